This design comes from an exercise in tuning for small area, a short achievable clock period and few clock cycles per item on the open sky130 flow, not from production work. At most, simulation tests tie the RTL to the original design; equivalence was not proved. Order is by start time. A run may have started before the one above it ended, and the first run may already hold edits. Not every run is shown, and edits may drop behaviour that the tests do not exercise. Only the layout flow was run in runs 1 to 8, 12, 15, 18 to 20, 23, 24 and 32; the RTL was not checked for function there.

==> design/flow/run.sh <==
#!/bin/bash
# synth_recipe.tcl (not shown) runs the flow's synth.tcl, then flattens the netlist and writes it again
# the make line also repeats each setting of config.mk as NAME=value (left out here)
make -C /OpenROAD-flow-scripts/flow DESIGN_CONFIG=/design/flow/config.mk WORK_HOME=/design/flow/orfs CLKGATE_MAP_FILE= SYNTH_SCRIPT=/design/flow/synth_recipe.tcl finish
==> design/flow/config.mk <==
export PLATFORM = sky130hd
export DESIGN_NAME = sha256_engine
export DESIGN_NICKNAME = sha256_engine
export VERILOG_FILES = /design/flow/design.v
export SDC_FILE = /design/flow/constraint.sdc
export NUM_CORES = 4
export LEC_CHECK = 0
export CAP_MARGIN = 20
export CORE_MARGIN = 2
export CORE_UTILIZATION = 40
export SLEW_MARGIN = 20
==> design/flow/constraint.sdc <==
create_clock -name core_clock -period 10.0 [get_ports {clk}]
set_input_delay 2.0000 -clock core_clock [delete_from_list [all_inputs] [get_ports {clk}]]
set_output_delay 2.0000 -clock core_clock [all_outputs]
set_load 0.01 [all_outputs]
==> design/flow/design.v <==
module sha256_engine (
    input  wire         clk,
    input  wire         rst,
    input  wire         in_valid,
    output wire         in_ready,
    input  wire         first,
    input  wire [511:0] block,       
    output reg          out_valid,
    output wire [255:0] digest       
);
    localparam [255:0] IV = {32'h6a09e667, 32'hbb67ae85, 32'h3c6ef372, 32'ha54ff53a,
                             32'h510e527f, 32'h9b05688c, 32'h1f83d9ab, 32'h5be0cd19};
    localparam [2047:0] KT = {
        32'h428a2f98, 32'h71374491, 32'hb5c0fbcf, 32'he9b5dba5, 32'h3956c25b, 32'h59f111f1, 32'h923f82a4, 32'hab1c5ed5,
        32'hd807aa98, 32'h12835b01, 32'h243185be, 32'h550c7dc3, 32'h72be5d74, 32'h80deb1fe, 32'h9bdc06a7, 32'hc19bf174,
        32'he49b69c1, 32'hefbe4786, 32'h0fc19dc6, 32'h240ca1cc, 32'h2de92c6f, 32'h4a7484aa, 32'h5cb0a9dc, 32'h76f988da,
        32'h983e5152, 32'ha831c66d, 32'hb00327c8, 32'hbf597fc7, 32'hc6e00bf3, 32'hd5a79147, 32'h06ca6351, 32'h14292967,
        32'h27b70a85, 32'h2e1b2138, 32'h4d2c6dfc, 32'h53380d13, 32'h650a7354, 32'h766a0abb, 32'h81c2c92e, 32'h92722c85,
        32'ha2bfe8a1, 32'ha81a664b, 32'hc24b8b70, 32'hc76c51a3, 32'hd192e819, 32'hd6990624, 32'hf40e3585, 32'h106aa070,
        32'h19a4c116, 32'h1e376c08, 32'h2748774c, 32'h34b0bcb5, 32'h391c0cb3, 32'h4ed8aa4a, 32'h5b9cca4f, 32'h682e6ff3,
        32'h748f82ee, 32'h78a5636f, 32'h84c87814, 32'h8cc70208, 32'h90befffa, 32'ha4506ceb, 32'hbef9a3f7, 32'hc67178f2};
    function [31:0] rotr;
        input [31:0] x;
        input integer n;
        rotr = (x >> n) | (x << (32 - n));
    endfunction
    reg         busy;
    reg  [5:0]  round;
    reg  [255:0] h_q;                  
    reg  [31:0] a, b, c, d, e, f, g, h;
    reg  [31:0] w [0:15];              
    assign in_ready = ~busy;
    assign digest   = h_q;
    wire take = in_valid & in_ready;
    wire [31:0] s1    = rotr(e, 6) ^ rotr(e, 11) ^ rotr(e, 25);
    wire [31:0] ch    = (e & f) ^ (~e & g);
    wire [31:0] t1    = h + s1 + ch + KT[2047 - 32*round -: 32] + w[0];
    wire [31:0] s0    = rotr(a, 2) ^ rotr(a, 13) ^ rotr(a, 22);
    wire [31:0] maj   = (a & b) ^ (a & c) ^ (b & c);
    wire [31:0] t2    = s0 + maj;
    wire [31:0] ss0   = rotr(w[1], 7) ^ rotr(w[1], 18) ^ (w[1] >> 3);
    wire [31:0] ss1   = rotr(w[14], 17) ^ rotr(w[14], 19) ^ (w[14] >> 10);
    wire [31:0] w_new = ss1 + w[9] + ss0 + w[0];
    wire [255:0] start = first ? IV : h_q;
    integer i;
    always @(posedge clk) begin
        if (rst) begin
            busy      <= 1'b0;
            round     <= 6'd0;
            out_valid <= 1'b0;
            h_q       <= IV;
        end else begin
            out_valid <= 1'b0;
            if (take) begin
                busy  <= 1'b1;
                round <= 6'd0;
                h_q   <= start;
                {a, b, c, d, e, f, g, h} <= start;
                for (i = 0; i < 16; i = i + 1)
                    w[i] <= block[511 - 32*i -: 32];
            end else if (busy) begin
                h <= g;
                g <= f;
                f <= e;
                e <= d + t1;
                d <= c;
                c <= b;
                b <= a;
                a <= t1 + t2;
                for (i = 0; i < 15; i = i + 1)
                    w[i] <= w[i+1];
                w[15] <= w_new;
                round <= round + 6'd1;
                if (round == 6'd63) begin
                    busy      <= 1'b0;
                    out_valid <= 1'b1;
                    h_q <= {h_q[255:224] + t1 + t2, h_q[223:192] + a, h_q[191:160] + b, h_q[159:128] + c,
                            h_q[127:96] + d + t1, h_q[95:64] + e, h_q[63:32] + f, h_q[31:0] + g};
                end
            end
        end
    end
endmodule
==> impl_metrics.tcl, run 1 <==
set metrics [dict create \
    ys_ff_latch 1032 \
    grt-ovfl-total 0 \
    pre_cts_ws_ns 0.9563 \
    rsz0062_at_grt "false" \
    critPathKind "flip-flop to flip-flop" \
    synth_async_sr_flop_share_pct 0 \
    max_stage_delay_ns 0.64 \
    wire_per_inst_um 26.39 \
    fin_crit_ns 9.210 \
    synth_edf_count 768 \
    drv_slew 0 \
    core_area_sq_um 178600 \
    cpMostUsedCell "buf_4" \
    die_h_um 428.0 \
    cp_max_fo 10 \
    grt_max_degree 220 \
    yosys_warnings 2 \
    setup_violations 0 \
    drcViolationCount 0 \
    worst_hold_path_type "flip-flop to flip-flop" \
    hpwl_mm 235.8 \
    final_common_cell "nand2_1" \
    startpoint_type "flip-flop" \
    post_cts_buffers 0 \
    postSynthCellCount 8214 \
    clk_latency_ns 0.83 \
    wl_mm 307.1 \
    grt_pass1_vias 62853 \
    max_cap_viol_count 0 \
    worst_setup_path_end_kind "flip-flop" \
    synth_seq_area_share_pct 39.42 \
    initialDrtViolationCount 6105 \
    synth.distinct_cells 95 \
    fin_tns_setup_ns 0 \
    antenna_found_initial 53 \
    slew_headroom_pct 21.66 \
    htreeDepth 3 \
    cts_tree "built" \
    first_pass_iters 6 \
    status "finished clean" \
    synth.avg_cell_area_sq_um 8.755 \
    clk_pin_slew_worst_paths_ns 0.06 \
    cts_inserted_buffers 121 \
    syn_area_sq_um 71910 \
    clock_sinks 1032 \
    syn_to_final_growth_pct 23.96 \
    root_buffer "clkbuf_16" \
    grt_pass1_wl_mm 438.9 \
    ctsResizeCount 0 \
    whs_ns 0.4881 \
    drive_above_1_share_pct 8.341 \
    finalWorstSetupSlack_ns 0.7898 \
    fmax_mhz 108.6 \
    num_rows 155 \
    worst_slew_pin_slew_ns 1.175 \
    layout_common_cells "2,014 x nand2_1, 771 x clkdlybuf4s50_1, 768 x edfxtp_1, 634 x a21oi_1, 581 x nor2_1" \
    arrival_ns 9.89 \
    vias 64706 \
    finalClockSkew_ns 0.07808 \
    place.port_buffers 773 \
    start_util_pct 40.26 \
    synth-main-ff-cell "edfxtp_1" \
    fin_nets 10308 \
    placed_area_sq_um 84930 \
    design_area_sq_um 89150 \
    finalHoldViolCount 0 \
    avgViaCountPerCell 5.559 \
    die_w_um 428.0 \
    cts_buffer_depth 3 \
    crit_required_ns 10.68 \
    ff2ff_setup_slack_ns 0.79 \
    grt_usage_pct 32.55 \
    detail-route-antenna-nets 0 \
    hold_buffers 0 \
    gp_congestion 1.020 \
    cp_slowest_cell "nor3_1" \
    die-area_sq_um 183200 \
    io_pins 774 \
    finalCritPeriodShare_pct 92.10 \
]
-- logic make-up (layout without fill, tap and decap cells) --
family / after synthesis / count (layout) / synth area share, %
AND/OR/NAND/NOR: 3363 / 3363 / 19.89
adder cells (fa/ha/maj): 680 / 680 / 14.02
multiplexers: 37 / 37 / 0.6055
other: 0 / 29 / 0
flip-flops: 1032 / 1032 / 39.42
AO/OA/AOI/OAI: 1696 / 1696 / 14.49
XOR/XNOR: 604 / 604 / 7.386
buffers and inverters: 802 / 1843 / 4.186
-- path summary, 6_finish.rpt --
| check | startpoint | endpoint | depth (start not counted) |
|---|---|---|---|
| max | round[2]$_SDFFE_PP0P_ | h_q[127]$_SDFFE_PP0P_ | 40 |
| min | h_q[103]$_SDFFE_PP0P_ | h_q[103]$_SDFFE_PP0P_ | 2 |
| max reg2reg | round[2]$_SDFFE_PP0P_ | h_q[127]$_SDFFE_PP0P_ | 40 |
| min reg2reg | h_q[103]$_SDFFE_PP0P_ | h_q[103]$_SDFFE_PP0P_ | 2 |
-- Yosys cell counts (all sizes together) (173+ instances only) --
cell type | n | area (sq um)
nand2 | 2018 | 7575
edfxtp | 768 | 23060
a21oi | 634 | 3173
nor2 | 583 | 2188
ha | 425 | 5318
xnor2 | 424 | 3721
o21ai | 410 | 2056
clkbuf | 406 | 1524
inv | 356 | 1336
dfxtp | 264 | 5285
fa | 221 | 4424
xor2 | 179 | 1568
nand3 | 174 | 870.8
nor3 | 173 | 865.8
-- per-stage QoR --
stage	std cells	utilization, %
after floorplan	8214	-
after global placement	11378	47.55
after global routing	11631	49.90
after detailed placement	11378	47.55
final	11639	49.91
after CTS	11610	49.87
-- routing by layer --
| layer | track usage [%] | part of all wire [%] | up-vias |
|---|---|---|---|
| li1 | - | - | 30207 |
| met1 | 40.28 | 40 | 31490 |
| met2 | 53.57 | 47 | 2396 |
| met3 | 5.930 | 6.5 | 567 |
| met4 | 18.18 | 6.1 | 46 |
| met5 | 0 | 0.10 | - |
-- critical path: cells and delay by family, from the launching register on --
kind	cells	cell delay, ns
AOI/OAI and AO/OA	16	3.32
and+or+nand+nor	7	1.79
adders and majority gates	4	1.55
buffers and inverters	9	1.34
xor gates and xnor gates	4	0.70
DFF	1	0.43
-- registers in the layout, summed over array words and instances, names as in the netlist --
signal,count
a,32
b,32
busy,1
c,32
d,32
e,32
f,32
g,32
h,32
h_q,256
out_valid,1
round,6
w,512
-- area by class of cell --
cell class | count | area (sq um)
inverters | 357 | 1340
repair buffers | 1254 | 11580
well taps | 2355 | 2947
flip-flops and latches | 1032 | 28350
clock inverters | 70 | 803.3
fillers | 16907 | 89470
diodes | 29 | 72.57
clock buffers | 162 | 3342
multi-input cells | 6380 | 40710
Power of run 1 is not shown: default switching activity piles up to over one toggle a cycle in this logic, so the estimate is an artifact.
==> run 2: changes to the inputs <==
==> design/flow/design.v (replaced) <==
module sha256_engine (
    input  wire         clk,
    input  wire         rst,
    input  wire         in_valid,
    output wire         in_ready,
    input  wire         first,
    input  wire [511:0] block,       
    output reg          out_valid,
    output wire [255:0] digest       
);
    localparam [255:0] IV = {32'h6a09e667, 32'hbb67ae85, 32'h3c6ef372, 32'ha54ff53a,
                             32'h510e527f, 32'h9b05688c, 32'h1f83d9ab, 32'h5be0cd19};
    localparam [2047:0] KT = {
        32'h428a2f98, 32'h71374491, 32'hb5c0fbcf, 32'he9b5dba5, 32'h3956c25b, 32'h59f111f1, 32'h923f82a4, 32'hab1c5ed5,
        32'hd807aa98, 32'h12835b01, 32'h243185be, 32'h550c7dc3, 32'h72be5d74, 32'h80deb1fe, 32'h9bdc06a7, 32'hc19bf174,
        32'he49b69c1, 32'hefbe4786, 32'h0fc19dc6, 32'h240ca1cc, 32'h2de92c6f, 32'h4a7484aa, 32'h5cb0a9dc, 32'h76f988da,
        32'h983e5152, 32'ha831c66d, 32'hb00327c8, 32'hbf597fc7, 32'hc6e00bf3, 32'hd5a79147, 32'h06ca6351, 32'h14292967,
        32'h27b70a85, 32'h2e1b2138, 32'h4d2c6dfc, 32'h53380d13, 32'h650a7354, 32'h766a0abb, 32'h81c2c92e, 32'h92722c85,
        32'ha2bfe8a1, 32'ha81a664b, 32'hc24b8b70, 32'hc76c51a3, 32'hd192e819, 32'hd6990624, 32'hf40e3585, 32'h106aa070,
        32'h19a4c116, 32'h1e376c08, 32'h2748774c, 32'h34b0bcb5, 32'h391c0cb3, 32'h4ed8aa4a, 32'h5b9cca4f, 32'h682e6ff3,
        32'h748f82ee, 32'h78a5636f, 32'h84c87814, 32'h8cc70208, 32'h90befffa, 32'ha4506ceb, 32'hbef9a3f7, 32'hc67178f2};
    function [31:0] rotr;
        input [31:0] x;
        input integer n;
        rotr = (x >> n) | (x << (32 - n));
    endfunction
    function [31:0] maj3;
        input [31:0] x, y, z;
        maj3 = (x & y) | (x & z) | (y & z);
    endfunction
    reg          busy;                 
    reg          prep;                 
    reg          pend;                 
    reg          fq;                   
    reg          hiv;                  
    reg          ivc;                  
    reg          rdy;
    reg  [5:0]   r;                    
    reg  [255:0] h_q;                  
    reg  [31:0]  a, b, c, d, e, f, g, h;
    reg  [31:0]  x_q;                  
    reg  [31:0]  w [0:15];             
    assign in_ready = rdy;
    assign digest   = h_q;
    wire idle = ~busy & ~prep;
    wire r62  = busy & (r == 6'd62);
    wire last = busy & (r == 6'd63);
    wire [255:0] hs = hiv ? IV : h_q;
    wire [31:0] H0 = hs[255:224], H1 = hs[223:192], H2 = hs[191:160], H3 = hs[159:128];
    wire [31:0] H4 = hs[127:96],  H5 = hs[95:64],   H6 = hs[63:32],   H7 = hs[31:0];
    wire [31:0] s1   = rotr(e, 6) ^ rotr(e, 11) ^ rotr(e, 25);
    wire [31:0] ch   = (e & f) | (~e & g);
    wire [31:0] s0   = rotr(a, 2) ^ rotr(a, 13) ^ rotr(a, 22);
    wire [31:0] mj   = maj3(a, b, c);
    wire [31:0] p1s  = x_q ^ s1 ^ ch;                    
    wire [31:0] p1c  = {maj3(x_q, s1, ch), 1'b0};
    wire [31:0] p2s  = p1s ^ p1c ^ s0;                   
    wire [31:0] p2c  = {maj3(p1s, p1c, s0), 1'b0};
    wire [31:0] p3s  = p2s ^ p2c ^ mj;                   
    wire [31:0] p3c  = {maj3(p2s, p2c, mj), 1'b0};
    wire [31:0] a_n  = p3s + p3c;
    wire [31:0] q1s  = p1s ^ p1c ^ d;                    
    wire [31:0] q1c  = {maj3(p1s, p1c, d), 1'b0};
    wire [31:0] e_n  = q1s + q1c;
    wire [31:0] b_n  = a + (last ? H1 : 32'd0);
    wire [31:0] c_n  = b + (last ? H2 : 32'd0);
    wire [31:0] d_n  = c + (r62 ? H4 : (last ? H3 : 32'd0)) + (r62 ? ~H0 : 32'd0) + {31'd0, r62};
    wire [31:0] f_n  = e + (last ? H5 : 32'd0);
    wire [31:0] g_n  = f + (last ? H6 : 32'd0);
    wire [31:0] h_n  = g + (last ? H7 : 32'd0);
    wire        ivsel = (prep & (fq | ivc)) | (last & fq);
    wire [31:0] xa  = ivsel ? IV[31:0] : (prep ? h : g);
    wire [31:0] xb  = r62 ? H0 : ((last & ~fq) ? H7 : 32'd0);
    wire [5:0]  rn  = r + 6'd1;
    wire [31:0] kn  = KT[2047 - 32*rn -: 32];
    wire [31:0] x_n = xa + xb + kn + w[0];
    wire [31:0] ss0   = rotr(w[1], 7) ^ rotr(w[1], 18) ^ (w[1] >> 3);
    wire [31:0] ss1   = rotr(w[14], 17) ^ rotr(w[14], 19) ^ (w[14] >> 10);
    wire [31:0] w_new = ss1 + w[9] + ss0 + w[0];
    wire wload  = idle | r62;
    wire load_iv = (prep & (fq | ivc)) | (last & pend & fq);
    integer i;
    always @(posedge clk) begin
        for (i = 0; i < 15; i = i + 1)
            w[i] <= wload ? block[511 - 32*i -: 32] : w[i+1];
        w[15] <= wload ? block[31:0] : w_new;
        x_q <= x_n;
        if (load_iv)
            {a, b, c, d, e, f, g, h} <= IV;
        else if (busy)
            {a, b, c, d, e, f, g, h} <= {a_n, b_n, c_n, d_n, e_n, f_n, g_n, h_n};
        if (last)
            h_q <= {a_n, b_n, c_n, d_n, e_n, f_n, g_n, h_n};
        if (rst) begin
            busy      <= 1'b0;
            prep      <= 1'b0;
            pend      <= 1'b0;
            ivc       <= 1'b1;
            rdy       <= 1'b1;
            r         <= 6'd63;
            out_valid <= 1'b0;
        end else begin
            out_valid <= last;
            if (idle) begin
                if (in_valid) begin
                    prep <= 1'b1;
                    fq   <= first;
                    rdy  <= 1'b0;
                end
            end
            if (prep) begin
                prep <= 1'b0;
                busy <= 1'b1;
                r    <= 6'd0;
                hiv  <= fq | ivc;
                ivc  <= 1'b0;
            end
            if (busy) begin
                r   <= r + 6'd1;
                rdy <= (r == 6'd61);
                if (r62 & in_valid) begin
                    pend <= 1'b1;
                    fq   <= first;
                end
                if (last) begin
                    pend <= 1'b0;
                    hiv  <= fq;
                    if (!pend) begin
                        busy <= 1'b0;
                        r    <= 6'd63;
                        rdy  <= 1'b1;
                    end
                end
            end
        end
    end
endmodule
==> impl_metrics.tcl, run 2 <==
set metrics [dict create \
    post_cts_buffers 0 \
    syn_to_final_growth_pct 21.59 \
    detail-route-antenna-nets 0 \
    synth.top_cell.area_share_pct 24.90 \
    start_util_pct 40.20 \
    critPathKind "flip-flop to flip-flop" \
    crit_required_ns 10.72 \
    worst_hold_path_type "flip-flop to flip-flop" \
    gp_congestion 0.9695 \
    vias 57015 \
    hold_buffers 0 \
    initialDrtViolationCount 5102 \
    synth.largest_area_cell "dfxtp_1" \
    drv_slew 0 \
    io_pins 774 \
    reg2reg_depth 23 \
    post-synth-top-count-cell "nand2_1" \
    grt_max_degree 208 \
    die-area_sq_um 166500 \
    grt_pass1_vias 57812 \
    synth_edf_count 258 \
    whs_ns 0.3797 \
    cts_buffer_depth 3 \
    layoutNonFillerInstCount 10546 \
    synth.avg_cell_area_sq_um 8.517 \
    synth-main-ff-cell "dfxtp_1" \
    root_buffer "clkbuf_16" \
    place_inst 10312 \
    die_w_um 408 \
    worstHoldPathCells 2 \
    ys_ff_latch 1070 \
    final_common_cell "nand2_1" \
    ff2ff_setup_slack_ns 1.64 \
    cp_max_fo 32 \
    wire_per_inst_um 26.96 \
    clock_sinks 1070 \
    fin_nets 9394 \
    syn_area_sq_um 65290 \
    holdPathEnd "w[10][7]$_DFF_P_" \
    grt_pass1_wl_mm 404.0 \
    synth.distinct_cells 89 \
    drive_above_1_share_pct 4.748 \
    startpoint_type "flip-flop" \
    worst_slew_pin_slew_ns 1.146 \
    max_stage_delay_ns 0.76 \
    clk_pin_slew_worst_paths_ns 0.06 \
    fmax_mhz 119.7 \
    critPathTopFamily "compound AO/OA/AOI/OAI gates" \
    layout_common_cells "1,878 x nand2_1, 809 x dfxtp_1, 773 x clkdlybuf4s50_1, 661 x nor2_1, 432 x inv_1" \
    max_cap_viol_count 0 \
    reg.largest.list "w (512), h_q (256)" \
    crit_buf_inv 2 \
    cp_slowest_cell "dfxtp_1" \
    drcViolationCount 0 \
    clk_latency_ns 0.81 \
    htreeDepth 3 \
    rsz0062_at_grt "false" \
    die_h_um 408 \
    rr_startpoint "r[2]$_SDFFE_PP1N_" \
    core_area_sq_um 162400 \
    path_cells "inv_1, ha_1, nand2b_1, nor2_1, xnor2_4, buf_4, nor2_1, o21ai_0, a311oi_1, o31ai_1, fa_1, fa_1, ha_1, and3_1, a221oi_1, o21ai_1, a31o_2, a21oi_2, nor3_1, o41a_1, a221o_1, a21oi_1, xnor2_1" \
    largest-register "w" \
    largest_reg_flops 512 \
    synth.area.top_cells "dfxtp_1 25%, edfxtp_1 12%, nand2_1 11%" \
    setup_violations 0 \
    fin_tns_setup_ns 0 \
    place.port_buffers 773 \
    cts_tree "built" \
    worstHoldStart "w[11][7]$_DFF_P_" \
    finalCritPeriodShare_pct 83.55 \
    num_rows 148 \
    antenna_found_initial 21 \
    synth_top_cells_by_count "1,878 x nand2_1, 812 x dfxtp_1, 665 x nor2_1, 436 x inv_1, 428 x xnor2_1" \
    ctsResizeCount 0 \
    postSynthCellCount 7665 \
    avgViaCountPerCell 5.406 \
    cts_inserted_buffers 120 \
    finalClockSkew_ns 0.06411 \
    r2r-end "x_q[31]$_DFF_P_" \
    status "finished clean" \
    finalHoldViolCount 0 \
    synth_async_sr_flop_share_pct 0 \
    wl_mm 284.3 \
    grt-ovfl-total 0 \
    slew_headroom_pct 23.57 \
    grt_usage_pct 33.27 \
    arrival_ns 9.07 \
    first_pass_iters 7 \
    synth_seq_area_share_pct 36.77 \
    worst_setup_path_end_kind "flip-flop" \
    yosys_warnings 2 \
    hpwl_mm 228.2 \
    fin_crit_ns 8.355 \
]
## run 2: changes by cell type in the layout (fill, tap and decap cells not counted), sizes merged, moves of 107 or more
| cell | change |
|---|---|
| mux2i | +158 |
| buf | -382 |
| dfxtp | +548 |
| nand3b | -107 |
| a21oi | -275 |
| edfxtp | -510 |
| nand2 | -140 |
## run 2: routing by layer
metal / GRT usage, % / part of all wire [%] / wire length [um]
met1: 38.40 / 38 / 108700
met2: 58.23 / 49 / 138900
met3: 5.190 / 5.9 / 16850
met4: 19.32 / 7.0 / 19810
met5: 0 / 0.044 / 126
## run 2: how the worst max path moves through the flow
stage | start | to | slack (ns) | depth (start not counted)
after global routing | r[2]$_SDFFE_PP1N_ | x_q[30]$_DFF_P_ | 1.08 | 24
final | r[2]$_SDFFE_PP1N_ | x_q[31]$_DFF_P_ | 1.64 | 23
after global placement | r[2]$_SDFFE_PP1N_ | x_q[31]$_DFF_P_ | 1.71 | 23
after detailed placement | r[2]$_SDFFE_PP1N_ | x_q[31]$_DFF_P_ | 1.65 | 23
after floorplan | r[2]$_SDFFE_PP1N_ | g[29]$_SDFFE_PP0P_ | 1.77 | 20
after CTS | r[2]$_SDFFE_PP1N_ | x_q[31]$_DFF_P_ | 1.66 | 23
## run 2: cells by family (layout without fill, tap and decap cells)
kind of cell,Yosys count,after routing,share of synthesized area (%)
flops,1070,1070,36.77
buf+inv,840,1537,4.864
compound gates,1338,1338,13.26
fa+ha+maj,648,648,15.58
xor+xnor,552,552,7.451
mux,197,197,3.107
simple gates,3020,3020,18.97
other cells,0,9,0
## run 2: stage by stage
stage	util (%)	cell area [sq um]	worst slack, ns
2_1_floorplan	-	65290	1.767
3_3_place_gp	46.31	75210	1.705
3_5_place_dp	46.32	75220	1.654
4_1_cts	48.86	79360	1.663
5_1_grt	48.87	79360	1.079
6_report	48.88	79380	1.645
## run 2: cell type report
type	instances	area (sq um)
clock inverter	48	590.6
antenna	9	22.52
multi-input combinational	5755	38240
tap	2175	2721
fill	15805	83020
inverter	438	1652
clock buffer	177	3545
timing repair buffer	874	8596
sequential	1070	24010
## run 2: worst min-delay path, stage by stage (launching register included)
cell	delay (ns)
dfxtp_1	0.31
nand2_1	0.04
nand2_1	0.04
Power of run 2 is left out for the same reason.
==> run 3: changes to the inputs <==
--- a/design/flow/config.mk
+++ b/design/flow/config.mk
@@ -10,2 +10,3 @@
 export CORE_UTILIZATION = 40
+export SETUP_SLACK_MARGIN = 5
 export SLEW_MARGIN = 20
==> impl_metrics.tcl, run 3 <==
set metrics [dict create \
    finalHoldViolCount 0 \
    wl_mm 286.4 \
    synth_edf_count 258 \
    largest-register "w" \
    clk_pin_slew_worst_paths_ns 0.06 \
    finalCritPeriodShare_pct 61.11 \
    grt_pass1_wl_mm 402.4 \
    avgViaCountPerCell 5.484 \
    arrival_ns 6.82 \
    reg.largest.list "w (512), h_q (256)" \
    wire_per_inst_um 26.72 \
    worst_slew_pin_slew_ns 1.094 \
    worst_setup_path_end_kind "flip-flop" \
    route.met2.wl_mm 137.9 \
    startpoint_type "flip-flop" \
    fin_nets 9550 \
    fin_crit_ns 6.111 \
    drcViolationCount 0 \
    synth.largest_area_cell "dfxtp_1" \
    root_buffer "clkbuf_16" \
    drive_above_1_share_pct 10.77 \
    cp_max_fo 8 \
    worst_hold_path_type "flip-flop to flip-flop" \
    synth_seq_area_share_pct 36.77 \
    die_w_um 408 \
    ys_ff_latch 1070 \
    met3_length_mm 19.57 \
    max_cap_viol_count 0 \
    synth.top_cell.area_share_pct 24.90 \
    initialDrtViolationCount 5624 \
    synth.area.top_cells "dfxtp_1 25%, edfxtp_1 12%, nand2_1 11%" \
    final_common_cell "nand2_1" \
    grt-ovfl-total 0 \
    drv_slew 0 \
    largest_reg_flops 512 \
    detail-route-antenna-nets 0 \
    synth.avg_cell_area_sq_um 8.517 \
    core_area_sq_um 162400 \
    clock_sinks 1070 \
    cts_inserted_buffers 120 \
    htreeDepth 3 \
    setup_violations 0 \
    wl_met1_mm 105.7 \
    top_layer "met5" \
    rsz0062_at_grt "true" \
    antenna_found_initial 27 \
    fill_cells 15251 \
    synth_async_sr_flop_share_pct 0 \
    synth.distinct_cells 89 \
    finalClockSkew_ns 0.07973 \
    clk_latency_ns 0.80 \
    slew_headroom_pct 26.17 \
    synth_top_cells_by_count "1,878 x nand2_1, 812 x dfxtp_1, 665 x nor2_1, 436 x inv_1, 428 x xnor2_1" \
    grt_max_degree 208 \
    cts_buffer_depth 3 \
    start_util_pct 40.20 \
    die_h_um 408 \
    vias 58776 \
    layout_common_cells "1,865 x nand2_1, 773 x clkdlybuf4s50_1, 766 x dfxtp_1, 640 x nor2_1, 416 x inv_1" \
    syn_area_sq_um 65290 \
    fmax_mhz 163.6 \
    first_pass_iters 8 \
    num_rows 148 \
    crit_required_ns 10.70 \
    critPathKind "flip-flop to flip-flop" \
    rr_startpoint "r[0]$_SDFFE_PP1N_" \
    yosys_warnings 2 \
    grt_usage_pct 33.02 \
    place.port_buffers 773 \
    status "finished clean" \
    die-area_sq_um 166500 \
    gp_congestion 0.9689 \
    syn_to_final_growth_pct 28.60 \
    cts_tree "built" \
    hpwl_mm 219.8 \
    crit_start "r[0]$_SDFFE_PP1N_" \
    postSynthCellCount 7665 \
    fin_tns_setup_ns 0 \
    io_pins 774 \
    grt_pass1_vias 58134 \
    post-synth-top-count-cell "nand2_1" \
    synth-main-ff-cell "dfxtp_1" \
    worstHoldStart "w[4][15]$_DFF_P_" \
]
## run 3: path summary, 6_finish.rpt
| path | to | depth (start not counted) | slack [ns] |
|---|---|---|---|
| max | x_q[31]$_DFF_P_ | 25 | 3.89 |
| min | w[3][15]$_DFF_P_ | 2 | 0.38 |
| max reg2reg | x_q[31]$_DFF_P_ | 25 | 3.89 |
| min reg2reg | w[3][15]$_DFF_P_ | 2 | 0.38 |
## run 3: area by class of cell
cell class | instances | area (sq um) | area share (%)
clock buffer | 165 | 3518 | 4.191
multi-input combinational | 5757 | 40460 | 48.19
timing repair inverter | 2 | 17.52 | 0.02086
tap | 2175 | 2721 | 3.241
inverter | 438 | 1718 | 2.046
antenna | 20 | 50.05 | 0.05961
timing repair buffer | 1026 | 10430 | 12.43
clock inverter | 65 | 909.6 | 1.083
sequential | 1070 | 24130 | 28.74
## run 3: per-layer routing
layer | global-route usage [%] | up-vias
li1 | - | 27106
met1 | 37.84 | 28312
met2 | 56.50 | 2638
met3 | 5.259 | 708
met4 | 22.54 | 12
met5 | 0 | -
## run 3: worst max-delay path, cell delays in order, from the launching register on
cell and delay (ns):
dfxtp_4 0.43, ha_4 0.20, inv_6 0.04, ha_4 0.28
inv_2 0.09, ha_4 0.40, buf_4 0.18, nand2_4 0.12
a31oi_4 0.23, nor2_1 0.07, a311oi_2 0.27, nor3_4 0.10
fa_1 0.56, fa_1 0.42, ha_2 0.21, fa_2 0.39
a21o_1 0.23, a211oi_4 0.27, o21ai_2 0.11, a31o_4 0.25
a21oi_4 0.18, nor3_2 0.07, o41a_1 0.35, a221o_1 0.35
a21oi_2 0.13, xnor2_1 0.12
## run 3: logic make-up (layout without fill, tap and decap cells)
family	count (synthesis)	in the layout	synth area share [%]
compound gates	1338	1338	13.26
xor+xnor	552	554	7.451
fa+ha+maj	648	648	15.58
buf+inv	840	1696	4.864
flops	1070	1070	36.77
mux	197	197	3.107
other cells	0	20	0
simple gates	3020	3020	18.97
## run 3: timing repair
| item | 4_1_cts | 5_1_grt |
|---|---|---|
| hold buffers | 0 | 0 |
| setup buffers | 112 | 60 |
| setup endpoints to repair | 290 | 113 |
| pin swaps | 99 | 126 |
| resized for setup | 329 | 258 |
| cloned | 6 | 9 |
| endpoints found under the hold margin | 0 | 0 |
## run 3: metrics by stage
step	hold WS, ns	area [sq um]	setup slack, ns	utilization, %	cells
after floorplan	0.3918	65750	4.157	-	7665
final	0.3798	83960	3.889	51.70	10718
after CTS	0.3833	82130	3.743	50.57	10629
after global placement	0.3984	75240	1.962	46.33	10281
after detailed placement	0.3972	75240	1.993	46.33	10281
after global routing	0.4077	83940	3.708	51.69	10713
Power of run 3 is left out for the same reason.
==> run 4: changes to the inputs <==
--- a/design/flow/design.v
+++ b/design/flow/design.v
@@ -12,11 +12,11 @@
                              32'h510e527f, 32'h9b05688c, 32'h1f83d9ab, 32'h5be0cd19};
-    localparam [2047:0] KT = {
-        32'h428a2f98, 32'h71374491, 32'hb5c0fbcf, 32'he9b5dba5, 32'h3956c25b, 32'h59f111f1, 32'h923f82a4, 32'hab1c5ed5,
-        32'hd807aa98, 32'h12835b01, 32'h243185be, 32'h550c7dc3, 32'h72be5d74, 32'h80deb1fe, 32'h9bdc06a7, 32'hc19bf174,
-        32'he49b69c1, 32'hefbe4786, 32'h0fc19dc6, 32'h240ca1cc, 32'h2de92c6f, 32'h4a7484aa, 32'h5cb0a9dc, 32'h76f988da,
-        32'h983e5152, 32'ha831c66d, 32'hb00327c8, 32'hbf597fc7, 32'hc6e00bf3, 32'hd5a79147, 32'h06ca6351, 32'h14292967,
-        32'h27b70a85, 32'h2e1b2138, 32'h4d2c6dfc, 32'h53380d13, 32'h650a7354, 32'h766a0abb, 32'h81c2c92e, 32'h92722c85,
-        32'ha2bfe8a1, 32'ha81a664b, 32'hc24b8b70, 32'hc76c51a3, 32'hd192e819, 32'hd6990624, 32'hf40e3585, 32'h106aa070,
-        32'h19a4c116, 32'h1e376c08, 32'h2748774c, 32'h34b0bcb5, 32'h391c0cb3, 32'h4ed8aa4a, 32'h5b9cca4f, 32'h682e6ff3,
-        32'h748f82ee, 32'h78a5636f, 32'h84c87814, 32'h8cc70208, 32'h90befffa, 32'ha4506ceb, 32'hbef9a3f7, 32'hc67178f2};
+    localparam [2047:0] KR = {
+        32'hb5c0fbcf, 32'he9b5dba5, 32'h3956c25b, 32'h59f111f1, 32'h923f82a4, 32'hab1c5ed5, 32'hd807aa98, 32'h12835b01,
+        32'h243185be, 32'h550c7dc3, 32'h72be5d74, 32'h80deb1fe, 32'h9bdc06a7, 32'hc19bf174, 32'he49b69c1, 32'hefbe4786,
+        32'h0fc19dc6, 32'h240ca1cc, 32'h2de92c6f, 32'h4a7484aa, 32'h5cb0a9dc, 32'h76f988da, 32'h983e5152, 32'ha831c66d,
+        32'hb00327c8, 32'hbf597fc7, 32'hc6e00bf3, 32'hd5a79147, 32'h06ca6351, 32'h14292967, 32'h27b70a85, 32'h2e1b2138,
+        32'h4d2c6dfc, 32'h53380d13, 32'h650a7354, 32'h766a0abb, 32'h81c2c92e, 32'h92722c85, 32'ha2bfe8a1, 32'ha81a664b,
+        32'hc24b8b70, 32'hc76c51a3, 32'hd192e819, 32'hd6990624, 32'hf40e3585, 32'h106aa070, 32'h19a4c116, 32'h1e376c08,
+        32'h2748774c, 32'h34b0bcb5, 32'h391c0cb3, 32'h4ed8aa4a, 32'h5b9cca4f, 32'h682e6ff3, 32'h748f82ee, 32'h78a5636f,
+        32'h84c87814, 32'h8cc70208, 32'h90befffa, 32'ha4506ceb, 32'hbef9a3f7, 32'hc67178f2, 32'h428a2f98, 32'h71374491};
     function [31:0] rotr;
@@ -38,2 +38,4 @@
     reg  [5:0]   r;                    
+    reg          f61, f62, f63;        
+    reg  [31:0]  k_q;                  
     reg  [255:0] h_q;                  
@@ -45,4 +47,4 @@
     wire idle = ~busy & ~prep;
-    wire r62  = busy & (r == 6'd62);
-    wire last = busy & (r == 6'd63);
+    wire r62  = f62;
+    wire last = f63;
     wire [255:0] hs = hiv ? IV : h_q;
@@ -64,14 +66,19 @@
     wire [31:0] e_n  = q1s + q1c;
-    wire [31:0] b_n  = a + (last ? H1 : 32'd0);
-    wire [31:0] c_n  = b + (last ? H2 : 32'd0);
-    wire [31:0] d_n  = c + (r62 ? H4 : (last ? H3 : 32'd0)) + (r62 ? ~H0 : 32'd0) + {31'd0, r62};
-    wire [31:0] f_n  = e + (last ? H5 : 32'd0);
-    wire [31:0] g_n  = f + (last ? H6 : 32'd0);
-    wire [31:0] h_n  = g + (last ? H7 : 32'd0);
-    wire        ivsel = (prep & (fq | ivc)) | (last & fq);
-    wire [31:0] xa  = ivsel ? IV[31:0] : (prep ? h : g);
-    wire [31:0] xb  = r62 ? H0 : ((last & ~fq) ? H7 : 32'd0);
-    wire [5:0]  rn  = r + 6'd1;
-    wire [31:0] kn  = KT[2047 - 32*rn -: 32];
-    wire [31:0] x_n = xa + xb + kn + w[0];
+    wire        r61 = f61;
+    wire [31:0] ha  = r61 ? H3 : (r62 ? H2 : H1);
+    wire [31:0] he  = r61 ? H7 : (r62 ? H6 : H5);
+    wire [31:0] za  = a + ha;
+    wire [31:0] ze  = e + he;
+    wire [31:0] d_s = c + (r62 ? H4 : 32'd0) + (r62 ? ~H0 : 32'd0) + {31'd0, r62};
+    wire        xfer    = last | prep;
+    wire        load_iv = (prep & (fq | ivc)) | (last & pend & fq);
+    wire [31:0] a_in = load_iv ? IV[255:224] : (prep ? h_q[255:224] : a_n);
+    wire [31:0] b_in = load_iv ? IV[223:192] : (prep ? h_q[223:192] : (last ? za : a));
+    wire [31:0] c_in = load_iv ? IV[191:160] : (xfer ? h_q[191:160] : b);
+    wire [31:0] d_in = load_iv ? IV[159:128] : (xfer ? h_q[159:128] : d_s);
+    wire [31:0] e_in = load_iv ? IV[127:96]  : (prep ? h_q[127:96]  : e_n);
+    wire [31:0] f_in = load_iv ? IV[95:64]   : (prep ? h_q[95:64]   : (last ? ze : e));
+    wire [31:0] g_in = load_iv ? IV[63:32]   : (xfer ? h_q[63:32]   : f);
+    wire [31:0] h_in = load_iv ? IV[31:0]    : (xfer ? h_q[31:0]    : g);
+    wire [31:0] x_n = h_in + (r62 ? H0 : 32'd0) + k_q + w[0];
     wire [31:0] ss0   = rotr(w[1], 7) ^ rotr(w[1], 18) ^ (w[1] >> 3);
@@ -80,3 +87,2 @@
     wire wload  = idle | r62;
-    wire load_iv = (prep & (fq | ivc)) | (last & pend & fq);
     integer i;
@@ -87,8 +93,18 @@
         x_q <= x_n;
-        if (load_iv)
-            {a, b, c, d, e, f, g, h} <= IV;
-        else if (busy)
-            {a, b, c, d, e, f, g, h} <= {a_n, b_n, c_n, d_n, e_n, f_n, g_n, h_n};
-        if (last)
-            h_q <= {a_n, b_n, c_n, d_n, e_n, f_n, g_n, h_n};
+        k_q <= KR[2047 - 32*r -: 32];
+        {a, b, c, d, e, f, g, h} <= {a_in, b_in, c_in, d_in, e_in, f_in, g_in, h_in};
+        if (r61) begin
+            h_q[159:128] <= za;
+            h_q[31:0]    <= ze;
+        end
+        if (r62) begin
+            h_q[191:160] <= za;
+            h_q[63:32]   <= ze;
+        end
+        if (last) begin
+            h_q[255:224] <= a_n;
+            h_q[223:192] <= za;
+            h_q[127:96]  <= e_n;
+            h_q[95:64]   <= ze;
+        end
         if (rst) begin
@@ -99,3 +115,6 @@
             rdy       <= 1'b1;
-            r         <= 6'd63;
+            r         <= 6'd62;
+            f61       <= 1'b0;
+            f62       <= 1'b0;
+            f63       <= 1'b0;
             out_valid <= 1'b0;
@@ -103,2 +122,5 @@
             out_valid <= last;
+            f61 <= busy & (r == 6'd60);
+            f62 <= f61;
+            f63 <= f62;
             if (idle) begin
@@ -108,2 +130,3 @@
                     rdy  <= 1'b0;
+                    r    <= 6'd63;
                 end
@@ -119,3 +142,3 @@
                 r   <= r + 6'd1;
-                rdy <= (r == 6'd61);
+                rdy <= f61;
                 if (r62 & in_valid) begin
@@ -129,3 +152,3 @@
                         busy <= 1'b0;
-                        r    <= 6'd63;
+                        r    <= 6'd62;
                         rdy  <= 1'b1;
==> impl_metrics.tcl, run 4 <==
set metrics [dict create \
    fin_crit_ns 4.908 \
    max_cap_viol_count 0 \
    finalCritPeriodShare_pct 49.08 \
    clock_sinks 1073 \
    worst_slew_pin_slew_ns 1.177 \
    gp_congestion 0.9649 \
    rsz0062_at_grt "true" \
    setup_violations 0 \
    grt_max_degree 193 \
    critPathKind "flip-flop to flip-flop" \
    synth.avg_cell_area_sq_um 9.928 \
    post-synth-top-count-cell "dfxtp_1" \
    postSynthCellCount 6077 \
    slew_headroom_pct 21.54 \
    finalHoldViolCount 0 \
    grt-ovfl-total 0 \
    layoutNonFillerInstCount 8837 \
    vias 49861 \
    hold_buffers 0 \
    yosys_warnings 2 \
    synth_seq_area_share_pct 39.88 \
    fin_nets 7705 \
    synth.area.top_cells "dfxtp_1 27%, edfxtp_1 13%, mux2_2 8.8%" \
    worstHoldStart "f[23]$_SDFF_PN0_" \
    start_util_pct 40.28 \
    grt_pass1_vias 48421 \
    synth.distinct_cells 93 \
    htreeDepth 3 \
    synth_top_cells_by_count "815 x dfxtp_1, 590 x nand2_1, 471 x mux2_2, 382 x inv_1, 368 x a21oi_1" \
    ys_ff_latch 1073 \
    initialDrtViolationCount 5191 \
    cts_inserted_buffers 118 \
    cp_max_fo 6 \
    crit_start "e[28]$_SDFF_PN1_" \
    finalClockSkew_ns 0.1158 \
    drcViolationCount 0 \
    final_common_cell "dfxtp_1" \
    startpoint_type "flip-flop" \
    clk_latency_ns 0.82 \
    cts_tree "built" \
    worst_hold_path_type "flip-flop to flip-flop" \
    arrival_ns 5.59 \
    reg.largest.list "w (512), h_q (256)" \
    die-area_sq_um 154000 \
    die_h_um 392.4 \
    fmax_mhz 203.7 \
    crit_required_ns 10.68 \
    num_rows 142 \
    synth_edf_count 258 \
    synth_async_sr_flop_share_pct 0 \
    largest_reg_flops 512 \
    io_pins 774 \
    status "finished clean" \
    drive_above_1_share_pct 13.61 \
    synth.top_cell.area_share_pct 27.04 \
    place_inst 8570 \
    rr_startpoint "e[28]$_SDFF_PN1_" \
    die_w_um 392.4 \
    layout_common_cells "778 x dfxtp_1, 773 x clkdlybuf4s50_1, 586 x nand2_1, 471 x mux2_2, 378 x inv_1" \
    antenna_found_initial 41 \
    detail-route-antenna-nets 0 \
    synth-main-ff-cell "dfxtp_1" \
    syn_area_sq_um 60330 \
    wire_per_inst_um 29.29 \
    cts_buffer_depth 3 \
    grt_usage_pct 32.15 \
    clk_pin_slew_worst_paths_ns 0.06 \
    root_buffer "clkbuf_16" \
    drv_slew 0 \
    worst_setup_path_end_kind "flip-flop" \
    wl_mm 258.8 \
    syn_to_final_growth_pct 24.21 \
    grt_pass1_wl_mm 354.3 \
    fin_tns_setup_ns 0 \
    avgViaCountPerCell 5.642 \
    synth.largest_area_cell "dfxtp_1" \
    largest-register "w" \
    hpwl_mm 199.2 \
    first_pass_iters 6 \
    core_area_sq_um 149800 \
    place.port_buffers 773 \
]
## run 4: cell count changes in the layout (fill, tap and decap cells not counted), sizes merged, moves of 27 or more
cell / delta
ha: -104
buf: -151
xnor2: -91
mux2i: -63
nand3: +41
inv: -57
o21ai: +28
fa: -32
and3: -68
nand2: -1286
nor2: -350
mux2: +446
a22oi: +27
## run 4: metal layers
layer | GRT usage (%) | wire length, um | up-vias
met1 | 40.30 | 100600 | 24261
met2 | 53.19 | 122400 | 2540
met3 | 5.858 | 20810 | 608
li1 | - | - | 22406
met5 | 0 | 294 | -
met4 | 15.71 | 14750 | 46
## run 4: worst max-delay path, stage by stage (launching register included)
cell,delay (ns)
dfxtp_1,0.30
buf_4,0.19
xor2_2,0.20
xnor2_2,0.32
fa_2,0.54
xor2_2,0.21
xor2_1,0.16
ha_1,0.37
o21ai_0,0.16
o211a_1,0.26
o21ai_0,0.59
o21ai_1,0.32
o311ai_1,0.59
a31oi_1,0.19
xnor2_1,0.17
o22a_1,0.20
## run 4: kinds of logic after synthesis
logic type	synth area share, %
AOI/OAI and AO/OA	14.24
xor gates and xnor gates	6.997
adders and majority gates	13.88
buffers and inverters	4.697
DFF	39.88
muxes	10.60
and+or+nand+nor	9.697
## run 4: area by class of cell
type,count,area (sq um)
flip-flops and latches,1073,24130
clock inverters,69,905.9
diodes,9,22.52
multi-input cells,4258,33930
clock buffers,157,3289
inverters,386,1453
well taps,2016,2522
repair buffers,869,8685
fillers,13771,74840
## run 4: worst paths after layout
check,cells after the start,slack (ns),endpoint
min reg2reg,2,0.42,g[23]$_SDFF_PN1_
min,2,0.42,g[23]$_SDFF_PN1_
max reg2reg,15,5.09,e[30]$_SDFF_PN1_
max,15,5.09,e[30]$_SDFF_PN1_
## run 4: repair_timing
action | in CTS | in global routing
endpoints found under the setup margin | 115 | 98
gates cloned | 1 | 5
setup buffers | 11 | 15
gates resized for setup | 53 | 58
pin swaps | 4 | 18
## run 4: through the flow
step | util (%) | hold slack [ns] | area (sq um) | worst slack [ns]
floorplan | - | 0.4316 | 60530 | 4.725
global placement | 46.72 | 0.4360 | 69970 | 4.409
detailed placement | 46.72 | 0.4404 | 69970 | 4.298
CTS | 49.73 | 0.3943 | 74480 | 4.988
global route | 50.03 | 0.4244 | 74930 | 4.969
finish | 50.03 | 0.4151 | 74940 | 5.092
Power of run 4 is left out for the same reason.
==> run 5: changes to the inputs <==
--- a/design/flow/config.mk
+++ b/design/flow/config.mk
@@ -7,2 +7,3 @@
 export LEC_CHECK = 0
+export ABC_CLOCK_PERIOD_IN_PS = 5000
 export CAP_MARGIN = 20
==> impl_metrics.tcl, run 5 <==
set metrics [dict create \
    finalHoldViolCount 0 \
    max_cap_viol_count 0 \
    start_util_pct 40.28 \
    grt_pass1_vias 48421 \
    largest-register "w" \
    wl_mm 258.8 \
    globalRouteMet2Util_pct 53.19 \
    clk_latency_ns 0.82 \
    vias 49861 \
    worst_setup_path_end_kind "flip-flop" \
    grt_max_degree 193 \
    r2r-end "e[30]$_SDFF_PN1_" \
    startpoint_type "flip-flop" \
    die_w_um 392.4 \
    final_common_cell "dfxtp_1" \
    synth_edf_count 258 \
    syn_to_final_growth_pct 24.21 \
    num_rows 142 \
    critPathKind "flip-flop to flip-flop" \
    worstHoldStart "f[23]$_SDFF_PN0_" \
    rr_startpoint "e[28]$_SDFF_PN1_" \
    syn_area_sq_um 60330 \
    holdPathEnd "g[23]$_SDFF_PN1_" \
    finalClockSkew_ns 0.1158 \
    synth.top_cell.area_share_pct 27.04 \
    fin_nets 7705 \
    post-synth-top-count-cell "dfxtp_1" \
    busiest_layer "met2" \
    reg.largest.list "w (512), h_q (256)" \
    synth-main-ff-cell "dfxtp_1" \
    ff2ff_setup_slack_ns 5.09 \
    htreeDepth 3 \
    postSynthCellCount 6077 \
    root_buffer "clkbuf_16" \
    synth.distinct_cells 93 \
    worst_hold_path_type "flip-flop to flip-flop" \
    synth_async_sr_flop_share_pct 0 \
    grt-ovfl-total 0 \
    grt_pass1_wl_mm 354.3 \
    setup_violations 0 \
    status "finished clean" \
    synth_seq_area_share_pct 39.88 \
    antenna_found_initial 41 \
    cts_inserted_buffers 118 \
    rsz0062_at_grt "true" \
    hpwl_mm 199.2 \
    core_area_sq_um 149800 \
    arrival_ns 5.59 \
    drive_above_1_share_pct 13.61 \
    clock_sinks 1073 \
    fin_crit_ns 4.908 \
    cts_tree "built" \
    fill_cells 13771 \
    wire_per_inst_um 29.29 \
    seq_area_sq_um 24130 \
    grt_usage_pct 32.15 \
    finalCritPeriodShare_pct 49.08 \
    io_pins 774 \
    fin_tns_setup_ns 0 \
    drcViolationCount 0 \
    synth_top_cells_by_count "815 x dfxtp_1, 590 x nand2_1, 471 x mux2_2, 382 x inv_1, 368 x a21oi_1" \
    drv_slew 0 \
    worst_slew_pin_slew_ns 1.177 \
    synth.avg_cell_area_sq_um 9.928 \
    die-area_sq_um 154000 \
    cp_max_fo 6 \
    worstHoldPathCells 2 \
    place.port_buffers 773 \
    multi_input_area_sq_um 33930 \
    largest_reg_flops 512 \
    layout_common_cells "778 x dfxtp_1, 773 x clkdlybuf4s50_1, 586 x nand2_1, 471 x mux2_2, 378 x inv_1" \
    synth.largest_area_cell "dfxtp_1" \
    die_h_um 392.4 \
    reg2reg_depth 15 \
    slew_headroom_pct 21.54 \
    fmax_mhz 203.7 \
    avgViaCountPerCell 5.642 \
    initialDrtViolationCount 5191 \
    cts_buffer_depth 3 \
    gr-usage-met3_pct 5.858 \
    crit_required_ns 10.68 \
    gp_congestion 0.9649 \
    grtUsageMet1_pct 40.30 \
    detail-route-antenna-nets 0 \
    first_pass_iters 6 \
    synth.area.top_cells "dfxtp_1 27%, edfxtp_1 13%, mux2_2 8.8%" \
    yosys_warnings 2 \
    ys_ff_latch 1073 \
    clk_pin_slew_worst_paths_ns 0.06 \
]
[run 5: final cells by class]
| class | count | area share [%] |
|---|---|---|
| inverter | 386 | 1.938 |
| multi-input combinational | 4258 | 45.28 |
| clock inverter | 69 | 1.209 |
| tap | 2016 | 3.366 |
| timing repair buffer | 869 | 11.59 |
| clock buffer | 157 | 4.389 |
| sequential | 1073 | 32.20 |
| antenna | 9 | 0.03005 |
[run 5: through the flow]
| step | setup slack, ns | instance area, sq um | cells | hold slack [ns] | utilization [%] |
|---|---|---|---|---|---|
| after global placement | 4.409 | 69970 | 8570 | 0.4360 | 46.72 |
| after detailed placement | 4.298 | 69970 | 8570 | 0.4404 | 46.72 |
| after floorplan | 4.725 | 60530 | 6077 | 0.4316 | - |
| final | 5.092 | 74940 | 8837 | 0.4151 | 50.03 |
| after CTS | 4.988 | 74480 | 8808 | 0.3943 | 49.73 |
| after global routing | 4.969 | 74930 | 8832 | 0.4244 | 50.03 |
[run 5: repair_timing]
action                     4_1_cts  5_1_grt
resized for setup               53       58
setup endpoints to repair      115       98
setup buffers                   11       15
hold buffers                     0        0
pin swaps                        4       18
gates cloned                     1        5
[run 5: metal layers]
metal	vias up	routed length (um)
met5	-	294
met4	46	14750
met3	608	20810
met2	2540	122400
met1	24261	100600
li1	22406	-
[run 5: kinds of logic (layout without fill, tap and decap cells)]
family | after synthesis | in the layout | share of synthesized area, %
AO/OA/AOI/OAI | 1350 | 1350 | 14.24
AND/OR/NAND/NOR | 1320 | 1321 | 9.697
flip-flops | 1073 | 1073 | 39.88
buffers and inverters | 747 | 1481 | 4.697
multiplexers | 579 | 579 | 10.60
adder cells (fa/ha/maj) | 526 | 526 | 13.88
XOR/XNOR | 482 | 482 | 6.997
other | 0 | 9 | 0
[run 5: worst max path at each step]
stage | start | endpoint | slack, ns | cells after the start
final | e[28]$_SDFF_PN1_ | e[30]$_SDFF_PN1_ | 5.09 | 15
after global routing | e[26]$_SDFF_PN0_ | a[29]$_SDFF_PN1_ | 4.97 | 20
after CTS | e[24]$_SDFF_PN1_ | a[31]$_SDFF_PN0_ | 4.99 | 15
after detailed placement | prep$_SDFF_PP0_ | x_q[31]$_DFF_P_ | 4.30 | 19
after global placement | prep$_SDFF_PP0_ | x_q[29]$_DFF_P_ | 4.41 | 19
after floorplan | f63$_SDFF_PP0_ | x_q[29]$_DFF_P_ | 4.72 | 23
[run 5: worst max-delay path, cell delays in order, from the launching register on]
cell and delay, ns:
dfxtp_1 0.30, buf_4 0.19, xor2_2 0.20, xnor2_2 0.32, fa_2 0.54, xor2_2 0.21, xor2_1 0.16, ha_1 0.37
o21ai_0 0.16, o211a_1 0.26, o21ai_0 0.59, o21ai_1 0.32, o311ai_1 0.59, a31oi_1 0.19, xnor2_1 0.17, o22a_1 0.20
Power of run 5 is left out for the same reason.
==> run 6: changes to the inputs <==
--- a/design/flow/design.v
+++ b/design/flow/design.v
@@ -30,2 +30,26 @@
     endfunction
+    function [31:0] add32;
+        input [31:0] x, y;
+        reg   [31:0] gg, pp, gn, pn;
+        integer i, k;
+        begin
+            gg = x & y;
+            pp = x ^ y;
+            for (k = 1; k < 32; k = k * 2) begin
+                gn = gg;
+                pn = pp;
+                for (i = k; i < 32; i = i + 1) begin
+                    gn[i] = gg[i] | (pp[i] & gg[i-k]);
+                    pn[i] = pp[i] & pp[i-k];
+                end
+                gg = gn;
+                pp = pn;
+            end
+            add32 = x ^ y ^ {gg[30:0], 1'b0};
+        end
+    endfunction
+    function [63:0] csa;
+        input [31:0] x, y, z;
+        csa = {maj3(x, y, z) << 1, x ^ y ^ z};
+    endfunction
     reg          busy;                 
@@ -56,12 +80,8 @@
     wire [31:0] mj   = maj3(a, b, c);
-    wire [31:0] p1s  = x_q ^ s1 ^ ch;                    
-    wire [31:0] p1c  = {maj3(x_q, s1, ch), 1'b0};
-    wire [31:0] p2s  = p1s ^ p1c ^ s0;                   
-    wire [31:0] p2c  = {maj3(p1s, p1c, s0), 1'b0};
-    wire [31:0] p3s  = p2s ^ p2c ^ mj;                   
-    wire [31:0] p3c  = {maj3(p2s, p2c, mj), 1'b0};
-    wire [31:0] a_n  = p3s + p3c;
-    wire [31:0] q1s  = p1s ^ p1c ^ d;                    
-    wire [31:0] q1c  = {maj3(p1s, p1c, d), 1'b0};
-    wire [31:0] e_n  = q1s + q1c;
+    wire [63:0] p1   = csa(x_q, s1, ch);                 
+    wire [63:0] p2   = csa(p1[31:0], p1[63:32], s0);     
+    wire [63:0] p3   = csa(p2[31:0], p2[63:32], mj);     
+    wire [31:0] a_n  = add32(p3[31:0], p3[63:32]);
+    wire [63:0] q1   = csa(p1[31:0], p1[63:32], d);      
+    wire [31:0] e_n  = add32(q1[31:0], q1[63:32]);
     wire        r61 = f61;
@@ -69,5 +89,6 @@
     wire [31:0] he  = r61 ? H7 : (r62 ? H6 : H5);
-    wire [31:0] za  = a + ha;
-    wire [31:0] ze  = e + he;
-    wire [31:0] d_s = c + (r62 ? H4 : 32'd0) + (r62 ? ~H0 : 32'd0) + {31'd0, r62};
+    wire [31:0] za  = add32(a, ha);
+    wire [31:0] ze  = add32(e, he);
+    wire [63:0] dd  = csa(c, r62 ? H4 : 32'd0, r62 ? ~H0 : 32'd0);
+    wire [31:0] d_s = add32(dd[31:0], {dd[63:33], dd[32] | r62});    
     wire        xfer    = last | prep;
@@ -82,6 +103,10 @@
     wire [31:0] h_in = load_iv ? IV[31:0]    : (xfer ? h_q[31:0]    : g);
-    wire [31:0] x_n = h_in + (r62 ? H0 : 32'd0) + k_q + w[0];
+    wire [63:0] x1  = csa(k_q, w[0], r62 ? H0 : 32'd0);
+    wire [63:0] x2  = csa(x1[31:0], x1[63:32], h_in);
+    wire [31:0] x_n = add32(x2[31:0], x2[63:32]);
     wire [31:0] ss0   = rotr(w[1], 7) ^ rotr(w[1], 18) ^ (w[1] >> 3);
     wire [31:0] ss1   = rotr(w[14], 17) ^ rotr(w[14], 19) ^ (w[14] >> 10);
-    wire [31:0] w_new = ss1 + w[9] + ss0 + w[0];
+    wire [63:0] m1    = csa(w[0], w[9], ss0);
+    wire [63:0] m2    = csa(m1[31:0], m1[63:32], ss1);
+    wire [31:0] w_new = add32(m2[31:0], m2[63:32]);
     wire wload  = idle | r62;
--- a/design/flow/config.mk
+++ b/design/flow/config.mk
@@ -7,3 +7,2 @@
 export LEC_CHECK = 0
-export ABC_CLOCK_PERIOD_IN_PS = 5000
 export CAP_MARGIN = 20
==> impl_metrics.tcl, run 6 <==
set metrics [dict create \
    setup_violations 0 \
    initialDrtViolationCount 6476 \
    critPathKind "flip-flop to flip-flop" \
    yosys_warnings 2 \
    ys_ff_latch 1073 \
    clk_latency_ns 0.79 \
    gp_congestion 0.9904 \
    finalClockSkew_ns 0.06346 \
    fin_crit_ns 5.017 \
    worst_setup_path_end_kind "flip-flop" \
    rr_startpoint "hiv$_DFFE_PN_" \
    max_cap_viol_count 0 \
    worst_hold_path_type "flip-flop to flip-flop" \
    die-area_sq_um 155000 \
    htreeDepth 3 \
    clk_pin_slew_worst_paths_ns 0.06 \
    io_pins 774 \
    fin_nets 8682 \
    drive_above_1_share_pct 6.064 \
    hpwl_mm 202.4 \
    grt_max_degree 193 \
    synth.top_cell.area_share_pct 26.87 \
    synth.distinct_cells 96 \
    fmax_mhz 199.3 \
    wl_mm 264.4 \
    finalCritPeriodShare_pct 50.17 \
    die_h_um 393.7 \
    synth_edf_count 258 \
    syn_to_final_growth_pct 24.14 \
    syn_area_sq_um 60730 \
    drcViolationCount 0 \
    reg.largest.list "w (512), h_q (256)" \
    ff2ff_setup_slack_ns 4.98 \
    largest_reg_flops 512 \
    rsz0062_at_grt "true" \
    cp_max_fo 28 \
    arrival_ns 5.69 \
    crit_start "hiv$_DFFE_PN_" \
    grt-ovfl-total 0 \
    layout_common_cells "1,979 x nand2_1, 776 x dfxtp_1, 773 x clkdlybuf4s50_1, 402 x inv_1, 359 x a21oi_1" \
    worst_slew_pin_slew_ns 1.243 \
    synth_xor_xnor_area_share_pct 6.937 \
    synth.avg_cell_area_sq_um 8.568 \
    finalHoldViolCount 0 \
    synthSimpleGateAreaFrac_pct 18.13 \
    grt_usage_pct 32.47 \
    synth-adder-area-share_pct 13.90 \
    largest-register "w" \
    crit_required_ns 10.68 \
    die_w_um 393.7 \
    synth_comb_area_leader "simple AND/OR/NAND/NOR gates" \
    cts_buffer_depth 3 \
    place.port_buffers 773 \
    hold_buffers 0 \
    final_common_cell "nand2_1" \
    synth_seq_area_share_pct 39.62 \
    detail-route-antenna-nets 0 \
    num_rows 142 \
    grt_pass1_vias 51597 \
    post-synth-top-count-cell "nand2_1" \
    avgViaCountPerCell 5.596 \
    synth_top_cells_by_count "1,982 x nand2_1, 815 x dfxtp_1, 405 x inv_1, 368 x clkbuf_1, 365 x a21oi_1" \
    synth-main-ff-cell "dfxtp_1" \
    postSynthCellCount 7088 \
    slew_headroom_pct 17.02 \
    core_area_sq_um 150300 \
    synth.area.top_cells "dfxtp_1 27%, edfxtp_1 13%, nand2_1 12%" \
    grt_pass1_wl_mm 368.4 \
    status "finished clean" \
    fin_tns_setup_ns 0 \
    start_util_pct 40.40 \
    synth_async_sr_flop_share_pct 0 \
    wire_per_inst_um 26.95 \
    worstHoldStart "w[13][11]$_DFF_P_" \
    synth.mux.area_fraction_pct 2.085 \
    synth_compound_area_share_pct 14.27 \
    cts_inserted_buffers 116 \
    antenna_found_initial 30 \
    drv_slew 0 \
    first_pass_iters 8 \
    clock_sinks 1073 \
    startpoint_type "flip-flop" \
    cts_tree "built" \
    synth.largest_area_cell "dfxtp_1" \
    vias 54924 \
    root_buffer "clkbuf_16" \
]
## run 6: cell types whose count changed after synthesis, sizes merged, moves of 13 or more
cell and change:
mux2 -465, o211ai -16, o31ai +20, a211oi -13, xor2 +21, buf -18, nand2 +1391, a21o -19
o311ai -13, clkbuf +65, inv +24, xnor2 -22
## run 6: cell families after synthesis
family,after synthesis
AOI/OAI and AO/OA,1360
xor gates and xnor gates,481
adders and majority gates,531
buffers and inverters,817
DFF,1073
muxes,122
and+or+nand+nor,2704
## run 6: worst max-delay path, cell delays in order (launching register included)
cell,delay [ns]
edfxtp_1,0.56
buf_12,0.24
buf_8,0.18
nor2b_4,0.17
buf_12,0.16
nand2_1,0.07
fa_1,0.47
fa_1,0.49
inv_1,0.04
ha_1,0.35
a21oi_2,0.17
nor2b_1,0.09
o31ai_4,0.32
a311oi_4,0.19
a41o_1,0.32
o41a_1,0.39
a311o_1,0.39
a21oi_2,0.15
xnor2_1,0.13
## run 6: area by class of cell
cell class,instances,area [sq um]
clock inverter,63,788.3
multi-input combinational,5203,34210
fill,14295,74920
sequential,1073,24140
antenna,14,35.03
timing repair buffer,878,8828
inverter,409,1554
clock buffer,158,3318
tap,2016,2522
## run 6: worst paths after layout
check,endpoint,cells after the start
min reg2reg,w[12][11]$_DFF_P_,2
max,x_q[28]$_DFF_P_,18
min,w[12][11]$_DFF_P_,2
max reg2reg,x_q[28]$_DFF_P_,18
## run 6: metrics by stage
stage | util, % | cell area, sq um | cells | hold slack (ns) | worst slack [ns]
global route | 50.15 | 75390 | 9812 | 0.4199 | 4.848
CTS | 49.74 | 74760 | 9771 | 0.4117 | 4.878
detailed placement | 46.73 | 70230 | 9536 | 0.3976 | 3.922
global placement | 46.72 | 70230 | 9536 | 0.3948 | 4.005
floorplan | - | 60790 | 7088 | 0.3918 | 4.862
finish | 50.16 | 75390 | 9814 | 0.4112 | 4.983
## run 6: repair_timing
item,CTS,global route
gates cloned,3,4
endpoints found under the setup margin,162,69
gates resized for setup,72,81
setup buffers,11,25
hold endpoints to repair,0,0
pin swaps,6,18
## run 6: routing by layer
| metal | vias to the layer above | wire length [um] | track usage (%) |
|---|---|---|---|
| met4 | 14 | 12180 | 12.97 |
| met3 | 520 | 24530 | 5.994 |
| li1 | 24820 | - | - |
| met1 | 26609 | 108100 | 43.80 |
| met2 | 2961 | 119500 | 51.35 |
| met5 | - | 96 | 0 |
Power of run 6 is left out for the same reason.
==> run 7: changes to the inputs <==
--- a/design/flow/design.v
+++ b/design/flow/design.v
@@ -50,2 +50,22 @@
     endfunction
+    function [31:0] add32s;
+        input [31:0] x, y;
+        reg   [31:0] gg, pp;
+        integer i, k;
+        begin
+            gg = x & y;
+            pp = x ^ y;
+            for (k = 1; k < 32; k = k * 2)
+                for (i = 2*k - 1; i < 32; i = i + 2*k) begin
+                    gg[i] = gg[i] | (pp[i] & gg[i-k]);
+                    pp[i] = pp[i] & pp[i-k];
+                end
+            for (k = 8; k >= 1; k = k / 2)
+                for (i = 3*k - 1; i < 32; i = i + 2*k) begin
+                    gg[i] = gg[i] | (pp[i] & gg[i-k]);
+                    pp[i] = pp[i] & pp[i-k];
+                end
+            add32s = x ^ y ^ {gg[30:0], 1'b0};
+        end
+    endfunction
     function [63:0] csa;
@@ -59,2 +79,4 @@
     reg          hiv;                  
+    reg          f0;                   
+    reg          liv_q, xfer_q;        
     reg          ivc;                  
@@ -73,3 +95,3 @@
     wire last = f63;
-    wire [255:0] hs = hiv ? IV : h_q;
+    wire [255:0] hs = h_q;
     wire [31:0] H0 = hs[255:224], H1 = hs[223:192], H2 = hs[191:160], H3 = hs[159:128];
@@ -89,8 +111,8 @@
     wire [31:0] he  = r61 ? H7 : (r62 ? H6 : H5);
-    wire [31:0] za  = add32(a, ha);
-    wire [31:0] ze  = add32(e, he);
+    wire [31:0] za  = add32s(a, ha);
+    wire [31:0] ze  = add32s(e, he);
     wire [63:0] dd  = csa(c, r62 ? H4 : 32'd0, r62 ? ~H0 : 32'd0);
-    wire [31:0] d_s = add32(dd[31:0], {dd[63:33], dd[32] | r62});    
-    wire        xfer    = last | prep;
-    wire        load_iv = (prep & (fq | ivc)) | (last & pend & fq);
+    wire [31:0] d_s = add32s(dd[31:0], {dd[63:33], dd[32] | r62});    
+    wire        xfer    = xfer_q;      
+    wire        load_iv = liv_q;       
     wire [31:0] a_in = load_iv ? IV[255:224] : (prep ? h_q[255:224] : a_n);
@@ -120,2 +142,4 @@
         {a, b, c, d, e, f, g, h} <= {a_in, b_in, c_in, d_in, e_in, f_in, g_in, h_in};
+        if ((prep & (fq | ivc)) | (f0 & hiv))
+            h_q <= IV;
         if (r61) begin
@@ -141,2 +165,5 @@
             r         <= 6'd62;
+            f0        <= 1'b0;
+            liv_q     <= 1'b0;
+            xfer_q    <= 1'b0;
             f61       <= 1'b0;
@@ -147,2 +174,5 @@
             out_valid <= last;
+            f0  <= prep | (last & pend);
+            liv_q  <= in_valid & ((idle & (first | ivc)) | (r62 & first));
+            xfer_q <= (idle & in_valid) | r62;
             f61 <= busy & (r == 6'd60);
==> impl_metrics.tcl, run 7 <==
set metrics [dict create \
    cts_tree "built" \
    final_common_cell "dfxtp_1" \
    place.port_buffers 773 \
    layoutNonFillerInstCount 8873 \
    start_util_pct 40.15 \
    root_buffer "clkbuf_16" \
    grt_max_degree 169 \
    reg.largest.list "w (512), h_q (256)" \
    gp_congestion 0.9970 \
    reg2reg_depth 21 \
    finalClockSkew_ns 0.05608 \
    die-area_sq_um 155300 \
    status "finished clean" \
    syn_area_sq_um 60850 \
    syn_to_final_growth_pct 26.55 \
    grt_pass1_vias 46387 \
    arrival_ns 5.85 \
    synth_edf_count 258 \
    drcViolationCount 0 \
    die_h_um 394.0 \
    max_cap_viol_count 0 \
    crit_required_ns 10.62 \
    synth.area.top_cells "dfxtp_1 27%, edfxtp_1 13%, fa_1 9.9%" \
    wl_mm 248.7 \
    first_pass_iters 9 \
    finalCritPeriodShare_pct 52.32 \
    die_w_um 394.0 \
    synth.largest_area_cell "dfxtp_1" \
    clock_sinks 1076 \
    largest_reg_flops 512 \
    route.met2.wl_mm 109.2 \
    antenna_found_initial 26 \
    worst_setup_path_end_kind "flip-flop" \
    io_pins 774 \
    htreeDepth 3 \
    top_layer "met5" \
    place_inst 8544 \
    placed_area_sq_um 70440 \
    finalHoldViolCount 0 \
    num_rows 143 \
    fin_tns_setup_ns 0 \
    finalWorstSetupSlack_ns 4.768 \
    vias 48533 \
    pre_cts_ws_ns 3.548 \
    drive_above_1_share_pct 15.72 \
    avgViaCountPerCell 5.470 \
    cp_max_fo 3 \
    startpoint_type "flip-flop" \
    synth.distinct_cells 83 \
    post-synth-top-count-cell "dfxtp_1" \
    hold_buffers 0 \
    postSynthCellCount 6033 \
    synth_top_cells_by_count "818 x dfxtp_1, 466 x inv_1, 456 x mux2_2, 448 x nand2_1, 382 x o21ai_0" \
    setup_violations 0 \
    clk_latency_ns 0.77 \
    met3_length_mm 24.20 \
    synth_async_sr_flop_share_pct 0 \
    detail-route-antenna-nets 0 \
    fill_cells 13782 \
    cts_inserted_buffers 120 \
    ys_ff_latch 1076 \
    grt_pass1_wl_mm 344.4 \
    design_area_sq_um 77010 \
    worstHoldPathCells 1 \
    slew_headroom_pct 27.31 \
    synth-main-ff-cell "dfxtp_1" \
    yosys_warnings 2 \
    layout_common_cells "775 x dfxtp_1, 773 x clkdlybuf4s50_1, 461 x inv_1, 456 x mux2_2, 443 x nand2_1" \
    worst_slew_pin_slew_ns 1.077 \
    drv_slew 0 \
    synth.avg_cell_area_sq_um 10.09 \
    hpwl_mm 189.3 \
    core_area_sq_um 151500 \
    fin_nets 7765 \
    critPathKind "flip-flop to flip-flop" \
    wire_per_inst_um 28.03 \
    synth_seq_area_share_pct 39.64 \
    fmax_mhz 191.1 \
    synth.top_cell.area_share_pct 26.91 \
    clk_pin_slew_worst_paths_ns 0.06 \
    initialDrtViolationCount 5124 \
    cts_buffer_depth 3 \
    rsz0062_at_grt "true" \
    grt_usage_pct 30.74 \
    fin_crit_ns 5.232 \
    worst_hold_path_type "flip-flop to flip-flop" \
    grt-ovfl-total 0 \
    wl_met1_mm 108.6 \
    largest-register "w" \
]
-- run 7: worst max-delay path, stage by stage, from the launching register on --
cell and delay [ns]:
edfxtp_1 0.41, nand2b_4 0.16, fa_1 0.50, inv_1 0.05
ha_1 0.20, fa_2 0.45, a211oi_4 0.30, o21ai_2 0.11
a21o_1 0.23, nor2_2 0.15, a21oi_2 0.11, a221o_2 0.41
a2111oi_4 0.42, nor4_2 0.07, a211oi_2 0.24, a21oi_2 0.11
fa_2 0.36, xor2_1 0.18, xnor2_1 0.20, xnor2_1 0.14
nor2_1 0.05, a211o_1 0.24
-- run 7: area by class of cell --
cell class,instances,area (sq um),share of cell area (%)
Inverter,471,1768,2.296
Tap cell,2030,2540,3.298
Clock buffer,175,3502,4.548
Sequential cell,1076,24240,31.48
Timing Repair Buffer,923,9346,12.14
Multi-Input combinational cell,4133,34890,45.30
Clock inverter,53,699.4,0.9082
Antenna cell,12,30.03,0.03899
-- run 7: routing by layer --
metal | GRT usage [%] | up-vias
met1 | 43.79 | 24106
met3 | 7.275 | 295
met5 | 0 | -
met2 | 46.35 | 2241
li1 | - | 21887
met4 | 8.559 | 4
-- run 7: worst paths after layout --
kind	startpoint	end	slack, ns
max	h_q[224]$_SDFFCE_PN1P_	d[31]$_SDFF_PP1_	4.77
min	w[7][9]$_DFF_P_	w[6][9]$_DFF_P_	0.44
max reg2reg	h_q[224]$_SDFFCE_PN1P_	d[31]$_SDFF_PP1_	4.77
min reg2reg	w[7][9]$_DFF_P_	w[6][9]$_DFF_P_	0.44
-- run 7: cell families after synthesis --
kind of cell	synth area share [%]
flip-flops	39.64
AND/OR/NAND/NOR	10.41
XOR/XNOR	6.678
AO/OA/AOI/OAI	11.96
multiplexers	11.02
adder cells (fa/ha/maj)	15.20
buffers and inverters	5.083
-- run 7: repair_timing --
action,CTS,global route
setup endpoints to repair,155,77
cloned,5,7
setup buffers,31,45
resized for setup,160,159
pin swaps,45,84
-- run 7: stage by stage --
stage	hold slack [ns]	util, %
3_5_place_dp	0.4398	46.48
4_1_cts	0.4380	49.96
2_1_floorplan	0.4340	-
5_1_grt	0.4587	50.81
3_3_place_gp	0.4358	46.48
6_report	0.4385	50.82
Power of run 7 is left out for the same reason.
==> run 8: changes to the inputs <==
==> design/flow/flow/run.sh (new file) <==
#!/bin/bash
# The standard layout, with repair aiming for more setup slack and with port buffers
# of the smallest buffer cell. Each tool's output is in orfs/logs; make's in standard.log.
set -euo pipefail
export SETUP_SLACK_MARGIN=6
export BUFFER_PORTS_ARGS="-buffer_cell sky130_fd_sc_hd__buf_1"
bash standard.sh > standard.log 2>&1
==> design/flow/standard.sh (new file) <==
#!/bin/bash
# synth_recipe.tcl (not shown) runs the flow's synth.tcl, then flattens the netlist and writes it again
# the make line also repeats each setting of config.mk as NAME=value (left out here)
make -C /OpenROAD-flow-scripts/flow DESIGN_CONFIG=/design/flow/config.mk WORK_HOME=/design/flow/orfs CLKGATE_MAP_FILE= SYNTH_SCRIPT=/design/flow/synth_recipe.tcl "${@:-finish}"
--- a/design/flow/config.mk
+++ b/design/flow/config.mk
@@ -10,3 +10,2 @@
 export CORE_UTILIZATION = 40
-export SETUP_SLACK_MARGIN = 5
 export SLEW_MARGIN = 20
removed: design/flow/run.sh
==> impl_metrics.tcl, run 8 <==
set metrics [dict create \
    ys_ff_latch 1076 \
    drive_above_1_share_pct 23.54 \
    startpoint_type "flip-flop" \
    setup_violations 0 \
    antenna_found_initial 27 \
    io_pins 774 \
    postSynthCellCount 6033 \
    hold_buffers 0 \
    grt_pass1_wl_mm 345.5 \
    synth_top_cells_by_count "818 x dfxtp_1, 466 x inv_1, 456 x mux2_2, 448 x nand2_1, 382 x o21ai_0" \
    synth.avg_cell_area_sq_um 10.09 \
    worst_hold_path_type "flip-flop to flip-flop" \
    finalClockSkew_ns 0.06291 \
    worst_setup_path_end_kind "flip-flop" \
    fmax_mhz 195.2 \
    drcViolationCount 0 \
    layout_common_cells "773 x buf_1, 760 x dfxtp_1, 455 x mux2_2, 444 x inv_1, 421 x nand2_1" \
    multi_input_area_sq_um 37360 \
    synth.top_cell.area_share_pct 26.91 \
    cts_tree "built" \
    htreeDepth 3 \
    initialDrtViolationCount 5384 \
    yosys_warnings 2 \
    cp_max_fo 7 \
    cts_buffer_depth 3 \
    synth_compound_area_share_pct 11.96 \
    fin_tns_setup_ns 0 \
    reg.largest.list "w (512), h_q (256)" \
    max_cap_viol_count 0 \
    synth_async_sr_flop_share_pct 0 \
    seq_area_sq_um 24290 \
    core_area_sq_um 151500 \
    largest_reg_flops 512 \
    slew_headroom_pct 20.73 \
    finalHoldViolCount 0 \
    grt_pass1_vias 47973 \
    synth-adder-area-share_pct 15.20 \
    fin_crit_ns 5.124 \
    critPathKind "flip-flop to flip-flop" \
    num_rows 143 \
    worst_slew_pin_slew_ns 1.189 \
    synth_edf_count 258 \
    die_w_um 394.0 \
    status "finished clean" \
    synth_xor_xnor_area_share_pct 6.678 \
    rsz0062_at_grt "true" \
    vias 50006 \
    grt_max_degree 168 \
    place.port_buffers 773 \
    arrival_ns 5.77 \
    post-synth-top-count-cell "dfxtp_1" \
    finalCritPeriodShare_pct 51.24 \
    first_pass_iters 6 \
    synthSimpleGateAreaFrac_pct 10.41 \
    start_util_pct 40.15 \
    syn_to_final_growth_pct 26.08 \
    wl_mm 250.4 \
    die-area_sq_um 155300 \
    detail-route-antenna-nets 0 \
    synth-main-ff-cell "dfxtp_1" \
    drv_slew 0 \
    final_common_cell "buf_1" \
    gp_congestion 1.001 \
    largest-register "w" \
    clock_sinks 1076 \
    synth.area.top_cells "dfxtp_1 27%, edfxtp_1 13%, fa_1 9.9%" \
    root_buffer "clkbuf_16" \
    fill_cells 13929 \
    crit_required_ns 10.65 \
    synth.mux.area_fraction_pct 11.02 \
    cts_inserted_buffers 120 \
    wire_per_inst_um 27.61 \
    grt-ovfl-total 0 \
    synth.largest_area_cell "dfxtp_1" \
    die_h_um 394.0 \
    synth.distinct_cells 83 \
    clk_pin_slew_worst_paths_ns 0.06 \
    synth_comb_area_leader "adder cells" \
    synth_seq_area_share_pct 39.64 \
    syn_area_sq_um 60850 \
    hpwl_mm 182.9 \
    fin_nets 7963 \
    grt_usage_pct 30.70 \
    avgViaCountPerCell 5.513 \
    clk_latency_ns 0.78 \
    whs_ns 0.4402 \
]
## run 8: cell counts after synthesis
No cell type changed its count.
## run 8: critical path: stages (launching register included)
cell and delay, ns:
dfxtp_4 0.47, buf_12 0.16, nand2_4 0.05, fa_1 0.53, inv_2 0.05, ha_4 0.15, fa_2 0.36, a211oi_2 0.25
o21ai_2 0.10, a21o_1 0.25, nor2_4 0.14, a21oi_4 0.08, a221o_2 0.41, a2111oi_4 0.35, nor4_2 0.07, a211oi_2 0.24
a21oi_1 0.14, fa_1 0.39, xor2_1 0.16, xnor2_1 0.17, xnor2_1 0.13, nor2_1 0.05, a211o_1 0.26
## run 8: path summary, 6_finish.rpt
check / startpoint / to / slack (ns) / cells after the start
min: w[3][7]$_DFF_P_ / w[2][7]$_DFF_P_ / 0.44 / 1
max: f62$_SDFF_PP0_ / d[31]$_SDFF_PP1_ / 4.88 / 22
max reg2reg: f62$_SDFF_PP0_ / d[31]$_SDFF_PP1_ / 4.88 / 22
min reg2reg: w[3][7]$_DFF_P_ / w[2][7]$_DFF_P_ / 0.44 / 1
## run 8: logic make-up after synthesis
logic type	after synthesis
compound gates	1144
buf+inv	824
xor+xnor	464
mux	612
simple gates	1345
fa+ha+maj	568
flops	1076
## run 8: through the flow
| step | area [sq um] | cells | setup slack (ns) | utilization (%) |
|---|---|---|---|---|
| floorplan | 61260 | 6033 | 5.066 | - |
| global placement | 65870 | 8540 | 3.758 | 43.46 |
| detailed placement | 65870 | 8540 | 3.759 | 43.46 |
| CTS | 74170 | 8936 | 4.749 | 48.94 |
| global route | 76710 | 9064 | 4.682 | 50.62 |
| finish | 76720 | 9070 | 4.876 | 50.63 |
## run 8: timing repair
item                                   in CTS  in global routing
endpoints found under the hold margin       0                  0
pin swaps                                 262                271
gates cloned                                8                  5
resized for setup                         586                359
setup endpoints to repair                 698                309
setup buffers                             164                112
## run 8: cell type report
cell class	instances	area share (%)
multi-input combinational	4133	48.70
tap	2030	3.311
sequential	1076	31.66
clock inverter	56	0.8807
inverter	471	2.319
antenna	15	0.04893
timing repair buffer	1121	8.458
clock buffer	168	4.628
## run 8: metal layers
layer | wire (um) | GRT usage (%) | vias to the layer above
li1 | - | - | 22305
met1 | 105800 | 42.69 | 24878
met2 | 109600 | 45.70 | 2453
met3 | 27010 | 9.094 | 368
met4 | 7995 | 9.599 | 2
met5 | 11 | 0 | -
Power of run 8 is left out for the same reason.
==> run 9: changes to the inputs <==
--- a/design/flow/design.v
+++ b/design/flow/design.v
@@ -102,8 +102,12 @@
     wire [31:0] mj   = maj3(a, b, c);
+    wire [31:0] z0   = last ? hs[255:224] : 32'd0;
+    wire [31:0] z4   = last ? hs[127:96]  : 32'd0;
     wire [63:0] p1   = csa(x_q, s1, ch);                 
-    wire [63:0] p2   = csa(p1[31:0], p1[63:32], s0);     
-    wire [63:0] p3   = csa(p2[31:0], p2[63:32], mj);     
-    wire [31:0] a_n  = add32(p3[31:0], p3[63:32]);
+    wire [63:0] p2   = csa(s0, mj, z0);                  
+    wire [63:0] p3   = csa(p1[31:0], p1[63:32], p2[31:0]);
+    wire [63:0] p4   = csa(p3[31:0], p3[63:32], p2[63:32]);
+    wire [31:0] a_n  = add32(p4[31:0], p4[63:32]);
     wire [63:0] q1   = csa(p1[31:0], p1[63:32], d);      
-    wire [31:0] e_n  = add32(q1[31:0], q1[63:32]);
+    wire [63:0] q2   = csa(q1[31:0], q1[63:32], z4);
+    wire [31:0] e_n  = add32(q2[31:0], q2[63:32]);
     wire        r61 = f61;
@@ -113,4 +117,2 @@
     wire [31:0] ze  = add32s(e, he);
-    wire [63:0] dd  = csa(c, r62 ? H4 : 32'd0, r62 ? ~H0 : 32'd0);
-    wire [31:0] d_s = add32s(dd[31:0], {dd[63:33], dd[32] | r62});    
     wire        xfer    = xfer_q;      
@@ -120,3 +122,3 @@
     wire [31:0] c_in = load_iv ? IV[191:160] : (xfer ? h_q[191:160] : b);
-    wire [31:0] d_in = load_iv ? IV[159:128] : (xfer ? h_q[159:128] : d_s);
+    wire [31:0] d_in = load_iv ? IV[159:128] : (xfer ? h_q[159:128] : c);
     wire [31:0] e_in = load_iv ? IV[127:96]  : (prep ? h_q[127:96]  : e_n);
@@ -125,5 +127,4 @@
     wire [31:0] h_in = load_iv ? IV[31:0]    : (xfer ? h_q[31:0]    : g);
-    wire [63:0] x1  = csa(k_q, w[0], r62 ? H0 : 32'd0);
-    wire [63:0] x2  = csa(x1[31:0], x1[63:32], h_in);
-    wire [31:0] x_n = add32(x2[31:0], x2[63:32]);
+    wire [63:0] x1  = csa(k_q, w[0], h_in);
+    wire [31:0] x_n = add32(x1[31:0], x1[63:32]);
     wire [31:0] ss0   = rotr(w[1], 7) ^ rotr(w[1], 18) ^ (w[1] >> 3);
==> design/flow/run.sh (new file) <==
#!/bin/bash
# synth_recipe.tcl (not shown) runs the flow's synth.tcl, then flattens the netlist and writes it again
# the make line also repeats each setting of config.mk as NAME=value (left out here)
make -C /OpenROAD-flow-scripts/flow DESIGN_CONFIG=/design/flow/config.mk WORK_HOME=/design/flow/orfs CLKGATE_MAP_FILE= SYNTH_SCRIPT=/design/flow/synth_recipe.tcl finish
--- a/design/flow/config.mk
+++ b/design/flow/config.mk
@@ -10,2 +10,3 @@
 export CORE_UTILIZATION = 40
+export SETUP_SLACK_MARGIN = 5
 export SLEW_MARGIN = 20
removed: design/flow/flow/run.sh
removed: design/flow/standard.sh
==> impl_metrics.tcl, run 9 <==
set metrics [dict create \
    r2r-end "h_q[254]$_SDFFCE_PN1P_" \
    vias 51534 \
    largest_reg_flops 512 \
    critPathTopFamily "adder cells" \
    synth_async_sr_flop_share_pct 0 \
    crit_required_ns 10.47 \
    synth-adder-area-share_pct 14.42 \
    synth.largest_area_cell "dfxtp_1" \
    cpMostUsedCell "fa_1" \
    post-synth-top-count-cell "nand2_1" \
    synth.top_cell.area_share_pct 27.38 \
    max_stage_delay_ns 0.50 \
    initialDrtViolationCount 5237 \
    status "finished clean" \
    place.port_buffers 773 \
    critPathKind "flip-flop to flip-flop" \
    path_cells "xor2_1, xnor2_2, fa_1, inv_1, fa_1, fa_1, ha_1, a211oi_1, o21a_1, o31a_1, or2_2, a41oi_4, or4_4, a31oi_4, xor2_2, nand2_1" \
    synth.distinct_cells 85 \
    crit_cells 16 \
    postSynthCellCount 6846 \
    hpwl_mm 187.9 \
    rr_startpoint "e[7]$_SDFF_PP0_" \
    cp_slowest_cell "fa_1" \
    max_cap_viol_count 0 \
    detail-route-antenna-nets 0 \
    drcViolationCount 0 \
    rsz0062_at_grt "true" \
    worst_slew_pin_slew_ns 1.036 \
    cp_max_fo 6 \
    grt_usage_pct 31.17 \
    clk_latency_ns 0.79 \
    crit_buf_inv 1 \
    fmax_mhz 199.3 \
    first_pass_iters 8 \
    ff2ff_setup_slack_ns 4.98 \
    synth.mux.area_fraction_pct 3.799 \
    synthSimpleGateAreaFrac_pct 18.41 \
    seq_area_sq_um 24330 \
    clock_sinks 1076 \
    startpoint_type "flip-flop" \
    arrival_ns 5.49 \
    grt_max_degree 182 \
    grt_pass1_vias 48647 \
    cts_buffer_depth 3 \
    worst_setup_path_end_kind "flip-flop" \
    finalClockSkew_ns 0.06326 \
    multi_input_area_sq_um 33560 \
    io_pins 774 \
    worst_hold_path_type "flip-flop to flip-flop" \
    clk_pin_slew_worst_paths_ns 0.06 \
    yosys_warnings 2 \
    synth_compound_area_share_pct 11.93 \
    drv_slew 0 \
    grt_pass1_wl_mm 345.9 \
    core_area_sq_um 148000 \
    slew_headroom_pct 29.14 \
    synth.avg_cell_area_sq_um 8.736 \
    start_util_pct 40.40 \
    fin_crit_ns 5.018 \
    synth_comb_area_leader "simple AND/OR/NAND/NOR gates" \
    reg2reg_depth 16 \
    synth_top_cells_by_count "1,903 x nand2_1, 818 x dfxtp_1, 450 x inv_1, 400 x o21ai_0, 345 x clkbuf_1" \
    synth.area.top_cells "dfxtp_1 27%, edfxtp_1 13%, nand2_1 12%" \
    layout_common_cells "1,903 x nand2_1, 773 x clkdlybuf4s50_1, 748 x dfxtp_1, 431 x inv_1, 380 x o21ai_0" \
    cts_tree "built" \
    avgViaCountPerCell 5.420 \
    ys_ff_latch 1076 \
    grt-ovfl-total 0 \
    synth_edf_count 258 \
    cts_inserted_buffers 119 \
    drive_above_1_share_pct 7.997 \
    synth_seq_area_share_pct 40.34 \
    syn_to_final_growth_pct 25.98 \
    htreeDepth 3 \
    synth_xor_xnor_area_share_pct 5.697 \
    root_buffer "clkbuf_16" \
    wl_mm 247.5 \
    num_rows 141 \
    fin_tns_setup_ns 0 \
    finalCritPeriodShare_pct 50.18 \
    antenna_found_initial 24 \
    gp_congestion 0.9874 \
    synth-main-ff-cell "dfxtp_1" \
    largest-register "w" \
    final_common_cell "nand2_1" \
    wire_per_inst_um 26.03 \
    syn_area_sq_um 59800 \
    crit_path_end "h_q[254]$_SDFFCE_PN1P_" \
    reg.largest.list "w (512), h_q (256)" \
    setup_violations 0 \
    die-area_sq_um 152600 \
    finalHoldViolCount 0 \
    fin_nets 8481 \
    die_h_um 390.7 \
    crit_start "e[7]$_SDFF_PP0_" \
    fill_cells 13807 \
    die_w_um 390.7 \
]
## run 9: routing by layer
layer	GRT usage, %	part of all wire (%)	vias up
li1	-	-	23646
met5	0	0.043	-
met3	5.583	8.6	408
met4	10.85	3.6	16
met2	47.98	45	2355
met1	43.85	43	25109
## run 9: through the flow
step	cell area (sq um)	setup slack [ns]	utilization, %	hold slack, ns	cells
6_report	75340	4.982	50.90	0.3818	9508
5_1_grt	75330	4.927	50.89	0.3875	9503
4_1_cts	74200	4.948	50.13	0.3628	9453
3_5_place_dp	69040	3.754	46.64	0.3976	9199
3_3_place_gp	69040	3.807	46.64	0.3951	9199
2_1_floorplan	59860	5.005	-	0.3918	6846
## run 9: final cells by class
cell class	instances	share of cell area [%]
multi-input combinational	4909	44.54
sequential	1076	32.30
timing repair buffer	904	12.09
clock buffer	175	4.635
tap	1930	3.205
inverter	454	2.277
clock inverter	47	0.9100
antenna	13	0.04318
## run 9: worst min-delay path by stage
| stage | start | end | cells past startpoint |
|---|---|---|---|
| detailed placement | w[11][11]$_DFF_P_ | w[10][11]$_DFF_P_ | 2 |
| global route | w[15][10]$_DFF_P_ | w[14][10]$_DFF_P_ | 2 |
| global placement | w[6][16]$_DFF_P_ | w[5][16]$_DFF_P_ | 2 |
| finish | w[15][10]$_DFF_P_ | w[14][10]$_DFF_P_ | 2 |
| floorplan | w[11][0]$_DFF_P_ | w[10][0]$_DFF_P_ | 2 |
| CTS | w[15][10]$_DFF_P_ | w[14][10]$_DFF_P_ | 2 |
## run 9: worst register-to-register path, stage by stage, from the launching register on
cell	delay, ns
dfxtp_4	0.46
xor2_1	0.26
xnor2_2	0.17
fa_1	0.45
inv_1	0.24
fa_1	0.50
fa_1	0.38
ha_1	0.37
a211oi_1	0.25
o21a_1	0.16
o31a_1	0.19
or2_2	0.18
a41oi_4	0.16
or4_4	0.47
a31oi_4	0.21
xor2_2	0.18
nand2_1	0.08
## run 9: cell families after synthesis
| group | count (synthesis) |
|---|---|
| adders and majority gates | 505 |
| buffers and inverters | 861 |
| muxes | 225 |
| AOI/OAI and AO/OA | 1140 |
| xor gates and xnor gates | 389 |
| DFF | 1076 |
| and+or+nand+nor | 2650 |
## run 9: what timing repair did
action,CTS,global route
cloned,1,3
gates resized for setup,192,153
hold buffers,0,0
setup buffers,31,38
pin swaps,21,43
setup endpoints to repair,147,72
Testbench counts for the RTL of run 9, summed over its fixed seeds: cycles 81,944, blocks 1,280.
Power of run 9 is left out for the same reason.
==> run 10: changes to the inputs <==
==> design/flow/flow/run.sh (new file) <==
#!/bin/bash
# The standard layout, with port buffers of the smallest buffer cell.
# Each tool's output is in orfs/logs; make's in standard.log.
set -euo pipefail
export BUFFER_PORTS_ARGS="-buffer_cell sky130_fd_sc_hd__buf_1"
bash standard.sh > standard.log 2>&1
==> design/flow/standard.sh (new file) <==
#!/bin/bash
# synth_recipe.tcl (not shown) runs the flow's synth.tcl, then flattens the netlist and writes it again
# the make line also repeats each setting of config.mk as NAME=value (left out here)
make -C /OpenROAD-flow-scripts/flow DESIGN_CONFIG=/design/flow/config.mk WORK_HOME=/design/flow/orfs CLKGATE_MAP_FILE= SYNTH_SCRIPT=/design/flow/synth_recipe.tcl "${@:-finish}"
removed: design/flow/run.sh
==> impl_metrics.tcl, run 10 <==
set metrics [dict create \
    max_cap_viol_count 0 \
    cts_inserted_buffers 117 \
    detail-route-antenna-nets 0 \
    vias 51835 \
    die_h_um 390.7 \
    largest-register "w" \
    grt_max_degree 230 \
    drive_above_1_share_pct 7.604 \
    fin_nets 8452 \
    die_w_um 390.7 \
    fmax_mhz 201.4 \
    clock_sinks 1076 \
    synth_edf_count 258 \
    post-synth-top-count-cell "nand2_1" \
    synth_seq_area_share_pct 40.34 \
    worst_setup_path_end_kind "flip-flop" \
    cp_max_fo 4 \
    cts_tree "built" \
    syn_area_sq_um 59800 \
    finalClockSkew_ns 0.09654 \
    worst_slew_pin_slew_ns 1.200 \
    globalRouteMet2Util_pct 46.65 \
    hold_buffers 0 \
    synth.area.top_cells "dfxtp_1 27%, edfxtp_1 13%, nand2_1 12%" \
    gr-usage-met3_pct 6.185 \
    start_util_pct 40.40 \
    yosys_warnings 2 \
    wl_mm 243.7 \
    setup_violations 0 \
    worst_hold_path_type "flip-flop to flip-flop" \
    num_rows 141 \
    whs_ns 0.4062 \
    final_core_util_pct 47.34 \
    rr_startpoint "a[15]$_SDFF_PP1_" \
    initialDrtViolationCount 6328 \
    startpoint_type "flip-flop" \
    grt_usage_pct 30.79 \
    synth_async_sr_flop_share_pct 0 \
    postSynthCellCount 6846 \
    synth.distinct_cells 85 \
    die-area_sq_um 152600 \
    busiest_layer "met2" \
    synth_top_cells_by_count "1,903 x nand2_1, 818 x dfxtp_1, 450 x inv_1, 400 x o21ai_0, 345 x clkbuf_1" \
    wire_per_inst_um 25.70 \
    critPathKind "flip-flop to flip-flop" \
    hpwl_mm 183.9 \
    root_buffer "clkbuf_16" \
    drcViolationCount 0 \
    drv_slew 0 \
    design_area_sq_um 70070 \
    gp_congestion 0.9992 \
    status "finished clean" \
    antenna_found_initial 29 \
    reg.largest.list "w (512), h_q (256)" \
    place.port_buffers 773 \
    finalHoldViolCount 0 \
    grt_pass1_wl_mm 342.8 \
    largest_reg_flops 512 \
    arrival_ns 5.43 \
    final_common_cell "nand2_1" \
    crit_start "a[15]$_SDFF_PP1_" \
    synth-main-ff-cell "dfxtp_1" \
    grtUsageMet1_pct 43.21 \
    placed_area_sq_um 64200 \
    slew_headroom_pct 19.72 \
    fill_cells 14399 \
    rsz0062_at_grt "true" \
    layout_common_cells "1,903 x nand2_1, 773 x buf_1, 748 x dfxtp_1, 428 x inv_1, 377 x o21ai_0" \
    syn_to_final_growth_pct 17.16 \
    cts_buffer_depth 3 \
    core_area_sq_um 148000 \
    grt_pass1_vias 48944 \
    worstHoldStart "w[5][15]$_DFF_P_" \
    fin_crit_ns 4.966 \
    first_pass_iters 13 \
    ys_ff_latch 1076 \
    grt-ovfl-total 0 \
    fin_tns_setup_ns 0 \
    synth.largest_area_cell "dfxtp_1" \
    clk_latency_ns 0.79 \
    synth.top_cell.area_share_pct 27.38 \
    htreeDepth 3 \
    avgViaCountPerCell 5.467 \
    crit_required_ns 10.46 \
    finalCritPeriodShare_pct 49.66 \
    synth.avg_cell_area_sq_um 8.736 \
    clk_pin_slew_worst_paths_ns 0.07 \
    io_pins 774 \
]
-- run 10: layout make-up --
type | count | area, sq um | area share, %
multi-input combinational | 4909 | 33370 | 47.62
sequential | 1076 | 24330 | 34.72
timing repair buffer | 877 | 4099 | 5.850
clock buffer | 166 | 3437 | 4.905
tap | 1930 | 2415 | 3.446
inverter | 454 | 1718 | 2.452
clock inverter | 54 | 670.6 | 0.9571
antenna | 15 | 37.54 | 0.05357
-- run 10: what timing repair did --
item	4_1_cts	5_1_grt
pin swaps	17	35
gates resized for setup	186	136
setup endpoints to repair	142	77
hold endpoints to repair	0	0
cloned	4	0
setup buffers	35	15
-- run 10: kinds of logic after synthesis --
| kind of cell | synth area share, % |
|---|---|
| adders and majority gates | 14.42 |
| buffers and inverters | 5.412 |
| DFF | 40.34 |
| AOI/OAI and AO/OA | 11.93 |
| muxes | 3.799 |
| xor gates and xnor gates | 5.697 |
| and+or+nand+nor | 18.41 |
-- run 10: through the flow --
stage,setup WS [ns],std cells
6_report,5.034,9481
5_1_grt,4.883,9477
4_1_cts,4.980,9451
3_5_place_dp,3.677,9192
3_3_place_gp,3.762,9192
2_1_floorplan,5.005,6846
-- run 10: path summary, 6_finish.rpt --
kind	cells after the start	slack, ns	end
setup / recovery	17	5.03	h_q[254]$_SDFFCE_PN1P_
hold / removal	2	0.41	w[4][15]$_DFF_P_
setup reg to reg	17	5.03	h_q[254]$_SDFFCE_PN1P_
hold reg to reg	2	0.41	w[4][15]$_DFF_P_
-- run 10: critical path, stage by stage (launching register included) --
cell and delay [ns]:
dfxtp_4 0.38, xor2_1 0.18, xnor2_1 0.14, fa_1 0.53, inv_2 0.08, fa_2 0.60, fa_1 0.46, ha_2 0.21
fa_2 0.37, a211oi_4 0.27, o21a_1 0.18, o21ai_2 0.08, nand3_4 0.11, a41oi_4 0.13, or4_1 0.43, a31oi_1 0.22
xor2_1 0.21, nand2_1 0.07
-- run 10: routing by layer --
layer	part of all wire (%)	vias to the layer above
met4	4.1	26
met3	9.4	437
met5	0.068	-
met2	44	2552
met1	42	25219
li1	-	23601
Power of run 10 is left out for the same reason.
==> run 11: changes to the inputs <==
--- a/design/flow/flow/run.sh
+++ b/design/flow/flow/run.sh
@@ -4,2 +4,3 @@
 set -euo pipefail
+export SETUP_SLACK_MARGIN=6
 export BUFFER_PORTS_ARGS="-buffer_cell sky130_fd_sc_hd__buf_1"
--- a/design/flow/config.mk
+++ b/design/flow/config.mk
@@ -10,3 +10,2 @@
 export CORE_UTILIZATION = 40
-export SETUP_SLACK_MARGIN = 5
 export SLEW_MARGIN = 20
==> impl_metrics.tcl, run 11 <==
set metrics [dict create \
    clock_sinks 1076 \
    max_cap_viol_count 0 \
    cts_inserted_buffers 116 \
    start_util_pct 40.40 \
    finalHoldViolCount 0 \
    arrival_ns 5.50 \
    largest-register "w" \
    setup_violations 0 \
    root_buffer "clkbuf_16" \
    synth.distinct_cells 85 \
    slew_headroom_pct 23.40 \
    synth_seq_area_share_pct 40.34 \
    rsz0062_at_grt "true" \
    avgViaCountPerCell 5.487 \
    wl_mm 251.2 \
    place.port_buffers 773 \
    num_rows 141 \
    detail-route-antenna-nets 0 \
    first_pass_iters 6 \
    drv_slew 0 \
    hold_buffers 0 \
    die_h_um 390.7 \
    antenna_found_initial 17 \
    synth_async_sr_flop_share_pct 0 \
    largest_reg_flops 512 \
    syn_to_final_growth_pct 26.40 \
    die-area_sq_um 152600 \
    post-synth-top-count-cell "nand2_1" \
    critPathTopFamily "adder cells" \
    synth.top_cell.area_share_pct 27.38 \
    synth_top_cells_by_count "1,903 x nand2_1, 818 x dfxtp_1, 450 x inv_1, 400 x o21ai_0, 345 x clkbuf_1" \
    critPathKind "flip-flop to flip-flop" \
    io_pins 774 \
    finalCritPeriodShare_pct 50.31 \
    cts_buffer_depth 3 \
    design_area_sq_um 75590 \
    synth_edf_count 258 \
    path_cells "buf_6, xor2_4, xnor2_2, fa_1, inv_4, fa_1, fa_1, ha_1, and4_1, nand4_1, or2_2, o221ai_2, a31oi_2, buf_4, buf_4, xnor2_1, and2_1" \
    worst_slew_pin_slew_ns 1.149 \
    ys_ff_latch 1076 \
    cts_tree "built" \
    cpMostUsedCell "fa_1" \
    fin_tns_setup_ns 0 \
    grt_pass1_vias 50238 \
    crit_buf_inv 4 \
    die_w_um 390.7 \
    wire_per_inst_um 25.81 \
    synth-main-ff-cell "dfxtp_1" \
    htreeDepth 3 \
    status "finished clean" \
    grt_usage_pct 31.42 \
    grt-ovfl-total 0 \
    clk_latency_ns 0.81 \
    synth.avg_cell_area_sq_um 8.736 \
    cp_slowest_cell "fa_1" \
    cp_max_fo 7 \
    fin_nets 8704 \
    vias 53392 \
    worst_setup_path_end_kind "flip-flop" \
    final_common_cell "nand2_1" \
    placed_area_sq_um 64870 \
    reg.largest.list "w (512), h_q (256)" \
    syn_area_sq_um 59800 \
    grt_max_degree 200 \
    core_area_sq_um 148000 \
    drive_above_1_share_pct 16.44 \
    postSynthCellCount 6846 \
    clk_pin_slew_worst_paths_ns 0.06 \
    crit_required_ns 10.47 \
    startpoint_type "flip-flop" \
    yosys_warnings 2 \
    layout_common_cells "1,870 x nand2_1, 773 x buf_1, 724 x dfxtp_1, 403 x inv_1, 289 x o21ai_0" \
    synth.largest_area_cell "dfxtp_1" \
    worst_hold_path_type "flip-flop to flip-flop" \
    max_stage_delay_ns 0.60 \
    fmax_mhz 198.8 \
    fin_crit_ns 5.031 \
    drcViolationCount 0 \
    hpwl_mm 184.3 \
    grt_pass1_wl_mm 350.8 \
    synth.area.top_cells "dfxtp_1 27%, edfxtp_1 13%, nand2_1 12%" \
    gp_congestion 0.9909 \
    initialDrtViolationCount 6262 \
    finalClockSkew_ns 0.09578 \
]
[run 11: cell types whose count changed in the layout (fill, tap and decap cells not counted), sizes merged]
cell      delta
buf        +248
clkinvlp     +3
bufbuf       +5
bufinv       +1
clkinv       +1
clkbuf       -2
inv          -1
diode        -5
[run 11: kinds of logic after synthesis]
family,synth area share (%)
AOI/OAI and AO/OA,11.93
adders and majority gates,14.42
muxes,3.799
and+or+nand+nor,18.41
buffers and inverters,5.412
xor gates and xnor gates,5.697
DFF,40.34
[run 11: tightest hold or removal path, stage by stage, from the launching register on]
cell and delay, ns:
dfxtp_1 0.31, nand2_1 0.04, nand2_1 0.04
[run 11: through the flow]
step	setup slack (ns)	util (%)	hold WS, ns	std cells
after floorplan	5.141	-	0.3918	6846
after global placement	4.175	43.83	0.3947	9196
after detailed placement	4.149	43.83	0.3974	9196
after CTS	5.047	49.07	0.3965	9584
after global routing	4.878	51.06	0.4109	9726
final	4.969	51.07	0.4108	9731
[run 11: cell type report]
| type | instances | area, sq um |
|---|---|---|
| Sequential cell | 1076 | 24400 |
| Inverter | 454 | 1732 |
| Fill cell | 13743 | 72430 |
| Multi-Input combinational cell | 4909 | 36350 |
| Tap cell | 1930 | 2415 |
| Antenna cell | 10 | 25.02 |
| Timing Repair Buffer | 1130 | 6621 |
| Clock inverter | 58 | 732.0 |
| Clock buffer | 164 | 3316 |
[run 11: per-layer routing]
layer	global-route usage, %	part of all wire (%)	up-vias
li1	-	-	24063
met1	44.62	42	26016
met2	47.36	44	2833
met3	5.765	9.7	472
met4	11.95	4.2	8
met5	0	0.021	-
[run 11: path summary, 6_finish.rpt]
check | slack [ns] | endpoint | cells after the start | from
worst max-delay path | 4.97 | h_q[125]$_SDFFCE_PN0P_ | 17 | e[12]$_SDFF_PP1_
worst min-delay path | 0.41 | w[3][25]$_DFF_P_ | 2 | w[4][25]$_DFF_P_
worst max register to register | 4.97 | h_q[125]$_SDFFCE_PN0P_ | 17 | e[12]$_SDFF_PP1_
worst min register to register | 0.41 | w[3][25]$_DFF_P_ | 2 | w[4][25]$_DFF_P_
[run 11: repair_timing]
action / CTS / global route
pin swaps: 210 / 232
setup buffers: 156 / 136
endpoints found under the setup margin: 360 / 278
resized for setup: 523 / 418
cloned: 10 / 1
Power of run 11 is left out for the same reason.
==> run 12: changes to the inputs <==
--- a/design/flow/design.v
+++ b/design/flow/design.v
@@ -68,2 +68,15 @@
             add32s = x ^ y ^ {gg[30:0], 1'b0};
+        end
+    endfunction
+    function [63:0] c42;
+        input [31:0] x1, x2, x3, x4;
+        reg   [31:0] t12, t34, t, co, ci, cy;
+        begin
+            t12 = x1 ^ x2;
+            t34 = x3 ^ x4;
+            co  = (t12 & x3) | (~t12 & x1);        
+            ci  = {co[30:0], 1'b0};
+            t   = t12 ^ t34;
+            cy  = (t & ci) | (~t & x4);
+            c42 = {cy[30:0], 1'b0, t ^ ci};
         end
@@ -104,10 +117,8 @@
     wire [31:0] z4   = last ? hs[127:96]  : 32'd0;
-    wire [63:0] p1   = csa(x_q, s1, ch);                 
-    wire [63:0] p2   = csa(s0, mj, z0);                  
-    wire [63:0] p3   = csa(p1[31:0], p1[63:32], p2[31:0]);
-    wire [63:0] p4   = csa(p3[31:0], p3[63:32], p2[63:32]);
-    wire [31:0] a_n  = add32(p4[31:0], p4[63:32]);
-    wire [63:0] q1   = csa(p1[31:0], p1[63:32], d);      
-    wire [63:0] q2   = csa(q1[31:0], q1[63:32], z4);
-    wire [31:0] e_n  = add32(q2[31:0], q2[63:32]);
+    wire [63:0] u1   = csa(x_q, d, z4);                  
+    wire [63:0] u2   = c42(u1[31:0], u1[63:32], s1, ch);
+    wire [31:0] e_n  = add32(u2[31:0], u2[63:32]);
+    wire [63:0] v1   = c42(x_q, z0, s1, ch);             
+    wire [63:0] v2   = c42(v1[31:0], v1[63:32], s0, mj);
+    wire [31:0] a_n  = add32(v2[31:0], v2[63:32]);
     wire        r61 = f61;
@@ -131,5 +142,4 @@
     wire [31:0] ss1   = rotr(w[14], 17) ^ rotr(w[14], 19) ^ (w[14] >> 10);
-    wire [63:0] m1    = csa(w[0], w[9], ss0);
-    wire [63:0] m2    = csa(m1[31:0], m1[63:32], ss1);
-    wire [31:0] w_new = add32(m2[31:0], m2[63:32]);
+    wire [63:0] m1    = c42(w[0], w[9], ss0, ss1);
+    wire [31:0] w_new = add32(m1[31:0], m1[63:32]);
     wire wload  = idle | r62;
--- a/design/flow/flow/run.sh
+++ b/design/flow/flow/run.sh
@@ -4,3 +4,2 @@
 set -euo pipefail
-export SETUP_SLACK_MARGIN=6
 export BUFFER_PORTS_ARGS="-buffer_cell sky130_fd_sc_hd__buf_1"
--- a/design/flow/config.mk
+++ b/design/flow/config.mk
@@ -10,2 +10,3 @@
 export CORE_UTILIZATION = 40
+export SETUP_SLACK_MARGIN = 5
 export SLEW_MARGIN = 20
==> impl_metrics.tcl, run 12 <==
set metrics [dict create \
    status "finished clean" \
    antenna_found_initial 28 \
    grt_pass1_wl_mm 350.1 \
    worst_slew_pin_slew_ns 1.081 \
    synth_edf_count 258 \
    finalHoldViolCount 0 \
    die_h_um 396.1 \
    initialDrtViolationCount 5235 \
    synth.top_cell.area_share_pct 26.63 \
    fin_crit_ns 4.883 \
    synth.avg_cell_area_sq_um 9.798 \
    crit_required_ns 10.69 \
    core_area_sq_um 152300 \
    clk_latency_ns 0.80 \
    worst_setup_path_end_kind "flip-flop" \
    synth-main-ff-cell "dfxtp_1" \
    wire_per_inst_um 27.55 \
    cts_inserted_buffers 119 \
    fmax_mhz 204.8 \
    startpoint_type "flip-flop" \
    final_common_cell "dfxtp_1" \
    yosys_warnings 2 \
    syn_area_sq_um 61500 \
    reg.largest.list "w (512), h_q (256)" \
    synth.area.top_cells "dfxtp_1 27%, edfxtp_1 13%, mux2_2 9.2%" \
    synth_seq_area_share_pct 39.22 \
    cts_tree "built" \
    synth_top_cells_by_count "818 x dfxtp_1, 640 x nand2_1, 596 x xnor2_1, 505 x mux2_2, 367 x o21ai_0" \
    syn_to_final_growth_pct 18.66 \
    vias 50189 \
    clk_pin_slew_worst_paths_ns 0.06 \
    finalClockSkew_ns 0.08669 \
    die-area_sq_um 156900 \
    worst_hold_path_type "flip-flop to flip-flop" \
    die_w_um 396.1 \
    num_rows 143 \
    synth.distinct_cells 81 \
    drcViolationCount 0 \
    place.port_buffers 773 \
    post-synth-top-count-cell "dfxtp_1" \
    grt_pass1_vias 48626 \
    synth_async_sr_flop_share_pct 0 \
    gp_congestion 0.9602 \
    cts_buffer_depth 3 \
    detail-route-antenna-nets 0 \
    ff2ff_setup_slack_ns 5.12 \
    cp_max_fo 4 \
    largest_reg_flops 512 \
    avgViaCountPerCell 5.500 \
    rsz0062_at_grt "true" \
    first_pass_iters 8 \
    start_util_pct 40.39 \
    root_buffer "clkbuf_16" \
    postSynthCellCount 6277 \
    layout_common_cells "783 x dfxtp_1, 773 x buf_1, 640 x nand2_1, 512 x xnor2_1, 505 x mux2_2" \
    wl_mm 251.4 \
    setup_violations 0 \
    hpwl_mm 192.9 \
    grt_max_degree 85 \
    drv_slew 0 \
    critPathKind "flip-flop to flip-flop" \
    slew_headroom_pct 27.93 \
    clock_sinks 1076 \
    hold_buffers 0 \
    fin_nets 7788 \
    htreeDepth 3 \
    synth.largest_area_cell "dfxtp_1" \
    largest-register "w" \
    drive_above_1_share_pct 16.09 \
    ys_ff_latch 1076 \
    finalCritPeriodShare_pct 48.83 \
    fin_tns_setup_ns 0 \
    max_cap_viol_count 0 \
    grt-ovfl-total 0 \
    io_pins 774 \
    arrival_ns 5.58 \
    grt_usage_pct 30.66 \
]
## run 12: path summary, 6_finish.rpt
kind,start,to,cells after the start
min reg2reg,w[15][10]$_DFF_P_,w[14][10]$_DFF_P_,1
max reg2reg,e[14]$_SDFF_PP1_,a[31]$_SDFF_PP0_,18
min,w[15][10]$_DFF_P_,w[14][10]$_DFF_P_,1
max,e[14]$_SDFF_PP1_,a[31]$_SDFF_PP0_,18
## run 12: per-layer routing
metal  global-route usage, %  vias up  part of all wire (%)
met1                   41.37    24517                    42
met3                   5.996      402                   8.5
li1                        -    22982                     -
met2                   48.47     2278                    45
met5                       0        -                 0.027
met4                   11.38       10                   4.3
## run 12: layout make-up
cell class	count	area, sq um
clock buffer	168	3435
inverter	307	1171
multi-input combinational	4552	36520
tap	2030	2540
timing repair buffer	928	4432
fill	14336	79290
antenna	11	27.53
clock inverter	53	620.6
sequential	1076	24230
## run 12: stage by stage
stage	setup slack, ns	hold slack, ns	cell area (sq um)	std cells	util, %
CTS	4.949	0.3791	71510	9061	46.96
global placement	3.930	0.4373	66250	8797	43.51
detailed placement	3.796	0.4398	66250	8797	43.51
finish	5.117	0.3842	72980	9125	47.93
global route	4.929	0.4158	72960	9118	47.92
floorplan	4.933	0.4340	61650	6277	-
## run 12: cells by family after synthesis
family	share of synthesized area (%)
xor+xnor	12.99
compound gates	11.18
simple gates	10.09
buf+inv	4.044
fa+ha+maj	9.859
flops	39.22
mux	12.62
## run 12: what timing repair did
action / CTS / global route
setup buffers: 38 / 52
pin swaps: 24 / 64
setup endpoints to repair: 211 / 65
endpoints found under the hold margin: 0 / 0
cloned: 5 / 1
gates resized for setup: 139 / 196
## run 12: critical path, stage by stage (launching register included)
cell,delay (ns)
dfxtp_4,0.38
clkinvlp_4,0.18
buf_4,0.21
xnor2_4,0.27
inv_1,0.07
maj3_1,0.37
maj3_1,0.39
maj3_1,0.41
maj3_1,0.37
ha_1,0.34
nand4_1,0.25
nor2_2,0.29
o211ai_1,0.31
nand3_2,0.22
o2111ai_2,0.17
nand3_1,0.13
a21o_1,0.13
a21oi_1,0.06
o21a_1,0.21
Power of run 12 is left out for the same reason.
==> run 13: changes to the inputs <==
--- a/design/flow/design.v
+++ b/design/flow/design.v
@@ -68,15 +68,2 @@
             add32s = x ^ y ^ {gg[30:0], 1'b0};
-        end
-    endfunction
-    function [63:0] c42;
-        input [31:0] x1, x2, x3, x4;
-        reg   [31:0] t12, t34, t, co, ci, cy;
-        begin
-            t12 = x1 ^ x2;
-            t34 = x3 ^ x4;
-            co  = (t12 & x3) | (~t12 & x1);        
-            ci  = {co[30:0], 1'b0};
-            t   = t12 ^ t34;
-            cy  = (t & ci) | (~t & x4);
-            c42 = {cy[30:0], 1'b0, t ^ ci};
         end
@@ -117,8 +104,10 @@
     wire [31:0] z4   = last ? hs[127:96]  : 32'd0;
-    wire [63:0] u1   = csa(x_q, d, z4);                  
-    wire [63:0] u2   = c42(u1[31:0], u1[63:32], s1, ch);
-    wire [31:0] e_n  = add32(u2[31:0], u2[63:32]);
-    wire [63:0] v1   = c42(x_q, z0, s1, ch);             
-    wire [63:0] v2   = c42(v1[31:0], v1[63:32], s0, mj);
-    wire [31:0] a_n  = add32(v2[31:0], v2[63:32]);
+    wire [63:0] p1   = csa(x_q, s1, ch);                 
+    wire [63:0] p2   = csa(s0, mj, z0);                  
+    wire [63:0] p3   = csa(p1[31:0], p1[63:32], p2[31:0]);
+    wire [63:0] p4   = csa(p3[31:0], p3[63:32], p2[63:32]);
+    wire [31:0] a_n  = add32(p4[31:0], p4[63:32]);
+    wire [63:0] q1   = csa(p1[31:0], p1[63:32], d);      
+    wire [63:0] q2   = csa(q1[31:0], q1[63:32], z4);
+    wire [31:0] e_n  = add32(q2[31:0], q2[63:32]);
     wire        r61 = f61;
@@ -142,4 +131,5 @@
     wire [31:0] ss1   = rotr(w[14], 17) ^ rotr(w[14], 19) ^ (w[14] >> 10);
-    wire [63:0] m1    = c42(w[0], w[9], ss0, ss1);
-    wire [31:0] w_new = add32(m1[31:0], m1[63:32]);
+    wire [63:0] m1    = csa(w[0], w[9], ss0);
+    wire [63:0] m2    = csa(m1[31:0], m1[63:32], ss1);
+    wire [31:0] w_new = add32(m2[31:0], m2[63:32]);
     wire wload  = idle | r62;
--- a/design/flow/config.mk
+++ b/design/flow/config.mk
@@ -9,3 +9,4 @@
 export CORE_MARGIN = 2
-export CORE_UTILIZATION = 40
+export CORE_UTILIZATION = 55
+export CTS_BUF_LIST = sky130_fd_sc_hd__clkbuf_4 sky130_fd_sc_hd__clkbuf_8
 export SETUP_SLACK_MARGIN = 5
==> impl_metrics.tcl, run 13 <==
set metrics [dict create \
    status "finished clean" \
    fin_crit_ns 5.157 \
    wl_mm 238.0 \
    root_buffer "clkbuf_8" \
    drv_slew 0 \
    grt_max_degree 237 \
    setup_violations 0 \
    worst_slew_pin_slew_ns 1.232 \
    crit_required_ns 10.61 \
    finalCritPeriodShare_pct 51.57 \
    die_h_um 333.8 \
    max_cap_viol_count 0 \
    clock_sinks 1076 \
    synth.avg_cell_area_sq_um 8.736 \
    layout_common_cells "1,903 x nand2_1, 773 x buf_1, 748 x dfxtp_1, 428 x inv_1, 382 x o21ai_0" \
    grt_pass1_vias 49273 \
    pre_cts_ws_ns 3.446 \
    cp_max_fo 6 \
    post-synth-top-count-cell "nand2_1" \
    drive_above_1_share_pct 9.815 \
    critPathKind "flip-flop to flip-flop" \
    cts_tree "built" \
    worst_setup_path_end_kind "flip-flop" \
    core_area_sq_um 107500 \
    synth_top_cells_by_count "1,903 x nand2_1, 818 x dfxtp_1, 450 x inv_1, 400 x o21ai_0, 345 x clkbuf_1" \
    rsz0062_at_grt "true" \
    startpoint_type "flip-flop" \
    largest_reg_flops 512 \
    drcViolationCount 0 \
    syn_area_sq_um 59800 \
    largest-register "w" \
    place.port_buffers 773 \
    avgViaCountPerCell 5.825 \
    antenna_found_initial 33 \
    synth.top_cell.area_share_pct 27.38 \
    synth_seq_area_share_pct 40.34 \
    finalHoldViolCount 0 \
    whs_ns 0.4016 \
    hpwl_mm 175.2 \
    yosys_warnings 2 \
    grt-ovfl-total 0 \
    num_rows 120 \
    gp_congestion 1.006 \
    finalWorstSetupSlack_ns 4.843 \
    wire_per_inst_um 26.13 \
    cts_inserted_buffers 178 \
    vias 53052 \
    reg.largest.list "w (512), h_q (256)" \
    fin_tns_setup_ns 0 \
    grt_usage_pct 41.20 \
    synth_async_sr_flop_share_pct 0 \
    detail-route-antenna-nets 0 \
    die_w_um 333.8 \
    initialDrtViolationCount 6696 \
    synth.distinct_cells 85 \
    fmax_mhz 193.9 \
    grt_pass1_wl_mm 335.0 \
    worst_hold_path_type "flip-flop to flip-flop" \
    clk_pin_slew_worst_paths_ns 0.07 \
    io_pins 774 \
    postSynthCellCount 6846 \
    synth-main-ff-cell "dfxtp_1" \
    clk_latency_ns 0.90 \
    htreeDepth 4 \
    arrival_ns 5.77 \
    fin_nets 8544 \
    syn_to_final_growth_pct 16.98 \
    die-area_sq_um 111400 \
    final_common_cell "nand2_1" \
    ys_ff_latch 1076 \
    synth_edf_count 258 \
    synth.largest_area_cell "dfxtp_1" \
    slew_headroom_pct 17.55 \
    cts_buffer_depth 3 \
    synth.area.top_cells "dfxtp_1 27%, edfxtp_1 13%, nand2_1 12%" \
    finalClockSkew_ns 0.06647 \
    first_pass_iters 6 \
    start_util_pct 55.63 \
]
run 13: changes by cell type after synthesis, moves of 18 or more:
cell,delta
o21ai_0,+33
nor2_1,-57
nand2_1,+1263
fa_1,+210
xor3_1,-22
xor2_1,-72
buf_1,+18
clkbuf_1,+62
maj3_1,-166
xnor2_1,-367
mux2_2,-489
a21oi_1,-44
inv_1,+147
run 13: kinds of logic (layout without fill, tap and decap cells):
| kind of cell | count (synthesis) | count (layout) | synth area share [%] |
|---|---|---|---|
| buffers and inverters | 861 | 1697 | 5.412 |
| other | 0 | 23 | 0 |
| muxes | 225 | 225 | 3.799 |
| AOI/OAI and AO/OA | 1140 | 1140 | 11.93 |
| DFF | 1076 | 1076 | 40.34 |
| and+or+nand+nor | 2650 | 2650 | 18.41 |
| adders and majority gates | 505 | 505 | 14.42 |
| xor gates and xnor gates | 389 | 389 | 5.697 |
run 13: per-stage QoR:
step / cell area, sq um / instances / util (%)
floorplan: 59860 / 6846 / -
global placement: 63540 / 8669 / 59.11
detailed placement: 63540 / 8669 / 59.11
CTS: 68740 / 9037 / 63.94
global route: 69950 / 9106 / 65.07
finish: 69960 / 9108 / 65.08
run 13: critical path: stages, from the launching register on:
cell and delay (ns):
dfxtp_4 0.46, mux2i_4 0.44, fa_2 0.57, inv_1 0.13, fa_2 0.48, fa_1 0.62
ha_4 0.23, a211oi_1 0.24, o21a_1 0.19, o31a_1 0.20, or2_2 0.19, a41oi_4 0.16
or4_4 0.46, a31oi_4 0.22, xor2_2 0.18, nand2_1 0.07
run 13: area by class of cell:
class	count	area [sq um]
clock buffer	280	3528
multi-input combinational	4909	33600
inverter	454	1717
tap	1403	1755
fill	9285	37540
timing repair buffer	908	4407
sequential	1076	24350
clock inverter	55	548.0
antenna	23	57.56
run 13: path summary, 6_finish.rpt:
path / from / endpoint / slack [ns] / depth (start not counted)
max: e[15]$_SDFF_PP0_ / h_q[254]$_SDFFCE_PN1P_ / 4.84 / 15
min: w[13][9]$_DFF_P_ / w[12][9]$_DFF_P_ / 0.40 / 2
max reg2reg: e[15]$_SDFF_PP0_ / h_q[254]$_SDFFCE_PN1P_ / 4.84 / 15
min reg2reg: w[13][9]$_DFF_P_ / w[12][9]$_DFF_P_ / 0.40 / 2
run 13: timing repair:
action,in CTS,in global routing
resized for setup,201,165
hold buffers,0,0
endpoints found under the setup margin,170,88
pin swaps,24,62
gates cloned,3,2
setup buffers,30,46
run 13: per-layer routing:
metal | track usage [%] | routed length [um] | vias up
li1 | - | - | 23840
met1 | 56.78 | 94000 | 25479
met2 | 60.35 | 102700 | 3221
met3 | 12.32 | 30350 | 502
met4 | 17.21 | 10910 | 10
met5 | 0 | 54 | -
Testbench counts for the RTL of run 13, summed over its fixed seeds: cycles 81,944, blocks 1,280.
Power of run 13 is left out for the same reason.
==> run 14: changes to the inputs <==
==> design/flow/flow/run.sh (replaced) <==
#!/bin/bash
# The standard layout, without full/half adder cell extraction in synthesis,
# and with port buffers of the smallest buffer cell.
# Each tool's output is in orfs/logs; make's in standard.log.
set -euo pipefail
export ADDER_MAP_FILE=
export BUFFER_PORTS_ARGS="-buffer_cell sky130_fd_sc_hd__buf_1"
bash standard.sh > standard.log 2>&1
--- a/design/flow/config.mk
+++ b/design/flow/config.mk
@@ -9,4 +9,3 @@
 export CORE_MARGIN = 2
-export CORE_UTILIZATION = 55
-export CTS_BUF_LIST = sky130_fd_sc_hd__clkbuf_4 sky130_fd_sc_hd__clkbuf_8
+export CORE_UTILIZATION = 40
 export SETUP_SLACK_MARGIN = 5
==> impl_metrics.tcl, run 14 <==
set metrics [dict create \
    status "finished clean" \
    drv_slew 0 \
    max_cap_viol_count 0 \
    reg2reg_depth 21 \
    worstHoldPathCells 1 \
    syn_area_sq_um 61910 \
    core_area_sq_um 153900 \
    grt-ovfl-total 0 \
    syn_to_final_growth_pct 24.14 \
    synth-main-ff-cell "dfxtp_1" \
    synth_edf_count 258 \
    fin_crit_ns 5.738 \
    max_stage_delay_ns 0.45 \
    clk_pin_slew_worst_paths_ns 0.06 \
    vias 52270 \
    cp_slowest_cell "a221oi_2" \
    synth_comb_area_leader "XOR/XNOR gates" \
    worst_hold_path_type "flip-flop to flip-flop" \
    cpMostUsedCell "maj3_2" \
    arrival_ns 6.27 \
    drive_above_1_share_pct 23.40 \
    finalCritPeriodShare_pct 57.38 \
    gp_congestion 0.9513 \
    initialDrtViolationCount 4797 \
    finalHoldViolCount 0 \
    synth_async_sr_flop_share_pct 0 \
    postSynthCellCount 6361 \
    startpoint_type "flip-flop" \
    final_common_cell "buf_1" \
    drcViolationCount 0 \
    avgViaCountPerCell 5.528 \
    hpwl_mm 180.9 \
    setup_violations 0 \
    critPathKind "flip-flop to flip-flop" \
    finalWorstSetupSlack_ns 4.262 \
    htreeDepth 3 \
    detail-route-antenna-nets 0 \
    synth_top_cells_by_count "818 x dfxtp_1, 666 x nand2_1, 611 x xnor2_1, 541 x nor2_1, 505 x mux2_2" \
    cp_max_fo 3 \
    synth_compound_area_share_pct 11.18 \
    fin_nets 7810 \
    synthSimpleGateAreaFrac_pct 11.11 \
    synth.top_cell.area_share_pct 26.45 \
    synth.avg_cell_area_sq_um 9.732 \
    grt_pass1_wl_mm 345.9 \
    grt_pass1_vias 49941 \
    worst_setup_path_end_kind "flip-flop" \
    grt_usage_pct 29.90 \
    synth.area.top_cells "dfxtp_1 26%, edfxtp_1 13%, mux2_2 9.2%" \
    fin_tns_setup_ns 0 \
    layout_common_cells "773 x buf_1, 717 x dfxtp_1, 658 x nand2_1, 529 x xnor2_1, 521 x nor2_1" \
    clock_sinks 1076 \
    slew_headroom_pct 26.76 \
    synth_seq_area_share_pct 38.97 \
    cts_inserted_buffers 120 \
    finalClockSkew_ns 0.06468 \
    crit_required_ns 10.53 \
    yosys_warnings 2 \
    cts_tree "built" \
    first_pass_iters 6 \
    ys_ff_latch 1076 \
    io_pins 774 \
    clk_latency_ns 0.80 \
    synth-adder-area-share_pct 4.897 \
    synth.mux.area_fraction_pct 12.68 \
    synth_xor_xnor_area_share_pct 17.86 \
    antenna_found_initial 29 \
    wl_mm 248.6 \
    fill_cells 14124 \
    die-area_sq_um 157900 \
    worst_slew_pin_slew_ns 1.099 \
    largest_reg_flops 512 \
    rsz0062_at_grt "true" \
    path_cells "xnor3_1, xnor3_2, xor3_1, maj3_2, buf_4, nor2b_4, or2_4, nor4_1, a221oi_2, a21oi_4, o211ai_1, a21oi_2, a2bb2oi_2, or2_1, a21boi_2, o31ai_2, o21bai_1, maj3_2, maj3_2, xnor2_1, and2_1" \
    pre_cts_ws_ns 3.316 \
    post-synth-top-count-cell "dfxtp_1" \
    num_rows 144 \
    place.port_buffers 773 \
    synth.distinct_cells 93 \
    synth.largest_area_cell "dfxtp_1" \
    largest-register "w" \
    grt_max_degree 154 \
    wire_per_inst_um 26.29 \
    reg.largest.list "w (512), h_q (256)" \
    cts_buffer_depth 3 \
    fmax_mhz 174.3 \
    root_buffer "clkbuf_16" \
    start_util_pct 40.23 \
    die_h_um 397.4 \
    hold_buffers 0 \
    die_w_um 397.4 \
]
-- run 14: area by class of cell --
| cell class | count | area (sq um) | area share [%] |
|---|---|---|---|
| multi-input cells | 4759 | 38450 | 50.03 |
| flip-flops and latches | 1076 | 24410 | 31.76 |
| repair buffers | 1169 | 6615 | 8.608 |
| clock buffers | 171 | 3440 | 4.476 |
| well taps | 2044 | 2557 | 3.328 |
| clock inverters | 59 | 713.2 | 0.9281 |
| inverters | 168 | 639.4 | 0.8320 |
| diodes | 9 | 22.52 | 0.02931 |
-- run 14: cells by family (layout without fill, tap and decap cells) --
family	Yosys count	count (layout)
compound gates	1120	1120
xor+xnor	1025	1025
fa+ha+maj	300	300
buf+inv	526	1567
flops	1076	1076
mux	721	721
other cells	0	9
simple gates	1593	1593
-- run 14: final timing paths --
| check | slack [ns] | from | endpoint |
|---|---|---|---|
| worst max-delay path | 4.26 | e[1]$_SDFF_PP1_ | h_q[127]$_SDFFCE_PN0P_ |
| worst min-delay path | 0.42 | w[15][26]$_DFF_P_ | w[14][26]$_DFF_P_ |
| worst max register to register | 4.26 | e[1]$_SDFF_PP1_ | h_q[127]$_SDFFCE_PN0P_ |
| worst min register to register | 0.42 | w[15][26]$_DFF_P_ | w[14][26]$_DFF_P_ |
-- run 14: repair_timing --
action	4_1_cts	5_1_grt
pin swaps	197	152
setup endpoints to repair	228	129
gates cloned	8	1
resized for setup	499	239
setup buffers	214	122
-- run 14: layer usage --
layer / track usage [%] / part of all wire, %
met2: 51.57 / 49
met4: 14.60 / 5.7
met3: 5.713 / 8.1
met5: 0 / 0.076
met1: 35.52 / 38
-- run 14: worst max-delay path, delay by kind of cell (launching register included) --
kind / cells / cell delay (ns)
AOI/OAI and AO/OA: 8 / 1.83
and+or+nand+nor: 5 / 0.76
adders and majority gates: 3 / 0.95
DFF: 1 / 0.39
buffers and inverters: 1 / 0.15
xor gates and xnor gates: 4 / 1.41
-- run 14: stage by stage --
stage          std cells  util, %  hold slack [ns]  cell area, sq um
3_3_place_gp        8871    43.39           0.4361             66760
2_1_floorplan       6361        -           0.4340             62330
5_1_grt             9454    49.94           0.4429             76850
4_1_cts             9323    48.63           0.4359             74830
3_5_place_dp        8871    43.39           0.4398             66760
6_report            9455    49.94           0.4175             76850
Power of run 14 is left out for the same reason.
==> run 15: changes to the inputs <==
--- a/design/flow/design.v
+++ b/design/flow/design.v
@@ -13,10 +13,10 @@
     localparam [2047:0] KR = {
-        32'hb5c0fbcf, 32'he9b5dba5, 32'h3956c25b, 32'h59f111f1, 32'h923f82a4, 32'hab1c5ed5, 32'hd807aa98, 32'h12835b01,
-        32'h243185be, 32'h550c7dc3, 32'h72be5d74, 32'h80deb1fe, 32'h9bdc06a7, 32'hc19bf174, 32'he49b69c1, 32'hefbe4786,
-        32'h0fc19dc6, 32'h240ca1cc, 32'h2de92c6f, 32'h4a7484aa, 32'h5cb0a9dc, 32'h76f988da, 32'h983e5152, 32'ha831c66d,
-        32'hb00327c8, 32'hbf597fc7, 32'hc6e00bf3, 32'hd5a79147, 32'h06ca6351, 32'h14292967, 32'h27b70a85, 32'h2e1b2138,
-        32'h4d2c6dfc, 32'h53380d13, 32'h650a7354, 32'h766a0abb, 32'h81c2c92e, 32'h92722c85, 32'ha2bfe8a1, 32'ha81a664b,
-        32'hc24b8b70, 32'hc76c51a3, 32'hd192e819, 32'hd6990624, 32'hf40e3585, 32'h106aa070, 32'h19a4c116, 32'h1e376c08,
-        32'h2748774c, 32'h34b0bcb5, 32'h391c0cb3, 32'h4ed8aa4a, 32'h5b9cca4f, 32'h682e6ff3, 32'h748f82ee, 32'h78a5636f,
-        32'h84c87814, 32'h8cc70208, 32'h90befffa, 32'ha4506ceb, 32'hbef9a3f7, 32'hc67178f2, 32'h428a2f98, 32'h71374491};
+        32'h71374491, 32'hb5c0fbcf, 32'he9b5dba5, 32'h3956c25b, 32'h59f111f1, 32'h923f82a4, 32'hab1c5ed5, 32'hd807aa98,
+        32'h12835b01, 32'h243185be, 32'h550c7dc3, 32'h72be5d74, 32'h80deb1fe, 32'h9bdc06a7, 32'hc19bf174, 32'he49b69c1,
+        32'hefbe4786, 32'h0fc19dc6, 32'h240ca1cc, 32'h2de92c6f, 32'h4a7484aa, 32'h5cb0a9dc, 32'h76f988da, 32'h983e5152,
+        32'ha831c66d, 32'hb00327c8, 32'hbf597fc7, 32'hc6e00bf3, 32'hd5a79147, 32'h06ca6351, 32'h14292967, 32'h27b70a85,
+        32'h2e1b2138, 32'h4d2c6dfc, 32'h53380d13, 32'h650a7354, 32'h766a0abb, 32'h81c2c92e, 32'h92722c85, 32'ha2bfe8a1,
+        32'ha81a664b, 32'hc24b8b70, 32'hc76c51a3, 32'hd192e819, 32'hd6990624, 32'hf40e3585, 32'h106aa070, 32'h19a4c116,
+        32'h1e376c08, 32'h2748774c, 32'h34b0bcb5, 32'h391c0cb3, 32'h4ed8aa4a, 32'h5b9cca4f, 32'h682e6ff3, 32'h748f82ee,
+        32'h78a5636f, 32'h84c87814, 32'h8cc70208, 32'h90befffa, 32'ha4506ceb, 32'hbef9a3f7, 32'hc67178f2, 32'h428a2f98};
     function [31:0] rotr;
@@ -85,3 +85,2 @@
     reg          f61, f62, f63;        
-    reg  [31:0]  k_q;                  
     reg  [255:0] h_q;                  
@@ -127,3 +126,4 @@
     wire [31:0] h_in = load_iv ? IV[31:0]    : (xfer ? h_q[31:0]    : g);
-    wire [63:0] x1  = csa(k_q, w[0], h_in);
+    wire [31:0] kn  = KR[2047 - 32*r -: 32];
+    wire [63:0] x1  = csa(kn, w[0], h_in);
     wire [31:0] x_n = add32(x1[31:0], x1[63:32]);
@@ -141,3 +141,2 @@
         x_q <= x_n;
-        k_q <= KR[2047 - 32*r -: 32];
         {a, b, c, d, e, f, g, h} <= {a_in, b_in, c_in, d_in, e_in, f_in, g_in, h_in};
==> design/flow/flow/run.sh (replaced) <==
#!/bin/bash
# The standard layout, with port buffers of the smallest buffer cell.
# Each tool's output is in orfs/logs; make's in standard.log.
set -euo pipefail
export BUFFER_PORTS_ARGS="-buffer_cell sky130_fd_sc_hd__buf_1"
bash standard.sh > standard.log 2>&1
--- a/design/flow/config.mk
+++ b/design/flow/config.mk
@@ -10,2 +10,4 @@
 export CORE_UTILIZATION = 40
+export CTS_CLUSTER_DIAMETER = 60
+export CTS_CLUSTER_SIZE = 30
 export SETUP_SLACK_MARGIN = 5
==> impl_metrics.tcl, run 15 <==
set metrics [dict create \
    die_w_um 388.2 \
    wire_per_inst_um 25.95 \
    grt_pass1_vias 50117 \
    fin_tns_setup_ns 0 \
    clk_pin_slew_worst_paths_ns 0.09 \
    synth.top_cell.area_share_pct 26.65 \
    yosys_warnings 2 \
    largest_reg_flops 512 \
    final_core_util_pct 48.25 \
    setup_violations 0 \
    synth-main-ff-cell "dfxtp_1" \
    cp_slowest_cell "or4_4" \
    initialDrtViolationCount 5250 \
    antenna_found_initial 4 \
    path_cells "buf_6, or4_4, and2_4, bufbuf_16, nand2b_2, a31oi_1, o211ai_1, a31oi_1, fa_1, ha_2, a21o_1, o21bai_1, a311oi_2, a32oi_2, a311oi_2, o21ai_1, xnor2_1" \
    fmax_mhz 198.3 \
    syn_area_sq_um 59050 \
    synth_seq_area_share_pct 39.77 \
    finalCritPeriodShare_pct 50.43 \
    syn_to_final_growth_pct 19.37 \
    critPathKind "flip-flop to flip-flop" \
    drive_above_1_share_pct 9.969 \
    cts_buffer_depth 3 \
    synth_async_sr_flop_share_pct 0 \
    slew_headroom_pct 20.60 \
    grt_usage_pct 31.39 \
    cts_inserted_buffers 96 \
    htreeDepth 3 \
    worst_slew_pin_slew_ns 1.191 \
    vias 51499 \
    drcViolationCount 0 \
    postSynthCellCount 6757 \
    finalClockSkew_ns 0.05275 \
    synth.avg_cell_area_sq_um 8.739 \
    grt_max_degree 226 \
    place.port_buffers 773 \
    first_pass_iters 8 \
    fin_crit_ns 5.043 \
    io_pins 774 \
    hpwl_mm 180.7 \
    grt_pass1_wl_mm 346.5 \
    synth.largest_area_cell "dfxtp_1" \
    layout_common_cells "1,926 x nand2_1, 773 x buf_1, 713 x dfxtp_1, 379 x inv_1, 329 x o21ai_0" \
    max_cap_viol_count 0 \
    cts_tree "built" \
    avgViaCountPerCell 5.470 \
    wl_mm 244.3 \
    clock_sinks 1044 \
    critPathTopFamily "compound AO/OA/AOI/OAI gates" \
    root_buffer "clkbuf_16" \
    finalHoldViolCount 0 \
    status "finished clean" \
    rsz0062_at_grt "true" \
    arrival_ns 5.64 \
    core_area_sq_um 146100 \
    max_stage_delay_ns 0.56 \
    crit_required_ns 10.60 \
    synth_top_cells_by_count "1,940 x nand2_1, 786 x dfxtp_1, 395 x inv_1, 355 x o21ai_0, 354 x clkbuf_1" \
    synth.distinct_cells 88 \
    die_h_um 388.2 \
    post-synth-top-count-cell "nand2_1" \
    crit_buf_inv 2 \
    clk_latency_ns 0.76 \
    worst_hold_path_type "flip-flop to flip-flop" \
    detail-route-antenna-nets 0 \
    num_rows 140 \
    gp_congestion 0.9698 \
    startpoint_type "flip-flop" \
    synth_edf_count 258 \
    synth.area.top_cells "dfxtp_1 27%, edfxtp_1 13%, nand2_1 12%" \
    grt-ovfl-total 0 \
    final_common_cell "nand2_1" \
    fin_nets 8434 \
    die-area_sq_um 150700 \
    cp_max_fo 14 \
    drv_slew 0 \
    whs_ns 0.3770 \
    start_util_pct 40.42 \
    ys_ff_latch 1044 \
    largest-register "w" \
    reg.largest.list "w (512), h_q (256)" \
    worst_setup_path_end_kind "flip-flop" \
]
run 15: worst min-delay path: cells and delay by family (launching register included):
family	cells	cell delay (ns)
DFF	1	0.30
and+or+nand+nor	2	0.09
run 15: layout make-up:
type                       instances  area (sq um)
timing repair buffer             963          5066
inverter                         399          1559
clock inverter                    70         948.4
antenna                            4         10.01
clock buffer                     110          2537
multi-input combinational       4906         34250
sequential                      1044         23710
timing repair inverter             1         8.758
tap                             1917          2399
fill                           14192         75610
run 15: per-layer routing:
metal	vias up	part of all wire, %	track usage [%]
li1	23530	-	-
met1	24735	39	39.17
met2	2697	46	51.31
met3	537	8.7	6.003
met4	0	6.4	16.84
met5	-	0	0
run 15: stage by stage:
stage	cells	cell area [sq um]	setup slack (ns)
after global placement	9089	63390	3.523
after floorplan	6757	59210	4.994
after CTS	9347	68710	4.966
final	9414	70480	4.957
after detailed placement	9089	63390	3.465
after global routing	9413	70480	4.849
run 15: kinds of logic after synthesis:
group                    count (synthesis)  synth area share, %
flip-flops                            1044                39.77
multiplexers                           229                3.920
AO/OA/AOI/OAI                         1114                11.96
buffers and inverters                  808                5.204
adder cells (fa/ha/maj)                511                14.73
AND/OR/NAND/NOR                       2657                18.58
XOR/XNOR                               394                5.844
run 15: final timing paths:
kind                           from                end  slack (ns)  cells past startpoint
hold reg to reg   w[11][31]$_DFF_P_  w[10][31]$_DFF_P_        0.38                      2
setup / recovery  r[1]$_SDFFE_PP1P_    x_q[31]$_DFF_P_        4.96                     17
hold / removal    w[11][31]$_DFF_P_  w[10][31]$_DFF_P_        0.38                      2
setup reg to reg  r[1]$_SDFFE_PP1P_    x_q[31]$_DFF_P_        4.96                     17
run 15: what timing repair did:
| item | CTS | global route |
|---|---|---|
| cloned | 12 | 5 |
| setup buffers | 66 | 58 |
| resized for setup | 242 | 271 |
| setup endpoints to repair | 149 | 82 |
| hold buffers | 0 | 0 |
| pin swaps | 43 | 106 |
Power of run 15 is left out for the same reason.
==> run 16: changes to the inputs <==
==> design/flow/design.v: back to that of run 9 <==
==> impl_metrics.tcl, run 16 <==
set metrics [dict create \
    grt_usage_pct 30.69 \
    place.port_buffers 773 \
    syn_to_final_growth_pct 16.43 \
    slew_headroom_pct 18.28 \
    worst_slew_pin_slew_ns 1.221 \
    synth.avg_cell_area_sq_um 8.736 \
    io_pins 774 \
    reg.largest.list "w (512), h_q (256)" \
    placed_area_sq_um 64200 \
    arrival_ns 5.54 \
    largest_reg_flops 512 \
    yosys_warnings 2 \
    first_pass_iters 9 \
    cp_max_fo 5 \
    synth.top_cell.area_share_pct 27.38 \
    clk_latency_ns 0.76 \
    ys_ff_latch 1076 \
    postSynthCellCount 6846 \
    die_w_um 390.7 \
    antenna_found_initial 26 \
    status "finished clean" \
    initialDrtViolationCount 6120 \
    grt_pass1_wl_mm 342.0 \
    fin_tns_setup_ns 0 \
    root_buffer "clkbuf_16" \
    drcViolationCount 0 \
    fmax_mhz 197.6 \
    detail-route-antenna-nets 0 \
    vias 51837 \
    worst_hold_path_type "flip-flop to flip-flop" \
    fin_nets 8440 \
    grt_max_degree 230 \
    synth-main-ff-cell "dfxtp_1" \
    rsz0062_at_grt "true" \
    synth_edf_count 258 \
    clk_pin_slew_worst_paths_ns 0.08 \
    synth_async_sr_flop_share_pct 0 \
    cts_inserted_buffers 103 \
    worst_setup_path_end_kind "flip-flop" \
    synth.distinct_cells 85 \
    finalCritPeriodShare_pct 50.61 \
    wl_mm 244.0 \
    pre_cts_ws_ns 3.677 \
    layout_common_cells "1,903 x nand2_1, 773 x buf_1, 745 x dfxtp_1, 428 x inv_1, 384 x o21ai_0" \
    num_rows 141 \
    critPathKind "flip-flop to flip-flop" \
    design_area_sq_um 69630 \
    drv_slew 0 \
    synth.area.top_cells "dfxtp_1 27%, edfxtp_1 13%, nand2_1 12%" \
    start_util_pct 40.40 \
    grt-ovfl-total 0 \
    max_cap_viol_count 0 \
    startpoint_type "flip-flop" \
    gp_congestion 0.9992 \
    grt_pass1_vias 48964 \
    htreeDepth 3 \
    finalHoldViolCount 0 \
    final_common_cell "nand2_1" \
    core_area_sq_um 148000 \
    wire_per_inst_um 25.81 \
    post-synth-top-count-cell "nand2_1" \
    cts_buffer_depth 3 \
    hpwl_mm 183.9 \
    largest-register "w" \
    fin_crit_ns 5.061 \
    finalClockSkew_ns 0.04874 \
    synth_seq_area_share_pct 40.34 \
    synth_top_cells_by_count "1,903 x nand2_1, 818 x dfxtp_1, 450 x inv_1, 400 x o21ai_0, 345 x clkbuf_1" \
    die_h_um 390.7 \
    syn_area_sq_um 59800 \
    die-area_sq_um 152600 \
    clock_sinks 1076 \
    synth.largest_area_cell "dfxtp_1" \
    setup_violations 0 \
    cts_tree "built" \
    drive_above_1_share_pct 7.374 \
    hold_buffers 0 \
    finalWorstSetupSlack_ns 4.939 \
    crit_required_ns 10.48 \
    avgViaCountPerCell 5.484 \
]
-- run 16: cells by family after synthesis --
group	Yosys count	synth area share, %
fa+ha+maj	505	14.42
compound gates	1140	11.93
flops	1076	40.34
buf+inv	861	5.412
xor+xnor	389	5.697
mux	225	3.799
simple gates	2650	18.41
-- run 16: worst paths after layout --
path                startpoint                     end  slack (ns)  depth (start not counted)
min reg2reg  w[15][10]$_DFF_P_       w[14][10]$_DFF_P_        0.39                          2
max reg2reg   a[15]$_SDFF_PP1_  h_q[254]$_SDFFCE_PN1P_        4.94                         17
min          w[15][10]$_DFF_P_       w[14][10]$_DFF_P_        0.39                          2
max           a[15]$_SDFF_PP1_  h_q[254]$_SDFFCE_PN1P_        4.94                         17
-- run 16: final cells by class --
class	count	area (sq um)
fill	14453	78390
inverter	454	1715
antenna	10	25.02
sequential	1076	24330
clock buffer	125	2771
multi-input combinational	4909	33270
clock inverter	70	918.4
timing repair buffer	879	4178
tap	1930	2415
-- run 16: routing by layer --
metal	up-vias	track usage, %	share of wire [%]
li1	23565	-	-
met1	25228	43.11	43
met2	2562	46.70	44
met3	456	5.875	9.0
met4	26	11.47	4.2
met5	-	0	0.065
-- run 16: per-stage QoR --
step | std cells | hold slack, ns | utilization, %
after floorplan | 6846 | 0.3918 | -
after global placement | 9192 | 0.3938 | 43.37
after detailed placement | 9192 | 0.3966 | 43.37
after CTS | 9416 | 0.3963 | 46.48
after global routing | 9452 | 0.4168 | 47.04
final | 9453 | 0.3880 | 47.04
-- run 16: critical path: stages, from the launching register on --
cell,delay (ns)
dfxtp_4,0.40
xor2_1,0.18
xnor2_1,0.14
fa_1,0.53
inv_2,0.08
fa_2,0.59
fa_1,0.46
ha_2,0.22
fa_2,0.42
a211oi_4,0.27
o21a_1,0.19
o21ai_2,0.07
nand3_2,0.15
a41oi_4,0.14
or4_1,0.42
a31oi_1,0.22
xor2_1,0.22
nand2_1,0.07
-- run 16: what timing repair did --
| item | CTS | global route |
|---|---|---|
| resized for setup | 174 | 135 |
| setup endpoints to repair | 142 | 81 |
| gates cloned | 4 | 1 |
| pin swaps | 17 | 50 |
| setup buffers | 25 | 26 |
Testbench counts for the RTL of run 16, summed over its fixed seeds: cycles 81,944, blocks 1,280.
Power of run 16 is left out for the same reason.
==> run 17: changes to the inputs <==
--- a/design/flow/config.mk
+++ b/design/flow/config.mk
@@ -7,2 +7,3 @@
 export LEC_CHECK = 0
+export ABC_AREA = 1
 export CAP_MARGIN = 20
@@ -10,4 +11,2 @@
 export CORE_UTILIZATION = 40
-export CTS_CLUSTER_DIAMETER = 60
-export CTS_CLUSTER_SIZE = 30
 export SETUP_SLACK_MARGIN = 5
==> impl_metrics.tcl, run 17 <==
set metrics [dict create \
    status "finished clean" \
    synth.largest_area_cell "dfxtp_1" \
    avgViaCountPerCell 5.286 \
    rr_startpoint "e[15]$_SDFF_PP0_" \
    grt_pass1_vias 53288 \
    synth_async_sr_flop_share_pct 0 \
    cp_max_fo 7 \
    hpwl_mm 211.1 \
    synth.distinct_cells 56 \
    finalWorstSetupSlack_ns 5.093 \
    seq_area_sq_um 24160 \
    worst_setup_path_end_kind "flip-flop" \
    rsz0062_at_grt "true" \
    slew_headroom_pct 29.50 \
    ys_ff_latch 1076 \
    final_common_cell "nand2_1" \
    grt_usage_pct 33.39 \
    cts_inserted_buffers 116 \
    r2r-end "e[26]$_SDFF_PP0_" \
    reg.largest.list "w (512), h_q (256)" \
    root_buffer "clkbuf_16" \
    core_area_sq_um 151500 \
    num_rows 143 \
    crit_start "e[15]$_SDFF_PP0_" \
    fmax_mhz 203.8 \
    wl_mm 268.4 \
    arrival_ns 5.54 \
    io_pins 774 \
    vias 55865 \
    grt_pass1_wl_mm 377.0 \
    die_w_um 394.1 \
    synth_edf_count 258 \
    synth.avg_cell_area_sq_um 7.744 \
    crit_required_ns 10.64 \
    finalClockSkew_ns 0.07769 \
    fin_crit_ns 4.907 \
    critPathKind "flip-flop to flip-flop" \
    layout_common_cells "2,635 x nand2_1, 872 x inv_1, 797 x dfxtp_1, 773 x buf_1, 515 x a21oi_1" \
    finalCritPeriodShare_pct 49.07 \
    clk_pin_slew_worst_paths_ns 0.06 \
    worstHoldPathCells 2 \
    cts_buffer_depth 3 \
    detail-route-antenna-nets 0 \
    drive_above_1_share_pct 3.941 \
    worst_hold_path_type "flip-flop to flip-flop" \
    clock_sinks 1076 \
    grt_max_degree 201 \
    largest-register "w" \
    reg2reg_depth 16 \
    synth.area.top_cells "dfxtp_1 27%, nand2_1 16%, edfxtp_1 13%" \
    syn_to_final_growth_pct 14.05 \
    fill_cells 15514 \
    synth-main-ff-cell "dfxtp_1" \
    finalHoldViolCount 0 \
    start_util_pct 40.17 \
    initialDrtViolationCount 6095 \
    worst_slew_pin_slew_ns 1.057 \
    crit_path_end "e[26]$_SDFF_PP0_" \
    htreeDepth 3 \
    gp_congestion 1.022 \
    die_h_um 394.1 \
    ff2ff_setup_slack_ns 5.09 \
    multi_input_area_sq_um 31930 \
    antenna_found_initial 31 \
    drv_slew 0 \
    wire_per_inst_um 25.40 \
    place.port_buffers 773 \
    startpoint_type "flip-flop" \
    syn_area_sq_um 60880 \
    grt-ovfl-total 0 \
    cts_tree "built" \
    post-synth-top-count-cell "nand2_1" \
    yosys_warnings 2 \
    hold_buffers 0 \
    clk_latency_ns 0.79 \
    max_cap_viol_count 0 \
    fin_nets 9441 \
    die-area_sq_um 155300 \
    setup_violations 0 \
    largest_reg_flops 512 \
    pre_cts_ws_ns 4.812 \
    fin_tns_setup_ns 0 \
    first_pass_iters 6 \
    synth.top_cell.area_share_pct 26.90 \
    synth_top_cells_by_count "2,640 x nand2_1, 876 x inv_1, 818 x dfxtp_1, 515 x a21oi_1, 508 x nor2_1" \
    synth_seq_area_share_pct 39.62 \
    drcViolationCount 0 \
    postSynthCellCount 7862 \
]
==> run 17: cell types whose count changed after synthesis, moves of 113 or more <==
cell	previous run	this run
nand3_1	49	282
inv_1	450	876
a21oi_1	244	515
mux2i_1	209	5
nand2_1	1903	2640
and2_1	114	1
nor2_1	289	508
==> run 17: kinds of logic (layout without fill, tap and decap cells) <==
family	count (synthesis)	after routing	share of synthesized area [%]
AOI/OAI and AO/OA	1095	1095	9.889
xor gates and xnor gates	352	352	5.076
adders and majority gates	503	503	14.13
buffers and inverters	1257	1921	8.029
DFF	1076	1076	39.62
muxes	5	5	0.08221
other	0	12	0
and+or+nand+nor	3574	3574	23.17
==> run 17: critical path, cell delays in order, from the launching register on <==
cell     delay, ns
dfxtp_1       0.66
xnor2_1       0.20
xor2_1        0.22
fa_1          0.47
inv_1         0.14
fa_1          0.47
fa_1          0.45
ha_1          0.39
nand2_1       0.24
nor2_1        0.32
nand3_1       0.21
nand3_1       0.29
nand3_1       0.19
nand3_1       0.15
nand3_1       0.08
nand2_1       0.17
inv_1         0.12
==> run 17: worst min-delay path by stage <==
| stage | from | endpoint |
|---|---|---|
| 4_1_cts | w[15][28]$_DFF_P_ | w[14][28]$_DFF_P_ |
| 2_1_floorplan | w[11][0]$_DFF_P_ | w[10][0]$_DFF_P_ |
| 5_1_grt | w[15][28]$_DFF_P_ | w[14][28]$_DFF_P_ |
| 3_5_place_dp | w[4][28]$_DFF_P_ | w[3][28]$_DFF_P_ |
| 3_3_place_gp | w[4][17]$_DFF_P_ | w[3][17]$_DFF_P_ |
| 6_report | w[15][28]$_DFF_P_ | w[14][28]$_DFF_P_ |
==> run 17: timing repair <==
item / CTS / global route
setup endpoints to repair: 11 / 38
setup buffers: 1 / 1
gates resized for setup: 1 / 23
cloned: 1 / 1
pin swaps: 0 / 0
==> run 17: layout make-up <==
class                      instances  share of cell area (%)
sequential                      1076                   34.80
antenna                           12                 0.04325
clock inverter                    60                  0.9875
clock buffer                     160                   4.873
timing repair buffer             815                   4.817
tap                             2030                   3.658
multi-input combinational       5529                   45.99
inverter                         886                   4.833
==> run 17: through the flow <==
stage | utilization [%] | hold WS [ns] | cell area, sq um | std cells
finish | 45.82 | 0.3921 | 69430 | 10568
global route | 45.81 | 0.4127 | 69420 | 10564
CTS | 45.73 | 0.3923 | 69300 | 10554
detailed placement | 43.01 | 0.4073 | 65180 | 10332
global placement | 43.01 | 0.4054 | 65180 | 10332
floorplan | - | 0.4030 | 60880 | 7862
==> run 17: routing by layer <==
| layer | GRT usage, % | part of all wire, % | vias to the layer above |
|---|---|---|---|
| met5 | 0 | 0.062 | - |
| met4 | 14.24 | 4.9 | 24 |
| met3 | 6.577 | 8.6 | 483 |
| met2 | 54.26 | 46 | 2600 |
| met1 | 43.19 | 40 | 26919 |
| li1 | - | - | 25839 |
Power of run 17 is left out for the same reason.
==> run 18: changes to the inputs <==
--- a/design/flow/design.v
+++ b/design/flow/design.v
@@ -13,10 +13,10 @@
     localparam [2047:0] KR = {
-        32'hb5c0fbcf, 32'he9b5dba5, 32'h3956c25b, 32'h59f111f1, 32'h923f82a4, 32'hab1c5ed5, 32'hd807aa98, 32'h12835b01,
-        32'h243185be, 32'h550c7dc3, 32'h72be5d74, 32'h80deb1fe, 32'h9bdc06a7, 32'hc19bf174, 32'he49b69c1, 32'hefbe4786,
-        32'h0fc19dc6, 32'h240ca1cc, 32'h2de92c6f, 32'h4a7484aa, 32'h5cb0a9dc, 32'h76f988da, 32'h983e5152, 32'ha831c66d,
-        32'hb00327c8, 32'hbf597fc7, 32'hc6e00bf3, 32'hd5a79147, 32'h06ca6351, 32'h14292967, 32'h27b70a85, 32'h2e1b2138,
-        32'h4d2c6dfc, 32'h53380d13, 32'h650a7354, 32'h766a0abb, 32'h81c2c92e, 32'h92722c85, 32'ha2bfe8a1, 32'ha81a664b,
-        32'hc24b8b70, 32'hc76c51a3, 32'hd192e819, 32'hd6990624, 32'hf40e3585, 32'h106aa070, 32'h19a4c116, 32'h1e376c08,
-        32'h2748774c, 32'h34b0bcb5, 32'h391c0cb3, 32'h4ed8aa4a, 32'h5b9cca4f, 32'h682e6ff3, 32'h748f82ee, 32'h78a5636f,
-        32'h84c87814, 32'h8cc70208, 32'h90befffa, 32'ha4506ceb, 32'hbef9a3f7, 32'hc67178f2, 32'h428a2f98, 32'h71374491};
+        32'h71374491, 32'hb5c0fbcf, 32'he9b5dba5, 32'h3956c25b, 32'h59f111f1, 32'h923f82a4, 32'hab1c5ed5, 32'hd807aa98,
+        32'h12835b01, 32'h243185be, 32'h550c7dc3, 32'h72be5d74, 32'h80deb1fe, 32'h9bdc06a7, 32'hc19bf174, 32'he49b69c1,
+        32'hefbe4786, 32'h0fc19dc6, 32'h240ca1cc, 32'h2de92c6f, 32'h4a7484aa, 32'h5cb0a9dc, 32'h76f988da, 32'h983e5152,
+        32'ha831c66d, 32'hb00327c8, 32'hbf597fc7, 32'hc6e00bf3, 32'hd5a79147, 32'h06ca6351, 32'h14292967, 32'h27b70a85,
+        32'h2e1b2138, 32'h4d2c6dfc, 32'h53380d13, 32'h650a7354, 32'h766a0abb, 32'h81c2c92e, 32'h92722c85, 32'ha2bfe8a1,
+        32'ha81a664b, 32'hc24b8b70, 32'hc76c51a3, 32'hd192e819, 32'hd6990624, 32'hf40e3585, 32'h106aa070, 32'h19a4c116,
+        32'h1e376c08, 32'h2748774c, 32'h34b0bcb5, 32'h391c0cb3, 32'h4ed8aa4a, 32'h5b9cca4f, 32'h682e6ff3, 32'h748f82ee,
+        32'h78a5636f, 32'h84c87814, 32'h8cc70208, 32'h90befffa, 32'ha4506ceb, 32'hbef9a3f7, 32'hc67178f2, 32'h428a2f98};
     function [31:0] rotr;
@@ -50,2 +50,19 @@
     endfunction
+    function [31:0] add32k;
+        input [31:0] x, y;
+        reg   [31:0] gg, pp;
+        integer i, k, j;
+        begin
+            gg = x & y;
+            pp = x ^ y;
+            for (k = 1; k < 32; k = k * 2)
+                for (i = 0; i < 32; i = i + 1)
+                    if (i & k) begin
+                        j = (i / k) * k - 1;
+                        gg[i] = gg[i] | (pp[i] & gg[j]);
+                        pp[i] = pp[i] & pp[j];
+                    end
+            add32k = x ^ y ^ {gg[30:0], 1'b0};
+        end
+    endfunction
     function [31:0] add32s;
@@ -85,3 +102,2 @@
     reg          f61, f62, f63;        
-    reg  [31:0]  k_q;                  
     reg  [255:0] h_q;                  
@@ -127,4 +143,5 @@
     wire [31:0] h_in = load_iv ? IV[31:0]    : (xfer ? h_q[31:0]    : g);
-    wire [63:0] x1  = csa(k_q, w[0], h_in);
-    wire [31:0] x_n = add32(x1[31:0], x1[63:32]);
+    wire [31:0] kn  = KR[2047 - 32*r -: 32];
+    wire [63:0] x1  = csa(kn, w[0], h_in);
+    wire [31:0] x_n = add32k(x1[31:0], x1[63:32]);
     wire [31:0] ss0   = rotr(w[1], 7) ^ rotr(w[1], 18) ^ (w[1] >> 3);
@@ -133,3 +150,3 @@
     wire [63:0] m2    = csa(m1[31:0], m1[63:32], ss1);
-    wire [31:0] w_new = add32(m2[31:0], m2[63:32]);
+    wire [31:0] w_new = add32k(m2[31:0], m2[63:32]);
     wire wload  = idle | r62;
@@ -141,3 +158,2 @@
         x_q <= x_n;
-        k_q <= KR[2047 - 32*r -: 32];
         {a, b, c, d, e, f, g, h} <= {a_in, b_in, c_in, d_in, e_in, f_in, g_in, h_in};
--- a/design/flow/config.mk
+++ b/design/flow/config.mk
@@ -7,3 +7,2 @@
 export LEC_CHECK = 0
-export ABC_AREA = 1
 export CAP_MARGIN = 20
==> impl_metrics.tcl, run 18 <==
set metrics [dict create \
    place.port_buffers 773 \
    reg2reg_depth 16 \
    ys_ff_latch 1044 \
    hpwl_mm 178.7 \
    grt_pass1_wl_mm 329.8 \
    final_core_util_pct 49.13 \
    start_util_pct 40.29 \
    drv_slew 0 \
    grt_usage_pct 31.19 \
    synth_async_sr_flop_share_pct 0 \
    syn_to_final_growth_pct 21.96 \
    critPathKind "flip-flop to flip-flop" \
    wire_per_inst_um 28.41 \
    synth-main-ff-cell "dfxtp_1" \
    worst_hold_path_type "flip-flop to flip-flop" \
    cts_inserted_buffers 115 \
    synth_edf_count 258 \
    gp_congestion 1.004 \
    clk_latency_ns 0.78 \
    root_buffer "clkbuf_16" \
    finalCritPeriodShare_pct 51.19 \
    status "finished clean" \
    cp_max_fo 6 \
    crit_required_ns 10.52 \
    fin_nets 7430 \
    synth.distinct_cells 80 \
    io_pins 774 \
    final_common_cell "buf_1" \
    rsz0062_at_grt "true" \
    core_area_sq_um 143500 \
    busiest_layer "met2" \
    layoutNonFillerInstCount 8410 \
    setup_violations 0 \
    finalClockSkew_ns 0.09440 \
    synth.top_cell.area_share_pct 27.22 \
    finalHoldViolCount 0 \
    globalRouteMet2Util_pct 54.13 \
    place_inst 8025 \
    fin_crit_ns 5.119 \
    wl_mm 238.9 \
    grtUsageMet1_pct 36.76 \
    worstHoldStart "w[15][26]$_DFF_P_" \
    synth_seq_area_share_pct 40.62 \
    rr_startpoint "a[15]$_SDFF_PP1_" \
    drcViolationCount 0 \
    drive_above_1_share_pct 19.51 \
    die-area_sq_um 147600 \
    detail-route-antenna-nets 0 \
    worst_slew_pin_slew_ns 1.091 \
    fin_tns_setup_ns 0 \
    yosys_warnings 2 \
    reg.largest.list "w (512), h_q (256)" \
    htreeDepth 3 \
    antenna_found_initial 12 \
    worstHoldPathCells 1 \
    grt_max_degree 159 \
    layout_common_cells "773 x buf_1, 713 x dfxtp_1, 556 x nand2_1, 466 x mux2_2, 369 x inv_1" \
    holdPathEnd "w[14][26]$_DFF_P_" \
    syn_area_sq_um 57810 \
    grt_pass1_vias 45481 \
    grt-ovfl-total 0 \
    gr-usage-met3_pct 5.808 \
    largest-register "w" \
    die_w_um 384.2 \
    finalWorstSetupSlack_ns 4.881 \
    synth.avg_cell_area_sq_um 10.27 \
    clk_pin_slew_worst_paths_ns 0.06 \
    die_h_um 384.2 \
    avgViaCountPerCell 5.476 \
    pre_cts_ws_ns 2.920 \
    num_rows 139 \
    startpoint_type "flip-flop" \
    clock_sinks 1044 \
    initialDrtViolationCount 3937 \
    post-synth-top-count-cell "dfxtp_1" \
    first_pass_iters 8 \
    slew_headroom_pct 26.51 \
    synth.largest_area_cell "dfxtp_1" \
    cts_buffer_depth 3 \
    cts_tree "built" \
    synth.area.top_cells "dfxtp_1 27%, edfxtp_1 13%, fa_1 11%" \
    fmax_mhz 195.3 \
    worst_setup_path_end_kind "flip-flop" \
    r2r-end "h_q[254]$_SDFFCE_PN1P_" \
    vias 46052 \
    postSynthCellCount 5628 \
    arrival_ns 5.64 \
    ff2ff_setup_slack_ns 4.88 \
    max_cap_viol_count 0 \
    synth_top_cells_by_count "786 x dfxtp_1, 573 x nand2_1, 466 x mux2_2, 401 x inv_1, 367 x o21ai_0" \
    largest_reg_flops 512 \
]
==> run 18: cell types whose count changed in the layout (fill, tap and decap cells not counted), moves of 118 or more <==
cell / change
nor2_1: -238
mux2i_1: +202
inv_1: -503
nand2_1: -2079
mux2_2: +466
nand3_1: -233
and2_1: +118
a21oi_1: -338
==> run 18: timing repair <==
action                                  CTS  global route
setup buffers                            69            75
gates resized for setup                 315           226
pin swaps                                51            94
endpoints found under the setup margin  186            64
gates cloned                             11             7
hold buffers                              0             0
endpoints found under the hold margin     0             0
==> run 18: worst max-delay path by stage <==
stage / slack [ns] / start / depth (start not counted) / end
6_report: 4.88 / a[15]$_SDFF_PP1_ / 16 / h_q[254]$_SDFFCE_PN1P_
5_1_grt: 4.73 / e[13]$_SDFF_PP0_ / 18 / h_q[254]$_SDFFCE_PN1P_
4_1_cts: 4.90 / e[13]$_SDFF_PP0_ / 18 / h_q[254]$_SDFFCE_PN1P_
3_5_place_dp: 2.92 / r[0]$_SDFFE_PP0P_ / 24 / x_q[22]$_DFF_P_
3_3_place_gp: 2.89 / r[0]$_SDFFE_PP0P_ / 24 / x_q[22]$_DFF_P_
2_1_floorplan: 4.93 / r[0]$_SDFFE_PP0P_ / 27 / x_q[22]$_DFF_P_
==> run 18: stage by stage <==
stage                     hold WS [ns]  area [sq um]
final                           0.4395         70500
after CTS                       0.4457         68690
after global placement          0.4361         62520
after floorplan                 0.4340         57960
after detailed placement        0.4398         62520
after global routing            0.4601         70490
==> run 18: kinds of logic after synthesis <==
logic type	after synthesis	synth area share, %
buffers and inverters	745	4.864
AND/OR/NAND/NOR	1247	9.628
XOR/XNOR	403	6.106
flip-flops	1044	40.62
multiplexers	690	13.00
AO/OA/AOI/OAI	982	10.53
adder cells (fa/ha/maj)	517	15.25
==> run 18: worst max-delay path, stage by stage, from the launching register on <==
cell and delay (ns):
dfxtp_4 0.37, buf_12 0.13, o21ai_0 0.52, fa_1 0.53, inv_1 0.11, fa_1 0.41
fa_1 0.44, ha_1 0.37, a21oi_1 0.20, o21ai_0 0.19, a311oi_2 0.42, a311o_1 0.30
a21oi_2 0.10, o41a_1 0.37, a21oi_2 0.16, xor2_1 0.16, nand2_1 0.06
==> run 18: metal layers <==
| metal | share of wire [%] | routed length [um] | up-vias |
|---|---|---|---|
| met5 | 0.029 | 70 | - |
| met4 | 5.8 | 13760 | 10 |
| met3 | 7.6 | 18260 | 495 |
| met2 | 49 | 118100 | 2216 |
| met1 | 37 | 88750 | 22687 |
| li1 | - | - | 20644 |
==> run 18: area by class of cell <==
cell class | count | area [sq um]
clock buffers | 161 | 3323
flip-flops and latches | 1044 | 23690
multi-input cells | 3839 | 33320
fillers | 13416 | 72980
repair buffers | 997 | 5568
diodes | 7 | 17.52
clock inverters | 55 | 648.1
well taps | 1903 | 2381
inverters | 404 | 1558
Power of run 18 is left out for the same reason.
==> run 19: changes to the inputs <==
--- a/design/flow/design.v
+++ b/design/flow/design.v
@@ -13,10 +13,10 @@
     localparam [2047:0] KR = {
-        32'h71374491, 32'hb5c0fbcf, 32'he9b5dba5, 32'h3956c25b, 32'h59f111f1, 32'h923f82a4, 32'hab1c5ed5, 32'hd807aa98,
-        32'h12835b01, 32'h243185be, 32'h550c7dc3, 32'h72be5d74, 32'h80deb1fe, 32'h9bdc06a7, 32'hc19bf174, 32'he49b69c1,
-        32'hefbe4786, 32'h0fc19dc6, 32'h240ca1cc, 32'h2de92c6f, 32'h4a7484aa, 32'h5cb0a9dc, 32'h76f988da, 32'h983e5152,
-        32'ha831c66d, 32'hb00327c8, 32'hbf597fc7, 32'hc6e00bf3, 32'hd5a79147, 32'h06ca6351, 32'h14292967, 32'h27b70a85,
-        32'h2e1b2138, 32'h4d2c6dfc, 32'h53380d13, 32'h650a7354, 32'h766a0abb, 32'h81c2c92e, 32'h92722c85, 32'ha2bfe8a1,
-        32'ha81a664b, 32'hc24b8b70, 32'hc76c51a3, 32'hd192e819, 32'hd6990624, 32'hf40e3585, 32'h106aa070, 32'h19a4c116,
-        32'h1e376c08, 32'h2748774c, 32'h34b0bcb5, 32'h391c0cb3, 32'h4ed8aa4a, 32'h5b9cca4f, 32'h682e6ff3, 32'h748f82ee,
-        32'h78a5636f, 32'h84c87814, 32'h8cc70208, 32'h90befffa, 32'ha4506ceb, 32'hbef9a3f7, 32'hc67178f2, 32'h428a2f98};
+        32'hb5c0fbcf, 32'he9b5dba5, 32'h3956c25b, 32'h59f111f1, 32'h923f82a4, 32'hab1c5ed5, 32'hd807aa98, 32'h12835b01,
+        32'h243185be, 32'h550c7dc3, 32'h72be5d74, 32'h80deb1fe, 32'h9bdc06a7, 32'hc19bf174, 32'he49b69c1, 32'hefbe4786,
+        32'h0fc19dc6, 32'h240ca1cc, 32'h2de92c6f, 32'h4a7484aa, 32'h5cb0a9dc, 32'h76f988da, 32'h983e5152, 32'ha831c66d,
+        32'hb00327c8, 32'hbf597fc7, 32'hc6e00bf3, 32'hd5a79147, 32'h06ca6351, 32'h14292967, 32'h27b70a85, 32'h2e1b2138,
+        32'h4d2c6dfc, 32'h53380d13, 32'h650a7354, 32'h766a0abb, 32'h81c2c92e, 32'h92722c85, 32'ha2bfe8a1, 32'ha81a664b,
+        32'hc24b8b70, 32'hc76c51a3, 32'hd192e819, 32'hd6990624, 32'hf40e3585, 32'h106aa070, 32'h19a4c116, 32'h1e376c08,
+        32'h2748774c, 32'h34b0bcb5, 32'h391c0cb3, 32'h4ed8aa4a, 32'h5b9cca4f, 32'h682e6ff3, 32'h748f82ee, 32'h78a5636f,
+        32'h84c87814, 32'h8cc70208, 32'h90befffa, 32'ha4506ceb, 32'hbef9a3f7, 32'hc67178f2, 32'h428a2f98, 32'h71374491};
     function [31:0] rotr;
@@ -50,19 +50,2 @@
     endfunction
-    function [31:0] add32k;
-        input [31:0] x, y;
-        reg   [31:0] gg, pp;
-        integer i, k, j;
-        begin
-            gg = x & y;
-            pp = x ^ y;
-            for (k = 1; k < 32; k = k * 2)
-                for (i = 0; i < 32; i = i + 1)
-                    if (i & k) begin
-                        j = (i / k) * k - 1;
-                        gg[i] = gg[i] | (pp[i] & gg[j]);
-                        pp[i] = pp[i] & pp[j];
-                    end
-            add32k = x ^ y ^ {gg[30:0], 1'b0};
-        end
-    endfunction
     function [31:0] add32s;
@@ -102,2 +85,3 @@
     reg          f61, f62, f63;        
+    reg  [31:0]  k_q;                  
     reg  [255:0] h_q;                  
@@ -124,6 +108,8 @@
     wire [63:0] p4   = csa(p3[31:0], p3[63:32], p2[63:32]);
-    wire [31:0] a_n  = add32(p4[31:0], p4[63:32]);
+    wire [31:0] a_n;
+    sha256_engine_ks32 u_add_a (.x(p4[31:0]), .y(p4[63:32]), .s(a_n));
     wire [63:0] q1   = csa(p1[31:0], p1[63:32], d);      
     wire [63:0] q2   = csa(q1[31:0], q1[63:32], z4);
-    wire [31:0] e_n  = add32(q2[31:0], q2[63:32]);
+    wire [31:0] e_n;
+    sha256_engine_ks32 u_add_e (.x(q2[31:0]), .y(q2[63:32]), .s(e_n));
     wire        r61 = f61;
@@ -143,5 +129,4 @@
     wire [31:0] h_in = load_iv ? IV[31:0]    : (xfer ? h_q[31:0]    : g);
-    wire [31:0] kn  = KR[2047 - 32*r -: 32];
-    wire [63:0] x1  = csa(kn, w[0], h_in);
-    wire [31:0] x_n = add32k(x1[31:0], x1[63:32]);
+    wire [63:0] x1  = csa(k_q, w[0], h_in);
+    wire [31:0] x_n = add32(x1[31:0], x1[63:32]);
     wire [31:0] ss0   = rotr(w[1], 7) ^ rotr(w[1], 18) ^ (w[1] >> 3);
@@ -150,3 +135,3 @@
     wire [63:0] m2    = csa(m1[31:0], m1[63:32], ss1);
-    wire [31:0] w_new = add32k(m2[31:0], m2[63:32]);
+    wire [31:0] w_new = add32(m2[31:0], m2[63:32]);
     wire wload  = idle | r62;
@@ -158,2 +143,3 @@
         x_q <= x_n;
+        k_q <= KR[2047 - 32*r -: 32];
         {a, b, c, d, e, f, g, h} <= {a_in, b_in, c_in, d_in, e_in, f_in, g_in, h_in};
@@ -232 +218,24 @@
 endmodule
+module sha256_engine_ks32 (
+    input  wire [31:0] x,
+    input  wire [31:0] y,
+    output wire [31:0] s
+);
+    reg [31:0] gg, pp, gn, pn;
+    integer i, k;
+    always @(*) begin
+        gg = x & y;
+        pp = x ^ y;
+        for (k = 1; k < 32; k = k * 2) begin
+            gn = gg;
+            pn = pp;
+            for (i = k; i < 32; i = i + 1) begin
+                gn[i] = gg[i] | (pp[i] & gg[i-k]);
+                pn[i] = pp[i] & pp[i-k];
+            end
+            gg = gn;
+            pp = pn;
+        end
+    end
+    assign s = x ^ y ^ {gg[30:0], 1'b0};
+endmodule
--- a/design/flow/config.mk
+++ b/design/flow/config.mk
@@ -12 +12,2 @@
 export SLEW_MARGIN = 20
+export SYNTH_HIERARCHICAL = 1
==> impl_metrics.tcl, run 19 <==
set metrics [dict create \
    die_h_um 393.6 \
    worst_setup_path_end_kind "flip-flop" \
    cts_tree "built" \
    grt_pass1_wl_mm 360.0 \
    die_w_um 393.6 \
    crit_required_ns 10.49 \
    synth.area.top_cells "dfxtp_1 27%, edfxtp_1 13%, nand2_1 11%" \
    synth.largest_area_cell "dfxtp_1" \
    fmax_mhz 201.7 \
    synth.distinct_cells 94 \
    num_rows 142 \
    fin_tns_setup_ns 0 \
    synth.top_cell.area_share_pct 26.97 \
    setup_violations 0 \
    htreeDepth 3 \
    finalClockSkew_ns 0.07784 \
    grt_pass1_vias 49484 \
    synth.avg_cell_area_sq_um 8.883 \
    grt_max_degree 229 \
    critPathTopFamily "adder cells" \
    largest-register "w" \
    syn_to_final_growth_pct 15.37 \
    antenna_found_initial 16 \
    slew_headroom_pct 20.73 \
    drv_slew 0 \
    synth-main-ff-cell "dfxtp_1" \
    ys_ff_latch 1076 \
    synth_edf_count 258 \
    worst_hold_path_type "flip-flop to flip-flop" \
    largest_reg_flops 512 \
    startpoint_type "flip-flop" \
    die-area_sq_um 154900 \
    core_area_sq_um 150300 \
    status "finished clean" \
    fin_crit_ns 4.958 \
    initialDrtViolationCount 5923 \
    path_cells "xnor2_1, xnor2_1, fa_1, fa_1, fa_1, ha_1, a21o_1, a31o_2, a221oi_1, o22ai_1, or3_1, and2_1" \
    finalCritPeriodShare_pct 49.58 \
    start_util_pct 40.39 \
    detail-route-antenna-nets 0 \
    yosys_warnings 9 \
    first_pass_iters 7 \
    drive_above_1_share_pct 6.361 \
    synth_top_cells_by_count "1,744 x nand2_1, 818 x dfxtp_1, 399 x inv_1, 359 x clkbuf_1, 310 x fa_1" \
    worst_slew_pin_slew_ns 1.182 \
    crit_buf_inv 0 \
    synth_async_sr_flop_share_pct 0 \
    clk_latency_ns 0.79 \
    avgViaCountPerCell 5.492 \
    wire_per_inst_um 27.20 \
    post-synth-top-count-cell "nand2_1" \
    max_stage_delay_ns 0.59 \
    root_buffer "clkbuf_16" \
    rsz0062_at_grt "true" \
    place.port_buffers 773 \
    cts_buffer_depth 3 \
    reg.largest.list "w (512), h_q (256)" \
    drcViolationCount 0 \
    synth_seq_area_share_pct 39.73 \
    grt-ovfl-total 0 \
    cp_slowest_cell "fa_1" \
    max_cap_viol_count 0 \
    cp_max_fo 8 \
    grt_usage_pct 31.93 \
    hpwl_mm 200.7 \
    fin_nets 8404 \
    postSynthCellCount 6835 \
    finalHoldViolCount 0 \
    gp_congestion 1.047 \
    wl_mm 258.7 \
    clk_pin_slew_worst_paths_ns 0.07 \
    arrival_ns 5.45 \
    cts_inserted_buffers 116 \
    io_pins 774 \
    vias 52226 \
    critPathKind "flip-flop to flip-flop" \
    clock_sinks 1076 \
    final_common_cell "nand2_1" \
    syn_area_sq_um 60720 \
    cpMostUsedCell "fa_1" \
    layout_common_cells "1,744 x nand2_1, 773 x buf_1, 754 x dfxtp_1, 390 x inv_1, 304 x fa_1" \
]
[run 19: cell types whose count changed after synthesis, sizes merged, moves of 26 or more]
cell    before   now
nand2      573  1744
mux2       466     1
a211o       20   101
nor2b       28   101
clkbuf     297   359
and2       124   171
a21oi      209   243
mux2i      222   188
nand2b      69   102
xnor2      243   276
dfxtp      786   818
xor2       160   129
maj3         4    33
o211ai      59    33
[run 19: layout make-up]
type	count	area (sq um)
fill	14823	80260
multi-input combinational	4932	33880
sequential	1076	24260
timing repair buffer	849	3749
clock buffer	174	3458
tap	2016	2522
inverter	406	1536
clock inverter	46	613.1
antenna	11	27.53
[run 19: metrics by stage]
stage	cells	worst slack [ns]	hold slack [ns]	instance area, sq um	utilization [%]
final	9510	5.042	0.3934	70050	46.60
after global placement	9255	4.115	0.3948	65100	43.31
after global routing	9508	4.914	0.4196	70040	46.60
after CTS	9484	5.004	0.3901	69500	46.24
after detailed placement	9255	4.104	0.3970	65100	43.31
after floorplan	6838	5.044	0.3918	60730	-
[run 19: timing repair]
action | in CTS | in global routing
setup buffers | 9 | 13
pin swaps | 2 | 13
gates resized for setup | 83 | 97
setup endpoints to repair | 123 | 98
cloned | 0 | 2
hold buffers | 0 | 0
[run 19: worst reg2reg max path: cells and delay by family, from the launching register on]
kind                       cells  cell delay [ns]
xor gates and xnor gates       2             0.62
and+or+nand+nor                2             0.60
AOI/OAI and AO/OA              4             0.98
DFF                            1             0.52
adders and majority gates      4             2.00
[run 19: kinds of logic after synthesis]
kind of cell | count (synthesis) | share of synthesized area [%]
adder cells (fa/ha/maj) | 540 | 14.83
AND/OR/NAND/NOR | 2650 | 18.77
multiplexers | 191 | 3.192
other | 1 | 0.006176
buffers and inverters | 830 | 5.240
AO/OA/AOI/OAI | 1142 | 12.36
XOR/XNOR | 405 | 5.867
flip-flops | 1076 | 39.73
[run 19: path summary, 6_finish.rpt]
path / start / endpoint / slack [ns] / depth (start not counted)
max: a[5]$_SDFF_PP1_ / h_q[255]$_SDFFCE_PN0P_ / 5.04 / 12
min: w[4][5]$_DFF_P_ / w[3][5]$_DFF_P_ / 0.39 / 2
max reg2reg: a[5]$_SDFF_PP1_ / h_q[255]$_SDFFCE_PN0P_ / 5.04 / 12
min reg2reg: w[4][5]$_DFF_P_ / w[3][5]$_DFF_P_ / 0.39 / 2
[run 19: metal layers]
metal	track usage, %	part of all wire, %	up-vias	routed length, um
met2	48.22	43	2613	112400
met4	12.30	4.4	8	11480
met1	44.05	42	25571	109600
met5	0	0.020	-	52
met3	7.693	9.7	423	25210
li1	-	-	23611	-
[run 19: modules after synthesis, one instance, submodules excluded]
| module | flops+latches | cells inside |
|---|---|---|
| sha256_engine_ks32 | 0 | 282 |
| sha256_engine | 1076 | 6271 |
Power of run 19 is left out for the same reason.
==> run 20: changes to the inputs <==
==> design/flow/design.v: back to that of run 18 <==
--- a/design/flow/config.mk
+++ b/design/flow/config.mk
@@ -7,2 +7,3 @@
 export LEC_CHECK = 0
+export ABC_AREA = 1
 export CAP_MARGIN = 20
@@ -12,2 +13 @@
 export SLEW_MARGIN = 20
-export SYNTH_HIERARCHICAL = 1
==> impl_metrics.tcl, run 20 <==
set metrics [dict create \
    synth_async_sr_flop_share_pct 0 \
    startpoint_type "flip-flop" \
    arrival_ns 5.37 \
    synth_compound_area_share_pct 9.377 \
    fin_tns_setup_ns 0 \
    finalHoldViolCount 0 \
    hold_buffers 0 \
    largest-register "w" \
    worst_setup_path_end_kind "flip-flop" \
    wl_mm 258.2 \
    die-area_sq_um 151000 \
    synth.mux.area_fraction_pct 0.2875 \
    synth_xor_xnor_area_share_pct 5.102 \
    worst_slew_pin_slew_ns 1.182 \
    synth_seq_area_share_pct 39.68 \
    r2r-end "h_q[244]$_SDFFCE_PN0P_" \
    crit_required_ns 10.47 \
    cts_tree "built" \
    drcViolationCount 0 \
    post-synth-top-count-cell "nand2_1" \
    setup_violations 0 \
    grt_max_degree 217 \
    slew_headroom_pct 21.22 \
    synth.distinct_cells 58 \
    crit_start "e[24]$_SDFF_PP1_" \
    avgViaCountPerCell 5.273 \
    die_w_um 388.6 \
    synthSimpleGateAreaFrac_pct 22.97 \
    synth_top_cells_by_count "2,546 x nand2_1, 787 x inv_1, 786 x dfxtp_1, 476 x a21oi_1, 452 x nor2_1" \
    synth.area.top_cells "dfxtp_1 27%, nand2_1 16%, edfxtp_1 13%" \
    gp_congestion 0.9840 \
    place.port_buffers 773 \
    root_buffer "clkbuf_16" \
    cp_max_fo 8 \
    synth-adder-area-share_pct 14.86 \
    fin_nets 9144 \
    drv_slew 0 \
    grt_usage_pct 33.40 \
    finalClockSkew_ns 0.05173 \
    clk_latency_ns 0.77 \
    core_area_sq_um 147300 \
    grt-ovfl-total 0 \
    wire_per_inst_um 25.43 \
    grt_pass1_wl_mm 365.9 \
    cts_buffer_depth 3 \
    initialDrtViolationCount 5006 \
    critPathKind "flip-flop to flip-flop" \
    clk_pin_slew_worst_paths_ns 0.06 \
    synth_edf_count 258 \
    yosys_warnings 2 \
    synth.avg_cell_area_sq_um 7.851 \
    synth.largest_area_cell "dfxtp_1" \
    hpwl_mm 202.9 \
    final_core_util_pct 46.14 \
    clock_sinks 1044 \
    layout_common_cells "2,537 x nand2_1, 781 x inv_1, 773 x buf_1, 746 x dfxtp_1, 473 x a21oi_1" \
    max_cap_viol_count 0 \
    fmax_mhz 204.1 \
    start_util_pct 40.17 \
    detail-route-antenna-nets 0 \
    holdPathEnd "w[5][18]$_DFF_P_" \
    fin_crit_ns 4.900 \
    ff2ff_setup_slack_ns 5.10 \
    reg2reg_depth 13 \
    worst_hold_path_type "flip-flop to flip-flop" \
    syn_area_sq_um 59180 \
    cts_inserted_buffers 116 \
    htreeDepth 3 \
    finalCritPeriodShare_pct 49.00 \
    reg.largest.list "w (512), h_q (256)" \
    first_pass_iters 6 \
    rsz0062_at_grt "true" \
    die_h_um 388.6 \
    synth_comb_area_leader "simple AND/OR/NAND/NOR gates" \
    postSynthCellCount 7538 \
    rr_startpoint "e[24]$_SDFF_PP1_" \
    syn_to_final_growth_pct 14.85 \
    final_common_cell "nand2_1" \
    synth-main-ff-cell "dfxtp_1" \
    worstHoldStart "w[6][18]$_DFF_P_" \
    status "finished clean" \
    vias 53534 \
    io_pins 774 \
    largest_reg_flops 512 \
    num_rows 141 \
    drive_above_1_share_pct 4.748 \
    ys_ff_latch 1044 \
    synth.top_cell.area_share_pct 26.59 \
    antenna_found_initial 17 \
    grt_pass1_vias 52092 \
    worstHoldPathCells 2 \
]
-- run 20: layout make-up --
class | count | area (sq um)
clock inverters | 36 | 449.2
inverters | 802 | 3059
repair buffers | 837 | 3592
flip-flops and latches | 1044 | 23570
diodes | 8 | 20.02
multi-input cells | 5314 | 31440
clock buffers | 181 | 3431
fillers | 14818 | 79340
well taps | 1930 | 2415
-- run 20: worst max path at each step --
stage / slack, ns / end / cells past startpoint
3_3_place_gp: 3.25 / x_q[17]$_DFF_P_ / 19
2_1_floorplan: 5.16 / h_q[238]$_SDFFCE_PN1P_ / 18
3_5_place_dp: 3.25 / x_q[17]$_DFF_P_ / 19
5_1_grt: 4.97 / x_q[31]$_DFF_P_ / 26
4_1_cts: 4.92 / x_q[17]$_DFF_P_ / 21
6_report: 5.10 / h_q[244]$_SDFFCE_PN0P_ / 13
-- run 20: through the flow --
step           hold WS (ns)  setup slack [ns]  instance area, sq um  cells
2_1_floorplan        0.4030             5.158                 59180   7538
3_3_place_gp         0.4064             3.255                 63430   9911
3_5_place_dp         0.4103             3.246                 63430   9911
4_1_cts              0.4207             4.925                 67680  10137
5_1_grt              0.4382             4.972                 67970  10151
6_report             0.4217             5.100                 67970  10152
-- run 20: layer usage --
metal	wire length (um)	track usage [%]	vias up
li1	-	-	24889
met1	102100	41.65	25628
met2	119200	54.44	2484
met3	20280	6.481	521
met4	16530	18.23	12
met5	79	0	-
-- run 20: logic make-up after synthesis --
logic type | after synthesis
AND/OR/NAND/NOR | 3436
buffers and inverters | 1180
flip-flops | 1044
AO/OA/AOI/OAI | 1003
adder cells (fa/ha/maj) | 515
XOR/XNOR | 343
multiplexers | 17
-- run 20: what timing repair did --
action	in CTS	in global routing
gates cloned	2	0
setup buffers	7	6
resized for setup	66	63
pin swaps	0	3
setup endpoints to repair	114	83
-- run 20: critical path, cell delays in order, from the launching register on --
cell and delay, ns:
dfxtp_1 0.75, xnor2_1 0.20, xor2_1 0.19, fa_1 0.44, inv_1 0.18, fa_1 0.50, fa_1 0.39, ha_1 0.40
a21oi_1 0.23, o21ai_0 0.25, nor2_1 0.25, nand3_1 0.23, xnor2_1 0.49, nor2_1 0.08
Power of run 20 is left out for the same reason.
==> run 21: changes to the inputs <==
==> design/flow/design.v: back to that of run 9 <==
--- a/design/flow/flow/run.sh
+++ b/design/flow/flow/run.sh
@@ -4,2 +4,3 @@
 set -euo pipefail
+export SETUP_SLACK_MARGIN=6
 export BUFFER_PORTS_ARGS="-buffer_cell sky130_fd_sc_hd__buf_1"
--- a/design/flow/config.mk
+++ b/design/flow/config.mk
@@ -11,3 +11,2 @@
 export CORE_UTILIZATION = 40
-export SETUP_SLACK_MARGIN = 5
 export SLEW_MARGIN = 20
==> impl_metrics.tcl, run 21 <==
set metrics [dict create \
    fmax_mhz 235.8 \
    cts_buffer_depth 3 \
    cp_slowest_cell "fa_1" \
    cp_max_fo 5 \
    fill_cells 14911 \
    syn_area_sq_um 60880 \
    synth.avg_cell_area_sq_um 7.744 \
    start_util_pct 40.17 \
    synth.area.top_cells "dfxtp_1 27%, nand2_1 16%, edfxtp_1 13%" \
    rsz0062_at_grt "true" \
    drv_slew 0 \
    die_w_um 394.1 \
    clk_pin_slew_worst_paths_ns 0.06 \
    pre_cts_ws_ns 4.336 \
    max_stage_delay_ns 0.58 \
    status "finished clean" \
    synth_edf_count 258 \
    r2r-end "h_q[123]$_SDFFCE_PN0P_" \
    synth_async_sr_flop_share_pct 0 \
    place_inst 10335 \
    drcViolationCount 0 \
    fin_tns_setup_ns 0 \
    postSynthCellCount 7862 \
    finalHoldViolCount 0 \
    grt_pass1_wl_mm 392.2 \
    root_buffer "clkbuf_16" \
    path_cells "xnor2_2, xor2_2, fa_1, inv_1, fa_2, fa_2, ha_4, a21oi_4, buf_4, o21ai_2, nand3b_1, buf_4, nand3_2, nand2_1, nand2_1, a21oi_1" \
    max_cap_viol_count 0 \
    ff2ff_setup_slack_ns 5.76 \
    fin_crit_ns 4.242 \
    num_rows 143 \
    io_pins 774 \
    hpwl_mm 212.5 \
    crit_start "e[14]$_SDFF_PP1_" \
    worst_slew_pin_slew_ns 1.085 \
    ys_ff_latch 1076 \
    post-synth-top-count-cell "nand2_1" \
    core_area_sq_um 151500 \
    syn_to_final_growth_pct 24.72 \
    slew_headroom_pct 27.70 \
    fin_nets 9651 \
    synth.largest_area_cell "dfxtp_1" \
    finalClockSkew_ns 0.1038 \
    largest-register "w" \
    final_common_cell "nand2_1" \
    synth.top_cell.area_share_pct 26.90 \
    clock_sinks 1076 \
    synth_seq_area_share_pct 39.62 \
    cts_inserted_buffers 117 \
    setup_violations 0 \
    avgViaCountPerCell 5.329 \
    layout_common_cells "2,498 x nand2_1, 797 x inv_1, 773 x buf_1, 726 x dfxtp_1, 449 x nor2_1" \
    reg.largest.list "w (512), h_q (256)" \
    synthSimpleGateAreaFrac_pct 23.17 \
    worst_hold_path_type "flip-flop to flip-flop" \
    synth_compound_area_share_pct 9.889 \
    synth.mux.area_fraction_pct 0.08221 \
    place.port_buffers 773 \
    reg2reg_depth 16 \
    vias 57435 \
    detail-route-antenna-nets 0 \
    rr_startpoint "e[14]$_SDFF_PP1_" \
    largest_reg_flops 512 \
    crit_required_ns 10.49 \
    wire_per_inst_um 26.11 \
    synth-adder-area-share_pct 14.13 \
    synth.distinct_cells 56 \
    finalCritPeriodShare_pct 42.42 \
    holdPathEnd "w[14][19]$_DFF_P_" \
    worstHoldPathCells 2 \
    finalWorstSetupSlack_ns 5.758 \
    first_pass_iters 9 \
    startpoint_type "flip-flop" \
    synth_top_cells_by_count "2,640 x nand2_1, 876 x inv_1, 818 x dfxtp_1, 515 x a21oi_1, 508 x nor2_1" \
    worstHoldStart "w[15][19]$_DFF_P_" \
    critPathKind "flip-flop to flip-flop" \
    yosys_warnings 2 \
    hold_buffers 0 \
    htreeDepth 3 \
    initialDrtViolationCount 5836 \
    drive_above_1_share_pct 14.70 \
    synth_comb_area_leader "simple AND/OR/NAND/NOR gates" \
    antenna_found_initial 30 \
    die-area_sq_um 155300 \
    wl_mm 281.4 \
    die_h_um 394.1 \
    grt_pass1_vias 55041 \
    synth_xor_xnor_area_share_pct 5.076 \
    grt_max_degree 148 \
    worst_setup_path_end_kind "flip-flop" \
    synth-main-ff-cell "dfxtp_1" \
    arrival_ns 4.74 \
    clk_latency_ns 0.81 \
    cts_tree "built" \
    gp_congestion 0.9897 \
    grt-ovfl-total 0 \
    grt_usage_pct 34.80 \
    layoutNonFillerInstCount 10777 \
]
[run 21: cell types whose count changed after synthesis, sizes merged, moves of 7 or more]
cell / before / now
a21oi: 477 / 515
buf: 120 / 127
clkbuf: 258 / 244
dfxtp: 786 / 818
inv: 801 / 886
mux2i: 17 / 5
nand2: 2550 / 2645
nand3: 323 / 284
nor2: 454 / 516
nor3: 24 / 41
o21ai: 323 / 369
xor2: 168 / 176
[run 21: cell families (layout without fill, tap and decap cells)]
family,Yosys count,count (layout)
simple gates,3574,3575
buf+inv,1257,2129
compound gates,1095,1095
flops,1076,1076
fa+ha+maj,503,503
xor+xnor,352,352
mux,5,5
other cells,0,12
[run 21: timing repair]
action / in CTS / in global routing
resized for setup: 856 / 298
hold endpoints to repair: 0 / 0
cloned: 8 / 4
setup endpoints to repair: 594 / 170
setup buffers: 134 / 64
pin swaps: 214 / 149
[run 21: worst max-delay path: cells and delay by family, from the launching register on]
family | cells | cell delay, ns
fa+ha+maj | 4 | 1.90
buf+inv | 3 | 0.42
flops | 1 | 0.47
simple gates | 4 | 0.44
compound gates | 3 | 0.34
xor+xnor | 2 | 0.36
[run 21: how the worst max path moves through the flow]
stage | to | depth (start not counted)
after floorplan | h_q[238]$_SDFFCE_PN1P_ | 17
after global placement | f[31]$_SDFF_PP1_ | 23
after detailed placement | b[31]$_SDFF_PP1_ | 24
after CTS | h_q[124]$_SDFFCE_PN1P_ | 17
after global routing | a[23]$_SDFF_PP0_ | 19
final | h_q[123]$_SDFFCE_PN0P_ | 16
[run 21: area by class of cell]
type / count / area (sq um) / share of cell area (%)
Tap cell: 2030 / 2540 / 3.345
Timing Repair Buffer: 1021 / 5555 / 7.316
Sequential cell: 1076 / 24410 / 32.14
Clock buffer: 170 / 3441 / 4.532
Antenna cell: 12 / 30.03 / 0.03955
Inverter: 886 / 3435 / 4.523
Timing Repair inverter: 2 / 27.53 / 0.03625
Multi-Input combinational cell: 5530 / 35900 / 47.28
Clock inverter: 50 / 598.1 / 0.7877
[run 21: through the flow]
stage,hold slack (ns),utilization (%),instance area [sq um]
2_1_floorplan,0.4030,-,61040
3_3_place_gp,0.4056,43.10,65310
3_5_place_dp,0.4074,43.10,65310
4_1_cts,0.4035,48.88,74070
5_1_grt,0.4292,50.10,75920
6_report,0.3925,50.10,75930
[run 21: per-layer routing]
metal  share of wire (%)  global-route usage (%)  wire (um)  up-vias
li1                    -                       -          -    26264
met1                  40                   45.34     112600    27824
met2                  46                   56.52     130500     2783
met3                 8.5                   6.391      23960      544
met4                 5.1                   14.94      14250       20
met5               0.045                       0        126        -
Testbench counts for the RTL of run 21, summed over its fixed seeds: cycles 81,944, blocks 1,280.
Power of run 21 is left out for the same reason.
==> run 22: changes to the inputs <==
==> design/flow/flow/run.sh (replaced) <==
#!/bin/bash
set -euo pipefail
export SETUP_SLACK_MARGIN=7
export BUFFER_PORTS_ARGS="-buffer_cell sky130_fd_sc_hd__buf_1"
bash standard.sh > standard.log 2>&1
==> impl_metrics.tcl, run 22 <==
set metrics [dict create \
    status "finished clean" \
    synth_async_sr_flop_share_pct 0 \
    rsz0062_at_grt "true" \
    die_h_um 394.1 \
    hold_buffers 0 \
    r2r-end "h_q[124]$_SDFFCE_PN1P_" \
    synth_seq_area_share_pct 39.62 \
    cp_max_fo 5 \
    reg.largest.list "w (512), h_q (256)" \
    synth.largest_area_cell "dfxtp_1" \
    antenna_found_initial 32 \
    gp_congestion 1.006 \
    finalClockSkew_ns 0.06750 \
    worst_slew_pin_slew_ns 1.044 \
    fmax_mhz 238.7 \
    synth.top_cell.area_share_pct 26.90 \
    reg2reg_depth 20 \
    synth.distinct_cells 56 \
    num_rows 143 \
    critPathKind "flip-flop to flip-flop" \
    die_w_um 394.1 \
    grt_pass1_wl_mm 414.5 \
    multi_input_area_sq_um 40930 \
    clock_sinks 1076 \
    max_cap_viol_count 0 \
    die-area_sq_um 155300 \
    synth_top_cells_by_count "2,640 x nand2_1, 876 x inv_1, 818 x dfxtp_1, 515 x a21oi_1, 508 x nor2_1" \
    start_util_pct 40.17 \
    finalHoldViolCount 0 \
    rr_startpoint "e[12]$_SDFF_PP1_" \
    setup_violations 0 \
    fin_tns_setup_ns 0 \
    ys_ff_latch 1076 \
    fin_crit_ns 4.189 \
    arrival_ns 4.71 \
    startpoint_type "flip-flop" \
    grt_pass1_vias 59009 \
    hpwl_mm 212.5 \
    drcViolationCount 0 \
    first_pass_iters 8 \
    avgViaCountPerCell 5.396 \
    cts_tree "built" \
    cts_inserted_buffers 118 \
    core_area_sq_um 151500 \
    clk_latency_ns 0.80 \
    crit_path_end "h_q[124]$_SDFFCE_PN1P_" \
    postSynthCellCount 7862 \
    clk_pin_slew_worst_paths_ns 0.06 \
    worst_setup_path_end_kind "flip-flop" \
    seq_area_sq_um 24490 \
    drive_above_1_share_pct 30.58 \
    initialDrtViolationCount 6344 \
    synth.area.top_cells "dfxtp_1 27%, nand2_1 16%, edfxtp_1 13%" \
    syn_area_sq_um 60880 \
    grt-ovfl-total 0 \
    synth.avg_cell_area_sq_um 7.744 \
    wire_per_inst_um 26.47 \
    syn_to_final_growth_pct 43.55 \
    synth_edf_count 258 \
    finalCritPeriodShare_pct 41.89 \
    post-synth-top-count-cell "nand2_1" \
    cts_buffer_depth 3 \
    synth-main-ff-cell "dfxtp_1" \
    grt_usage_pct 36.66 \
    vias 61207 \
    worst_hold_path_type "flip-flop to flip-flop" \
    grt_max_degree 155 \
    layout_common_cells "2,328 x nand2_1, 715 x inv_1, 714 x dfxtp_1, 575 x buf_1, 563 x buf_4" \
    io_pins 774 \
    largest-register "w" \
    detail-route-antenna-nets 0 \
    drv_slew 0 \
    final_common_cell "nand2_1" \
    root_buffer "clkbuf_16" \
    wl_mm 300.3 \
    htreeDepth 3 \
    crit_start "e[12]$_SDFF_PP1_" \
    crit_required_ns 10.52 \
    yosys_warnings 2 \
    place.port_buffers 773 \
    ff2ff_setup_slack_ns 5.81 \
    slew_headroom_pct 30.40 \
    largest_reg_flops 512 \
    fill_cells 13591 \
    fin_nets 10212 \
]
==> run 22: cell count changes in the layout (fill, tap and decap cells not counted), sizes merged, moves of 3 or more <==
cell / previous run / this run
inv: 891 / 888
diode: 12 / 17
clkinv: 33 / 47
buf: 1013 / 1468
clkbuf: 173 / 259
clkinvlp: 7 / 10
bufbuf: 5 / 13
==> run 22: worst min-delay path by stage <==
stage | from | endpoint | slack, ns | cells past startpoint
3_5_place_dp | w[3][27]$_DFF_P_ | w[2][27]$_DFF_P_ | 0.41 | 2
2_1_floorplan | w[2][19]$_DFF_P_ | w[1][19]$_DFF_P_ | 0.40 | 2
5_1_grt | w[15][21]$_DFF_P_ | w[14][21]$_DFF_P_ | 0.42 | 2
6_report | w[15][21]$_DFF_P_ | w[14][21]$_DFF_P_ | 0.40 | 2
3_3_place_gp | w[5][6]$_DFF_P_ | w[4][6]$_DFF_P_ | 0.41 | 2
4_1_cts | w[15][21]$_DFF_P_ | w[14][21]$_DFF_P_ | 0.40 | 2
==> run 22: logic make-up (layout without fill, tap and decap cells) <==
logic type	Yosys count	after routing	synth area share, %
simple gates	3574	3574	23.17
buf+inv	1257	2691	8.029
compound gates	1095	1095	9.889
flops	1076	1076	39.62
fa+ha+maj	503	503	14.13
xor+xnor	352	352	5.076
mux	5	5	0.08221
other cells	0	17	0
==> run 22: cell type report <==
| cell class | instances | area share [%] |
|---|---|---|
| multi-input cells | 5529 | 46.83 |
| flip-flops and latches | 1076 | 28.02 |
| repair buffers | 1576 | 13.50 |
| inverters | 886 | 4.023 |
| clock buffers | 164 | 3.883 |
| well taps | 2030 | 2.906 |
| clock inverters | 57 | 0.6872 |
| repair inverters | 8 | 0.09879 |
| diodes | 17 | 0.04868 |
==> run 22: worst max-delay path: stages, from the launching register on <==
cell     delay [ns]
dfxtp_4        0.41
xnor2_4        0.17
xor2_2         0.19
fa_1           0.51
inv_2          0.05
fa_1           0.55
inv_1          0.07
fa_1           0.51
inv_2          0.06
ha_4           0.28
buf_12         0.14
nand2_8        0.12
nor2_4         0.05
nor2_4         0.11
nand2_4        0.11
a21oi_4        0.19
inv_1          0.07
nand2_2        0.10
nand3_1        0.11
nand2_1        0.07
nand2_1        0.06
==> run 22: repair_timing <==
action | 4_1_cts | 5_1_grt
setup buffers | 533 | 213
pin swaps | 479 | 452
cloned | 25 | 3
resized for setup | 1737 | 817
endpoints found under the setup margin | 1228 | 803
==> run 22: through the flow <==
| stage | std cells | hold slack (ns) | setup slack (ns) | cell area (sq um) | util, % |
|---|---|---|---|---|---|
| after global routing | 11340 | 0.4202 | 5.740 | 87390 | 57.66 |
| after global placement | 10331 | 0.4060 | 4.561 | 66630 | 43.97 |
| final | 11343 | 0.3994 | 5.811 | 87390 | 57.67 |
| after floorplan | 7862 | 0.4029 | 6.053 | 62620 | - |
| after detailed placement | 10331 | 0.4073 | 4.510 | 66630 | 43.97 |
| after CTS | 11110 | 0.3988 | 5.894 | 82360 | 54.34 |
==> run 22: per-layer routing <==
layer	GRT usage (%)	part of all wire, %
met5	0	0.043
met3	8.375	11
met2	58.22	45
met4	18.94	6.5
met1	46.58	38
Power of run 22 is left out for the same reason.
==> run 23: changes to the inputs <==
==> design/flow/design.v: back to that of run 18 <==
==> design/flow/flow/run.sh (replaced) <==
#!/bin/bash
set -euo pipefail
export SETUP_SLACK_MARGIN=6
export BUFFER_PORTS_ARGS="-buffer_cell sky130_fd_sc_hd__buf_1"
bash standard.sh > standard.log 2>&1
==> impl_metrics.tcl, run 23 <==
set metrics [dict create \
    cp_slowest_cell "fa_2" \
    synth.mux.area_fraction_pct 0.2875 \
    path_cells "xnor2_4, xor2_4, fa_1, inv_2, buf_6, buf_6, fa_1, fa_2, inv_2, fa_2, inv_2, buf_6, nand3_2, nand3b_1, nand4_1, nand3_2, a21oi_2" \
    die_w_um 388.6 \
    fin_crit_ns 4.420 \
    fin_tns_setup_ns 0 \
    synth-main-ff-cell "dfxtp_1" \
    clock_sinks 1044 \
    grt_usage_pct 35.59 \
    worst_slew_pin_slew_ns 1.119 \
    wl_mm 279.2 \
    rr_startpoint "e[13]$_SDFF_PP0_" \
    synth.largest_area_cell "dfxtp_1" \
    root_buffer "clkbuf_16" \
    synth_edf_count 258 \
    synth_compound_area_share_pct 9.377 \
    ff2ff_setup_slack_ns 5.58 \
    wl_met1_mm 105.0 \
    synth_xor_xnor_area_share_pct 5.102 \
    top_layer "met5" \
    start_util_pct 40.17 \
    yosys_warnings 2 \
    grt_pass1_vias 55123 \
    first_pass_iters 6 \
    route.met2.wl_mm 129.2 \
    htreeDepth 3 \
    finalClockSkew_ns 0.06638 \
    cts_tree "built" \
    synth_comb_area_leader "simple AND/OR/NAND/NOR gates" \
    synth_async_sr_flop_share_pct 0 \
    post-synth-top-count-cell "nand2_1" \
    antenna_found_initial 19 \
    max_cap_viol_count 0 \
    cts_buffer_depth 3 \
    finalCritPeriodShare_pct 44.20 \
    grt_max_degree 170 \
    drv_slew 0 \
    largest_reg_flops 512 \
    placed_area_sq_um 63730 \
    startpoint_type "flip-flop" \
    met3_length_mm 26.24 \
    initialDrtViolationCount 5828 \
    synth.distinct_cells 58 \
    postSynthCellCount 7538 \
    final_common_cell "nand2_1" \
    arrival_ns 4.89 \
    fin_nets 9428 \
    die-area_sq_um 151000 \
    slew_headroom_pct 25.39 \
    finalHoldViolCount 0 \
    drive_above_1_share_pct 18.56 \
    layout_common_cells "2,358 x nand2_1, 773 x buf_1, 702 x dfxtp_1, 688 x inv_1, 365 x a21oi_1" \
    syn_area_sq_um 59180 \
    synth.avg_cell_area_sq_um 7.851 \
    holdPathEnd "w[1][22]$_DFF_P_" \
    num_rows 141 \
    worst_hold_path_type "flip-flop to flip-flop" \
    synth-adder-area-share_pct 14.86 \
    grt-ovfl-total 0 \
    reg2reg_depth 17 \
    r2r-end "h_q[123]$_SDFFCE_PN0P_" \
    clk_pin_slew_worst_paths_ns 0.06 \
    max_stage_delay_ns 0.58 \
    hold_buffers 0 \
    worst_setup_path_end_kind "flip-flop" \
    drcViolationCount 0 \
    rsz0062_at_grt "true" \
    hpwl_mm 207.2 \
    setup_violations 0 \
    die_h_um 388.6 \
    status "finished clean" \
    crit_required_ns 10.47 \
    cp_max_fo 3 \
    syn_to_final_growth_pct 30.37 \
    worstHoldStart "w[2][22]$_DFF_P_" \
    vias 56282 \
    reg.largest.list "w (512), h_q (256)" \
    cts_inserted_buffers 117 \
    wire_per_inst_um 26.75 \
    clk_latency_ns 0.79 \
    ys_ff_latch 1044 \
    design_area_sq_um 77150 \
    gp_congestion 0.9955 \
    synthSimpleGateAreaFrac_pct 22.97 \
    fill_cells 14065 \
    critPathKind "flip-flop to flip-flop" \
    synth_top_cells_by_count "2,546 x nand2_1, 787 x inv_1, 786 x dfxtp_1, 476 x a21oi_1, 452 x nor2_1" \
    largest-register "w" \
    core_area_sq_um 147300 \
    detail-route-antenna-nets 0 \
    worstHoldPathCells 2 \
    fmax_mhz 226.3 \
    avgViaCountPerCell 5.392 \
    io_pins 774 \
    place.port_buffers 773 \
    synth.top_cell.area_share_pct 26.59 \
    synth_seq_area_share_pct 39.68 \
    grt_pass1_wl_mm 389.1 \
    synth.area.top_cells "dfxtp_1 27%, nand2_1 16%, edfxtp_1 13%" \
]
-- run 23: worst max path at each step --
stage	cells past startpoint	end	startpoint	slack (ns)
floorplan	18	h_q[238]$_SDFFCE_PN1P_	f63$_SDFF_PP0_	5.97
global placement	14	h_q[240]$_SDFFCE_PN1P_	f63$_SDFF_PP0_	4.58
detailed placement	14	h_q[240]$_SDFFCE_PN1P_	f63$_SDFF_PP0_	4.63
CTS	20	a[22]$_SDFF_PP0_	a[4]$_SDFF_PP0_	5.74
global route	17	h_q[238]$_SDFFCE_PN1P_	e[13]$_SDFF_PP0_	5.53
finish	17	h_q[123]$_SDFFCE_PN0P_	e[13]$_SDFF_PP0_	5.58
-- run 23: logic make-up (layout without fill, tap and decap cells) --
family                   after synthesis  count (layout)
XOR/XNOR                             343             343
multiplexers                          17              17
flip-flops                          1044            1044
adder cells (fa/ha/maj)              515             515
buffers and inverters               1180            2140
other                                  0              10
AND/OR/NAND/NOR                     3436            3436
AO/OA/AOI/OAI                       1003            1003
-- run 23: final cells by class --
| type | instances | area (sq um) | area share (%) |
|---|---|---|---|
| multi-input cells | 5314 | 36820 | 47.73 |
| clock buffers | 169 | 3452 | 4.474 |
| repair inverters | 2 | 20.02 | 0.02595 |
| flip-flops and latches | 1044 | 23750 | 30.78 |
| diodes | 10 | 25.02 | 0.03243 |
| well taps | 1930 | 2415 | 3.130 |
| inverters | 802 | 3149 | 4.082 |
| repair buffers | 1118 | 6860 | 8.892 |
| clock inverters | 49 | 663.1 | 0.8595 |
-- run 23: metal layers --
layer,up-vias,GRT usage [%]
met3,673,7.935
met4,4,19.74
met2,2969,57.72
li1,25494,-
met5,-,0
met1,27142,43.85
-- run 23: what timing repair did --
action	4_1_cts	5_1_grt
pin swaps	213	308
setup buffers	176	96
setup endpoints to repair	367	162
gates cloned	19	7
gates resized for setup	1001	522
-- run 23: metrics by stage --
| step | setup slack, ns | util (%) | cells | hold slack (ns) |
|---|---|---|---|---|
| finish | 5.580 | 52.38 | 10438 | 0.4061 |
| floorplan | 5.966 | - | 7538 | 0.4030 |
| global placement | 4.582 | 43.26 | 9912 | 0.4057 |
| detailed placement | 4.626 | 43.26 | 9912 | 0.4088 |
| CTS | 5.745 | 50.16 | 10325 | 0.4098 |
| global route | 5.528 | 52.37 | 10436 | 0.4311 |
-- run 23: worst max-delay path, delay by kind of cell (launching register included) --
kind            cells  cell delay (ns)
compound gates      1             0.06
xor+xnor            2             0.50
buf+inv             6             0.56
simple gates        4             0.77
flops               1             0.38
fa+ha+maj           4             1.84
Power of run 23 is left out for the same reason.
==> run 24: changes to the inputs <==
==> design/flow/flow/run.sh (replaced) <==
#!/bin/bash
set -euo pipefail
export SETUP_SLACK_MARGIN=6.4
export BUFFER_PORTS_ARGS="-buffer_cell sky130_fd_sc_hd__buf_1"
bash standard.sh > standard.log 2>&1
==> impl_metrics.tcl, run 24 <==
set metrics [dict create \
    finalHoldViolCount 0 \
    holdPathEnd "w[2][14]$_DFF_P_" \
    largest-register "w" \
    worst_slew_pin_slew_ns 1.063 \
    die_w_um 388.6 \
    synth.avg_cell_area_sq_um 7.851 \
    busiest_layer "met2" \
    grt_max_degree 228 \
    synth_async_sr_flop_share_pct 0 \
    largest_reg_flops 512 \
    slew_headroom_pct 28.70 \
    synth_edf_count 258 \
    finalClockSkew_ns 0.05906 \
    worstHoldPathCells 2 \
    avgViaCountPerCell 5.421 \
    wl_mm 283.2 \
    postSynthCellCount 7538 \
    drcViolationCount 0 \
    cp_max_fo 4 \
    start_util_pct 40.17 \
    crit_required_ns 10.49 \
    fin_tns_setup_ns 0 \
    grt_pass1_vias 55194 \
    yosys_warnings 2 \
    setup_violations 0 \
    die-area_sq_um 151000 \
    synth_seq_area_share_pct 39.68 \
    wire_per_inst_um 26.87 \
    fin_nets 9540 \
    detail-route-antenna-nets 0 \
    synth.largest_area_cell "dfxtp_1" \
    first_pass_iters 6 \
    layout_common_cells "2,298 x nand2_1, 757 x buf_1, 682 x dfxtp_1, 668 x inv_1, 347 x nor2_1" \
    grt-ovfl-total 0 \
    grt_usage_pct 35.78 \
    globalRouteMet2Util_pct 56.78 \
    synth.distinct_cells 58 \
    drive_above_1_share_pct 23.04 \
    worstHoldStart "w[3][14]$_DFF_P_" \
    antenna_found_initial 14 \
    grt_pass1_wl_mm 390.9 \
    finalCritPeriodShare_pct 42.88 \
    critPathKind "flip-flop to flip-flop" \
    die_h_um 388.6 \
    vias 57153 \
    clk_latency_ns 0.78 \
    ff2ff_setup_slack_ns 5.71 \
    synth-main-ff-cell "dfxtp_1" \
    clock_sinks 1044 \
    synth.area.top_cells "dfxtp_1 27%, nand2_1 16%, edfxtp_1 13%" \
    clk_pin_slew_worst_paths_ns 0.06 \
    reg.largest.list "w (512), h_q (256)" \
    drv_slew 0 \
    fmax_mhz 233.2 \
    post-synth-top-count-cell "nand2_1" \
    core_area_sq_um 147300 \
    cts_inserted_buffers 115 \
    reg2reg_depth 24 \
    htreeDepth 3 \
    syn_to_final_growth_pct 34.86 \
    initialDrtViolationCount 6657 \
    ys_ff_latch 1044 \
    gr-usage-met3_pct 8.003 \
    gp_congestion 0.9868 \
    cts_buffer_depth 3 \
    place.port_buffers 773 \
    final_common_cell "nand2_1" \
    worst_setup_path_end_kind "flip-flop" \
    grtUsageMet1_pct 44.98 \
    startpoint_type "flip-flop" \
    status "finished clean" \
    worst_hold_path_type "flip-flop to flip-flop" \
    rsz0062_at_grt "true" \
    syn_area_sq_um 59180 \
    max_cap_viol_count 0 \
    hpwl_mm 205.3 \
    io_pins 774 \
    num_rows 141 \
    arrival_ns 4.78 \
    root_buffer "clkbuf_16" \
    r2r-end "h_q[115]$_SDFFCE_PN1P_" \
    synth_top_cells_by_count "2,546 x nand2_1, 787 x inv_1, 786 x dfxtp_1, 476 x a21oi_1, 452 x nor2_1" \
    rr_startpoint "e[12]$_SDFF_PP1_" \
    cts_tree "built" \
    fin_crit_ns 4.288 \
    synth.top_cell.area_share_pct 26.59 \
]
run 24: area by class of cell:
class	count	area (sq um)
Antenna cell	7	17.52
Clock buffer	151	3196
Clock inverter	61	739.5
Fill cell	13596	67500
Inverter	802	3137
Multi-Input combinational cell	5315	38490
Sequential cell	1044	23820
Tap cell	1930	2415
Timing Repair Buffer	1232	7983
Timing Repair inverter	1	8.758
run 24: cells by family after synthesis:
kind of cell | Yosys count | share of synthesized area [%]
adder cells (fa/ha/maj) | 515 | 14.86
flip-flops | 1044 | 39.68
XOR/XNOR | 343 | 5.102
AND/OR/NAND/NOR | 3436 | 22.97
buffers and inverters | 1180 | 7.719
multiplexers | 17 | 0.2875
AO/OA/AOI/OAI | 1003 | 9.377
run 24: metrics by stage:
step / instance area (sq um) / setup WS (ns) / std cells / util [%] / hold WS [ns]
floorplan: 60840 / 5.967 / 7538 / - / 0.4030
global placement: 64860 / 4.768 / 9909 / 44.03 / 0.4072
detailed placement: 64860 / 4.770 / 9909 / 44.03 / 0.4081
CTS: 75350 / 5.849 / 10368 / 51.15 / 0.4126
global route: 79810 / 5.614 / 10543 / 54.18 / 0.4351
finish: 79810 / 5.712 / 10543 / 54.18 / 0.4214
run 24: worst max path at each step:
stage,endpoint,from,depth (start not counted)
after floorplan,h_q[238]$_SDFFCE_PN1P_,f63$_SDFF_PP0_,18
after global placement,x_q[16]$_DFF_P_,r[0]$_SDFFE_PP0P_,18
after detailed placement,x_q[17]$_DFF_P_,r[2]$_SDFFE_PP1P_,17
after CTS,h_q[254]$_SDFFCE_PN1P_,e[13]$_SDFF_PP0_,18
after global routing,h_q[115]$_SDFFCE_PN1P_,e[6]$_SDFF_PP1_,24
final,h_q[115]$_SDFFCE_PN1P_,e[12]$_SDFF_PP1_,24
run 24: repair_timing:
item	4_1_cts	5_1_grt
pin swaps	255	347
resized for setup	1066	638
endpoints found under the setup margin	590	283
setup buffers	232	160
gates cloned	15	8
hold buffers	0	0
run 24: critical path, stage by stage, from the launching register on:
cell and delay (ns):
dfxtp_4 0.44, xnor2_4 0.16, xor2_4 0.28, fa_1 0.49
inv_2 0.11, nor2_4 0.04, inv_2 0.05, nand2_2 0.06
xor2_2 0.15, fa_1 0.47, inv_2 0.08, ha_4 0.12
inv_2 0.04, fa_2 0.41, inv_2 0.12, nand3_4 0.09
nand2_4 0.08, nand2_2 0.05, nand2_2 0.08, nand3_2 0.11
nand2_4 0.16, a21oi_4 0.09, xor2_2 0.20, nand2_1 0.06
nand2_1 0.04
run 24: per-layer routing:
layer	part of all wire, %	wire length, um
met4	7.0	19710
met5	0.023	64
met3	10	28190
met1	38	107100
met2	45	128200
Power of run 24 is left out for the same reason.
==> run 25: changes to the inputs <==
==> design/flow/design.v: back to that of run 9 <==
==> design/flow/flow/run.sh (replaced) <==
#!/bin/bash
set -euo pipefail
export SETUP_SLACK_MARGIN=6
export BUFFER_PORTS_ARGS="-buffer_cell sky130_fd_sc_hd__buf_1"
bash standard.sh > standard.log 2>&1
--- a/design/flow/config.mk
+++ b/design/flow/config.mk
@@ -11,2 +11,3 @@
 export CORE_UTILIZATION = 40
+export PLACE_DENSITY = 0.75
 export SLEW_MARGIN = 20
==> impl_metrics.tcl, run 25 <==
set metrics [dict create \
    status "finished clean" \
    synth_top_cells_by_count "2,640 x nand2_1, 876 x inv_1, 818 x dfxtp_1, 515 x a21oi_1, 508 x nor2_1" \
    max_cap_viol_count 0 \
    slew_headroom_pct 28.86 \
    crit_required_ns 10.57 \
    cts_buffer_depth 3 \
    cts_inserted_buffers 117 \
    synth_edf_count 258 \
    largest-register "w" \
    cp_max_fo 6 \
    wl_mm 275.7 \
    placed_area_sq_um 65270 \
    finalCritPeriodShare_pct 42.59 \
    fmax_mhz 234.8 \
    post-synth-top-count-cell "nand2_1" \
    top_layer "met5" \
    drcViolationCount 0 \
    grt_pass1_wl_mm 385.0 \
    initialDrtViolationCount 6777 \
    grt-ovfl-total 0 \
    setup_violations 0 \
    startpoint_type "flip-flop" \
    core_area_sq_um 151500 \
    layout_common_cells "2,503 x nand2_1, 795 x inv_1, 773 x buf_1, 738 x dfxtp_1, 450 x nor2_1" \
    place.port_buffers 773 \
    die_h_um 394.1 \
    ff2ff_setup_slack_ns 5.74 \
    num_rows 143 \
    synth.distinct_cells 56 \
    largest_reg_flops 512 \
    htreeDepth 3 \
    root_buffer "clkbuf_16" \
    finalClockSkew_ns 0.1180 \
    synth_async_sr_flop_share_pct 0 \
    detail-route-antenna-nets 0 \
    wire_per_inst_um 25.66 \
    final_core_util_pct 49.73 \
    synth.largest_area_cell "dfxtp_1" \
    grt_max_degree 218 \
    syn_to_final_growth_pct 23.79 \
    finalHoldViolCount 0 \
    antenna_found_initial 38 \
    hold_buffers 0 \
    worst_slew_pin_slew_ns 1.067 \
    design_area_sq_um 75370 \
    io_pins 774 \
    vias 57695 \
    worst_hold_path_type "flip-flop to flip-flop" \
    start_util_pct 40.17 \
    gp_congestion 1.047 \
    synth-main-ff-cell "dfxtp_1" \
    avgViaCountPerCell 5.370 \
    ys_ff_latch 1076 \
    fin_tns_setup_ns 0 \
    grt_pass1_vias 55205 \
    cts_tree "built" \
    arrival_ns 4.83 \
    hpwl_mm 209.8 \
    synth.avg_cell_area_sq_um 7.744 \
    reg.largest.list "w (512), h_q (256)" \
    first_pass_iters 8 \
    die-area_sq_um 155300 \
    synth.area.top_cells "dfxtp_1 27%, nand2_1 16%, edfxtp_1 13%" \
    clock_sinks 1076 \
    clk_latency_ns 0.83 \
    wl_met1_mm 104.0 \
    drv_slew 0 \
    fin_nets 9612 \
    syn_area_sq_um 60880 \
    yosys_warnings 2 \
    fin_crit_ns 4.259 \
    critPathKind "flip-flop to flip-flop" \
    synth_seq_area_share_pct 39.62 \
    die_w_um 394.1 \
    postSynthCellCount 7862 \
    synth.top_cell.area_share_pct 26.90 \
    drive_above_1_share_pct 13.84 \
    fill_cells 14543 \
    rsz0062_at_grt "true" \
    grt_usage_pct 33.94 \
    final_common_cell "nand2_1" \
    met3_length_mm 26.59 \
    worst_setup_path_end_kind "flip-flop" \
    clk_pin_slew_worst_paths_ns 0.06 \
    route.met2.wl_mm 125.2 \
]
[run 25: changes by cell type in the layout (fill, tap and decap cells not counted), moves of 56 or more]
| cell | previous run | this run |
|---|---|---|
| nand2_1 | 2298 | 2503 |
| buf_4 | 294 | 155 |
| a21oi_1 | 293 | 428 |
| inv_1 | 668 | 795 |
| o21ai_0 | 192 | 308 |
| nor2_1 | 347 | 450 |
| a21oi_2 | 128 | 66 |
| dfxtp_1 | 682 | 738 |
[run 25: final timing paths]
check,from,endpoint,cells after the start
worst max-delay path,e[15]$_SDFF_PP0_,h_q[243]$_SDFFCE_PN1P_,18
worst min-delay path,w[15][11]$_DFF_P_,w[14][11]$_DFF_P_,2
worst max register to register,e[15]$_SDFF_PP0_,h_q[243]$_SDFFCE_PN1P_,18
worst min register to register,w[15][11]$_DFF_P_,w[14][11]$_DFF_P_,2
[run 25: worst max-delay path, stage by stage, from the launching register on]
cell,delay (ns)
dfxtp_4,0.49
xnor2_4,0.13
xor2_4,0.22
fa_1,0.56
inv_2,0.05
fa_1,0.50
inv_2,0.04
fa_1,0.51
inv_2,0.05
ha_4,0.27
nand2_4,0.08
nand2_4,0.05
nand2_4,0.08
nand3_4,0.15
nand2_2,0.13
nand2_4,0.09
a21oi_4,0.20
xnor2_2,0.11
or2_2,0.29
[run 25: area by class of cell]
type	count	area [sq um]	area share, %
well taps	2030	2540	3.370
inverters	886	3401	4.512
clock buffers	175	3512	4.660
flip-flops and latches	1076	24380	32.34
repair buffers	984	5051	6.702
repair inverters	1	11.26	0.01494
clock inverters	49	729.5	0.9679
multi-input cells	5529	35710	47.39
diodes	13	32.53	0.04316
[run 25: kinds of logic after synthesis]
family          synth area share, %
compound gates                9.889
xor+xnor                      5.076
fa+ha+maj                     14.13
buf+inv                       8.029
flops                         39.62
mux                         0.08221
simple gates                  23.17
[run 25: through the flow]
stage / setup WS [ns] / cells / hold slack [ns]
CTS: 5.851 / 10654 / 0.3675
finish: 5.741 / 10743 / 0.3613
global placement: 4.375 / 10332 / 0.4060
floorplan: 5.997 / 7862 / 0.4030
detailed placement: 4.432 / 10332 / 0.4087
global route: 5.693 / 10738 / 0.3844
[run 25: what timing repair did]
action / CTS / global route
pin swaps: 92 / 143
cloned: 4 / 2
endpoints found under the setup margin: 657 / 188
gates resized for setup: 639 / 422
setup buffers: 94 / 74
[run 25: routing by layer]
layer,vias up,track usage [%]
met5,-,0
met2,3343,54.52
li1,26213,-
met1,27421,42.10
met4,34,20.02
met3,684,7.027
Testbench counts for the RTL of run 25, summed over its fixed seeds: cycles 81,944, blocks 1,280.
Power of run 25 is left out for the same reason.
==> run 26: changes to the inputs <==
--- a/design/flow/design.v
+++ b/design/flow/design.v
@@ -68,2 +68,15 @@
             add32s = x ^ y ^ {gg[30:0], 1'b0};
+        end
+    endfunction
+    function [63:0] c42;
+        input [31:0] x1, x2, x3, x4;
+        reg   [31:0] t12, t34, t, co, ci, cy;
+        begin
+            t12 = x1 ^ x2;
+            t34 = x3 ^ x4;
+            co  = (t12 & x3) | (~t12 & x1);        
+            ci  = {co[30:0], 1'b0};
+            t   = t12 ^ t34;
+            cy  = (t & ci) | (~t & x4);
+            c42 = {cy[30:0], 1'b0, t ^ ci};
         end
@@ -106,7 +119,6 @@
     wire [63:0] p2   = csa(s0, mj, z0);                  
-    wire [63:0] p3   = csa(p1[31:0], p1[63:32], p2[31:0]);
-    wire [63:0] p4   = csa(p3[31:0], p3[63:32], p2[63:32]);
-    wire [31:0] a_n  = add32(p4[31:0], p4[63:32]);
-    wire [63:0] q1   = csa(p1[31:0], p1[63:32], d);      
-    wire [63:0] q2   = csa(q1[31:0], q1[63:32], z4);
+    wire [63:0] p3   = c42(p1[31:0], p1[63:32], p2[31:0], p2[63:32]);
+    wire [31:0] a_n  = add32(p3[31:0], p3[63:32]);
+    wire [63:0] q1   = csa(x_q, d, z4);                  
+    wire [63:0] q2   = c42(q1[31:0], q1[63:32], ch, s1);    
     wire [31:0] e_n  = add32(q2[31:0], q2[63:32]);
--- a/design/flow/config.mk
+++ b/design/flow/config.mk
@@ -11,3 +11,2 @@
 export CORE_UTILIZATION = 40
-export PLACE_DENSITY = 0.75
 export SLEW_MARGIN = 20
==> impl_metrics.tcl, run 26 <==
set metrics [dict create \
    worstHoldStart "w[6][31]$_DFF_P_" \
    ff2ff_setup_slack_ns 5.99 \
    synth.distinct_cells 57 \
    post-synth-top-count-cell "nand2_1" \
    grt_usage_pct 33.82 \
    detail-route-antenna-nets 0 \
    cts_tree "built" \
    max_cap_viol_count 0 \
    synth-main-ff-cell "dfxtp_1" \
    synth.largest_area_cell "dfxtp_1" \
    design_area_sq_um 77080 \
    postSynthCellCount 8150 \
    cpMostUsedCell "buf_12" \
    cts_buffer_depth 3 \
    drive_above_1_share_pct 13.61 \
    largest-register "w" \
    yosys_warnings 2 \
    final_common_cell "nand2_1" \
    worst_slew_pin_slew_ns 1.177 \
    synth_top_cells_by_count "2,676 x nand2_1, 891 x inv_1, 818 x dfxtp_1, 545 x nor2_1, 480 x a21oi_1" \
    clk_latency_ns 0.80 \
    io_pins 774 \
    multi_input_area_sq_um 36710 \
    root_buffer "clkbuf_16" \
    hold_buffers 0 \
    start_util_pct 40.28 \
    synth.area.top_cells "dfxtp_1 26%, nand2_1 16%, edfxtp_1 12%" \
    max_stage_delay_ns 0.54 \
    synth.avg_cell_area_sq_um 7.622 \
    grt_pass1_vias 55494 \
    syn_area_sq_um 62120 \
    critPathKind "flip-flop to flip-flop" \
    crit_required_ns 10.56 \
    fin_nets 9926 \
    r2r-end "h_q[240]$_SDFFCE_PN1P_" \
    path_cells "buf_12, buf_12, buf_16, buf_12, nand2_1, fa_1, xnor2_2, xnor2_2, xnor2_1, inv_1, ha_4, nand2_2, nor4_4, nand2_1, nand2_4, xor2_4, or2_4" \
    setup_violations 0 \
    reg.largest.list "w (512), h_q (256)" \
    clk_pin_slew_worst_paths_ns 0.06 \
    seq_area_sq_um 24370 \
    critPathTopFamily "simple AND/OR/NAND/NOR gates" \
    layout_common_cells "2,581 x nand2_1, 863 x inv_1, 773 x buf_1, 726 x dfxtp_1, 488 x nor2_1" \
    finalHoldViolCount 0 \
    gp_congestion 0.9862 \
    worstHoldPathCells 2 \
    place.port_buffers 773 \
    antenna_found_initial 19 \
    ys_ff_latch 1076 \
    fin_crit_ns 4.015 \
    die-area_sq_um 158500 \
    synth_seq_area_share_pct 38.83 \
    wire_per_inst_um 25.48 \
    rsz0062_at_grt "true" \
    fill_cells 15230 \
    first_pass_iters 9 \
    crit_buf_inv 5 \
    rr_startpoint "f63$_SDFF_PP0_" \
    grt_max_degree 225 \
    worst_setup_path_end_kind "flip-flop" \
    worst_hold_path_type "flip-flop to flip-flop" \
    reg2reg_depth 17 \
    drv_slew 0 \
    htreeDepth 3 \
    cts_inserted_buffers 119 \
    finalCritPeriodShare_pct 40.15 \
    arrival_ns 4.57 \
    slew_headroom_pct 21.56 \
    whs_ns 0.3840 \
    place_inst 10658 \
    die_w_um 398.1 \
    syn_to_final_growth_pct 24.08 \
    status "finished clean" \
    synth_edf_count 258 \
    fmax_mhz 249.1 \
    largest_reg_flops 512 \
    synth.top_cell.area_share_pct 26.36 \
    startpoint_type "flip-flop" \
    grt_pass1_wl_mm 389.2 \
    holdPathEnd "w[5][31]$_DFF_P_" \
    finalClockSkew_ns 0.09242 \
    num_rows 144 \
    vias 59440 \
    grt-ovfl-total 0 \
    initialDrtViolationCount 6425 \
    avgViaCountPerCell 5.338 \
    hpwl_mm 215.5 \
    synth_async_sr_flop_share_pct 0 \
    clock_sinks 1076 \
    die_h_um 398.1 \
    placed_area_sq_um 66590 \
    cp_max_fo 9 \
    drcViolationCount 0 \
    core_area_sq_um 154200 \
    cp_slowest_cell "fa_1" \
    layoutNonFillerInstCount 11135 \
    wl_mm 283.7 \
    fin_tns_setup_ns 0 \
]
-- run 26: final cells by class --
| type | instances | share of cell area [%] |
|---|---|---|
| diodes | 18 | 0.05843 |
| clock buffers | 174 | 4.475 |
| clock inverters | 53 | 0.7986 |
| inverters | 897 | 4.493 |
| multi-input cells | 5814 | 47.62 |
| flip-flops and latches | 1076 | 31.61 |
| well taps | 2044 | 3.318 |
| repair buffers | 1056 | 7.587 |
| repair inverters | 3 | 0.03733 |
-- run 26: worst max path at each step --
| stage | endpoint | start | cells past startpoint |
|---|---|---|---|
| floorplan | h_q[238]$_SDFFCE_PN1P_ | f63$_SDFF_PP0_ | 20 |
| global placement | h_q[240]$_SDFFCE_PN1P_ | f63$_SDFF_PP0_ | 14 |
| detailed placement | h_q[240]$_SDFFCE_PN1P_ | f63$_SDFF_PP0_ | 14 |
| CTS | e[20]$_SDFF_PP0_ | f63$_SDFF_PP0_ | 20 |
| global route | h_q[240]$_SDFFCE_PN1P_ | e[3]$_SDFF_PP1_ | 15 |
| finish | h_q[240]$_SDFFCE_PN1P_ | f63$_SDFF_PP0_ | 17 |
-- run 26: cell families (layout without fill, tap and decap cells) --
kind of cell | Yosys count | count (layout) | synth area share [%]
adders and majority gates | 461 | 461 | 11.88
AOI/OAI and AO/OA | 1211 | 1211 | 10.94
buffers and inverters | 1260 | 2183 | 7.877
xor gates and xnor gates | 514 | 514 | 7.259
DFF | 1076 | 1076 | 38.83
and+or+nand+nor | 3609 | 3609 | 22.87
other | 0 | 18 | 0
muxes | 19 | 19 | 0.3404
-- run 26: timing repair --
action	CTS	global route
pin swaps	68	226
endpoints found under the setup margin	368	163
hold endpoints to repair	0	0
gates resized for setup	421	581
cloned	6	12
setup buffers	64	150
-- run 26: worst register-to-register path, stage by stage (launching register included) --
cell and delay (ns):
dfxtp_4 0.45, buf_12 0.21, buf_12 0.15, buf_16 0.15, buf_12 0.12, nand2_1 0.07, fa_1 0.54, xnor2_2 0.18
xnor2_2 0.25, xnor2_1 0.17, inv_1 0.09, ha_4 0.33, nand2_2 0.12, nor4_4 0.36, nand2_1 0.17, nand2_4 0.14
xor2_4 0.10, or2_4 0.23
-- run 26: stage by stage --
step | util [%] | setup slack, ns
3_3_place_gp | 43.17 | 4.585
6_report | 49.98 | 5.985
4_1_cts | 47.32 | 5.960
2_1_floorplan | - | 5.921
5_1_grt | 49.97 | 5.870
3_5_place_dp | 43.18 | 4.620
-- run 26: layer usage --
| metal | part of all wire [%] | GRT usage, % |
|---|---|---|
| met1 | 41 | 44.97 |
| met2 | 45 | 52.87 |
| met3 | 9.3 | 7.204 |
| met4 | 5.2 | 14.81 |
| met5 | 0.0046 | 0 |
Testbench counts for the RTL of run 26, summed over its fixed seeds: cycles 81,944, blocks 1,280.
Power of run 26 is left out for the same reason.
==> run 27: changes to the inputs <==
==> design/flow/flow/run.sh (replaced) <==
#!/bin/bash
set -euo pipefail
export SETUP_SLACK_MARGIN=6.4
export BUFFER_PORTS_ARGS="-buffer_cell sky130_fd_sc_hd__buf_1"
bash standard.sh > standard.log 2>&1
--- a/design/flow/config.mk
+++ b/design/flow/config.mk
@@ -11,2 +11,3 @@
 export CORE_UTILIZATION = 40
+export PLACE_DENSITY = 0.75
 export SLEW_MARGIN = 20
==> impl_metrics.tcl, run 27 <==
set metrics [dict create \
    largest_reg_flops 512 \
    rr_startpoint "e[13]$_SDFF_PP0_" \
    worst_slew_pin_slew_ns 1.124 \
    finalWorstSetupSlack_ns 5.785 \
    cts_buffer_depth 3 \
    pre_cts_ws_ns 4.899 \
    clk_pin_slew_worst_paths_ns 0.07 \
    grt-ovfl-total 0 \
    grt_pass1_vias 59671 \
    core_area_sq_um 154200 \
    syn_area_sq_um 62120 \
    fin_tns_setup_ns 0 \
    worst_setup_path_end_kind "flip-flop" \
    layoutNonFillerInstCount 11281 \
    grt_max_degree 204 \
    cts_inserted_buffers 117 \
    grt_pass1_wl_mm 411.7 \
    crit_start "e[13]$_SDFF_PP0_" \
    synth.avg_cell_area_sq_um 7.622 \
    num_rows 144 \
    drv_slew 0 \
    synth_edf_count 258 \
    synth_seq_area_share_pct 38.83 \
    place.port_buffers 773 \
    wl_mm 306.0 \
    htreeDepth 3 \
    fin_crit_ns 4.215 \
    reg.largest.list "w (512), h_q (256)" \
    synth.area.top_cells "dfxtp_1 26%, nand2_1 16%, edfxtp_1 12%" \
    finalCritPeriodShare_pct 42.15 \
    antenna_found_initial 52 \
    vias 63127 \
    die-area_sq_um 158500 \
    detail-route-antenna-nets 0 \
    yosys_warnings 2 \
    wire_per_inst_um 27.12 \
    place_inst 10651 \
    worstHoldStart "w[5][3]$_DFF_P_" \
    synth.distinct_cells 57 \
    die_w_um 398.1 \
    cts_tree "built" \
    first_pass_iters 7 \
    fill_cells 14047 \
    start_util_pct 40.28 \
    postSynthCellCount 8150 \
    clk_latency_ns 0.83 \
    ys_ff_latch 1076 \
    setup_violations 0 \
    drcViolationCount 0 \
    final_common_cell "nand2_1" \
    synth.largest_area_cell "dfxtp_1" \
    rsz0062_at_grt "true" \
    startpoint_type "flip-flop" \
    drive_above_1_share_pct 20.62 \
    slew_headroom_pct 25.09 \
    synth_async_sr_flop_share_pct 0 \
    layout_common_cells "2,475 x nand2_1, 800 x inv_1, 763 x buf_1, 726 x dfxtp_1, 436 x nor2_1" \
    crit_required_ns 10.65 \
    hpwl_mm 219.1 \
    finalHoldViolCount 0 \
    root_buffer "clkbuf_16" \
    critPathKind "flip-flop to flip-flop" \
    worst_hold_path_type "flip-flop to flip-flop" \
    arrival_ns 4.87 \
    post-synth-top-count-cell "nand2_1" \
    avgViaCountPerCell 5.596 \
    synth.top_cell.area_share_pct 26.36 \
    synth-main-ff-cell "dfxtp_1" \
    fin_nets 10063 \
    clock_sinks 1076 \
    largest-register "w" \
    finalClockSkew_ns 0.1369 \
    grt_usage_pct 35.93 \
    synth_top_cells_by_count "2,676 x nand2_1, 891 x inv_1, 818 x dfxtp_1, 545 x nor2_1, 480 x a21oi_1" \
    gp_congestion 1.028 \
    fmax_mhz 237.2 \
    die_h_um 398.1 \
    syn_to_final_growth_pct 32.53 \
    status "finished clean" \
    initialDrtViolationCount 8088 \
    io_pins 774 \
    max_cap_viol_count 0 \
    cp_max_fo 5 \
]
## run 27: cell counts after synthesis
Identical to the previous run, type by type.
## run 27: metal layers
metal / global-route usage (%) / up-vias / wire, um
met5: 0 / - / 471
met1: 42.27 / 29725 / 106100
met3: 9.147 / 1292 / 35300
met2: 57.26 / 4407 / 135900
li1: - / 27644 / -
met4: 25.22 / 59 / 28270
## run 27: logic make-up after synthesis
logic type / after synthesis / share of synthesized area [%]
buffers and inverters: 1260 / 7.877
DFF: 1076 / 38.83
muxes: 19 / 0.3404
xor gates and xnor gates: 514 / 7.259
AOI/OAI and AO/OA: 1211 / 10.94
and+or+nand+nor: 3609 / 22.87
adders and majority gates: 461 / 11.88
## run 27: final timing paths
check	endpoint	slack [ns]	cells past startpoint
hold / removal	w[4][3]$_DFF_P_	0.33	2
setup / recovery	h_q[235]$_SDFFCE_PN0P_	5.78	17
setup reg to reg	h_q[235]$_SDFFCE_PN0P_	5.78	17
hold reg to reg	w[4][3]$_DFF_P_	0.33	2
## run 27: timing repair
item | in CTS | in global routing
gates resized for setup | 1090 | 682
hold endpoints to repair | 0 | 0
hold buffers | 0 | 0
setup buffers | 241 | 117
setup endpoints to repair | 799 | 284
pin swaps | 272 | 299
gates cloned | 16 | 4
## run 27: layout make-up
class | instances | area (sq um) | area share, %
Inverter | 897 | 3476 | 4.222
Antenna cell | 28 | 70.07 | 0.08510
Timing Repair Buffer | 1198 | 7493 | 9.101
Clock inverter | 75 | 1156 | 1.404
Tap cell | 2044 | 2557 | 3.106
Sequential cell | 1076 | 24370 | 29.60
Clock buffer | 149 | 3241 | 3.936
Multi-Input combinational cell | 5814 | 39970 | 48.55
## run 27: worst max-delay path: stages (launching register included)
cell	delay, ns
dfxtp_4	0.40
buf_12	0.15
xnor2_4	0.23
xor2_2	0.23
fa_2	0.52
nor2_4	0.29
nor2_4	0.09
a21oi_1	0.28
xnor2_1	0.18
inv_1	0.12
ha_4	0.39
a21oi_4	0.09
and2_1	0.20
a22oi_2	0.29
buf_4	0.19
xor2_2	0.19
inv_1	0.11
nor2_1	0.13
## run 27: metrics by stage
step	util (%)	area, sq um	hold slack, ns
finish	53.38	82330	0.3301
global route	53.37	82310	0.3880
CTS	50.75	78260	0.3493
detailed placement	43.38	66910	0.4074
global placement	43.38	66910	0.4057
floorplan	-	62640	0.4030
Power of run 27 is left out for the same reason.
==> run 28: changes to the inputs <==
==> design/flow/flow/run.sh (replaced) <==
#!/bin/bash
set -euo pipefail
export SETUP_SLACK_MARGIN=6
export BUFFER_PORTS_ARGS="-buffer_cell sky130_fd_sc_hd__buf_1"
bash standard.sh > standard.log 2>&1
--- a/design/flow/config.mk
+++ b/design/flow/config.mk
@@ -11,2 +11,4 @@
 export CORE_UTILIZATION = 40
+export CTS_CLUSTER_DIAMETER = 60
+export CTS_CLUSTER_SIZE = 30
 export PLACE_DENSITY = 0.75
==> impl_metrics.tcl, run 28 <==
set metrics [dict create \
    status "finished clean" \
    core_area_sq_um 154200 \
    synth_top_cells_by_count "2,676 x nand2_1, 891 x inv_1, 818 x dfxtp_1, 545 x nor2_1, 480 x a21oi_1" \
    rr_startpoint "f63$_SDFF_PP0_" \
    htreeDepth 3 \
    critPathTopFamily "adder cells" \
    arrival_ns 4.71 \
    root_buffer "clkbuf_16" \
    holdPathEnd "w[11][19]$_DFF_P_" \
    seq_area_sq_um 24340 \
    path_cells "buf_12, buf_6, buf_16, nand2_1, fa_1, xnor2_2, xor2_2, buf_4, xor2_1, ha_1, a21oi_2, nand2_4, buf_6, a21o_4, nand2_1, nand2_2, xor2_1, or2_2" \
    max_cap_viol_count 0 \
    post-synth-top-count-cell "nand2_1" \
    vias 60869 \
    crit_buf_inv 5 \
    syn_to_final_growth_pct 23.15 \
    fin_tns_setup_ns 0 \
    r2r-end "h_q[113]$_SDFFCE_PN1P_" \
    ff2ff_setup_slack_ns 5.79 \
    cts_inserted_buffers 94 \
    final_common_cell "nand2_1" \
    first_pass_iters 8 \
    detail-route-antenna-nets 0 \
    die_h_um 398.1 \
    place.port_buffers 773 \
    cp_slowest_cell "fa_1" \
    synth.distinct_cells 57 \
    synth.largest_area_cell "dfxtp_1" \
    clk_pin_slew_worst_paths_ns 0.10 \
    avgViaCountPerCell 5.508 \
    startpoint_type "flip-flop" \
    crit_required_ns 10.49 \
    multi_input_area_sq_um 36950 \
    fin_crit_ns 4.211 \
    crit_start "f63$_SDFF_PP0_" \
    layout_common_cells "2,577 x nand2_1, 849 x inv_1, 773 x buf_1, 733 x dfxtp_1, 478 x nor2_1" \
    reg.largest.list "w (512), h_q (256)" \
    cts_buffer_depth 3 \
    drcViolationCount 0 \
    largest_reg_flops 512 \
    reg2reg_depth 18 \
    met3_length_mm 30.62 \
    top_layer "met5" \
    synth.avg_cell_area_sq_um 7.622 \
    syn_area_sq_um 62120 \
    synth.top_cell.area_share_pct 26.36 \
    setup_violations 0 \
    synth.area.top_cells "dfxtp_1 26%, nand2_1 16%, edfxtp_1 12%" \
    cts_tree "built" \
    finalClockSkew_ns 0.04565 \
    drv_slew 0 \
    grt_pass1_wl_mm 395.1 \
    drive_above_1_share_pct 13.62 \
    initialDrtViolationCount 7239 \
    synth_async_sr_flop_share_pct 0 \
    die_w_um 398.1 \
    fill_cells 14793 \
    clk_latency_ns 0.77 \
    num_rows 144 \
    cp_max_fo 7 \
    io_pins 774 \
    wl_met1_mm 104.9 \
    synth_seq_area_share_pct 38.83 \
    hold_buffers 0 \
    gp_congestion 1.045 \
    clock_sinks 1076 \
    grt-ovfl-total 0 \
    finalHoldViolCount 0 \
    die-area_sq_um 158500 \
    grt_pass1_vias 57134 \
    wire_per_inst_um 26.37 \
    rsz0062_at_grt "true" \
    worst_setup_path_end_kind "flip-flop" \
    ys_ff_latch 1076 \
    fmax_mhz 237.5 \
    route.met2.wl_mm 132.6 \
    wl_mm 291.5 \
    postSynthCellCount 8150 \
    fin_nets 9872 \
    max_stage_delay_ns 0.56 \
    critPathKind "flip-flop to flip-flop" \
    worstHoldStart "w[12][19]$_DFF_P_" \
    worst_slew_pin_slew_ns 1.091 \
    synth_edf_count 258 \
    antenna_found_initial 36 \
    grt_max_degree 225 \
    worstHoldPathCells 2 \
    synth-main-ff-cell "dfxtp_1" \
    start_util_pct 40.28 \
    yosys_warnings 2 \
    largest-register "w" \
    slew_headroom_pct 27.28 \
    grt_usage_pct 34.42 \
    worst_hold_path_type "flip-flop to flip-flop" \
    hpwl_mm 219.6 \
    finalCritPeriodShare_pct 42.11 \
]
-- run 28: cell count changes in the layout (fill, tap and decap cells not counted), sizes merged --
cell | before | now
buf | 1181 | 1019
inv | 894 | 932
diode | 28 | 15
bufbuf | 10 | 4
clkbuf | 156 | 108
clkinv | 39 | 29
clkinvlp | 17 | 9
bufinv | 22 | 2
-- run 28: how the worst max path moves through the flow --
stage / endpoint / cells past startpoint / slack (ns)
finish: h_q[113]$_SDFFCE_PN1P_ / 18 / 5.79
global route: h_q[113]$_SDFFCE_PN1P_ / 18 / 5.65
global placement: f[15]$_SDFF_PP0_ / 19 / 4.93
detailed placement: f[15]$_SDFF_PP0_ / 19 / 4.95
floorplan: h_q[238]$_SDFFCE_PN1P_ / 20 / 5.92
CTS: h_q[115]$_SDFFCE_PN1P_ / 21 / 5.93
-- run 28: worst reg2reg max path, cell delays in order (launching register included) --
cell and delay [ns]:
dfxtp_4 0.40, buf_12 0.13, buf_6 0.12, buf_16 0.13
nand2_1 0.09, fa_1 0.56, xnor2_2 0.27, xor2_2 0.24
buf_4 0.16, xor2_1 0.18, ha_1 0.33, a21oi_2 0.20
nand2_4 0.14, buf_6 0.16, a21o_4 0.24, nand2_1 0.08
nand2_2 0.07, xor2_1 0.16, or2_2 0.27
-- run 28: cell type report --
type,count,area share [%]
timing repair buffer,1030,7.440
clock buffer,101,3.204
tap,2044,3.343
inverter,897,4.486
clock inverter,75,1.353
sequential,1076,31.82
antenna,15,0.04906
multi-input combinational,5814,48.30
-- run 28: per-stage QoR --
stage	worst slack (ns)	cell area, sq um	hold WS [ns]	std cells	util, %
finish	5.789	76500	0.4181	11052	49.60
CTS	5.928	73280	0.4147	10951	47.51
global route	5.647	76490	0.4416	11045	49.59
detailed placement	4.955	66610	0.4080	10651	43.19
floorplan	5.921	62190	0.4030	8150	-
global placement	4.934	66610	0.4048	10651	43.19
-- run 28: cell families (layout without fill, tap and decap cells) --
kind of cell | count (synthesis) | count (layout) | share of synthesized area [%]
AND/OR/NAND/NOR | 3609 | 3609 | 22.87
AO/OA/AOI/OAI | 1211 | 1211 | 10.94
adder cells (fa/ha/maj) | 461 | 461 | 11.88
multiplexers | 19 | 19 | 0.3404
XOR/XNOR | 514 | 514 | 7.259
flip-flops | 1076 | 1076 | 38.83
other | 0 | 15 | 0
buffers and inverters | 1260 | 2103 | 7.877
-- run 28: routing by layer --
| layer | track usage, % | vias up |
|---|---|---|
| met5 | 0 | - |
| met4 | 20.84 | 34 |
| met3 | 7.654 | 930 |
| met2 | 56.05 | 3768 |
| met1 | 41.47 | 28908 |
| li1 | - | 27229 |
-- run 28: timing repair --
item | CTS | global route
cloned | 8 | 7
gates resized for setup | 479 | 560
endpoints found under the setup margin | 639 | 316
setup buffers | 116 | 79
pin swaps | 96 | 172
Power of run 28 is left out for the same reason.
==> run 29: changes to the inputs <==
--- a/design/flow/config.mk
+++ b/design/flow/config.mk
@@ -11,4 +11,2 @@
 export CORE_UTILIZATION = 40
-export CTS_CLUSTER_DIAMETER = 60
-export CTS_CLUSTER_SIZE = 30
 export PLACE_DENSITY = 0.75
==> impl_metrics.tcl, run 29 <==
set metrics [dict create \
    setup_violations 0 \
    final_core_util_pct 49.80 \
    grt_pass1_vias 57457 \
    whs_ns 0.3908 \
    finalCritPeriodShare_pct 42.56 \
    htreeDepth 3 \
    grt_pass1_wl_mm 396.7 \
    cp_slowest_cell "dfxtp_1" \
    placed_area_sq_um 66610 \
    largest-register "w" \
    synth.distinct_cells 57 \
    cts_buffer_depth 3 \
    cts_inserted_buffers 118 \
    finalClockSkew_ns 0.1140 \
    clk_latency_ns 0.82 \
    reg2reg_depth 21 \
    drcViolationCount 0 \
    synth_async_sr_flop_share_pct 0 \
    io_pins 774 \
    r2r-end "h_q[243]$_SDFFCE_PN1P_" \
    clock_sinks 1076 \
    rsz0062_at_grt "true" \
    crit_start "g[10]$_SDFF_PP0_" \
    worst_hold_path_type "flip-flop to flip-flop" \
    num_rows 144 \
    max_stage_delay_ns 0.44 \
    grt-ovfl-total 0 \
    max_cap_viol_count 0 \
    layout_common_cells "2,585 x nand2_1, 857 x inv_1, 773 x buf_1, 736 x dfxtp_1, 483 x nor2_1" \
    final_common_cell "nand2_1" \
    design_area_sq_um 76800 \
    path_cells "inv_1, o21ai_0, inv_1, fa_2, nand2_1, inv_1, nor2_4, xnor2_2, or2_2, nand3_1, nand2_1, ha_4, nand2_2, nor2_2, inv_2, nor3_4, nand2_2, nand3_4, a21oi_2, xnor2_2, or2_2" \
    finalHoldViolCount 0 \
    fmax_mhz 235.0 \
    synth.area.top_cells "dfxtp_1 26%, nand2_1 16%, edfxtp_1 12%" \
    arrival_ns 4.80 \
    syn_area_sq_um 62120 \
    worst_setup_path_end_kind "flip-flop" \
    first_pass_iters 9 \
    startpoint_type "flip-flop" \
    die-area_sq_um 158500 \
    fin_tns_setup_ns 0 \
    cts_tree "built" \
    avgViaCountPerCell 5.491 \
    largest_reg_flops 512 \
    critPathKind "flip-flop to flip-flop" \
    grt_max_degree 225 \
    syn_to_final_growth_pct 23.63 \
    place.port_buffers 773 \
    grt_usage_pct 34.53 \
    synth_seq_area_share_pct 38.83 \
    cpMostUsedCell "inv_1" \
    wl_mm 291.3 \
    crit_required_ns 10.54 \
    rr_startpoint "g[10]$_SDFF_PP0_" \
    hpwl_mm 219.6 \
    status "finished clean" \
    worst_slew_pin_slew_ns 1.099 \
    slew_headroom_pct 26.71 \
    vias 60932 \
    synth.largest_area_cell "dfxtp_1" \
    synth-main-ff-cell "dfxtp_1" \
    detail-route-antenna-nets 0 \
    wire_per_inst_um 26.25 \
    clk_pin_slew_worst_paths_ns 0.06 \
    synth_top_cells_by_count "2,676 x nand2_1, 891 x inv_1, 818 x dfxtp_1, 545 x nor2_1, 480 x a21oi_1" \
    reg.largest.list "w (512), h_q (256)" \
    yosys_warnings 2 \
    post-synth-top-count-cell "nand2_1" \
    gp_congestion 1.045 \
    core_area_sq_um 154200 \
    antenna_found_initial 41 \
    initialDrtViolationCount 7164 \
    crit_path_end "h_q[243]$_SDFFCE_PN1P_" \
    fin_nets 9894 \
    synth_edf_count 258 \
    synth.avg_cell_area_sq_um 7.622 \
    drive_above_1_share_pct 13.09 \
    fin_crit_ns 4.256 \
    postSynthCellCount 8150 \
    drv_slew 0 \
    ff2ff_setup_slack_ns 5.74 \
    start_util_pct 40.28 \
    die_w_um 398.1 \
    root_buffer "clkbuf_16" \
    synth.top_cell.area_share_pct 26.36 \
    ys_ff_latch 1076 \
    die_h_um 398.1 \
    cp_max_fo 4 \
]
-- run 29: critical path: cells and delay by family (launching register included) --
kind / cells / cell delay [ns]
compound gates: 2 / 0.50
xor+xnor: 2 / 0.26
fa+ha+maj: 2 / 0.74
buf+inv: 4 / 0.39
flops: 1 / 0.44
simple gates: 11 / 1.69
-- run 29: worst min path at each step --
stage                            startpoint                 to  slack, ns  cells after the start
after floorplan            w[11][0]$_DFF_P_   w[10][0]$_DFF_P_       0.40                      2
final                      w[8][31]$_DFF_P_   w[7][31]$_DFF_P_       0.39                      2
after global routing        w[4][5]$_DFF_P_    w[3][5]$_DFF_P_       0.42                      2
after global placement      w[6][0]$_DFF_P_    w[5][0]$_DFF_P_       0.40                      2
after detailed placement  w[11][12]$_DFF_P_  w[10][12]$_DFF_P_       0.41                      2
after CTS                   w[4][5]$_DFF_P_    w[3][5]$_DFF_P_       0.39                      2
-- run 29: what timing repair did --
action,CTS,global route
gates resized for setup,412,550
cloned,8,5
setup buffers,89,106
hold buffers,0,0
pin swaps,75,216
setup endpoints to repair,626,271
-- run 29: cell type report --
cell class              count  area [sq um]
diodes                     16         40.04
multi-input cells        5814         36640
clock inverters            45         585.6
repair buffers           1028          5625
clock buffers             177          3585
flip-flops and latches   1076         24330
inverters                 897          3437
fillers                 14854         77420
well taps                2044          2557
-- run 29: kinds of logic after synthesis --
kind of cell,count (synthesis),synth area share [%]
simple gates,3609,22.87
buf+inv,1260,7.877
compound gates,1211,10.94
flops,1076,38.83
xor+xnor,514,7.259
fa+ha+maj,461,11.88
mux,19,0.3404
-- run 29: metal layers --
| layer | vias up | track usage, % | part of all wire (%) |
|---|---|---|---|
| met5 | - | 0 | 0.090 |
| met4 | 40 | 20.96 | 8.0 |
| met3 | 998 | 7.896 | 11 |
| met2 | 3900 | 56.00 | 45 |
| met1 | 28737 | 41.64 | 36 |
| li1 | 27257 | - | - |
-- run 29: per-stage QoR --
step	instances	worst slack [ns]
final	11097	5.744
after detailed placement	10651	4.955
after floorplan	8150	5.921
after CTS	10970	5.862
after global routing	11090	5.676
after global placement	10651	4.934
Power of run 29 is left out for the same reason.
==> run 30: changes to the inputs <==
==> design/flow/flow/run.sh (replaced) <==
#!/bin/bash
set -euo pipefail
export SETUP_SLACK_MARGIN=5.8
export BUFFER_PORTS_ARGS="-buffer_cell sky130_fd_sc_hd__buf_1"
bash standard.sh > standard.log 2>&1
--- a/design/flow/config.mk
+++ b/design/flow/config.mk
@@ -11,3 +11,2 @@
 export CORE_UTILIZATION = 40
-export PLACE_DENSITY = 0.75
 export SLEW_MARGIN = 20
==> impl_metrics.tcl, run 30 <==
set metrics [dict create \
    die_h_um 398.1 \
    wire_per_inst_um 25.40 \
    die-area_sq_um 158500 \
    wl_mm 279.3 \
    worst_hold_path_type "flip-flop to flip-flop" \
    syn_area_sq_um 62120 \
    antenna_found_initial 22 \
    final_common_cell "nand2_1" \
    first_pass_iters 6 \
    grt_usage_pct 33.74 \
    vias 58526 \
    synth.distinct_cells 57 \
    grt_pass1_wl_mm 387.5 \
    worst_slew_pin_slew_ns 1.191 \
    initialDrtViolationCount 6137 \
    grtUsageMet1_pct 45.93 \
    detail-route-antenna-nets 0 \
    grt-ovfl-total 0 \
    clk_latency_ns 0.80 \
    post-synth-top-count-cell "nand2_1" \
    cts_buffer_depth 3 \
    core_area_sq_um 154200 \
    drcViolationCount 0 \
    largest_reg_flops 512 \
    crit_required_ns 10.46 \
    synth.area.top_cells "dfxtp_1 26%, nand2_1 16%, edfxtp_1 12%" \
    worst_setup_path_end_kind "flip-flop" \
    critPathKind "flip-flop to flip-flop" \
    reg.largest.list "w (512), h_q (256)" \
    hpwl_mm 213.3 \
    largest-register "w" \
    worstHoldStart "w[11][19]$_DFF_P_" \
    synth_async_sr_flop_share_pct 0 \
    crit_start "a[29]$_SDFF_PP1_" \
    root_buffer "clkbuf_16" \
    place.port_buffers 773 \
    startpoint_type "flip-flop" \
    cts_inserted_buffers 119 \
    syn_to_final_growth_pct 19.03 \
    synth_seq_area_share_pct 38.83 \
    ys_ff_latch 1076 \
    layout_common_cells "2,650 x nand2_1, 876 x inv_1, 773 x buf_1, 739 x dfxtp_1, 529 x nor2_1" \
    grt_pass1_vias 54857 \
    drv_slew 0 \
    slew_headroom_pct 20.57 \
    rsz0062_at_grt "true" \
    fin_crit_ns 4.196 \
    finalClockSkew_ns 0.1052 \
    fin_tns_setup_ns 0 \
    busiest_layer "met2" \
    synth.top_cell.area_share_pct 26.36 \
    io_pins 774 \
    synth_top_cells_by_count "2,676 x nand2_1, 891 x inv_1, 818 x dfxtp_1, 545 x nor2_1, 480 x a21oi_1" \
    grt_max_degree 214 \
    finalHoldViolCount 0 \
    num_rows 144 \
    yosys_warnings 2 \
    fmax_mhz 238.3 \
    gr-usage-met3_pct 5.977 \
    avgViaCountPerCell 5.323 \
    cp_max_fo 6 \
    finalCritPeriodShare_pct 41.96 \
    postSynthCellCount 8150 \
    start_util_pct 40.28 \
    clk_pin_slew_worst_paths_ns 0.06 \
    htreeDepth 3 \
    synth.avg_cell_area_sq_um 7.622 \
    max_cap_viol_count 0 \
    setup_violations 0 \
    arrival_ns 4.66 \
    fin_nets 9793 \
    rr_startpoint "a[29]$_SDFF_PP1_" \
    die_w_um 398.1 \
    globalRouteMet2Util_pct 52.95 \
    drive_above_1_share_pct 8.659 \
    synth.largest_area_cell "dfxtp_1" \
    synth-main-ff-cell "dfxtp_1" \
    cts_tree "built" \
    status "finished clean" \
    gp_congestion 1.007 \
    clock_sinks 1076 \
    synth_edf_count 258 \
]
[run 30: cell counts after synthesis]
No cell type changed its count.
[run 30: timing repair]
item / 4_1_cts / 5_1_grt
setup endpoints to repair: 300 / 138
gates resized for setup: 233 / 237
pin swaps: 18 / 46
hold buffers: 0 / 0
setup buffers: 41 / 55
gates cloned: 6 / 5
[run 30: area by class of cell]
class | count | area (sq um)
repair buffers | 924 | 4589
repair inverters | 2 | 20.02
well taps | 2044 | 2557
fillers | 15498 | 80280
clock buffers | 174 | 3605
multi-input cells | 5814 | 34760
inverters | 897 | 3458
diodes | 11 | 27.53
flip-flops and latches | 1076 | 24320
clock inverters | 52 | 606.8
[run 30: kinds of logic after synthesis]
kind of cell             after synthesis  synth area share (%)
buffers and inverters               1260                 7.877
AND/OR/NAND/NOR                     3609                 22.87
adder cells (fa/ha/maj)              461                 11.88
XOR/XNOR                             514                 7.259
AO/OA/AOI/OAI                       1211                 10.94
multiplexers                          19                0.3404
flip-flops                          1076                 38.83
[run 30: final timing paths]
check                           depth (start not counted)                     end  slack [ns]
worst max-delay path                                   15  h_q[243]$_SDFFCE_PN1P_        5.80
worst min register to register                          2       w[10][19]$_DFF_P_        0.42
worst min-delay path                                    2       w[10][19]$_DFF_P_        0.42
worst max register to register                         15  h_q[243]$_SDFFCE_PN1P_        5.80
[run 30: through the flow]
stage,hold slack [ns],util [%],area (sq um),std cells,worst slack (ns)
after floorplan,0.4030,-,62140,8150,5.726
after global routing,0.4384,47.95,73940,10993,5.629
final,0.4191,47.95,73950,10994,5.804
after CTS,0.4196,46.83,72220,10923,5.780
after detailed placement,0.4073,43.17,66580,10650,4.747
after global placement,0.4045,43.17,66580,10650,4.824
[run 30: critical path, stage by stage, from the launching register on]
cell,delay (ns)
dfxtp_2,0.47
xnor2_1,0.16
xor2_1,0.33
fa_1,0.53
xnor2_1,0.22
xor2_1,0.24
mux2_2,0.37
inv_1,0.06
ha_2,0.32
a21oi_4,0.20
o21ai_1,0.10
nand2_1,0.11
nand3_2,0.17
a21oi_1,0.21
xnor2_1,0.10
or2_2,0.27
[run 30: per-layer routing]
layer | wire length (um) | up-vias
li1 | - | 27063
met1 | 115700 | 28213
met2 | 126000 | 2787
met3 | 25190 | 453
met4 | 12360 | 10
met5 | 61 | -
Power of run 30 is left out for the same reason.
==> run 31: changes to the inputs <==
==> design/flow/flow/run.sh (replaced) <==
#!/bin/bash
set -euo pipefail
export SETUP_SLACK_MARGIN=6.2
export BUFFER_PORTS_ARGS="-buffer_cell sky130_fd_sc_hd__buf_1"
bash standard.sh > standard.log 2>&1
==> impl_metrics.tcl, run 31 <==
set metrics [dict create \
    status "finished clean" \
    clock_sinks 1076 \
    placed_area_sq_um 66600 \
    crit_required_ns 10.65 \
    synth_seq_area_share_pct 38.83 \
    worstHoldStart "w[15][5]$_DFF_P_" \
    drive_above_1_share_pct 17.84 \
    grt_pass1_vias 57541 \
    hold_buffers 0 \
    rr_startpoint "f63$_SDFF_PP0_" \
    grt_usage_pct 35.60 \
    wire_per_inst_um 26.49 \
    wl_mm 298.0 \
    max_stage_delay_ns 0.50 \
    fin_crit_ns 4.067 \
    worst_slew_pin_slew_ns 1.139 \
    drv_slew 0 \
    startpoint_type "flip-flop" \
    worst_hold_path_type "flip-flop to flip-flop" \
    synth.largest_area_cell "dfxtp_1" \
    setup_violations 0 \
    synth.distinct_cells 57 \
    grt_max_degree 217 \
    finalClockSkew_ns 0.1114 \
    io_pins 774 \
    cp_slowest_cell "fa_1" \
    synth.avg_cell_area_sq_um 7.622 \
    ys_ff_latch 1076 \
    syn_to_final_growth_pct 29.31 \
    antenna_found_initial 28 \
    place.port_buffers 773 \
    start_util_pct 40.28 \
    yosys_warnings 2 \
    largest_reg_flops 512 \
    grt-ovfl-total 0 \
    synth.area.top_cells "dfxtp_1 26%, nand2_1 16%, edfxtp_1 12%" \
    worstHoldPathCells 2 \
    hpwl_mm 218.6 \
    gp_congestion 0.9992 \
    synth_top_cells_by_count "2,676 x nand2_1, 891 x inv_1, 818 x dfxtp_1, 545 x nor2_1, 480 x a21oi_1" \
    detail-route-antenna-nets 0 \
    final_common_cell "nand2_1" \
    slew_headroom_pct 24.08 \
    die-area_sq_um 158500 \
    root_buffer "clkbuf_16" \
    largest-register "w" \
    first_pass_iters 6 \
    arrival_ns 4.72 \
    max_cap_viol_count 0 \
    syn_area_sq_um 62120 \
    r2r-end "h_q[125]$_SDFFCE_PN0P_" \
    ff2ff_setup_slack_ns 5.93 \
    cts_inserted_buffers 120 \
    finalHoldViolCount 0 \
    fin_nets 10052 \
    postSynthCellCount 8150 \
    finalWorstSetupSlack_ns 5.933 \
    clk_latency_ns 0.84 \
    post-synth-top-count-cell "nand2_1" \
    reg2reg_depth 20 \
    synth_async_sr_flop_share_pct 0 \
    critPathKind "flip-flop to flip-flop" \
    synth_edf_count 258 \
    num_rows 144 \
    initialDrtViolationCount 6669 \
    design_area_sq_um 80330 \
    rsz0062_at_grt "true" \
    cpMostUsedCell "nand2_4" \
    htreeDepth 3 \
    fin_tns_setup_ns 0 \
    synth-main-ff-cell "dfxtp_1" \
    holdPathEnd "w[14][5]$_DFF_P_" \
    layout_common_cells "2,506 x nand2_1, 822 x inv_1, 773 x buf_1, 725 x dfxtp_1, 466 x nor2_1" \
    core_area_sq_um 154200 \
    die_h_um 398.1 \
    clk_pin_slew_worst_paths_ns 0.07 \
    fmax_mhz 245.9 \
    cts_tree "built" \
    finalCritPeriodShare_pct 40.67 \
    reg.largest.list "w (512), h_q (256)" \
    vias 60912 \
    avgViaCountPerCell 5.414 \
    path_cells "buf_6, buf_6, buf_16, nand2_4, fa_1, or2_4, nand2_4, xor2_2, xor2_1, inv_1, fa_2, nand3b_1, nand2_4, a21o_1, nand2_1, nand2_2, nand3b_1, nand2_1, nand2_2, a21oi_2" \
    synth.top_cell.area_share_pct 26.36 \
    pre_cts_ws_ns 4.473 \
    die_w_um 398.1 \
    cp_max_fo 5 \
    worst_setup_path_end_kind "flip-flop" \
    cts_buffer_depth 3 \
    drcViolationCount 0 \
    grt_pass1_wl_mm 405.8 \
]
## run 31: cells by family (layout without fill, tap and decap cells)
kind of cell | Yosys count | count (layout) | share of synthesized area [%]
adder cells (fa/ha/maj) | 461 | 461 | 11.88
multiplexers | 19 | 19 | 0.3404
buffers and inverters | 1260 | 2305 | 7.877
other | 0 | 10 | 0
AO/OA/AOI/OAI | 1211 | 1211 | 10.94
flip-flops | 1076 | 1076 | 38.83
AND/OR/NAND/NOR | 3609 | 3610 | 22.87
XOR/XNOR | 514 | 514 | 7.259
## run 31: routing by layer
| metal | global-route usage [%] | vias to the layer above | wire, um |
|---|---|---|---|
| li1 | - | 27586 | - |
| met1 | 47.26 | 29413 | 119600 |
| met2 | 55.25 | 3146 | 132400 |
| met3 | 6.406 | 741 | 27220 |
| met4 | 18.64 | 26 | 18720 |
| met5 | 0 | - | 161 |
## run 31: worst max path at each step
stage | slack (ns) | cells after the start | start | to
finish | 5.93 | 20 | f63$_SDFF_PP0_ | h_q[125]$_SDFFCE_PN0P_
global route | 5.82 | 21 | e[13]$_SDFF_PP0_ | h_q[252]$_SDFFCE_PN0P_
CTS | 6.01 | 18 | f63$_SDFF_PP0_ | h_q[108]$_SDFFCE_PN1P_
detailed placement | 4.47 | 16 | f63$_SDFF_PP0_ | h_q[108]$_SDFFCE_PN1P_
global placement | 4.16 | 20 | f62$_SDFF_PP0_ | f[15]$_SDFF_PP0_
floorplan | 6.13 | 24 | f63$_SDFF_PP0_ | h_q[115]$_SDFFCE_PN1P_
## run 31: critical path: cells and delay by family, from the launching register on
kind            cells  cell delay (ns)
simple gates       10             1.40
fa+ha+maj           2             0.88
flops               1             0.44
buf+inv             4             0.44
xor+xnor            2             0.43
compound gates      2             0.35
## run 31: through the flow
| stage | utilization, % | instances | hold slack (ns) |
|---|---|---|---|
| after floorplan | - | 8150 | 0.4030 |
| after global placement | 43.18 | 10650 | 0.4063 |
| after detailed placement | 43.18 | 10651 | 0.4086 |
| after CTS | 49.55 | 11102 | 0.3791 |
| after global routing | 52.08 | 11247 | 0.4369 |
| final | 52.09 | 11250 | 0.3854 |
## run 31: what timing repair did
action                     CTS  global route
setup endpoints to repair  849           270
cloned                      18             9
resized for setup          834           671
setup buffers              208           129
pin swaps                  213           322
## run 31: layout make-up
type / count / area, sq um
fill: 14877 / 73890
antenna: 10 / 25.02
multi-input combinational: 5815 / 38430
clock buffer: 183 / 3512
clock inverter: 42 / 508.0
sequential: 1076 / 24400
timing repair inverter: 4 / 37.54
inverter: 897 / 3487
tap: 2044 / 2557
timing repair buffer: 1179 / 7385
Power of run 31 is left out for the same reason.
==> run 32: changes to the inputs <==
--- a/design/flow/design.v
+++ b/design/flow/design.v
@@ -50,6 +50,6 @@
     endfunction
-    function [31:0] add32s;
+    function [31:0] add32k;
         input [31:0] x, y;
         reg   [31:0] gg, pp;
-        integer i, k;
+        integer i, k, j;
         begin
@@ -58,12 +58,9 @@
             for (k = 1; k < 32; k = k * 2)
-                for (i = 2*k - 1; i < 32; i = i + 2*k) begin
-                    gg[i] = gg[i] | (pp[i] & gg[i-k]);
-                    pp[i] = pp[i] & pp[i-k];
-                end
-            for (k = 8; k >= 1; k = k / 2)
-                for (i = 3*k - 1; i < 32; i = i + 2*k) begin
-                    gg[i] = gg[i] | (pp[i] & gg[i-k]);
-                    pp[i] = pp[i] & pp[i-k];
-                end
-            add32s = x ^ y ^ {gg[30:0], 1'b0};
+                for (i = 0; i < 32; i = i + 1)
+                    if (i & k) begin
+                        j = (i / k) * k - 1;
+                        gg[i] = gg[i] | (pp[i] & gg[j]);
+                        pp[i] = pp[i] & pp[j];
+                    end
+            add32k = x ^ y ^ {gg[30:0], 1'b0};
         end
@@ -127,4 +124,4 @@
     wire [31:0] he  = r61 ? H7 : (r62 ? H6 : H5);
-    wire [31:0] za  = add32s(a, ha);
-    wire [31:0] ze  = add32s(e, he);
+    wire [31:0] za  = add32k(a, ha);
+    wire [31:0] ze  = add32k(e, he);
     wire        xfer    = xfer_q;      
==> design/flow/flow/run.sh (replaced) <==
#!/bin/bash
set -euo pipefail
export SETUP_SLACK_MARGIN=6
export BUFFER_PORTS_ARGS="-buffer_cell sky130_fd_sc_hd__buf_1"
bash standard.sh > standard.log 2>&1
==> impl_metrics.tcl, run 32 <==
set metrics [dict create \
    synth-main-ff-cell "dfxtp_1" \
    arrival_ns 4.69 \
    synth-adder-area-share_pct 10.99 \
    wire_per_inst_um 25.05 \
    grt_usage_pct 33.92 \
    startpoint_type "flip-flop" \
    core_area_sq_um 156000 \
    rsz0062_at_grt "true" \
    finalCritPeriodShare_pct 41.93 \
    post-synth-top-count-cell "nand2_1" \
    critPathKind "flip-flop to flip-flop" \
    synth.area.top_cells "dfxtp_1 26%, nand2_1 17%, edfxtp_1 12%" \
    grt_pass1_vias 56620 \
    synth_comb_area_leader "simple AND/OR/NAND/NOR gates" \
    num_rows 145 \
    met3_length_mm 25.89 \
    synthSimpleGateAreaFrac_pct 24.96 \
    placed_area_sq_um 67250 \
    clk_pin_slew_worst_paths_ns 0.07 \
    cp_slowest_cell "fa_2" \
    avgViaCountPerCell 5.349 \
    synth_seq_area_share_pct 38.43 \
    synth.largest_area_cell "dfxtp_1" \
    clock_sinks 1076 \
    wl_met1_mm 114.7 \
    worst_slew_pin_slew_ns 1.142 \
    largest-register "w" \
    status "finished clean" \
    grt_pass1_wl_mm 394.4 \
    final_common_cell "nand2_1" \
    drv_slew 0 \
    synth.top_cell.area_share_pct 26.09 \
    synth_compound_area_share_pct 10.53 \
    postSynthCellCount 8447 \
    first_pass_iters 14 \
    route.met2.wl_mm 127.7 \
    hold_buffers 0 \
    largest_reg_flops 512 \
    finalHoldViolCount 0 \
    worst_hold_path_type "flip-flop to flip-flop" \
    cp_max_fo 4 \
    fmax_mhz 238.5 \
    reg.largest.list "w (512), h_q (256)" \
    fin_nets 10117 \
    grt-ovfl-total 0 \
    fin_tns_setup_ns 0 \
    place.port_buffers 773 \
    synth_xor_xnor_area_share_pct 6.989 \
    cpMostUsedCell "nand2_2" \
    max_stage_delay_ns 0.62 \
    cts_inserted_buffers 119 \
    path_cells "xnor2_4, xor2_2, buf_6, fa_2, xnor2_2, xor2_2, xor2_1, xor2_1, inv_1, ha_4, fa_2, nand2_2, nand2_2, o21ai_4, inv_2, a21o_1, nand2_1, nand2_2, nand2_4, nand2_2, nand2_2, nand3_2" \
    initialDrtViolationCount 6151 \
    die-area_sq_um 160100 \
    detail-route-antenna-nets 0 \
    top_layer "met5" \
    synth_top_cells_by_count "2,847 x nand2_1, 891 x inv_1, 818 x dfxtp_1, 596 x nor2_1, 561 x a21oi_1" \
    crit_required_ns 10.50 \
    ys_ff_latch 1076 \
    clk_latency_ns 0.82 \
    layout_common_cells "2,780 x nand2_1, 878 x inv_1, 773 x buf_1, 738 x dfxtp_1, 538 x nor2_1" \
    drcViolationCount 0 \
    max_cap_viol_count 0 \
    syn_to_final_growth_pct 20.15 \
    slew_headroom_pct 23.87 \
    worst_setup_path_end_kind "flip-flop" \
    antenna_found_initial 26 \
    cts_tree "built" \
    cts_buffer_depth 3 \
    setup_violations 0 \
    fin_crit_ns 4.193 \
    die_h_um 400.1 \
    vias 60706 \
    synth.mux.area_fraction_pct 0.3369 \
    io_pins 774 \
    grt_max_degree 210 \
    hpwl_mm 217.0 \
    synth_async_sr_flop_share_pct 0 \
    synth.distinct_cells 56 \
    final_core_util_pct 48.33 \
    yosys_warnings 2 \
    drive_above_1_share_pct 10.33 \
    htreeDepth 3 \
    synth.avg_cell_area_sq_um 7.430 \
    start_util_pct 40.23 \
    design_area_sq_um 75410 \
    finalClockSkew_ns 0.1032 \
    root_buffer "clkbuf_16" \
    die_w_um 400.1 \
    syn_area_sq_um 62760 \
    gp_congestion 1.023 \
    wl_mm 284.3 \
    synth_edf_count 258 \
]
-- run 32: cells by family (layout without fill, tap and decap cells) --
| kind of cell | Yosys count | count (layout) |
|---|---|---|
| simple gates | 3949 | 3949 |
| mux | 19 | 19 |
| other cells | 0 | 13 |
| flops | 1076 | 1076 |
| fa+ha+maj | 434 | 434 |
| buf+inv | 1256 | 2086 |
| compound gates | 1213 | 1213 |
| xor+xnor | 500 | 500 |
-- run 32: what timing repair did --
item / in CTS / in global routing
pin swaps: 49 / 117
cloned: 5 / 2
setup buffers: 54 / 80
gates resized for setup: 317 / 392
setup endpoints to repair: 339 / 184
-- run 32: worst paths after layout --
path              slack, ns  cells after the start                endpoint               from
setup / recovery       5.81                     22  h_q[254]$_SDFFCE_PN1P_   e[13]$_SDFF_PP0_
hold / removal         0.38                      2       w[14][10]$_DFF_P_  w[15][10]$_DFF_P_
setup reg to reg       5.81                     22  h_q[254]$_SDFFCE_PN1P_   e[13]$_SDFF_PP0_
hold reg to reg        0.38                      2       w[14][10]$_DFF_P_  w[15][10]$_DFF_P_
-- run 32: layout make-up --
type,count,area (sq um)
Fill cell,15759,80610
Clock buffer,179,3497
Tap cell,2058,2575
Sequential cell,1076,24330
Clock inverter,41,571.8
Inverter,902,3458
Multi-Input combinational cell,6115,36120
Antenna cell,13,32.53
Timing Repair Buffer,964,4825
-- run 32: worst max-delay path, delay by kind of cell (launching register included) --
kind	cells	cell delay (ns)
and+or+nand+nor	8	0.63
AOI/OAI and AO/OA	2	0.30
DFF	1	0.40
xor gates and xnor gates	6	1.13
buffers and inverters	3	0.29
adders and majority gates	3	1.20
-- run 32: stage by stage --
| stage | hold slack, ns | cells | setup WS, ns |
|---|---|---|---|
| after floorplan | 0.4030 | 8447 | 5.968 |
| after global placement | 0.4059 | 10973 | 4.894 |
| after detailed placement | 0.4075 | 10973 | 4.835 |
| after CTS | 0.3790 | 11252 | 5.850 |
| after global routing | 0.3944 | 11343 | 5.713 |
| final | 0.3777 | 11348 | 5.807 |
-- run 32: layer usage --
metal	up-vias	global-route usage, %
met5	-	0
met1	28918	44.91
met2	3014	53.05
met4	30	16.22
li1	28104	-
met3	640	6.635
Power of run 32 is left out for the same reason.
==> run 33: changes to the inputs <==
--- a/design/flow/design.v
+++ b/design/flow/design.v
@@ -32,4 +32,3 @@
         input [31:0] x, y;
-        reg   [31:0] gg, pp, gn, pn;
-        integer i, k;
+        reg   [31:0] gg, pp;
         begin
@@ -37,12 +36,7 @@
             pp = x ^ y;
-            for (k = 1; k < 32; k = k * 2) begin
-                gn = gg;
-                pn = pp;
-                for (i = k; i < 32; i = i + 1) begin
-                    gn[i] = gg[i] | (pp[i] & gg[i-k]);
-                    pn[i] = pp[i] & pp[i-k];
-                end
-                gg = gn;
-                pp = pn;
-            end
+            gg = gg | (pp & (gg << 1));   pp = pp & (pp << 1);
+            gg = gg | (pp & (gg << 2));   pp = pp & (pp << 2);
+            gg = gg | (pp & (gg << 4));   pp = pp & (pp << 4);
+            gg = gg | (pp & (gg << 8));   pp = pp & (pp << 8);
+            gg = gg | (pp & (gg << 16));
             add32 = x ^ y ^ {gg[30:0], 1'b0};
@@ -50,6 +44,5 @@
     endfunction
-    function [31:0] add32k;
+    function [31:0] add32s;
         input [31:0] x, y;
         reg   [31:0] gg, pp;
-        integer i, k, j;
         begin
@@ -57,10 +50,12 @@
             pp = x ^ y;
-            for (k = 1; k < 32; k = k * 2)
-                for (i = 0; i < 32; i = i + 1)
-                    if (i & k) begin
-                        j = (i / k) * k - 1;
-                        gg[i] = gg[i] | (pp[i] & gg[j]);
-                        pp[i] = pp[i] & pp[j];
-                    end
-            add32k = x ^ y ^ {gg[30:0], 1'b0};
+            gg = gg | (32'haaaaaaaa & pp & (gg << 1));   pp = (pp & ~32'haaaaaaaa) | (32'haaaaaaaa & pp & (pp << 1));
+            gg = gg | (32'h88888888 & pp & (gg << 2));   pp = (pp & ~32'h88888888) | (32'h88888888 & pp & (pp << 2));
+            gg = gg | (32'h80808080 & pp & (gg << 4));   pp = (pp & ~32'h80808080) | (32'h80808080 & pp & (pp << 4));
+            gg = gg | (32'h80008000 & pp & (gg << 8));   pp = (pp & ~32'h80008000) | (32'h80008000 & pp & (pp << 8));
+            gg = gg | (32'h80000000 & pp & (gg << 16));   pp = (pp & ~32'h80000000) | (32'h80000000 & pp & (pp << 16));
+            gg = gg | (32'h00800000 & pp & (gg << 8));   pp = (pp & ~32'h00800000) | (32'h00800000 & pp & (pp << 8));
+            gg = gg | (32'h08080800 & pp & (gg << 4));   pp = (pp & ~32'h08080800) | (32'h08080800 & pp & (pp << 4));
+            gg = gg | (32'h22222220 & pp & (gg << 2));   pp = (pp & ~32'h22222220) | (32'h22222220 & pp & (pp << 2));
+            gg = gg | (32'h55555554 & pp & (gg << 1));   pp = (pp & ~32'h55555554) | (32'h55555554 & pp & (pp << 1));
+            add32s = x ^ y ^ {gg[30:0], 1'b0};
         end
@@ -124,4 +119,4 @@
     wire [31:0] he  = r61 ? H7 : (r62 ? H6 : H5);
-    wire [31:0] za  = add32k(a, ha);
-    wire [31:0] ze  = add32k(e, he);
+    wire [31:0] za  = add32s(a, ha);
+    wire [31:0] ze  = add32s(e, he);
     wire        xfer    = xfer_q;      
==> impl_metrics.tcl, run 33 <==
set metrics [dict create \
    met3_length_mm 31.90 \
    clk_latency_ns 0.80 \
    grt_pass1_wl_mm 399.0 \
    worst_hold_path_type "flip-flop to flip-flop" \
    synth_compound_area_share_pct 11.22 \
    grt_usage_pct 35.08 \
    setup_violations 0 \
    largest-register "w" \
    detail-route-antenna-nets 0 \
    gp_congestion 1.029 \
    synth_comb_area_leader "simple AND/OR/NAND/NOR gates" \
    yosys_warnings 2 \
    synth_seq_area_share_pct 38.95 \
    final_core_util_pct 50.12 \
    grt-ovfl-total 0 \
    start_util_pct 40.25 \
    synth.mux.area_fraction_pct 0.3778 \
    htreeDepth 3 \
    worst_setup_path_end_kind "flip-flop" \
    syn_area_sq_um 61930 \
    first_pass_iters 9 \
    crit_required_ns 10.38 \
    max_stage_delay_ns 0.89 \
    cts_inserted_buffers 117 \
    largest_reg_flops 512 \
    layout_common_cells "2,540 x nand2_1, 882 x inv_1, 773 x buf_1, 732 x dfxtp_1, 503 x nor2_1" \
    wl_met1_mm 115.5 \
    fin_tns_setup_ns 0 \
    status "finished clean" \
    fmax_mhz 240.5 \
    synth-main-ff-cell "dfxtp_1" \
    whs_ns 0.4071 \
    postSynthCellCount 8129 \
    post-synth-top-count-cell "nand2_1" \
    final_common_cell "nand2_1" \
    synth.largest_area_cell "dfxtp_1" \
    grt_max_degree 211 \
    critPathKind "flip-flop to flip-flop" \
    cts_tree "built" \
    top_layer "met5" \
    finalClockSkew_ns 0.06115 \
    synth.area.top_cells "dfxtp_1 26%, nand2_1 16%, edfxtp_1 13%" \
    wire_per_inst_um 26.36 \
    synth.distinct_cells 57 \
    rsz0062_at_grt "true" \
    route.met2.wl_mm 128.5 \
    cts_buffer_depth 3 \
    grt_pass1_vias 55535 \
    synth.top_cell.area_share_pct 26.44 \
    place.port_buffers 773 \
    synth-adder-area-share_pct 11.90 \
    fin_nets 9896 \
    initialDrtViolationCount 7753 \
    clock_sinks 1076 \
    cp_slowest_cell "buf_4" \
    root_buffer "clkbuf_16" \
    die_h_um 397.5 \
    design_area_sq_um 77110 \
    drive_above_1_share_pct 13.68 \
    finalHoldViolCount 0 \
    hpwl_mm 217.2 \
    synth_edf_count 258 \
    die_w_um 397.5 \
    hold_buffers 0 \
    ys_ff_latch 1076 \
    syn_to_final_growth_pct 24.52 \
    synth.avg_cell_area_sq_um 7.618 \
    drv_slew 0 \
    startpoint_type "flip-flop" \
    fin_crit_ns 4.159 \
    slew_headroom_pct 19.41 \
    worst_slew_pin_slew_ns 1.209 \
    drcViolationCount 0 \
    antenna_found_initial 28 \
    vias 60064 \
    clk_pin_slew_worst_paths_ns 0.06 \
    synth_xor_xnor_area_share_pct 7.338 \
    finalCritPeriodShare_pct 41.59 \
    critPathTopFamily "buffers and inverters" \
    cp_max_fo 59 \
    max_cap_viol_count 0 \
    crit_buf_inv 6 \
    synth_top_cells_by_count "2,648 x nand2_1, 924 x inv_1, 818 x dfxtp_1, 543 x nor2_1, 474 x a21oi_1" \
    synth_async_sr_flop_share_pct 0 \
    placed_area_sq_um 66450 \
    synthSimpleGateAreaFrac_pct 22.24 \
    avgViaCountPerCell 5.418 \
    io_pins 774 \
    arrival_ns 4.54 \
    wl_mm 292.2 \
    num_rows 144 \
    die-area_sq_um 158000 \
    path_cells "buf_12, buf_16, buf_12, buf_4, clkinv_2, nand2_8, buf_4" \
    reg.largest.list "w (512), h_q (256)" \
    core_area_sq_um 153900 \
]
-- run 33: per-stage QoR --
step                instances  setup slack (ns)
floorplan                8129             5.984
global placement        10632             4.343
detailed placement      10632             4.367
CTS                     10962             5.914
finish                  11087             5.841
global route            11085             5.747
-- run 33: final cells by class --
cell class,instances,area [sq um]
Antenna cell,5,12.51
Clock buffer,169,3407
Tap cell,2044,2557
Inverter,932,3597
Clock inverter,51,516.7
Timing Repair Buffer,1046,5868
Fill cell,15165,76750
Sequential cell,1076,24360
Multi-Input combinational cell,5760,36760
Timing Repair inverter,4,37.54
-- run 33: worst reg2reg max path, delay by kind of cell (launching register included) --
family	cells	cell delay, ns
buffers and inverters	6	2.35
AND/OR/NAND/NOR	1	0.82
flip-flops	1	0.48
-- run 33: kinds of logic (layout without fill, tap and decap cells) --
| logic type | Yosys count | in the layout |
|---|---|---|
| compound gates | 1236 | 1236 |
| xor+xnor | 518 | 518 |
| fa+ha+maj | 460 | 460 |
| buf+inv | 1294 | 2202 |
| flops | 1076 | 1076 |
| mux | 21 | 21 |
| other cells | 0 | 5 |
| simple gates | 3524 | 3525 |
-- run 33: per-layer routing --
layer	track usage (%)	vias up
met2	54.05	3318
met4	15.48	22
met3	8.073	682
met1	46.89	28823
li1	-	27219
met5	0	-
-- run 33: final timing paths --
check / start / endpoint / slack, ns / cells past startpoint
setup / recovery: f63$_SDFF_PP0_ / h_q[121]$_SDFFCE_PN0P_ / 5.84 / 7
hold / removal: w[4][2]$_DFF_P_ / w[3][2]$_DFF_P_ / 0.41 / 2
setup reg to reg: f63$_SDFF_PP0_ / h_q[121]$_SDFFCE_PN0P_ / 5.84 / 7
hold reg to reg: w[4][2]$_DFF_P_ / w[3][2]$_DFF_P_ / 0.41 / 2
-- run 33: timing repair --
action | 4_1_cts | 5_1_grt
setup buffers | 92 | 116
gates cloned | 18 | 3
setup endpoints to repair | 475 | 345
pin swaps | 78 | 214
gates resized for setup | 480 | 594
Testbench counts for the RTL of run 33, summed over its fixed seeds: cycles 81,944, blocks 1,280.
Power of run 33 is left out for the same reason.

-- re-timing with driven ports --
Ports are ideal in the flow. The routed layouts listed here were re-timed in OpenROAD. Step 1, drivers: a clkbuf_16 drives clk and a buf_2 each remaining input, both assumed. Step 2 moves the port delays by t, midway between the first and last clock arrival at a register: inputs arrive t later, outputs are due t later. That takes back most of the time a late clock gives input paths. a / b / c = no drivers / after step 1 / after step 2; a / b = the first two.
| run | t, ns | setup slack, ns | pins driven straight from the clock port |
|---|---|---|---|
| run 1 | 0.875 | 0.790 / 0.790 / 0.790 | 1 |
| run 2 | 0.867 | 1.645 / 1.645 / 1.645 | 1 |
| run 3 | 0.853 | 3.889 / 3.889 / 3.889 | 1 |
| run 4 | 0.839 | 5.092 / 5.092 / 5.092 | 1 |
| run 5 | 0.839 | 5.092 / 5.092 / 5.092 | 1 |
| run 6 | 0.826 | 4.983 / 4.983 / 4.983 | 1 |
| run 7 | 0.825 | 4.768 / 4.768 / 4.768 | 1 |
| run 8 | 0.837 | 4.876 / 4.876 / 4.876 | 1 |
| run 9 | 0.845 | 4.982 / 4.982 / 4.982 | 1 |
| run 10 | 0.829 | 5.034 / 5.034 / 5.034 | 1 |
| run 11 | 0.838 | 4.969 / 4.969 / 4.969 | 1 |
| run 12 | 0.825 | 5.117 / 5.117 / 5.117 | 1 |
| run 13 | 0.947 | 4.843 / 4.843 / 4.843 | 1 |
| run 14 | 0.847 | 4.262 / 4.262 / 4.262 | 1 |
| run 15 | 0.816 | 4.957 / 4.957 / 4.957 | 1 |
| run 16 | 0.828 | 4.939 / 4.939 / 4.939 | 1 |
| run 17 | 0.815 | 5.093 / 5.093 / 5.093 | 1 |
| run 18 | 0.817 | 4.881 / 4.881 / 4.881 | 1 |
| run 19 | 0.819 | 5.042 / 5.042 / 5.042 | 1 |
| run 20 | 0.831 | 5.100 / 5.100 / 5.100 | 1 |
| run 21 | 0.832 | 5.758 / 5.758 / 5.758 | 1 |
| run 22 | 0.832 | 5.811 / 5.811 / 5.811 | 1 |
| run 23 | 0.846 | 5.580 / 5.580 / 5.580 | 1 |
| run 24 | 0.842 | 5.712 / 5.712 / 5.712 | 1 |
| run 25 | 0.846 | 5.741 / 5.741 / 5.741 | 1 |
| run 26 | 0.827 | 5.985 / 5.985 / 5.985 | 1 |
| run 27 | 0.844 | 5.785 / 5.785 / 5.785 | 1 |
| run 28 | 0.822 | 5.789 / 5.789 / 5.789 | 1 |
| run 29 | 0.846 | 5.744 / 5.744 / 5.744 | 1 |
| run 30 | 0.822 | 5.804 / 5.804 / 5.804 | 1 |
| run 31 | 0.847 | 5.933 / 5.933 / 5.933 | 1 |
| run 32 | 0.844 | 5.807 / 5.807 / 5.807 | 1 |
| run 33 | 0.841 | 5.841 / 5.841 / 5.841 | 1 |
After both steps setup and hold are still met in every run listed.
